Context: an optimization exercise on an open-source flow, tuned for small area, a short achievable clock period and few clock cycles. The choices shown serve that exercise and are no tape-out recipe.
The RTL was checked by simulation tests, not by an equivalence proof against the original design.
Order is by start time. A run may have started before the one above it ended, and the first run may already hold edits.
The series may have gaps, and a smaller design here may also do less where the tests do not look.
Power is estimated from default activity; no workload was simulated.

==> design.v <==
module acd_axu (
    input  wire        clk,
    input  wire        rst,           
    input  wire        in_valid,
    output wire        in_ready,
    input  wire [31:0] in_insn,       
    input  wire [31:0] in_a,          
    input  wire [31:0] in_b,          
    output reg         out_valid,
    output reg         out_wr,        
    output reg         out_illegal,   
    output reg  [7:0]  out_flags,     
    output reg  [31:0] out_data       
);
    localparam [5:0] OP_MD  = 6'h0B;
    localparam [5:0] OP_ACC = 6'h18;
    localparam F_AOV   = 0;
    localparam F_DZ    = 1;
    localparam F_SAT   = 2;
    localparam F_SQNEG = 7;
    localparam [95:0] AC_MAX = {1'b0, {95{1'b1}}};
    localparam [95:0] AC_MIN = {1'b1, {95{1'b0}}};
    localparam [1:0] S_IDLE = 2'd0;
    localparam [1:0] S_EXEC = 2'd1;
    localparam [1:0] S_DIV  = 2'd2;
    localparam [1:0] S_SQRT = 2'd3;
    reg [1:0]  state;
    reg [31:0] insn;
    reg [31:0] a;
    reg [31:0] b;
    reg [95:0] acc [0:3];
    assign in_ready = (state == S_IDLE);
    wire [5:0] op   = insn[31:26];
    wire [9:0] fn   = insn[9:0];
    wire [1:0] ac_i = insn[21:20];
    wire [1:0] as_i = insn[19:18];
    wire       f_as = |insn[19:18];
    wire       f_ra = |insn[17:14];
    wire       f_rb = |insn[13:10];
    wire is_md  = (op == OP_MD);
    wire is_acc = (op == OP_ACC);
    wire md_mul   = is_md && fn == 10'h000;
    wire md_mulh  = is_md && fn == 10'h001;
    wire md_mulhu = is_md && fn == 10'h002;
    wire md_divu  = is_md && fn == 10'h003;
    wire md_remu  = is_md && fn == 10'h004;
    wire md_isqrt = is_md && fn == 10'h005;
    wire ac_mac   = is_acc && fn == 10'h000;
    wire ac_msu   = is_acc && fn == 10'h001;
    wire ac_mpy   = is_acc && fn == 10'h002;
    wire ac_clr   = is_acc && fn == 10'h003;
    wire ac_add   = is_acc && fn == 10'h004;
    wire ac_sub   = is_acc && fn == 10'h005;
    wire ac_mov   = is_acc && fn == 10'h006;
    wire ac_sum   = is_acc && fn == 10'h007;
    wire ac_neg   = is_acc && fn == 10'h008;
    wire ac_abs   = is_acc && fn == 10'h009;
    wire ac_sqrt  = is_acc && fn == 10'h00A;
    wire ac_sat   = is_acc && fn == 10'h00B;
    wire ac_rd    = is_acc && (fn == 10'h010 || fn == 10'h011 || fn == 10'h012);
    wire ac_wr    = is_acc && (fn == 10'h014 || fn == 10'h015 || fn == 10'h016);
    wire ac_shr   = is_acc && fn >= 10'h080 && fn <= 10'h0DF;
    wire ac_shl   = is_acc && fn >= 10'h100 && fn <= 10'h15F;
    wire uses_as = ac_mov || ac_sum;
    wire uses_ra = ac_mac || ac_msu || ac_mpy || ac_add || ac_sub ||
                   ac_sqrt || ac_sat || ac_rd || ac_wr;
    wire uses_rb = ac_mac || ac_msu || ac_mpy;
    wire md_known  = md_mul || md_mulh || md_mulhu || md_divu || md_remu || md_isqrt;
    wire acc_known = ac_mac || ac_msu || ac_mpy || ac_clr || ac_add || ac_sub ||
                     ac_mov || ac_sum || ac_neg || ac_abs || ac_sqrt || ac_sat ||
                     ac_rd || ac_wr || ac_shr || ac_shl;
    wire illegal = !(md_known || acc_known) ||
                   (md_isqrt && f_rb) ||
                   (is_acc && ((f_as && !uses_as) || (f_ra && !uses_ra) ||
                               (f_rb && !uses_rb)));
    wire [95:0] acv = acc[ac_i];
    wire [95:0] asv = acc[as_i];
    wire        mul_uns = md_mulhu;
    wire [32:0] ma = {mul_uns ? 1'b0 : a[31], a};
    wire [32:0] mb = {mul_uns ? 1'b0 : b[31], b};
    wire signed [65:0] prod = $signed(ma) * $signed(mb);
    wire [95:0] prod96 = {{32{prod[63]}}, prod[63:0]};
    wire [95:0] a96    = {{64{a[31]}}, a};
    reg  [95:0] add_x;
    reg  [95:0] add_y;
    reg         add_neg;
    always @(*) begin
        add_x   = acv;
        add_y   = prod96;
        add_neg = 1'b0;
        if (ac_msu) add_neg = 1'b1;
        if (ac_add) add_y = a96;
        if (ac_sub) begin add_y = a96; add_neg = 1'b1; end
        if (ac_sum) add_y = asv;
    end
    wire [96:0] add_full = add_neg ? ({add_x[95], add_x} - {add_y[95], add_y})
                                   : ({add_x[95], add_x} + {add_y[95], add_y});
    wire        add_ovf  = add_full[96] != add_full[95];
    wire [95:0] add_res  = add_ovf ? (add_full[96] ? AC_MIN : AC_MAX) : add_full[95:0];
    wire        ac_is_min = (acv == AC_MIN);
    wire [95:0] neg_res   = ac_is_min ? AC_MAX : (~acv + 96'd1);
    wire [95:0] abs_res   = acv[95] ? neg_res : acv;
    wire [6:0]   sh_n     = fn[6:0];
    wire [95:0]  shr_res  = $signed(acv) >>> sh_n;
    wire [191:0] shl_wide = {{96{acv[95]}}, acv} << sh_n;
    wire         shl_ovf  = !((&shl_wide[191:95]) || !(|shl_wide[191:95]));
    wire [95:0]  shl_res  = shl_ovf ? (acv[95] ? AC_MIN : AC_MAX) : shl_wide[95:0];
    wire        sat_hi  = !acv[95] && (|acv[94:31]);
    wire        sat_lo  = acv[95] && !(&acv[94:31]);
    wire [31:0] sat_res = sat_hi ? 32'h7FFF_FFFF : sat_lo ? 32'h8000_0000 : acv[31:0];
    wire [1:0]  w_i    = fn[1:0];
    wire [31:0] rd_res = (w_i == 2'd0) ? acv[31:0] : (w_i == 2'd1) ? acv[63:32] : acv[95:64];
    reg  [95:0] wr_res;
    always @(*) begin
        wr_res = acv;
        case (w_i)
            2'd0:    wr_res[31:0]  = a;
            2'd1:    wr_res[63:32] = a;
            default: wr_res[95:64] = a;
        endcase
    end
    reg  [31:0] dv_q;      
    reg  [31:0] dv_r;      
    reg  [5:0]  cnt;
    wire [32:0] dv_sh  = {dv_r[31:0], dv_q[31]};
    wire [33:0] dv_try = {1'b0, dv_sh} - {2'b00, b};
    wire        dv_ge  = !dv_try[33];
    wire [32:0] dv_rn  = dv_ge ? dv_try[32:0] : dv_sh;
    reg  [63:0] sq_x;
    reg  [33:0] sq_r;
    reg  [31:0] sq_q;
    wire [35:0] sq_sh  = {sq_r, sq_x[63:62]};
    wire [35:0] sq_t   = {2'b00, sq_q, 2'b01};
    wire [36:0] sq_try = {1'b0, sq_sh} - {1'b0, sq_t};
    wire        sq_ge  = !sq_try[36];
    integer k;
    always @(posedge clk) begin
        if (rst) begin
            state       <= S_IDLE;
            out_valid   <= 1'b0;
            out_wr      <= 1'b0;
            out_illegal <= 1'b0;
            out_flags   <= 8'd0;
            out_data    <= 32'd0;
            for (k = 0; k < 4; k = k + 1)
                acc[k] <= 96'd0;
        end else begin
            out_valid <= 1'b0;
            case (state)
                S_IDLE: begin
                    if (in_valid) begin
                        insn  <= in_insn;
                        a     <= in_a;
                        b     <= in_b;
                        state <= S_EXEC;
                    end
                end
                S_EXEC: begin
                    out_valid   <= 1'b1;
                    out_wr      <= 1'b0;
                    out_illegal <= 1'b0;
                    out_flags   <= 8'd0;
                    out_data    <= 32'd0;
                    state       <= S_IDLE;
                    if (illegal) begin
                        out_illegal <= 1'b1;
                    end else if (is_md) begin
                        if (md_divu || md_remu) begin
                            out_valid <= 1'b0;
                            dv_q      <= a;
                            dv_r      <= 32'd0;
                            cnt       <= 6'd0;
                            state     <= S_DIV;
                        end else if (md_isqrt) begin
                            out_valid <= 1'b0;
                            sq_x      <= {32'd0, a};
                            sq_r      <= 34'd0;
                            sq_q      <= 32'd0;
                            cnt       <= 6'd0;
                            state     <= S_SQRT;
                        end else begin
                            out_wr   <= 1'b1;
                            out_data <= md_mul ? prod[31:0] : prod[63:32];
                        end
                    end else begin
                        if (ac_mac || ac_msu || ac_add || ac_sub || ac_sum) begin
                            acc[ac_i] <= add_res;
                            out_flags[F_AOV] <= add_ovf;
                        end
                        if (ac_mpy) acc[ac_i] <= prod96;
                        if (ac_clr) acc[ac_i] <= 96'd0;
                        if (ac_mov) acc[ac_i] <= asv;
                        if (ac_neg) begin
                            acc[ac_i] <= neg_res;
                            out_flags[F_AOV] <= ac_is_min;
                        end
                        if (ac_abs) begin
                            acc[ac_i] <= abs_res;
                            out_flags[F_AOV] <= ac_is_min;
                        end
                        if (ac_shr) acc[ac_i] <= shr_res;
                        if (ac_shl) begin
                            acc[ac_i] <= shl_res;
                            out_flags[F_AOV] <= shl_ovf;
                        end
                        if (ac_wr) acc[ac_i] <= wr_res;
                        if (ac_sat) begin
                            out_wr   <= 1'b1;
                            out_data <= sat_res;
                            out_flags[F_SAT] <= sat_hi || sat_lo;
                        end
                        if (ac_rd) begin
                            out_wr   <= 1'b1;
                            out_data <= rd_res;
                        end
                        if (ac_sqrt) begin
                            out_wr <= 1'b1;
                            if (acv[95]) begin
                                out_data <= 32'd0;
                                out_flags[F_SQNEG] <= 1'b1;
                            end else if (|acv[94:64]) begin
                                out_data <= 32'hFFFF_FFFF;
                                out_flags[F_AOV] <= 1'b1;
                            end else begin
                                out_valid <= 1'b0;
                                sq_x      <= acv[63:0];
                                sq_r      <= 34'd0;
                                sq_q      <= 32'd0;
                                cnt       <= 6'd0;
                                state     <= S_SQRT;
                            end
                        end
                    end
                end
                S_DIV: begin
                    dv_r <= dv_rn[31:0];
                    dv_q <= {dv_q[30:0], dv_ge};
                    cnt  <= cnt + 6'd1;
                    if (cnt == 6'd31) begin
                        out_valid   <= 1'b1;
                        out_wr      <= 1'b1;
                        out_illegal <= 1'b0;
                        out_flags   <= 8'd0;
                        out_flags[F_DZ] <= (b == 32'd0);
                        out_data    <= md_divu ? {dv_q[30:0], dv_ge} : dv_rn[31:0];
                        state       <= S_IDLE;
                    end
                end
                S_SQRT: begin
                    sq_x <= {sq_x[61:0], 2'b00};
                    sq_r <= sq_ge ? sq_try[33:0] : sq_sh[33:0];
                    sq_q <= {sq_q[30:0], sq_ge};
                    cnt  <= cnt + 6'd1;
                    if (cnt == 6'd31) begin
                        out_valid   <= 1'b1;
                        out_wr      <= 1'b1;
                        out_illegal <= 1'b0;
                        out_flags   <= 8'd0;
                        out_data    <= {sq_q[30:0], sq_ge};
                        state       <= S_IDLE;
                    end
                end
            endcase
        end
    end
endmodule
==> run.sh <==
#!/bin/bash
# synth_recipe.tcl (not shown) runs the flow's synth.tcl, then flattens the netlist and writes it again
# the make line also repeats each setting of config.mk as NAME=value (left out here)
make -C /OpenROAD-flow-scripts/flow DESIGN_CONFIG=/design/flow/config.mk WORK_HOME=/design/flow/orfs CLKGATE_MAP_FILE= SYNTH_SCRIPT=/design/flow/synth_recipe.tcl finish
==> config.mk <==
export PLATFORM = sky130hd
export DESIGN_NAME = acd_axu
export DESIGN_NICKNAME = acd_axu
export VERILOG_FILES = /design/flow/design.v
export SDC_FILE = /design/flow/constraint.sdc
export NUM_CORES = 8
export LEC_CHECK = 0
export CAP_MARGIN = 20
export CORE_MARGIN = 2
export CORE_UTILIZATION = 35
export SETUP_SLACK_MARGIN = 0.3
export SLEW_MARGIN = 20
==> constraint.sdc <==
create_clock -name core_clock -period 16.0 [get_ports {clk}]
set_input_delay 3.2000 -clock core_clock [delete_from_list [all_inputs] [get_ports {clk}]]
set_output_delay 3.2000 -clock core_clock [all_outputs]
set_load 0.01 [all_outputs]
==> flow_summary.json, run 1 <==
{
  "drive_gt1_share_pct": 15.4,
  "placed_area_mm2": 0.129,
  "ctsHoldBuffers": 0,
  "synth_flop_cell": "edfxtp_1",
  "synthesis.area_mm2": 0.116,
  "path_buf_inv": 20,
  "area_growth_pct": 15.8,
  "critPathArrivalTime_ns": 15.87,
  "skew_ns": 0.184,
  "reg2reg_slack_ns": 0.73,
  "critical_path_required_ns": 16.60,
  "cts_tree": "done",
  "timing.rr.start": "insn[6]",
  "grt_first_pass_wirelength_um": 1020000,
  "cp_max_fo": 6,
  "drc_errors": 0,
  "clkLatencyLatePin_ns": 0.97,
  "cts_buffers": 100,
  "track_usage_pct": 43.7,
  "wl_um": 758000,
  "tightest_slew_ns": 1.43,
  "htree_levels": 3,
  "start_util_pct": 35.1,
  "seq_area_frac_synth_pct": 18.3,
  "wl_per_cell_um": 39.6,
  "drtIter0Drc": 20500,
  "drv_cap": 0,
  "synth_cell_type_count": 114,
  "setup_viol": 0,
  "gr-total-overflow": 0,
  "cp.depth": 69,
  "cp_slowest_cell": "fa_1",
  "cts_root_buf": "clkbuf_16",
  "vias": 127000,
  "rsz0062_at_grt": "no",
  "status": "finished clean",
  "postLayoutCellArea_mm2": 0.134,
  "fill_cells": 33900,
  "layout_common_cells": "1920 x nand2_1, 1379 x inv_1, 1347 x nor2_1, 1309 x buf_4, 1125 x fa_1",
  "clk_pin_slew_ns": 0.06,
  "cts_sinks": 721,
  "ant_nets": 0,
  "post-route-period-util_pct": 95.5,
  "die_h_um": 580,
  "ys_warn_count": 1,
  "fp.dieArea_mm2": 0.336,
  "synthCells": 14100,
  "avgSynthCellArea_um2": 8.23,
  "startpoint_type": "register",
  "crit_top_cell": "fa_1",
  "dp_hpwl_um": 589000,
  "std_cell_rows": 211,
  "finalCoreUtilization_pct": 40.7,
  "cts_buffer_depth": 4,
  "grt_max_degree": 102,
  "max_stage_delay_ns": 0.58,
  "holdPathEnd": "out_flags[2]",
  "period_minus_slack_ns": 15.27,
  "vias_per_cell": 6.60,
  "fp.dieW_um": 580,
  "antenna_found_initial": 164,
  "endpoint_kind": "register",
  "io_buffers": 134,
  "hold_depth": 2,
  "ff2ff_path_depth": 69,
  "grt_pass1_vias": 118000,
  "slew_viol_final": 0,
  "dp_cells": 18800,
  "nNetsFinal": 16200,
  "dr.pass1.iters": 11,
  "worst_r2r_endpoint": "acc[2][92]",
  "finalHoldViolations": 0,
  "crit_family": "adder cells",
  "critPathKind": "reg -> reg",
  "io_pins": 143,
  "yosys_register_bits": 721,
  "coreArea_mm2": 0.330,
  "synth_edf_count": 676,
  "slew_headroom_pct": 4.74,
  "min_path_type": "reg -> reg",
  "gp_congestion": 1.14,
  "hold_start": "out_flags[2]",
  "stdcell_count": 19200,
  "layout_commonest_cell": "nand2_1",
  "fmax_mhz": 65.5,
  "synthArstFlopShare_pct": 0
}
[synth_stat cells (76+ instances only)]
cell      instances  area share [%]
inv_1          1390             4.5
o22ai_1         152            0.82
nand4_1         105            0.57
a211oi_1        145            0.94
ha_1            376             4.1
nand2_1        1937             6.3
or3_1            82            0.44
edfxtp_1        676              18
nor2_1         1379             4.5
a21o_1          147            0.95
nor4_1           90            0.49
mux2i_1         441             3.8
and2_1          422             2.3
o211ai_1        113            0.73
nor3_1          249             1.1
and3_1           80            0.43
o21ai_0         801             3.5
a21oi_1         878             3.8
xnor2_1         223             1.7
clkbuf_1        906             2.9
mux4_2          250             4.9
a31oi_1         181            0.98
nand3_1         215            0.93
mux2_2          130             1.3
a22oi_1          76            0.49
xor2_1          127            0.96
buf_1           122            0.39
fa_1           1127              19
[cell type report]
type,instances,area [um^2],area share (%)
multi-input cells,10900,86300,64.3
repair buffers,1507,12300,9.16
well taps,4366,5460,4.07
flip-flops and latches,721,21200,15.8
diodes,137,343,0.255
inverters,1399,5280,3.93
clock buffers,122,2680,2.00
clock inverters,60,711,0.529
[per-stage QoR]
step | setup WS, ns | hold slack [ns] | TNS, ns
after floorplan | 0.977 | 0.476 | 0
after global placement | -0.315 | 0.438 | -4.74
after detailed placement | -0.364 | 0.445 | -5.78
after CTS | 0.297 | 0.452 | 0
after global routing | 0.283 | 0.500 | 0
final | 0.728 | 0.451 | 0
[what timing repair did]
item | in CTS | in global routing
resized for setup | 24 | 150
setup buffers | 9 | 45
cloned | 0 | 3
setup endpoints to repair | 369 | 381
pin swaps | 1 | 63
[worst min-delay path, stage by stage (launching register included)]
cell and delay (ns):
dfxtp_1 0.30, nand2_1 0.05, a21oi_1 0.05
[sequential cells by signal, summed over array words and instances, names as in the netlist, named ones only]
| signal | count |
|---|---|
| sq_q | 32 |
| out_flags | 4 |
| insn | 28 |
| sq_r | 34 |
| a | 32 |
| out_data | 32 |
| dv_r | 32 |
| out_valid | 1 |
| out_illegal | 1 |
| dv_q | 32 |
| b | 32 |
| state | 2 |
| acc | 384 |
| cnt | 6 |
| out_wr | 1 |
| sq_x | 64 |
[routing by layer]
metal  GRT usage [%]  vias to the layer above  routed length, um  part of all wire [%]
met5           0.751                        -                871                  0.11
met4            29.3                       62              64200                   8.5
met3            18.9                     2771             107000                    14
met2            59.5                    10300             295000                    39
met1            55.5                    63300             291000                    38
li1                -                    50100                  -                     -
[logic make-up after synthesis]
logic type / synth area share (%)
simple gates: 18.7
compound gates: 18.5
buf+inv: 8.44
fa+ha+maj: 23.5
mux: 9.96
flops: 18.3
xor+xnor: 2.64
other cells: 0.00323
[worst max path at each step]
stage,from,to,slack (ns)
2_1_floorplan,insn[31],acc[2][56],0.98
3_3_place_gp,insn[5],acc[0][11],-0.31
3_5_place_dp,insn[6],acc[0][11],-0.36
4_1_cts,insn[6],acc[3][53],0.30
5_1_grt,insn[8],acc[1][18],0.28
6_report,insn[6],acc[2][92],0.73
Testbench counts, summed over its fixed seeds: cycles 66,344.
Power of run 1 is left out: the tool's default activity adds up to more than one toggle a clock period on the data nets, which glitch-free logic cannot reach.
--- run 2: outline of the changes from run 1 ---
design.v: 266 -> 1743 lines; modules unchanged: 0
  acd_axu: edited, 266 -> 420 lines
  acd_clz32: new, 8 lines
  acd_clz64: new, 32 lines
  acd_mul: new, 1283 lines, shown in part
==> module acd_axu as of run 2 <==
module acd_axu (
    input  wire        clk,
    input  wire        rst,           
    input  wire        in_valid,
    output wire        in_ready,
    input  wire [31:0] in_insn,       
    input  wire [31:0] in_a,          
    input  wire [31:0] in_b,          
    output reg         out_valid,
    output reg         out_wr,        
    output reg         out_illegal,   
    output reg  [7:0]  out_flags,     
    output reg  [31:0] out_data       
);
    localparam [95:0] AC_MAX = {1'b0, {95{1'b1}}};
    localparam [95:0] AC_MIN = {1'b1, {95{1'b0}}};
    localparam DC  = 8;    
    localparam DCW = 3;
    localparam DD  = 4;    
    localparam DDW = 2;
    genvar gi;
    integer k;
    reg        i0_v;
    reg [31:0] i0_insn, i0_a, i0_b;
    reg        rdy;
    wire m_free;                       
    assign in_ready = rdy;
    wire take   = in_valid && rdy;
    wire i0_ld  = !i0_v || m_free;     
    always @(posedge clk) begin
        if (i0_ld) begin
            i0_insn <= in_insn;
            i0_a    <= in_a;
            i0_b    <= in_b;
        end
        if (rst)
            i0_v <= 1'b0;
        else if (i0_ld)
            i0_v <= take;
    end
    wire [5:0] d_op = i0_insn[31:26];
    wire [9:0] d_fn = i0_insn[9:0];
    wire d_fas = |i0_insn[19:18];
    wire d_fra = |i0_insn[17:14];
    wire d_frb = |i0_insn[13:10];
    wire d_md  = (d_op == 6'h0B);
    wire d_acc = (d_op == 6'h18);
    wire d_mul   = d_md && d_fn == 10'h000;
    wire d_mulh  = d_md && d_fn == 10'h001;
    wire d_mulhu = d_md && d_fn == 10'h002;
    wire d_divu  = d_md && d_fn == 10'h003;
    wire d_remu  = d_md && d_fn == 10'h004;
    wire d_isqrt = d_md && d_fn == 10'h005;
    wire d_mac  = d_acc && d_fn == 10'h000;
    wire d_msu  = d_acc && d_fn == 10'h001;
    wire d_mpy  = d_acc && d_fn == 10'h002;
    wire d_clr  = d_acc && d_fn == 10'h003;
    wire d_add  = d_acc && d_fn == 10'h004;
    wire d_sub  = d_acc && d_fn == 10'h005;
    wire d_mov  = d_acc && d_fn == 10'h006;
    wire d_sum  = d_acc && d_fn == 10'h007;
    wire d_neg  = d_acc && d_fn == 10'h008;
    wire d_abs  = d_acc && d_fn == 10'h009;
    wire d_sqrt = d_acc && d_fn == 10'h00A;
    wire d_sat  = d_acc && d_fn == 10'h00B;
    wire d_rd   = d_acc && (d_fn == 10'h010 || d_fn == 10'h011 || d_fn == 10'h012);
    wire d_wr   = d_acc && (d_fn == 10'h014 || d_fn == 10'h015 || d_fn == 10'h016);
    wire d_shr  = d_acc && d_fn >= 10'h080 && d_fn <= 10'h0DF;
    wire d_shl  = d_acc && d_fn >= 10'h100 && d_fn <= 10'h15F;
    wire d_uses_as = d_mov || d_sum;
    wire d_uses_ra = d_mac || d_msu || d_mpy || d_add || d_sub ||
                     d_sqrt || d_sat || d_rd || d_wr;
    wire d_uses_rb = d_mac || d_msu || d_mpy;
    wire d_md_known  = d_mul || d_mulh || d_mulhu || d_divu || d_remu || d_isqrt;
    wire d_acc_known = d_mac || d_msu || d_mpy || d_clr || d_add || d_sub ||
                       d_mov || d_sum || d_neg || d_abs || d_sqrt || d_sat ||
                       d_rd || d_wr || d_shr || d_shl;
    wire d_ill = !(d_md_known || d_acc_known) ||
                 (d_isqrt && d_frb) ||
                 (d_acc && ((d_fas && !d_uses_as) || (d_fra && !d_uses_ra) ||
                            (d_frb && !d_uses_rb)));
    wire [32:0] mul_a = {d_mulhu ? 1'b0 : i0_a[31], i0_a};
    wire [32:0] mul_b = {d_mulhu ? 1'b0 : i0_b[31], i0_b};
    wire [66:0] mul_s, mul_c;
    acd_mul u_mul (.a(mul_a), .b(mul_b), .s(mul_s), .c(mul_c));
    wire d_anz = |i0_a;
    wire d_bnz = |i0_b;
    wire [5:0] d_lza, d_lzb;
    acd_clz32 u_lza (.v(i0_a), .lz(d_lza));
    acd_clz32 u_lzb (.v(i0_b), .lz(d_lzb));
    reg        m_v;
    reg        m_ill;
    reg        m_mul, m_mulhx, m_div, m_rem, m_isqrt;
    reg        m_mac, m_msu, m_mpy, m_clr, m_add, m_sub, m_mov, m_sum;
    reg        m_neg, m_abs, m_sqrt, m_sat, m_rd, m_wr, m_shr, m_shl;
    reg [1:0]  m_ac, m_as, m_w;
    reg [6:0]  m_sh;
    reg [66:0] m_s, m_c;
    reg [31:0] m_a, m_b;
    reg        m_psign, m_pnz, m_anz, m_bnz;
    reg [4:0]  m_lzb;
    reg [5:0]  m_lza;
    wire x_stall;
    assign m_free = !m_v || !x_stall;
    always @(posedge clk) begin
        if (m_free) begin
            m_ill   <= d_ill;
            m_mul   <= d_mul;
            m_mulhx <= d_mulh || d_mulhu;
            m_div   <= d_divu || d_remu;
            m_rem   <= d_remu;
            m_isqrt <= d_isqrt;
            m_mac   <= d_mac;
            m_msu   <= d_msu;
            m_mpy   <= d_mpy;
            m_clr   <= d_clr;
            m_add   <= d_add;
            m_sub   <= d_sub;
            m_mov   <= d_mov;
            m_sum   <= d_sum;
            m_neg   <= d_neg;
            m_abs   <= d_abs;
            m_sqrt  <= d_sqrt;
            m_sat   <= d_sat;
            m_rd    <= d_rd;
            m_wr    <= d_wr;
            m_shr   <= d_shr;
            m_shl   <= d_shl;
            m_ac    <= i0_insn[21:20];
            m_as    <= i0_insn[19:18];
            m_w     <= i0_insn[1:0];
            m_sh    <= i0_insn[6:0];
            m_s     <= mul_s;
            m_c     <= mul_c;
            m_a     <= i0_a;
            m_b     <= i0_b;
            m_psign <= (i0_a[31] ^ i0_b[31]) && d_anz && d_bnz;
            m_pnz   <= d_anz && d_bnz;
            m_anz   <= d_anz;
            m_bnz   <= d_bnz;
            m_lzb   <= d_lzb[4:0];
            m_lza   <= d_lza;
        end
        if (rst)
            m_v <= 1'b0;
        else if (m_free)
            m_v <= i0_v;
    end
    reg [95:0] acc0, acc1, acc2, acc3;
    reg [95:0] acv, asv;
    always @(*) begin
        case (m_ac)
            2'd0: acv = acc0;
            2'd1: acv = acc1;
            2'd2: acv = acc2;
            default: acv = acc3;
        endcase
        case (m_as)
            2'd0: asv = acc0;
            2'd1: asv = acc1;
            2'd2: asv = acc2;
            default: asv = acc3;
        endcase
    end
    wire [95:0] a96 = {{64{m_a[31]}}, m_a};
    wire        prodop = m_mac || m_mpy || m_mul || m_mulhx;
    wire [95:0] ps96 = {{29{1'b1}}, m_s};
    wire [95:0] pc96 = {29'd0, m_c};
    reg [95:0] wmask, wword;
    always @(*) begin
        case (m_w)
            2'd0: begin wmask = {64'd0, 32'hFFFF_FFFF}; wword = {64'd0, m_a}; end
            2'd1: begin wmask = {32'd0, 32'hFFFF_FFFF, 32'd0}; wword = {32'd0, m_a, 32'd0}; end
            default: begin wmask = {32'hFFFF_FFFF, 64'd0}; wword = {m_a, 64'd0}; end
        endcase
    end
    wire x_inv = m_neg || (m_abs && acv[95]);
    wire x_en  = m_mac || m_msu || m_add || m_sub || m_sum || m_neg || m_abs || m_wr;
    wire [95:0] opx = ((acv ^ {96{x_inv}}) & {96{x_en}}) & ~({96{m_wr}} & wmask);
    reg [95:0] opy1, opy2;
    always @(*) begin
        opy1 = 96'd0;
        opy2 = 96'd0;
        if (prodop)          begin opy1 = ps96;  opy2 = pc96;  end
        if (m_msu)           begin opy1 = ~ps96; opy2 = ~pc96; end
        if (m_add)           opy1 = a96;
        if (m_sub)           opy1 = ~a96;
        if (m_sum || m_mov)  opy1 = asv;
        if (m_wr)            opy1 = wword;
    end
    wire csa_cin = m_msu;
    wire add_cin = m_msu || m_sub || x_inv;
    wire [95:0] csa_s = opx ^ opy1 ^ opy2;
    wire [95:0] csa_c = {(opx[94:0] & opy1[94:0]) | (opx[94:0] & opy2[94:0]) |
                         (opy1[94:0] & opy2[94:0]), csa_cin};
    wire [95:0] sum = csa_s + csa_c + {95'd0, add_cin};
    reg y_sign;
    always @(*) begin
        y_sign = 1'b0;
        if (m_mac) y_sign = m_psign;
        if (m_msu) y_sign = !m_psign && m_pnz;
        if (m_add) y_sign = m_a[31];
        if (m_sub) y_sign = !m_a[31] && m_anz;
        if (m_sum) y_sign = asv[95];
    end
    wire ovf_en  = m_mac || m_msu || m_add || m_sub || m_sum || m_neg || m_abs;
    wire add_ovf = ovf_en && (opx[95] == y_sign) && (sum[95] != opx[95]);
    wire [95:0] add_res = add_ovf ? (opx[95] ? AC_MIN : AC_MAX) : sum;
    wire [6:0] lz_ac;
    acd_clz64 u_lzac (.v(acv[63:0]), .lz(lz_ac));
    wire iu_norm = m_div || m_isqrt || m_sqrt;
    wire sh_left = m_shl || iu_norm;
    reg  [6:0] sh_n;
    always @(*) begin
        if (m_div)        sh_n = {2'b00, ~m_lzb};                 
        else if (m_isqrt) sh_n = {1'b0, m_lza[5:1], 1'b0} + 7'd32;
        else if (m_sqrt)  sh_n = {lz_ac[6:1], 1'b0};
        else              sh_n = m_sh;
    end
    wire [95:0] sh_in = (m_div || m_isqrt) ? {64'd0, m_a} : acv;
    wire        sh_fill = m_shr && acv[95];
    reg  [95:0] sh_x;
    always @(*) begin
        for (k = 0; k < 96; k = k + 1)
            sh_x[k] = sh_left ? sh_in[95 - k] : sh_in[k];
    end
    wire [95:0] sh_1 = sh_n[6] ? {{64{sh_fill}}, sh_x[95:64]} : sh_x;
    wire [95:0] sh_2 = sh_n[5] ? {{32{sh_fill}}, sh_1[95:32]} : sh_1;
    wire [95:0] sh_3 = sh_n[4] ? {{16{sh_fill}}, sh_2[95:16]} : sh_2;
    wire [95:0] sh_4 = sh_n[3] ? {{8{sh_fill}},  sh_3[95:8]}  : sh_3;
    wire [95:0] sh_5 = sh_n[2] ? {{4{sh_fill}},  sh_4[95:4]}  : sh_4;
    wire [95:0] sh_6 = sh_n[1] ? {{2{sh_fill}},  sh_5[95:2]}  : sh_5;
    wire [95:0] sh_7 = sh_n[0] ? {sh_fill,       sh_6[95:1]}  : sh_6;
    reg  [95:0] sh_out;
    always @(*) begin
        for (k = 0; k < 96; k = k + 1)
            sh_out[k] = sh_left ? sh_7[95 - k] : sh_7[k];
    end
    reg [94:0] shl_mask;
    always @(*) begin
        for (k = 0; k < 95; k = k + 1)
            shl_mask[k] = ({1'b0, m_sh} >= 8'd95 - k);
    end
    wire shl_ovf = |((acv[94:0] ^ {95{acv[95]}}) & shl_mask);
    wire [95:0] shl_res = shl_ovf ? (acv[95] ? AC_MIN : AC_MAX) : sh_out;
    wire ac_we = m_mac || m_msu || m_mpy || m_clr || m_add || m_sub || m_mov ||
                 m_sum || m_neg || m_abs || m_wr || m_shr || m_shl;
    wire [95:0] ac_wd = m_shr ? sh_out : m_shl ? shl_res : add_res;
    wire sat_hi = !acv[95] && (|acv[94:31]);
    wire sat_lo = acv[95] && !(&acv[94:31]);
    wire [31:0] sat_res = sat_hi ? 32'h7FFF_FFFF : sat_lo ? 32'h8000_0000 : acv[31:0];
    wire [31:0] rd_res = (m_w == 2'd0) ? acv[31:0] : (m_w == 2'd1) ? acv[63:32] : acv[95:64];
    wire sq_neg = acv[95];
    wire sq_big = !acv[95] && (|acv[94:64]);
    wire x_iu = !m_ill && ((m_div && m_bnz) || m_isqrt || (m_sqrt && !sq_neg && !sq_big));
    wire x_hasdata = !m_ill && (m_mul || m_mulhx || m_div || m_isqrt || m_sqrt || m_sat || m_rd);
    reg [31:0] x_data;
    always @(*) begin
        x_data = rd_res;
        if (m_mul)   x_data = sum[31:0];
        if (m_mulhx) x_data = sum[63:32];
        if (m_sat)   x_data = sat_res;
        if (m_sqrt)  x_data = sq_neg ? 32'd0 : 32'hFFFF_FFFF;
        if (m_div)   x_data = m_rem ? m_a : 32'hFFFF_FFFF;     
    end
    wire x_aov = !m_ill && (add_ovf || (m_shl && shl_ovf) || (m_sqrt && sq_big));
    wire x_dz  = !m_ill && m_div && !m_bnz;
    wire x_sat = !m_ill && m_sat && (sat_hi || sat_lo);
    wire x_sqn = !m_ill && m_sqrt && sq_neg;
    reg [6:0]     cq [0:DC-1];    
    reg [31:0]    dq [0:DD-1];
    reg [DD-1:0]  dq_ok;
    reg [DCW-1:0] cq_wp, cq_rp;
    reg [DCW:0]   cq_n;
    reg [DDW-1:0] dq_wp, dq_rp;
    reg [DDW:0]   dq_n;
    wire cq_full = (cq_n == DC);
    wire dq_full = (dq_n == DD);
    reg        iu_busy;
    wire       iu_fin;
    wire [31:0] iu_res;
    reg [DDW-1:0] iu_slot;
    wire iu_free = !iu_busy || iu_fin;
    assign x_stall = cq_full || (x_hasdata && dq_full) || (x_iu && !iu_free);
    wire x_go = m_v && !x_stall;
    wire [6:0] cq_head = cq[cq_rp];
    wire       pop = (cq_n != 0) && (!cq_head[6] || dq_ok[dq_rp]);
    always @(posedge clk) begin
        if (x_go) begin
            cq[cq_wp] <= {x_hasdata, x_hasdata, m_ill, x_sqn, x_sat, x_dz, x_aov};
        end
        for (k = 0; k < DD; k = k + 1) begin
            if (iu_fin && iu_slot == k)
                dq[k] <= iu_res;
            else if (x_go && x_hasdata && dq_wp == k)
                dq[k] <= x_data;
        end
        if (rst) begin
            cq_wp <= 0; cq_rp <= 0; cq_n <= 0;
            dq_wp <= 0; dq_rp <= 0; dq_n <= 0;
            dq_ok <= 0;
            out_valid <= 1'b0;
        end else begin
            for (k = 0; k < DD; k = k + 1) begin
                if (iu_fin && iu_slot == k)
                    dq_ok[k] <= 1'b1;
                else if (x_go && x_hasdata && dq_wp == k)
                    dq_ok[k] <= !x_iu;
                else if (pop && cq_head[6] && dq_rp == k)
                    dq_ok[k] <= 1'b0;
            end
            if (x_go) cq_wp <= cq_wp + 1'b1;
            if (pop)  cq_rp <= cq_rp + 1'b1;
            cq_n <= cq_n + (x_go ? 1'b1 : 1'b0) - (pop ? 1'b1 : 1'b0);
            if (x_go && x_hasdata) dq_wp <= dq_wp + 1'b1;
            if (pop && cq_head[6]) dq_rp <= dq_rp + 1'b1;
            dq_n <= dq_n + ((x_go && x_hasdata) ? 1'b1 : 1'b0)
                         - ((pop && cq_head[6]) ? 1'b1 : 1'b0);
            out_valid <= pop;
        end
        if (pop) begin
            out_wr      <= cq_head[5];
            out_illegal <= cq_head[4];
            out_flags   <= {cq_head[3], 4'd0, cq_head[2:0]};
            out_data    <= dq[dq_rp];
        end
    end
    always @(posedge clk) begin
        if (rst) begin
            acc0 <= 96'd0;
            acc1 <= 96'd0;
            acc2 <= 96'd0;
            acc3 <= 96'd0;
        end else if (x_go && !m_ill && ac_we) begin
            case (m_ac)
                2'd0: acc0 <= ac_wd;
                2'd1: acc1 <= ac_wd;
                2'd2: acc2 <= ac_wd;
                default: acc3 <= ac_wd;
            endcase
        end
    end
    reg        iu_div, iu_rem;
    reg [33:0] iu_r;
    reg [63:0] iu_x;
    reg [31:0] iu_q;
    reg [31:0] iu_b;
    reg [5:0]  iu_cnt;       
    wire [37:0] rp1 = iu_div ? {3'd0, iu_r[33:0], iu_x[63]}   : {2'd0, iu_r[33:0], iu_x[63:62]};
    wire [37:0] u2  = iu_div ? {2'd0, iu_r[33:0], iu_x[63:62]} : {iu_r[33:0], iu_x[63:60]};
    wire [37:0] t1  = iu_div ? {6'd0, iu_b} : {4'd0, iu_q, 2'b01};
    wire [37:0] t2a = iu_div ? {6'd0, iu_b} : {3'd0, iu_q, 3'b001};
    wire [37:0] t2b = iu_div ? {6'd0, iu_b} : {3'd0, iu_q, 3'b101};
    wire [37:0] kt1 = iu_div ? {5'd0, iu_b, 1'b0} : {2'd0, iu_q, 4'b0100};
    wire [37:0] d1  = rp1 - t1;
    wire [37:0] d2a = u2 - t2a;
    wire [37:0] d2b = u2 - kt1 - t2b;
    wire g1  = !d1[37];
    wire g2  = g1 ? !d2b[37] : !d2a[37];
    wire [37:0] d1n = iu_div ? {d1[36:0], iu_x[62]} : {d1[35:0], iu_x[61:60]};
    wire [37:0] r2  = g1 ? (g2 ? d2b : d1n) : (g2 ? d2a : u2);
    wire [37:0] r1  = g1 ? d1 : rp1;
    wire two = (iu_cnt >= 6'd2);
    wire [33:0] r_n = two ? r2[33:0] : r1[33:0];
    wire [31:0] q_n = two ? {iu_q[29:0], g1, g2} : {iu_q[30:0], g1};
    wire [63:0] x_n = two ? (iu_div ? {iu_x[61:0], 2'b00} : {iu_x[59:0], 4'd0})
                          : (iu_div ? {iu_x[62:0], 1'b0}  : {iu_x[61:0], 2'b00});
    wire no_step = (iu_cnt == 6'd0);
    assign iu_fin = iu_busy && (iu_cnt <= 6'd2);
    assign iu_res = no_step ? 32'd0 : (iu_div && iu_rem) ? r_n[31:0] : q_n;
    wire iu_go = x_go && x_iu;
    always @(posedge clk) begin
        if (iu_go) begin
            iu_div  <= m_div;
            iu_rem  <= m_rem;
            iu_b    <= m_b;
            iu_slot <= dq_wp;
            iu_q    <= 32'd0;
            if (m_div) begin
                iu_r   <= {2'd0, sh_out[63:32]};
                iu_x   <= {sh_out[31:0], 32'd0};
                iu_cnt <= {1'b0, m_lzb} + 6'd1;
            end else begin
                iu_r   <= 34'd0;
                iu_x   <= sh_out[63:0];
                iu_cnt <= 6'd32 - {1'b0, sh_n[6:1]};
            end
        end else if (iu_busy) begin
            iu_r   <= r_n;
            iu_q   <= q_n;
            iu_x   <= x_n;
            iu_cnt <= two ? iu_cnt - 6'd2 : 6'd0;
        end
        if (rst)
            iu_busy <= 1'b0;
        else if (iu_go)
            iu_busy <= 1'b1;
        else if (iu_fin)
            iu_busy <= 1'b0;
    end
    wire d_hasdata = !d_ill && (d_md_known || d_sqrt || d_sat || d_rd);
    wire d_iucand  = !d_ill && (d_divu || d_remu || d_isqrt || d_sqrt);
    wire m_iucand  = !m_ill && (m_div || m_isqrt || m_sqrt);
    wire n_i0_v = i0_ld ? take : i0_v;
    wire n_m_v  = m_free ? i0_v : m_v;
    wire n_hd   = m_free ? d_hasdata : x_hasdata;
    wire n_iuc  = m_free ? d_iucand : m_iucand;
    wire [DCW:0] n_cq_n = cq_n + (x_go ? 1'b1 : 1'b0) - (pop ? 1'b1 : 1'b0);
    wire [DDW:0] n_dq_n = dq_n + ((x_go && x_hasdata) ? 1'b1 : 1'b0)
                               - ((pop && cq_head[6]) ? 1'b1 : 1'b0);
    wire go_short = m_div ? (m_lzb <= 5'd1) : m_isqrt ? (m_lza >= 6'd28) : (lz_ac >= 7'd60);
    wire n_iu_free = iu_go ? go_short : (!iu_busy || iu_fin || (iu_cnt <= 6'd4));
    wire n_stall = (n_cq_n == DC) || (n_hd && n_dq_n == DD) || (n_iuc && !n_iu_free);
    always @(posedge clk) begin
        if (rst)
            rdy <= 1'b1;
        else
            rdy <= !n_i0_v || !n_m_v || !n_stall;
    end
endmodule
==> module acd_clz32 as of run 2 <==
module acd_clz32 (
    input  wire [31:0] v,
    output wire [5:0]  lz
);
    wire [6:0] l;
    acd_clz64 u (.v({v, 32'hFFFF_FFFF}), .lz(l));
    assign lz = l[5:0];
endmodule
==> module acd_clz64 as of run 2 <==
module acd_clz64 (
    input  wire [63:0] v,
    output reg  [6:0]  lz
);
    reg [15:0] z4;  reg [1:0] l4 [0:15];
    reg [7:0]  z8;  reg [2:0] l8 [0:7];
    reg [3:0]  z16; reg [3:0] l16 [0:3];
    reg [1:0]  z32; reg [4:0] l32 [0:1];
    reg [3:0]  nib;
    integer g;
    always @(*) begin
        for (g = 0; g < 16; g = g + 1) begin
            nib = v[63 - 4*g -: 4];
            z4[g] = (nib == 4'd0);
            l4[g] = nib[3] ? 2'd0 : nib[2] ? 2'd1 : nib[1] ? 2'd2 : 2'd3;
        end
        for (g = 0; g < 8; g = g + 1) begin
            z8[g] = z4[2*g] & z4[2*g+1];
            l8[g] = z4[2*g] ? {1'b1, l4[2*g+1]} : {1'b0, l4[2*g]};
        end
        for (g = 0; g < 4; g = g + 1) begin
            z16[g] = z8[2*g] & z8[2*g+1];
            l16[g] = z8[2*g] ? {1'b1, l8[2*g+1]} : {1'b0, l8[2*g]};
        end
        for (g = 0; g < 2; g = g + 1) begin
            z32[g] = z16[2*g] & z16[2*g+1];
            l32[g] = z16[2*g] ? {1'b1, l16[2*g+1]} : {1'b0, l16[2*g]};
        end
        if (z32[0] & z32[1]) lz = 7'd64;
        else lz = z32[0] ? {2'b01, l32[1]} : {2'b00, l32[0]};
    end
endmodule
==> module acd_mul as of run 2, first 39 of 1283 lines <==
module acd_mul (
    input  wire [32:0] a,
    input  wire [32:0] b,
    output wire [66:0] s,
    output wire [66:0] c
);
    wire [34:0] bx = {b[32], b, 1'b0};
    wire [2:0] bd0 = bx[2:0];
    wire one0 = bd0[0] ^ bd0[1];
    wire two0 = (bd0[2] & ~bd0[1] & ~bd0[0]) | (~bd0[2] & bd0[1] & bd0[0]);
    wire neg0 = bd0[2];
    wire [33:0] pp0 = (({34{one0}} & {a[32], a}) | ({34{two0}} & {a, 1'b0})) ^ {34{neg0}};
    wire [2:0] bd1 = bx[4:2];
    wire one1 = bd1[0] ^ bd1[1];
    wire two1 = (bd1[2] & ~bd1[1] & ~bd1[0]) | (~bd1[2] & bd1[1] & bd1[0]);
    wire neg1 = bd1[2];
    wire [33:0] pp1 = (({34{one1}} & {a[32], a}) | ({34{two1}} & {a, 1'b0})) ^ {34{neg1}};
    wire [2:0] bd2 = bx[6:4];
    wire one2 = bd2[0] ^ bd2[1];
    wire two2 = (bd2[2] & ~bd2[1] & ~bd2[0]) | (~bd2[2] & bd2[1] & bd2[0]);
    wire neg2 = bd2[2];
    wire [33:0] pp2 = (({34{one2}} & {a[32], a}) | ({34{two2}} & {a, 1'b0})) ^ {34{neg2}};
    wire [2:0] bd3 = bx[8:6];
    wire one3 = bd3[0] ^ bd3[1];
    wire two3 = (bd3[2] & ~bd3[1] & ~bd3[0]) | (~bd3[2] & bd3[1] & bd3[0]);
    wire neg3 = bd3[2];
    wire [33:0] pp3 = (({34{one3}} & {a[32], a}) | ({34{two3}} & {a, 1'b0})) ^ {34{neg3}};
    wire [2:0] bd4 = bx[10:8];
    wire one4 = bd4[0] ^ bd4[1];
    wire two4 = (bd4[2] & ~bd4[1] & ~bd4[0]) | (~bd4[2] & bd4[1] & bd4[0]);
    wire neg4 = bd4[2];
    wire [33:0] pp4 = (({34{one4}} & {a[32], a}) | ({34{two4}} & {a, 1'b0})) ^ {34{neg4}};
    wire [2:0] bd5 = bx[12:10];
    wire one5 = bd5[0] ^ bd5[1];
    wire two5 = (bd5[2] & ~bd5[1] & ~bd5[0]) | (~bd5[2] & bd5[1] & bd5[0]);
    wire neg5 = bd5[2];
    wire [33:0] pp5 = (({34{one5}} & {a[32], a}) | ({34{two5}} & {a, 1'b0})) ^ {34{neg5}};
    wire [2:0] bd6 = bx[14:12];
    wire one6 = bd6[0] ^ bd6[1];
--- a/config.mk
+++ b/config.mk
@@ -5,8 +5,8 @@
 export SDC_FILE = /design/flow/constraint.sdc
 export NUM_CORES = 8
 export LEC_CHECK = 0
-export CAP_MARGIN = 20
+export CAP_MARGIN = 30
 export CORE_MARGIN = 2
 export CORE_UTILIZATION = 35
-export SETUP_SLACK_MARGIN = 0.3
+export SETUP_SLACK_MARGIN = 5
 export SLEW_MARGIN = 20
==> flow_summary.json, run 2 <==
{
  "status": "finished clean",
  "post-route-period-util_pct": 63.0,
  "critPathArrivalTime_ns": 10.85,
  "yosysTopAreaCell": "edfxtp_1",
  "gr-total-overflow": 0,
  "synth_top_area_share_pct": 17.6,
  "swShare_pct": 49.8,
  "io_pins": 143,
  "post-cts-setup-buffers": 0,
  "drv_cap": 0,
  "cp-startpoint": "m_ac[0]",
  "layout_common_cells": "1509 x nand2_1, 1415 x a21oi_1, 1371 x nor2_1, 1027 x o21ai_0, 724 x inv_1",
  "antenna_found_initial": 72,
  "min_path_type": "reg -> reg",
  "std_cell_rows": 211,
  "grt_max_degree": 160,
  "yosys-top-cells-count": "1514 x nand2_1, 1429 x a21oi_1, 1398 x nor2_1",
  "tightest_slew_ns": 1.26,
  "slew_viol_final": 0,
  "io_buffers": 134,
  "cts_tree": "done",
  "dpl_worst_slack_ns": 6.11,
  "coreArea_mm2": 0.331,
  "ff2ff_path_depth": 23,
  "cts_sinks": 1130,
  "multi_input_area_mm2": 0.0800,
  "vias_per_cell": 6.43,
  "finalHoldViolations": 0,
  "worst_r2r_endpoint": "acc1[85]",
  "fmax_mhz": 99.2,
  "holdWs_ns": 0.405,
  "clkLatencyLatePin_ns": 0.89,
  "synth_cell_type_count": 105,
  "regArea_mm2": 0.0295,
  "p_leak_nw": 48.6,
  "pwr-share-seq_pct": 20.9,
  "hold_depth": 0,
  "drc_errors": 0,
  "htree_levels": 4,
  "ctsHoldBuffers": 0,
  "tns_ns": 0,
  "synth.area.top_cells": "edfxtp_1 18%, fa_1 10%, dfxtp_1 7.6%, a21oi_1 6.1%, nand2_1 4.9%",
  "timing.rr.start": "m_ac[0]",
  "p_sw_w": 0.00977,
  "fill_cells": 34200,
  "wl_per_cell_um": 33.8,
  "slew_headroom_pct": 15.9,
  "seq_area_frac_synth_pct": 25.3,
  "critical_path_required_ns": 16.77,
  "nNetsFinal": 14800,
  "start_util_pct": 35.2,
  "postLayoutSetupSlackWorst_ns": 5.92,
  "setup_viol": 0,
  "largest_reg_flops": 128,
  "synthCells": 14300,
  "drtIter0Drc": 16800,
  "synth_edf_count": 685,
  "synth_flop_cell": "edfxtp_1",
  "skew_ns": 0.105,
  "synthesis.area_mm2": 0.117,
  "critPathCapture": "acc1[85]",
  "ant_nets": 0,
  "endpoint_kind": "register",
  "wl_um": 619000,
  "p_int_w": 0.00986,
  "combPwrFrac_pct": 62.5,
  "reg2reg_slack_ns": 5.92,
  "cts_buffers": 142,
  "fp.dieW_um": 581,
  "fp.dieArea_mm2": 0.338,
  "track_usage_pct": 35.4,
  "cp_max_fo": 96,
  "yosysMostFrequentCell": "nand2_1",
  "critPathKind": "reg -> reg",
  "yosys_register_bits": 1130,
  "avgSynthCellArea_um2": 8.15,
  "dr.pass1.iters": 7,
  "clk_pin_slew_ns": 0.08,
  "rsz0062_at_grt": "no",
  "grt_pass1_vias": 108000,
  "ys_warn_count": 7,
  "vias": 118000,
  "ir_drop_uv": 473,
  "power_density_mw_per_mm2": 153,
  "cts_buffer_depth": 4,
  "cts_root_buf": "clkbuf_16",
  "grt_first_pass_wirelength_um": 858000,
  "die_h_um": 581,
  "p_clk_share_pct": 16.6,
  "area_growth_pct": 9.87,
  "gp_congestion": 1.09,
  "largest_register": "dq",
  "layout_commonest_cell": "nand2_1",
  "period_minus_slack_ns": 10.08,
  "postCtsResizedCells": 0,
  "synthArstFlopShare_pct": 0,
  "startpoint_type": "register",
  "drive_gt1_share_pct": 9.30,
  "dp_hpwl_um": 448000
}
## run 2: cell types whose count changed in the layout (fill, tap and decap cells not counted), sizes merged, moves of 400 or more
cell	change
a21oi	+552
buf	-839
dfxtp	+400
fa	-535
inv	-660
nand2	-424
## run 2: cell type report
class / instances / share of cell area (%)
tap: 4366 / 4.26
sequential: 1130 / 23.0
multi-input combinational: 11100 / 62.4
antenna: 51 / 0.0996
timing repair buffer: 669 / 4.46
clock inverter: 58 / 0.430
inverter: 737 / 2.17
clock buffer: 195 / 3.16
## run 2: worst min path at each step
stage | start | to | slack, ns
after global routing | m_b[14] | iu_b[14] | 0.42
final | m_b[8] | iu_b[8] | 0.41
after detailed placement | m_b[14] | iu_b[14] | 0.41
after floorplan | m_b[0] | iu_b[0] | 0.40
after CTS | m_b[18] | iu_b[18] | 0.41
after global placement | m_b[23] | iu_b[23] | 0.40
## run 2: power groups by stage
stage	Combinational, W	Clock [W]	Sequential [W]
after floorplan	0.00634	0	0.00409
after global placement	0.0116	0	0.00416
after detailed placement	0.0118	0	0.00417
after CTS	0.0118	0.00330	0.00411
after global routing	0.0129	0.00340	0.00413
final	0.0123	0.00326	0.00410
## run 2: cells by family (layout without fill, tap and decap cells)
logic type / count (synthesis) / after routing / share of synthesized area [%]
flip-flops: 1130 / 1130 / 25.3
adder cells (fa/ha/maj): 955 / 955 / 13.9
other: 1 / 55 / 0.00322
AND/OR/NAND/NOR: 4385 / 4385 / 17.1
multiplexers: 717 / 717 / 8.58
buffers and inverters: 2082 / 1659 / 6.84
AO/OA/AOI/OAI: 4447 / 4447 / 23.8
XOR/XNOR: 591 / 591 / 4.44
## run 2: per-layer routing
| metal | part of all wire [%] | GRT usage, % |
|---|---|---|
| met1 | 39 | 45.5 |
| met2 | 41 | 50.9 |
| met3 | 11 | 9.68 |
| met4 | 8.6 | 25.9 |
| met5 | 0.070 | 0 |
## run 2: worst max-delay path, cell delays in order (launching register included)
cell and delay [ns]:
edfxtp_1 0.90, buf_12 0.50, mux4_2 0.78, a21oi_4 0.23
buf_12 0.45, xnor2_1 0.20, nand2_1 0.09, fa_1 0.49
inv_1 0.04, ha_1 0.38, a21oi_1 0.41, o21ai_0 0.26
a2111oi_0 0.49, a21oi_1 0.26, nand4bb_1 0.28, o211a_1 0.37
o2111ai_1 0.42, a21oi_1 0.16, or4_1 0.97, nor3_1 0.73
a21oi_1 0.15, a211oi_1 0.48, a211oi_2 0.16, a211oi_1 0.31
## run 2: through the flow
| step | cells | area [um^2] | power (W) | utilization, % |
|---|---|---|---|---|
| after global routing | 18300 | 128000 | 0.0205 | 38.7 |
| final | 18300 | 128000 | 0.0196 | 38.7 |
| after detailed placement | 18000 | 123000 | 0.0159 | 37.1 |
| after global placement | 17900 | 123000 | 0.0158 | 37.0 |
| after floorplan | 14300 | 117000 | 0.0104 | - |
| after CTS | 18200 | 128000 | 0.0192 | 38.5 |
Testbench counts for the RTL of run 2, summed over its fixed seeds: cycles 18,051.
==> inputs of run 3 (changes only) <==
==> flow/run.sh (new file) <==
#!/bin/bash
set -euo pipefail
bash standard.sh synth > synth.log 2>&1
bash standard.sh SETUP_SLACK_MARGIN=10.5 finish > layout.log 2>&1
==> standard.sh (new file) <==
#!/bin/bash
# synth_recipe.tcl (not shown) runs the flow's synth.tcl, then flattens the netlist and writes it again
# the make line also repeats each setting of config.mk as NAME=value (left out here)
make -C /OpenROAD-flow-scripts/flow DESIGN_CONFIG=/design/flow/config.mk WORK_HOME=/design/flow/orfs CLKGATE_MAP_FILE= SYNTH_SCRIPT=/design/flow/synth_recipe.tcl "${@:-finish}"
--- a/config.mk
+++ b/config.mk
@@ -10,3 +10,4 @@
 export CORE_UTILIZATION = 35
 export SETUP_SLACK_MARGIN = 5
 export SLEW_MARGIN = 20
+export TNS_END_PERCENT = 5
removed: run.sh
==> flow_summary.json, run 3 <==
{
  "synth_flop_cell": "edfxtp_1",
  "fmax_mhz": 139,
  "tightest_slew_ns": 1.25,
  "critPathArrivalTime_ns": 7.92,
  "die_h_um": 581,
  "yosysMostFrequentCell": "nand2_1",
  "p_sw_w": 0.0102,
  "wl_um": 629000,
  "critical_path_required_ns": 16.74,
  "power_density_mw_per_mm2": 152,
  "slew_viol_final": 0,
  "layout_commonest_cell": "nand2_1",
  "drtIter0Drc": 18900,
  "synthArstFlopShare_pct": 0,
  "setup_viol": 0,
  "nNetsFinal": 15100,
  "grt_max_degree": 152,
  "std_cell_rows": 211,
  "synth.area.top_cells": "edfxtp_1 18%, fa_1 10%, dfxtp_1 7.6%, a21oi_1 6.1%, nand2_1 4.9%",
  "max_stage_delay_ns": 0.62,
  "grt_first_pass_wirelength_um": 867000,
  "stdcell_count": 18600,
  "yosys_register_bits": 1130,
  "synthCells": 14300,
  "endpoint_kind": "register",
  "postLayoutCellArea_mm2": 0.137,
  "area_growth_pct": 17.4,
  "dp_cells": 17900,
  "clkLatencyLatePin_ns": 0.91,
  "largest_register": "dq",
  "start_util_pct": 35.2,
  "dr.pass1.iters": 17,
  "yosys-top-cells-count": "1514 x nand2_1, 1429 x a21oi_1, 1398 x nor2_1",
  "fp.dieArea_mm2": 0.338,
  "track_usage_pct": 35.8,
  "grt_pass1_vias": 111000,
  "io_pins": 143,
  "finalHoldViolations": 0,
  "p_leak_nw": 52.0,
  "pwr-share-seq_pct": 19.8,
  "drc_errors": 0,
  "drv_cap": 0,
  "placed_area_mm2": 0.123,
  "slew_headroom_pct": 16.1,
  "skew_ns": 0.129,
  "status": "finished clean",
  "cts_buffers": 143,
  "tns_ns": 0,
  "largest_reg_flops": 128,
  "fp.dieW_um": 581,
  "antenna_found_initial": 60,
  "vias": 122000,
  "synthesis.area_mm2": 0.117,
  "wl_per_cell_um": 33.8,
  "swShare_pct": 49.1,
  "htree_levels": 4,
  "yosysTopAreaCell": "edfxtp_1",
  "path_cells": "buf_4, bufbuf_16, mux4_2, inv_1, xnor2_1, nor2_1, fa_1, ha_1, a21o_1, a21o_1, a21oi_1, nor2_1, nor3_2, o21ai_4, o2111ai_4, a21oi_2, or4_4, buf_12, buf_4, buf_4, o21ai_4, nand4_1, buf_6, o21ai_1",
  "rsz0062_at_grt": "yes",
  "avgSynthCellArea_um2": 8.15,
  "synth_top_area_share_pct": 17.6,
  "dpl_worst_slack_ns": 6.62,
  "seq_area_frac_synth_pct": 25.3,
  "cp_slowest_cell": "or4_4",
  "cts_tree": "done",
  "reg2reg_slack_ns": 8.82,
  "ys_warn_count": 7,
  "dp_hpwl_um": 429000,
  "p_int_w": 0.0106,
  "layout_common_cells": "1491 x nand2_1, 1332 x nor2_1, 1316 x a21oi_1, 932 x o21ai_0, 716 x inv_1",
  "cp_max_fo": 51,
  "ctsHoldBuffers": 0,
  "drive_gt1_share_pct": 15.0,
  "startpoint_type": "register",
  "period_minus_slack_ns": 7.18,
  "critPathKind": "reg -> reg",
  "synth_cell_type_count": 105,
  "io_buffers": 134,
  "total_power_w": 0.0207,
  "p_clk_share_pct": 16.0,
  "gr-total-overflow": 0,
  "crit_top_cell": "buf_4",
  "postLayoutSetupSlackWorst_ns": 8.82,
  "cts_sinks": 1130,
  "cts_buffer_depth": 4,
  "fill_cells": 33200,
  "min_path_type": "reg -> reg",
  "post-route-period-util_pct": 44.9,
  "gp_congestion": 1.11,
  "cts_root_buf": "clkbuf_16",
  "vias_per_cell": 6.54,
  "coreArea_mm2": 0.331,
  "synth_edf_count": 685,
  "clk_pin_slew_ns": 0.06,
  "ir_drop_uv": 313,
  "ant_nets": 0,
  "combPwrFrac_pct": 64.2
}
run 3: cell counts after synthesis:
No cell type changed its count.
run 3: worst paths after layout:
kind / startpoint / to / depth (start not counted)
max: m_ac[1] / acc3[76] / 24
min: m_b[28] / iu_b[28] / 0
max reg2reg: m_ac[1] / acc3[76] / 24
min reg2reg: m_b[28] / iu_b[28] / 0
run 3: cell families (layout without fill, tap and decap cells):
| group | count (synthesis) | after routing | share of synthesized area [%] |
|---|---|---|---|
| AOI/OAI and AO/OA | 4447 | 4447 | 23.8 |
| and+or+nand+nor | 4385 | 4386 | 17.1 |
| buffers and inverters | 2082 | 1963 | 6.84 |
| DFF | 1130 | 1130 | 25.3 |
| adders and majority gates | 955 | 955 | 13.9 |
| muxes | 717 | 718 | 8.58 |
| xor gates and xnor gates | 591 | 591 | 4.44 |
| other | 1 | 58 | 0.00322 |
run 3: metal layers:
layer,track usage [%],wire [um],up-vias
met1,44.3,231000,59200
met5,0.454,989,-
met3,13.8,87400,2297
li1,-,-,50900
met2,50.0,252000,9257
met4,26.5,57100,46
run 3: area by class of cell:
class	instances	area [um^2]	share of cell area, %
diodes	54	135	0.0987
repair inverters	2	17.5	0.0128
clock inverters	68	693	0.507
flip-flops and latches	1130	29500	21.5
repair buffers	973	10400	7.57
multi-input cells	11100	83900	61.3
well taps	4366	5460	3.99
clock buffers	183	3950	2.89
inverters	737	2800	2.05
run 3: power by group through the flow:
stage	logic (W)	clock network (W)	registers, W
3_3_place_gp	0.0116	0	0.00416
4_1_cts	0.0125	0.00335	0.00411
2_1_floorplan	0.00638	0	0.00409
5_1_grt	0.0139	0.00346	0.00413
3_5_place_dp	0.0117	0	0.00416
6_report	0.0133	0.00333	0.00411
run 3: timing repair:
action,in CTS,in global routing
pin swaps,171,104
setup buffers,216,88
setup endpoints to repair,1237,1181
gates resized for setup,711,283
cloned,49,11
run 3: worst max-delay path, delay by kind of cell (launching register included):
family / cells / cell delay [ns]
buf+inv: 7 / 1.91
compound gates: 8 / 1.67
simple gates: 5 / 1.28
fa+ha+maj: 2 / 0.89
mux: 1 / 0.60
flops: 1 / 0.42
xor+xnor: 1 / 0.18
run 3: metrics by stage:
step                hold WS, ns  utilization [%]
global route              0.416             41.3
finish                    0.414             41.3
floorplan                 0.400                -
detailed placement        0.405             37.1
CTS                       0.418             40.5
global placement          0.402             37.0
==> inputs of run 4 (changes only) <==
--- a/design.v
+++ b/design.v
@@ -12,16 +12,14 @@
     output reg  [7:0]  out_flags,     
     output reg  [31:0] out_data       
 );
-    localparam [95:0] AC_MAX = {1'b0, {95{1'b1}}};
-    localparam [95:0] AC_MIN = {1'b1, {95{1'b0}}};
-    localparam DC  = 8;    
-    localparam DCW = 3;
-    localparam DD  = 4;    
-    localparam DDW = 2;
-    genvar gi;
+    localparam DC  = 16;   
+    localparam DCW = 4;
+    localparam DD  = 8;    
+    localparam DDW = 3;
     integer k;
     reg        i0_v;
     reg [31:0] i0_insn, i0_a, i0_b;
+    reg        i0_mulhu;
     reg        rdy;
     wire m_free;                       
     assign in_ready = rdy;
@@ -29,9 +27,10 @@
     wire i0_ld  = !i0_v || m_free;     
     always @(posedge clk) begin
         if (i0_ld) begin
-            i0_insn <= in_insn;
-            i0_a    <= in_a;
-            i0_b    <= in_b;
+            i0_insn  <= in_insn;
+            i0_a     <= in_a;
+            i0_b     <= in_b;
+            i0_mulhu <= (in_insn[31:26] == 6'h0B) && (in_insn[9:0] == 10'h002);
         end
         if (rst)
             i0_v <= 1'b0;
@@ -79,8 +78,10 @@
                  (d_isqrt && d_frb) ||
                  (d_acc && ((d_fas && !d_uses_as) || (d_fra && !d_uses_ra) ||
                             (d_frb && !d_uses_rb)));
-    wire [32:0] mul_a = {d_mulhu ? 1'b0 : i0_a[31], i0_a};
-    wire [32:0] mul_b = {d_mulhu ? 1'b0 : i0_b[31], i0_b};
+    wire d_hasdata = !d_ill && (d_md_known || d_sqrt || d_sat || d_rd);
+    wire d_iucand  = !d_ill && (d_divu || d_remu || d_isqrt || d_sqrt);
+    wire [32:0] mul_a = {!i0_mulhu && i0_a[31], i0_a};
+    wire [32:0] mul_b = {!i0_mulhu && i0_b[31], i0_b};
     wire [66:0] mul_s, mul_c;
     acd_mul u_mul (.a(mul_a), .b(mul_b), .s(mul_s), .c(mul_c));
     wire d_anz = |i0_a;
@@ -88,23 +89,58 @@
     wire [5:0] d_lza, d_lzb;
     acd_clz32 u_lza (.v(i0_a), .lz(d_lza));
     acd_clz32 u_lzb (.v(i0_b), .lz(d_lzb));
+    wire       d_dimm  = (d_lza > d_lzb);
+    wire [5:0] d_ddiff = d_lzb - d_lza;
+    reg  [95:0] acc0, acc1, acc2, acc3;
+    reg  [63:0] d_acl;
+    always @(*) begin
+        case (i0_insn[21:20])
+            2'd0: d_acl = acc0[63:0];
+            2'd1: d_acl = acc1[63:0];
+            2'd2: d_acl = acc2[63:0];
+            default: d_acl = acc3[63:0];
+        endcase
+    end
+    wire [6:0] d_lzac;
+    acd_clz64 u_lzac (.v(d_acl), .lz(d_lzac));
+    wire x_acw;                        
+    reg  [1:0] m_ac;
+    wire d_lzok = !(x_acw && m_ac == i0_insn[21:20]);
+    reg [6:0] d_shamt;
+    reg [5:0] d_icnt;
+    always @(*) begin
+        d_shamt = d_shr ? ((d_fn[6:0] == 7'd0) ? 7'd0 : 7'd96 - d_fn[6:0]) : d_fn[6:0];
+        d_icnt  = 6'd0;
+        if (d_divu || d_remu) begin
+            d_shamt = {2'b00, ~d_ddiff[4:0]};
+            d_icnt  = d_ddiff + 6'd1;
+        end
+        if (d_isqrt) begin
+            d_shamt = {1'b0, d_lza[5:1], 1'b0} + 7'd32;
+            d_icnt  = 6'd16 - {1'b0, d_lza[5:1]};
+        end
+    end
     reg        m_v;
-    reg        m_ill;
+    reg        m_ill, m_hd, m_iuc;
     reg        m_mul, m_mulhx, m_div, m_rem, m_isqrt;
     reg        m_mac, m_msu, m_mpy, m_clr, m_add, m_sub, m_mov, m_sum;
     reg        m_neg, m_abs, m_sqrt, m_sat, m_rd, m_wr, m_shr, m_shl;
-    reg [1:0]  m_ac, m_as, m_w;
-    reg [6:0]  m_sh;
+    reg [3:0]  m_aco, m_aso;           
+    reg [1:0]  m_w;
+    reg [6:0]  m_shamt;                 
+    reg [6:0]  m_shn;                   
+    reg [5:0]  m_icnt;
+    reg [5:0]  m_sqz;                   
     reg [66:0] m_s, m_c;
     reg [31:0] m_a, m_b;
-    reg        m_psign, m_pnz, m_anz, m_bnz;
-    reg [4:0]  m_lzb;
-    reg [5:0]  m_lza;
+    reg        m_psign, m_pnz, m_anz, m_bnz, m_dimm;
     wire x_stall;
     assign m_free = !m_v || !x_stall;
     always @(posedge clk) begin
         if (m_free) begin
             m_ill   <= d_ill;
+            m_hd    <= d_hasdata;
+            m_iuc   <= d_iucand;
             m_mul   <= d_mul;
             m_mulhx <= d_mulh || d_mulhu;
             m_div   <= d_divu || d_remu;
@@ -127,9 +163,15 @@
             m_shr   <= d_shr;
             m_shl   <= d_shl;
             m_ac    <= i0_insn[21:20];
-            m_as    <= i0_insn[19:18];
+            for (k = 0; k < 4; k = k + 1) begin
+                m_aco[k] <= (i0_insn[21:20] == k);
+                m_aso[k] <= (i0_insn[19:18] == k);
+            end
             m_w     <= i0_insn[1:0];
-            m_sh    <= i0_insn[6:0];
+            m_shamt <= d_shamt;
+            m_shn   <= d_fn[6:0];
+            m_icnt  <= d_icnt;
+            m_sqz   <= d_lzok ? d_lzac[6:1] : 6'd0;
             m_s     <= mul_s;
             m_c     <= mul_c;
             m_a     <= i0_a;
@@ -138,30 +180,26 @@
             m_pnz   <= d_anz && d_bnz;
             m_anz   <= d_anz;
             m_bnz   <= d_bnz;
-            m_lzb   <= d_lzb[4:0];
-            m_lza   <= d_lza;
+            m_dimm  <= d_dimm;
         end
         if (rst)
             m_v <= 1'b0;
         else if (m_free)
             m_v <= i0_v;
     end
-    reg [95:0] acc0, acc1, acc2, acc3;
-    reg [95:0] acv, asv;
-    always @(*) begin
-        case (m_ac)
-            2'd0: acv = acc0;
-            2'd1: acv = acc1;
-            2'd2: acv = acc2;
-            default: acv = acc3;
-        endcase
-        case (m_as)
-            2'd0: asv = acc0;
-            2'd1: asv = acc1;
-            2'd2: asv = acc2;
-            default: asv = acc3;
-        endcase
-    end
+    reg [3:0] ac_ovr, ac_ovs, ac_sgn;
+    wire [3:0] selc = m_aco & ~ac_ovr;
+    wire [3:0] sels = m_aso & ~ac_ovr;
+    wire ovc_hi = |(m_aco & ac_ovr & ac_ovs & ac_sgn);      
+    wire ovc_lo = |(m_aco & ac_ovr & ac_ovs & ~ac_sgn);     
+    wire ovs_hi = |(m_aso & ac_ovr & ac_ovs & ac_sgn);
+    wire ovs_lo = |(m_aso & ac_ovr & ac_ovs & ~ac_sgn);
+    wire [95:0] acv = ({96{selc[0]}} & acc0) | ({96{selc[1]}} & acc1) |
+                      ({96{selc[2]}} & acc2) | ({96{selc[3]}} & acc3) |
+                      {ovc_hi, {95{ovc_lo}}};
+    wire [95:0] asv = ({96{sels[0]}} & acc0) | ({96{sels[1]}} & acc1) |
+                      ({96{sels[2]}} & acc2) | ({96{sels[3]}} & acc3) |
+                      {ovs_hi, {95{ovs_lo}}};
     wire [95:0] a96 = {{64{m_a[31]}}, m_a};
     wire        prodop = m_mac || m_mpy || m_mul || m_mulhx;
     wire [95:0] ps96 = {{29{1'b1}}, m_s};
@@ -174,7 +212,7 @@
             default: begin wmask = {32'hFFFF_FFFF, 64'd0}; wword = {m_a, 64'd0}; end
         endcase
     end
-    wire x_inv = m_neg || (m_abs && acv[95]);
+    wire x_inv = m_neg || m_abs;
     wire x_en  = m_mac || m_msu || m_add || m_sub || m_sum || m_neg || m_abs || m_wr;
     wire [95:0] opx = ((acv ^ {96{x_inv}}) & {96{x_en}}) & ~({96{m_wr}} & wmask);
     reg [95:0] opy1, opy2;
@@ -193,7 +231,8 @@
     wire [95:0] csa_s = opx ^ opy1 ^ opy2;
     wire [95:0] csa_c = {(opx[94:0] & opy1[94:0]) | (opx[94:0] & opy2[94:0]) |
                          (opy1[94:0] & opy2[94:0]), csa_cin};
-    wire [95:0] sum = csa_s + csa_c + {95'd0, add_cin};
+    wire [96:0] sum97 = {csa_s, 1'b1} + {csa_c, add_cin};
+    wire [95:0] sum   = sum97[96:1];
     reg y_sign;
     always @(*) begin
         y_sign = 1'b0;
@@ -203,219 +242,266 @@
         if (m_sub) y_sign = !m_a[31] && m_anz;
         if (m_sum) y_sign = asv[95];
     end
-    wire ovf_en  = m_mac || m_msu || m_add || m_sub || m_sum || m_neg || m_abs;
+    wire ovf_en  = m_mac || m_msu || m_add || m_sub || m_sum || m_neg || (m_abs && acv[95]);
     wire add_ovf = ovf_en && (opx[95] == y_sign) && (sum[95] != opx[95]);
-    wire [95:0] add_res = add_ovf ? (opx[95] ? AC_MIN : AC_MAX) : sum;
-    wire [6:0] lz_ac;
-    acd_clz64 u_lzac (.v(acv[63:0]), .lz(lz_ac));
-    wire iu_norm = m_div || m_isqrt || m_sqrt;
-    wire sh_left = m_shl || iu_norm;
-    reg  [6:0] sh_n;
-    always @(*) begin
-        if (m_div)        sh_n = {2'b00, ~m_lzb};                 
-        else if (m_isqrt) sh_n = {1'b0, m_lza[5:1], 1'b0} + 7'd32;
-        else if (m_sqrt)  sh_n = {lz_ac[6:1], 1'b0};
-        else              sh_n = m_sh;
-    end
+    wire [6:0]  sh_n = m_sqrt ? {m_sqz, 1'b0} : m_shamt;
     wire [95:0] sh_in = (m_div || m_isqrt) ? {64'd0, m_a} : acv;
     wire        sh_fill = m_shr && acv[95];
-    reg  [95:0] sh_x;
-    always @(*) begin
-        for (k = 0; k < 96; k = k + 1)
-            sh_x[k] = sh_left ? sh_in[95 - k] : sh_in[k];
-    end
-    wire [95:0] sh_1 = sh_n[6] ? {{64{sh_fill}}, sh_x[95:64]} : sh_x;
-    wire [95:0] sh_2 = sh_n[5] ? {{32{sh_fill}}, sh_1[95:32]} : sh_1;
-    wire [95:0] sh_3 = sh_n[4] ? {{16{sh_fill}}, sh_2[95:16]} : sh_2;
-    wire [95:0] sh_4 = sh_n[3] ? {{8{sh_fill}},  sh_3[95:8]}  : sh_3;
-    wire [95:0] sh_5 = sh_n[2] ? {{4{sh_fill}},  sh_4[95:4]}  : sh_4;
-    wire [95:0] sh_6 = sh_n[1] ? {{2{sh_fill}},  sh_5[95:2]}  : sh_5;
-    wire [95:0] sh_7 = sh_n[0] ? {sh_fill,       sh_6[95:1]}  : sh_6;
+    wire [95:0] sh_1 = sh_n[6] ? {sh_in[31:0], sh_in[95:32]} : sh_in;
+    wire [95:0] sh_2 = sh_n[5] ? {sh_1[63:0], sh_1[95:64]} : sh_1;
+    wire [95:0] sh_3 = sh_n[4] ? {sh_2[79:0], sh_2[95:80]} : sh_2;
+    wire [95:0] sh_4 = sh_n[3] ? {sh_3[87:0], sh_3[95:88]} : sh_3;
+    wire [95:0] sh_5 = sh_n[2] ? {sh_4[91:0], sh_4[95:92]} : sh_4;
+    wire [95:0] sh_6 = sh_n[1] ? {sh_5[93:0], sh_5[95:94]} : sh_5;
+    wire [95:0] sh_7 = sh_n[0] ? {sh_6[94:0], sh_6[95]}    : sh_6;
+    reg  [95:0] th;
     reg  [95:0] sh_out;
     always @(*) begin
         for (k = 0; k < 96; k = k + 1)
-            sh_out[k] = sh_left ? sh_7[95 - k] : sh_7[k];
+            th[k] = (k < m_shn);
+        for (k = 0; k < 96; k = k + 1) begin
+            sh_out[k] = sh_7[k];
+            if (m_shl && th[k])      sh_out[k] = 1'b0;
+            if (m_shr && th[95 - k]) sh_out[k] = sh_fill;
+        end
     end
     reg [94:0] shl_mask;
     always @(*) begin
         for (k = 0; k < 95; k = k + 1)
-            shl_mask[k] = ({1'b0, m_sh} >= 8'd95 - k);
+            shl_mask[k] = ({1'b0, m_shn} >= 8'd95 - k);
     end
     wire shl_ovf = |((acv[94:0] ^ {95{acv[95]}}) & shl_mask);
-    wire [95:0] shl_res = shl_ovf ? (acv[95] ? AC_MIN : AC_MAX) : sh_out;
     wire ac_we = m_mac || m_msu || m_mpy || m_clr || m_add || m_sub || m_mov ||
                  m_sum || m_neg || m_abs || m_wr || m_shr || m_shl;
-    wire [95:0] ac_wd = m_shr ? sh_out : m_shl ? shl_res : add_res;
+    wire abs_pos = m_abs && !acv[95];
+    wire [95:0] ac_early = (m_shr || m_shl) ? sh_out : acv;
+    wire [95:0] ac_wd = (m_shr || m_shl || abs_pos) ? ac_early : sum;
+    wire ac_sat  = add_ovf || (m_shl && shl_ovf);
+    wire ac_ssgn = m_shl ? acv[95] : opx[95];
     wire sat_hi = !acv[95] && (|acv[94:31]);
     wire sat_lo = acv[95] && !(&acv[94:31]);
     wire [31:0] sat_res = sat_hi ? 32'h7FFF_FFFF : sat_lo ? 32'h8000_0000 : acv[31:0];
     wire [31:0] rd_res = (m_w == 2'd0) ? acv[31:0] : (m_w == 2'd1) ? acv[63:32] : acv[95:64];
     wire sq_neg = acv[95];
     wire sq_big = !acv[95] && (|acv[94:64]);
-    wire x_iu = !m_ill && ((m_div && m_bnz) || m_isqrt || (m_sqrt && !sq_neg && !sq_big));
-    wire x_hasdata = !m_ill && (m_mul || m_mulhx || m_div || m_isqrt || m_sqrt || m_sat || m_rd);
+    wire x_iu  = !m_ill && ((m_div && m_bnz && !m_dimm) || m_isqrt ||
+                            (m_sqrt && !sq_neg && !sq_big));
+    wire x_iuc = m_iuc;                
+    wire x_hd  = m_hd;
     reg [31:0] x_data;
     always @(*) begin
         x_data = rd_res;
-        if (m_mul)   x_data = sum[31:0];
-        if (m_mulhx) x_data = sum[63:32];
         if (m_sat)   x_data = sat_res;
         if (m_sqrt)  x_data = sq_neg ? 32'd0 : 32'hFFFF_FFFF;
-        if (m_div)   x_data = m_rem ? m_a : 32'hFFFF_FFFF;     
+        if (m_div)   x_data = m_rem ? m_a : m_bnz ? 32'd0 : 32'hFFFF_FFFF;
+        if (m_mul)   x_data = sum[31:0];
+        if (m_mulhx) x_data = sum[63:32];
     end
     wire x_aov = !m_ill && (add_ovf || (m_shl && shl_ovf) || (m_sqrt && sq_big));
     wire x_dz  = !m_ill && m_div && !m_bnz;
     wire x_sat = !m_ill && m_sat && (sat_hi || sat_lo);
     wire x_sqn = !m_ill && m_sqrt && sq_neg;
-    reg [6:0]     cq [0:DC-1];    
+    reg [5:0]     cq [0:DC-1];    
     reg [31:0]    dq [0:DD-1];
     reg [DD-1:0]  dq_ok;
     reg [DCW-1:0] cq_wp, cq_rp;
     reg [DCW:0]   cq_n;
     reg [DDW-1:0] dq_wp, dq_rp;
     reg [DDW:0]   dq_n;
-    wire cq_full = (cq_n == DC);
-    wire dq_full = (dq_n == DD);
-    reg        iu_busy;
-    wire       iu_fin;
-    wire [31:0] iu_res;
-    reg [DDW-1:0] iu_slot;
-    wire iu_free = !iu_busy || iu_fin;
-    assign x_stall = cq_full || (x_hasdata && dq_full) || (x_iu && !iu_free);
+    reg        w_v, w_hd, w_ok;
+    reg [4:0]  w_fl;              
+    reg [31:0] w_data;
+    wire [DCW:0] cq_used = cq_n + (w_v ? 1'b1 : 1'b0);
+    wire [DDW:0] dq_used = dq_n + ((w_v && w_hd) ? 1'b1 : 1'b0);
+    wire cq_full = (cq_used >= DC);
+    wire dq_full = (dq_used >= DD);
+    wire [DDW-1:0] x_slot = dq_wp + ((w_v && w_hd) ? 1'b1 : 1'b0);
+    wire        e0_busy, e0_fin, e1_busy, e1_fin, e0_wv, e1_wv;
+    wire [31:0] e0_res, e1_res;
+    wire [DDW-1:0] e0_slot, e1_slot;    
+    wire [5:0]  e0_cnt, e1_cnt;
+    wire e0_free = !e0_busy || e0_fin;
+    wire e1_free = !e1_busy || e1_fin;
+    assign x_stall = cq_full || (x_hd && dq_full) || (x_iuc && !e0_free && !e1_free);
     wire x_go = m_v && !x_stall;
-    wire [6:0] cq_head = cq[cq_rp];
-    wire       pop = (cq_n != 0) && (!cq_head[6] || dq_ok[dq_rp]);
+    assign x_acw = x_go && !m_ill && ac_we;
+    wire go0 = x_go && x_iu && e0_free;
+    wire go1 = x_go && x_iu && !e0_free;
+    wire [5:0] cq_head = cq[cq_rp];
+    wire       pop = (cq_n != 0) && (!cq_head[5] || dq_ok[dq_rp]);
+    wire       w_dpush = w_v && w_hd;
     always @(posedge clk) begin
-        if (x_go) begin
-            cq[cq_wp] <= {x_hasdata, x_hasdata, m_ill, x_sqn, x_sat, x_dz, x_aov};
-        end
+        w_hd   <= x_hd;
+        w_ok   <= !x_iu;
+        w_fl   <= {m_ill, x_sqn, x_sat, x_dz, x_aov};
+        w_data <= x_data;
+        if (w_v)
+            cq[cq_wp] <= {w_hd, w_fl};
         for (k = 0; k < DD; k = k + 1) begin
-            if (iu_fin && iu_slot == k)
-                dq[k] <= iu_res;
-            else if (x_go && x_hasdata && dq_wp == k)
-                dq[k] <= x_data;
+            if (e0_wv && e0_slot == k)
+                dq[k] <= e0_res;
+            else if (e1_wv && e1_slot == k)
+                dq[k] <= e1_res;
+            else if (w_dpush && dq_wp == k)
+                dq[k] <= w_data;
         end
         if (rst) begin
+            w_v <= 1'b0;
             cq_wp <= 0; cq_rp <= 0; cq_n <= 0;
             dq_wp <= 0; dq_rp <= 0; dq_n <= 0;
             dq_ok <= 0;
             out_valid <= 1'b0;
         end else begin
+            w_v <= x_go;
             for (k = 0; k < DD; k = k + 1) begin
-                if (iu_fin && iu_slot == k)
+                if ((e0_wv && e0_slot == k) || (e1_wv && e1_slot == k))
                     dq_ok[k] <= 1'b1;
-                else if (x_go && x_hasdata && dq_wp == k)
-                    dq_ok[k] <= !x_iu;
-                else if (pop && cq_head[6] && dq_rp == k)
+                else if (w_dpush && dq_wp == k)
+                    dq_ok[k] <= w_ok;
+                else if (pop && cq_head[5] && dq_rp == k)
                     dq_ok[k] <= 1'b0;
             end
-            if (x_go) cq_wp <= cq_wp + 1'b1;
-            if (pop)  cq_rp <= cq_rp + 1'b1;
-            cq_n <= cq_n + (x_go ? 1'b1 : 1'b0) - (pop ? 1'b1 : 1'b0);
-            if (x_go && x_hasdata) dq_wp <= dq_wp + 1'b1;
-            if (pop && cq_head[6]) dq_rp <= dq_rp + 1'b1;
-            dq_n <= dq_n + ((x_go && x_hasdata) ? 1'b1 : 1'b0)
-                         - ((pop && cq_head[6]) ? 1'b1 : 1'b0);
+            if (w_v) cq_wp <= cq_wp + 1'b1;
+            if (pop) cq_rp <= cq_rp + 1'b1;
+            cq_n <= cq_n + (w_v ? 1'b1 : 1'b0) - (pop ? 1'b1 : 1'b0);
+            if (w_dpush) dq_wp <= dq_wp + 1'b1;
+            if (pop && cq_head[5]) dq_rp <= dq_rp + 1'b1;
+            dq_n <= dq_n + (w_dpush ? 1'b1 : 1'b0)
+                         - ((pop && cq_head[5]) ? 1'b1 : 1'b0);
             out_valid <= pop;
         end
-        if (pop) begin
-            out_wr      <= cq_head[5];
-            out_illegal <= cq_head[4];
-            out_flags   <= {cq_head[3], 4'd0, cq_head[2:0]};
-            out_data    <= dq[dq_rp];
-        end
+        out_wr      <= cq_head[5];
+        out_illegal <= cq_head[4];
+        out_flags   <= {cq_head[3], 4'd0, cq_head[2:0]};
+        out_data    <= dq[dq_rp];
     end
     always @(posedge clk) begin
+        if (x_acw) begin
+            if (m_aco[0]) acc0 <= ac_wd;
+            if (m_aco[1]) acc1 <= ac_wd;
+            if (m_aco[2]) acc2 <= ac_wd;
+            if (m_aco[3]) acc3 <= ac_wd;
+        end
         if (rst) begin
-            acc0 <= 96'd0;
-            acc1 <= 96'd0;
-            acc2 <= 96'd0;
-            acc3 <= 96'd0;
-        end else if (x_go && !m_ill && ac_we) begin
-            case (m_ac)
-                2'd0: acc0 <= ac_wd;
-                2'd1: acc1 <= ac_wd;
-                2'd2: acc2 <= ac_wd;
-                default: acc3 <= ac_wd;
-            endcase
+            ac_ovr <= 4'hF;
+            ac_ovs <= 4'h0;
+        end else if (x_acw) begin
+            for (k = 0; k < 4; k = k + 1)
+                if (m_aco[k]) begin
+                    ac_ovr[k] <= ac_sat;
+                    ac_ovs[k] <= 1'b1;
+                    ac_sgn[k] <= ac_ssgn;
+                end
         end
     end
-    reg        iu_div, iu_rem;
-    reg [33:0] iu_r;
-    reg [63:0] iu_x;
-    reg [31:0] iu_q;
-    reg [31:0] iu_b;
-    reg [5:0]  iu_cnt;       
-    wire [37:0] rp1 = iu_div ? {3'd0, iu_r[33:0], iu_x[63]}   : {2'd0, iu_r[33:0], iu_x[63:62]};
-    wire [37:0] u2  = iu_div ? {2'd0, iu_r[33:0], iu_x[63:62]} : {iu_r[33:0], iu_x[63:60]};
-    wire [37:0] t1  = iu_div ? {6'd0, iu_b} : {4'd0, iu_q, 2'b01};
-    wire [37:0] t2a = iu_div ? {6'd0, iu_b} : {3'd0, iu_q, 3'b001};
-    wire [37:0] t2b = iu_div ? {6'd0, iu_b} : {3'd0, iu_q, 3'b101};
-    wire [37:0] kt1 = iu_div ? {5'd0, iu_b, 1'b0} : {2'd0, iu_q, 4'b0100};
+    wire [33:0] e_r = m_div ? {2'd0, sh_out[63:32]} : 34'd0;
+    wire [63:0] e_x = m_div ? {sh_out[31:0], 32'd0} : sh_out[63:0];
+    wire [5:0]  e_cnt = m_sqrt ? 6'd32 - m_sqz : m_icnt;
+    acd_iu #(.SW(DDW)) u_e0 (
+        .clk(clk), .rst(rst), .start(go0), .div_i(m_div), .rem_i(m_rem),
+        .r_i(e_r), .x_i(e_x), .b_i(m_b), .cnt_i(e_cnt), .slot_i(x_slot),
+        .busy(e0_busy), .fin(e0_fin), .wv(e0_wv), .res(e0_res), .slot(e0_slot), .cnt(e0_cnt));
+    acd_iu #(.SW(DDW)) u_e1 (
+        .clk(clk), .rst(rst), .start(go1), .div_i(m_div), .rem_i(m_rem),
+        .r_i(e_r), .x_i(e_x), .b_i(m_b), .cnt_i(e_cnt), .slot_i(x_slot),
+        .busy(e1_busy), .fin(e1_fin), .wv(e1_wv), .res(e1_res), .slot(e1_slot), .cnt(e1_cnt));
+    wire n_i0_v = i0_ld ? take : i0_v;
+    wire n_m_v  = m_free ? i0_v : m_v;
+    wire n_hd   = m_free ? d_hasdata : x_hd;
+    wire n_iuc  = m_free ? d_iucand : x_iuc;
+    wire [DCW:0] n_cq_n = cq_n + (w_v ? 1'b1 : 1'b0) - (pop ? 1'b1 : 1'b0);
+    wire [DDW:0] n_dq_n = dq_n + (w_dpush ? 1'b1 : 1'b0)
+                               - ((pop && cq_head[5]) ? 1'b1 : 1'b0);
+    wire [DCW:0] n_cq_used = n_cq_n + (x_go ? 1'b1 : 1'b0);
+    wire [DDW:0] n_dq_used = n_dq_n + ((x_go && x_hd) ? 1'b1 : 1'b0);
+    wire go_short = (e_cnt <= 6'd3);
+    wire n_e0_free = go0 ? go_short : (!e0_busy || e0_fin || (e0_cnt <= 6'd6));
+    wire n_e1_free = go1 ? go_short : (!e1_busy || e1_fin || (e1_cnt <= 6'd6));
+    wire n_stall = (n_cq_used >= DC) || (n_hd && n_dq_used >= DD) ||
+                   (n_iuc && !n_e0_free && !n_e1_free);
+    always @(posedge clk) begin
+        if (rst)
+            rdy <= 1'b1;
+        else
+            rdy <= !n_i0_v || !n_m_v || !n_stall;
+    end
+endmodule
+module acd_iu #(parameter SW = 3) (
+    input  wire          clk,
+    input  wire          rst,
+    input  wire          start,
+    input  wire          div_i,
+    input  wire          rem_i,
+    input  wire [33:0]   r_i,
+    input  wire [63:0]   x_i,
+    input  wire [31:0]   b_i,
+    input  wire [5:0]    cnt_i,
+    input  wire [SW-1:0] slot_i,
+    output reg           busy,
+    output wire          fin,
+    output reg           wv,         
+    output reg  [31:0]   res,
+    output reg  [SW-1:0] slot,
+    output reg  [5:0]    cnt         
+);
+    reg        dv, rm;
+    reg [SW-1:0] eslot;
+    reg [33:0] r;
+    reg [63:0] x;
+    reg [31:0] q;
+    reg [31:0] b;
+    wire [37:0] rp1 = dv ? {3'd0, r, x[63]}    : {2'd0, r, x[63:62]};
+    wire [37:0] u2  = dv ? {2'd0, r, x[63:62]} : {r, x[63:60]};
+    wire [37:0] t1  = dv ? {6'd0, b} : {4'd0, q, 2'b01};
+    wire [37:0] t2a = dv ? {6'd0, b} : {3'd0, q, 3'b001};
+    wire [37:0] t2b = dv ? {6'd0, b} : {3'd0, q, 3'b101};
+    wire [37:0] kt1 = dv ? {5'd0, b, 1'b0} : {2'd0, q, 4'b0100};
     wire [37:0] d1  = rp1 - t1;
     wire [37:0] d2a = u2 - t2a;
     wire [37:0] d2b = u2 - kt1 - t2b;
     wire g1  = !d1[37];
     wire g2  = g1 ? !d2b[37] : !d2a[37];
-    wire [37:0] d1n = iu_div ? {d1[36:0], iu_x[62]} : {d1[35:0], iu_x[61:60]};
+    wire [37:0] d1n = dv ? {d1[36:0], x[62]} : {d1[35:0], x[61:60]};
     wire [37:0] r2  = g1 ? (g2 ? d2b : d1n) : (g2 ? d2a : u2);
     wire [37:0] r1  = g1 ? d1 : rp1;
-    wire two = (iu_cnt >= 6'd2);
-    wire [33:0] r_n = two ? r2[33:0] : r1[33:0];
-    wire [31:0] q_n = two ? {iu_q[29:0], g1, g2} : {iu_q[30:0], g1};
-    wire [63:0] x_n = two ? (iu_div ? {iu_x[61:0], 2'b00} : {iu_x[59:0], 4'd0})
-                          : (iu_div ? {iu_x[62:0], 1'b0}  : {iu_x[61:0], 2'b00});
-    wire no_step = (iu_cnt == 6'd0);
-    assign iu_fin = iu_busy && (iu_cnt <= 6'd2);
-    assign iu_res = no_step ? 32'd0 : (iu_div && iu_rem) ? r_n[31:0] : q_n;
-    wire iu_go = x_go && x_iu;
+    wire [31:0] q2  = {q[29:0], g1, g2};
+    wire [37:0] rp3 = dv ? {r2[36:0], x[61]} : {r2[35:0], x[59:58]};
+    wire [37:0] t3  = dv ? {6'd0, b} : {4'd0, q2, 2'b01};
+    wire [37:0] d3  = rp3 - t3;
+    wire g3  = !d3[37];
+    wire [37:0] r3  = g3 ? d3 : rp3;
+    wire three = (cnt >= 6'd3);
+    wire two   = (cnt == 6'd2);
+    wire [33:0] r_n = three ? r3[33:0] : two ? r2[33:0] : r1[33:0];
+    wire [31:0] q_n = three ? {q[28:0], g1, g2, g3} : two ? q2 : {q[30:0], g1};
+    wire [63:0] x_n = three ? (dv ? {x[60:0], 3'b000} : {x[57:0], 6'd0})
+                            : (dv ? {x[61:0], 2'b00}  : {x[59:0], 4'd0});
+    assign fin = busy && (cnt <= 6'd3);
+    wire [31:0] res_n = (cnt == 6'd0) ? 32'd0 : (dv && rm) ? r_n[31:0] : q_n;
     always @(posedge clk) begin
-        if (iu_go) begin
-            iu_div  <= m_div;
-            iu_rem  <= m_rem;
-            iu_b    <= m_b;
-            iu_slot <= dq_wp;
-            iu_q    <= 32'd0;
-            if (m_div) begin
-                iu_r   <= {2'd0, sh_out[63:32]};
-                iu_x   <= {sh_out[31:0], 32'd0};
-                iu_cnt <= {1'b0, m_lzb} + 6'd1;
-            end else begin
-                iu_r   <= 34'd0;
-                iu_x   <= sh_out[63:0];
-                iu_cnt <= 6'd32 - {1'b0, sh_n[6:1]};
-            end
-        end else if (iu_busy) begin
-            iu_r   <= r_n;
-            iu_q   <= q_n;
-            iu_x   <= x_n;
-            iu_cnt <= two ? iu_cnt - 6'd2 : 6'd0;
+        r   <= start ? r_i : r_n;
+        q   <= start ? 32'd0 : q_n;
+        x   <= start ? x_i : x_n;
+        cnt <= start ? cnt_i : three ? cnt - 6'd3 : 6'd0;
+        res  <= res_n;
+        slot <= eslot;
+        if (start) begin
+            dv    <= div_i;
+            rm    <= rem_i;
+            b     <= b_i;
+            eslot <= slot_i;
         end
+        if (rst) begin
+            busy <= 1'b0;
+            wv   <= 1'b0;
+        end else
+            wv   <= fin;
         if (rst)
-            iu_busy <= 1'b0;
-        else if (iu_go)
-            iu_busy <= 1'b1;
-        else if (iu_fin)
-            iu_busy <= 1'b0;
-    end
-    wire d_hasdata = !d_ill && (d_md_known || d_sqrt || d_sat || d_rd);
-    wire d_iucand  = !d_ill && (d_divu || d_remu || d_isqrt || d_sqrt);
-    wire m_iucand  = !m_ill && (m_div || m_isqrt || m_sqrt);
-    wire n_i0_v = i0_ld ? take : i0_v;
-    wire n_m_v  = m_free ? i0_v : m_v;
-    wire n_hd   = m_free ? d_hasdata : x_hasdata;
-    wire n_iuc  = m_free ? d_iucand : m_iucand;
-    wire [DCW:0] n_cq_n = cq_n + (x_go ? 1'b1 : 1'b0) - (pop ? 1'b1 : 1'b0);
-    wire [DDW:0] n_dq_n = dq_n + ((x_go && x_hasdata) ? 1'b1 : 1'b0)
-                               - ((pop && cq_head[6]) ? 1'b1 : 1'b0);
-    wire go_short = m_div ? (m_lzb <= 5'd1) : m_isqrt ? (m_lza >= 6'd28) : (lz_ac >= 7'd60);
-    wire n_iu_free = iu_go ? go_short : (!iu_busy || iu_fin || (iu_cnt <= 6'd4));
-    wire n_stall = (n_cq_n == DC) || (n_hd && n_dq_n == DD) || (n_iuc && !n_iu_free);
-    always @(posedge clk) begin
-        if (rst)
-            rdy <= 1'b1;
-        else
-            rdy <= !n_i0_v || !n_m_v || !n_stall;
+            busy <= 1'b0;
+        else if (start)
+            busy <= 1'b1;
+        else if (fin)
+            busy <= 1'b0;
     end
 endmodule
 module acd_clz32 (
==> flow/run.sh (replaced) <==
#!/bin/bash
set -euo pipefail
bash standard.sh synth > synth.log 2>&1
bash standard.sh SETUP_SLACK_MARGIN=11.5 finish > layout.log 2>&1
--- a/config.mk
+++ b/config.mk
@@ -5,9 +5,10 @@
 export SDC_FILE = /design/flow/constraint.sdc
 export NUM_CORES = 8
 export LEC_CHECK = 0
+export ABC_AREA = 1
 export CAP_MARGIN = 30
 export CORE_MARGIN = 2
-export CORE_UTILIZATION = 35
+export CORE_UTILIZATION = 70
 export SETUP_SLACK_MARGIN = 5
 export SLEW_MARGIN = 20
 export TNS_END_PERCENT = 5
==> flow_summary.json, run 4 <==
{
  "status": "aborted with a tool error",
  "lastStage": "5_1_grt",
  "firstError": "[ERROR GRT-0116] Global routing finished with congestion. Check the congestion regions in the DRC Viewer.",
  "synth_fa_ha_area_share_pct": 12.5,
  "seq_area_frac_synth_pct": 29.5,
  "grt_first_pass_wirelength_um": 1300000,
  "cts_buffers": 171,
  "std_cell_rows": 169,
  "yosysMostFrequentCell": "nand2_1",
  "track_usage_pct": 80.7,
  "cts_buffer_depth": 3,
  "synthCells": 20600,
  "yosys_register_bits": 1634,
  "synth.mux.area_fraction_pct": 0.215,
  "gr-total-overflow": 417,
  "io_pins": 143,
  "synth_flop_cell": "edfxtp_1",
  "yosys.area_share.simple_pct": 22.5,
  "yosys-top-cells-count": "4422 x nand2_1, 2291 x inv_1, 1801 x nand3_1",
  "fp.dieW_um": 467,
  "synth_edf_count": 1161,
  "io_buffers": 134,
  "dp_hpwl_um": 533000,
  "dp_cells": 22700,
  "grt_pass1_vias": 185000,
  "synth_xor_area_share_pct": 4.89,
  "htree_levels": 4,
  "synthArstFlopShare_pct": 0,
  "start_util_pct": 70.6,
  "grt_max_degree": 166,
  "cts_root_buf": "clkbuf_16",
  "synth_top_area_share_pct": 23.2,
  "synth_comb_area_leader": "simple AND/OR/NAND/NOR gates",
  "yosysTopAreaCell": "edfxtp_1",
  "synth_compound_area_share_pct": 21.0,
  "synth.area.top_cells": "edfxtp_1 23%, nand2_1 11%, fa_1 8.4%, dfxtp_1 6.3%, nand3_1 6.0%",
  "ctsHoldBuffers": 0,
  "placed_area_mm2": 0.155,
  "gp_congestion": 1.43,
  "ys_warn_count": 8,
  "die_h_um": 467,
  "synth_cell_type_count": 83,
  "synthesis.area_mm2": 0.150,
  "avgSynthCellArea_um2": 7.28,
  "cts_sinks": 1634
}
run 4: how the worst max path moves through the flow:
stage / start / to / cells after the start
after detailed placement: u_e0.dv / u_e0.r[31] / 35
after global placement: u_e0.dv / u_e0.r[31] / 37
after CTS: m_sum / acc1[93] / 28
after floorplan: u_e0.dv / u_e0.res[30] / 59
run 4: logic make-up after synthesis:
kind of cell | after synthesis
adders and majority gates | 1119
muxes | 32
AOI/OAI and AO/OA | 5307
buffers and inverters | 3663
and+or+nand+nor | 8012
DFF | 1634
other | 1
xor gates and xnor gates | 838
run 4: through the flow:
stage	worst slack [ns]	util, %
floorplan	9.14	-
CTS	9.00	79.2
global placement	5.39	72.7
detailed placement	5.18	72.8
run 4: what timing repair did:
| item | 4_1_cts |
|---|---|
| gates cloned | 84 |
| pin swaps | 312 |
| endpoints found under the setup margin | 1438 |
| resized for setup | 968 |
| setup buffers | 253 |
run 4: metal layers:
| layer | global-route usage, % | overflow |
|---|---|---|
| met3 | 68.7 | 37 |
| met5 | 39.0 | 10 |
| met1 | 81.8 | 32 |
| met2 | 93.7 | 199 |
| met4 | 78.8 | 139 |
Testbench counts for the RTL of run 4, summed over its fixed seeds: cycles 12,524.
==> inputs of run 5 (changes only) <==
--- a/design.v
+++ b/design.v
@@ -92,6 +92,7 @@
     wire       d_dimm  = (d_lza > d_lzb);
     wire [5:0] d_ddiff = d_lzb - d_lza;
     reg  [95:0] acc0, acc1, acc2, acc3;
+    reg  [3:0]  ac_ovr, ac_ovs, ac_sgn;    
     reg  [63:0] d_acl;
     always @(*) begin
         case (i0_insn[21:20])
@@ -171,7 +172,7 @@
             m_shamt <= d_shamt;
             m_shn   <= d_fn[6:0];
             m_icnt  <= d_icnt;
-            m_sqz   <= d_lzok ? d_lzac[6:1] : 6'd0;
+            m_sqz   <= !d_lzok ? 6'd0 : ac_ovr[i0_insn[21:20]] ? 6'd32 : d_lzac[6:1];
             m_s     <= mul_s;
             m_c     <= mul_c;
             m_a     <= i0_a;
@@ -187,7 +188,6 @@
         else if (m_free)
             m_v <= i0_v;
     end
-    reg [3:0] ac_ovr, ac_ovs, ac_sgn;
     wire [3:0] selc = m_aco & ~ac_ovr;
     wire [3:0] sels = m_aso & ~ac_ovr;
     wire ovc_hi = |(m_aco & ac_ovr & ac_ovs & ac_sgn);      
@@ -414,9 +414,9 @@
                                - ((pop && cq_head[5]) ? 1'b1 : 1'b0);
     wire [DCW:0] n_cq_used = n_cq_n + (x_go ? 1'b1 : 1'b0);
     wire [DDW:0] n_dq_used = n_dq_n + ((x_go && x_hd) ? 1'b1 : 1'b0);
-    wire go_short = (e_cnt <= 6'd3);
-    wire n_e0_free = go0 ? go_short : (!e0_busy || e0_fin || (e0_cnt <= 6'd6));
-    wire n_e1_free = go1 ? go_short : (!e1_busy || e1_fin || (e1_cnt <= 6'd6));
+    wire go_short = (e_cnt <= 6'd2);
+    wire n_e0_free = go0 ? go_short : (!e0_busy || e0_fin || (e0_cnt <= 6'd4));
+    wire n_e1_free = go1 ? go_short : (!e1_busy || e1_fin || (e1_cnt <= 6'd4));
     wire n_stall = (n_cq_used >= DC) || (n_hd && n_dq_used >= DD) ||
                    (n_iuc && !n_e0_free && !n_e1_free);
     always @(posedge clk) begin
@@ -464,25 +464,17 @@
     wire [37:0] d1n = dv ? {d1[36:0], x[62]} : {d1[35:0], x[61:60]};
     wire [37:0] r2  = g1 ? (g2 ? d2b : d1n) : (g2 ? d2a : u2);
     wire [37:0] r1  = g1 ? d1 : rp1;
-    wire [31:0] q2  = {q[29:0], g1, g2};
-    wire [37:0] rp3 = dv ? {r2[36:0], x[61]} : {r2[35:0], x[59:58]};
-    wire [37:0] t3  = dv ? {6'd0, b} : {4'd0, q2, 2'b01};
-    wire [37:0] d3  = rp3 - t3;
-    wire g3  = !d3[37];
-    wire [37:0] r3  = g3 ? d3 : rp3;
-    wire three = (cnt >= 6'd3);
-    wire two   = (cnt == 6'd2);
-    wire [33:0] r_n = three ? r3[33:0] : two ? r2[33:0] : r1[33:0];
-    wire [31:0] q_n = three ? {q[28:0], g1, g2, g3} : two ? q2 : {q[30:0], g1};
-    wire [63:0] x_n = three ? (dv ? {x[60:0], 3'b000} : {x[57:0], 6'd0})
-                            : (dv ? {x[61:0], 2'b00}  : {x[59:0], 4'd0});
-    assign fin = busy && (cnt <= 6'd3);
+    wire two = (cnt >= 6'd2);
+    wire [33:0] r_n = two ? r2[33:0] : r1[33:0];
+    wire [31:0] q_n = two ? {q[29:0], g1, g2} : {q[30:0], g1};
+    wire [63:0] x_n = dv ? {x[61:0], 2'b00} : {x[59:0], 4'd0};
+    assign fin = busy && (cnt <= 6'd2);
     wire [31:0] res_n = (cnt == 6'd0) ? 32'd0 : (dv && rm) ? r_n[31:0] : q_n;
     always @(posedge clk) begin
         r   <= start ? r_i : r_n;
         q   <= start ? 32'd0 : q_n;
         x   <= start ? x_i : x_n;
-        cnt <= start ? cnt_i : three ? cnt - 6'd3 : 6'd0;
+        cnt <= start ? cnt_i : two ? cnt - 6'd2 : 6'd0;
         res  <= res_n;
         slot <= eslot;
         if (start) begin
==> flow/run.sh (replaced) <==
#!/bin/bash
set -uo pipefail
bash standard.sh synth > synth.log 2>&1 || exit 1
for u in 45 38 30; do
    if bash standard.sh SETUP_SLACK_MARGIN=11.5 CORE_UTILIZATION=$u finish > layout_u$u.log 2>&1; then
        exit 0
    fi
    bash standard.sh clean_floorplan clean_place clean_cts clean_route clean_finish > clean_u$u.log 2>&1
done
exit 1
--- a/config.mk
+++ b/config.mk
@@ -8,7 +8,7 @@
 export ABC_AREA = 1
 export CAP_MARGIN = 30
 export CORE_MARGIN = 2
-export CORE_UTILIZATION = 70
+export CORE_UTILIZATION = 45
 export SETUP_SLACK_MARGIN = 5
 export SLEW_MARGIN = 20
 export TNS_END_PERCENT = 5
==> flow_summary.json, run 5 <==
{
  "clkLatencyLatePin_ns": 0.99,
  "gr-total-overflow": 0,
  "cts_tree": "done",
  "yosysTopAreaCell": "edfxtp_1",
  "cts_buffers": 191,
  "drv_cap": 0,
  "postLayoutCellArea_mm2": 0.180,
  "ys_warn_count": 8,
  "finalCoreUtilization_pct": 57.0,
  "area_growth_pct": 25.9,
  "fp.dieArea_mm2": 0.322,
  "synthesis.area_mm2": 0.143,
  "slew_headroom_pct": 16.1,
  "slew_viol_final": 0,
  "min_path_type": "reg -> reg",
  "track_usage_pct": 51.4,
  "std_cell_rows": 206,
  "crit_family": "compound AO/OA/AOI/OAI gates",
  "die_h_um": 567,
  "synth_cell_type_count": 72,
  "tns_ns": 0,
  "wl_per_cell_um": 36.0,
  "antenna_found_initial": 126,
  "vias": 162000,
  "synth_edf_count": 1163,
  "gp_congestion": 1.12,
  "power_density_mw_per_mm2": 211,
  "post-route-period-util_pct": 34.1,
  "placed_area_mm2": 0.149,
  "path_buf_inv": 8,
  "critPathKind": "reg -> reg",
  "skew_ns": 0.155,
  "ir_drop_uv": 638,
  "cp_slowest_cell": "xnor2_2",
  "cts_root_buf": "clkbuf_16",
  "avgSynthCellArea_um2": 7.36,
  "fill_cells": 29300,
  "path_cells": "buf_12, inv_4, nand3_4, buf_12, buf_4, buf_16, a21oi_2, a21oi_1, o21ai_1, o211ai_1, nand3_1, o21ai_1, inv_1, fa_1, fa_2, o21ai_4, a21oi_4, buf_4, o21ai_4, a21oi_4, buf_4, xnor2_2, nand2_1, nand3_2",
  "setup_viol": 0,
  "crit_top_cell": "buf_4",
  "yosysMostFrequentCell": "nand2_1",
  "status": "finished clean",
  "largest_register": "dq",
  "finalHoldViolations": 0,
  "drc_errors": 0,
  "grt_first_pass_wirelength_um": 1160000,
  "ant_nets": 0,
  "critical_path_required_ns": 16.74,
  "synth_top_area_share_pct": 24.5,
  "synthCells": 19400,
  "cts_buffer_depth": 4,
  "drtIter0Drc": 28000,
  "dp_hpwl_um": 599000,
  "synth_flop_cell": "edfxtp_1",
  "io_buffers": 134,
  "period_minus_slack_ns": 5.46,
  "grt_max_degree": 176,
  "wl_um": 880000,
  "drive_gt1_share_pct": 18.5,
  "tightest_slew_ns": 1.25,
  "ff2ff_path_depth": 24,
  "layout_commonest_cell": "nand2_1",
  "startpoint_type": "register",
  "fmax_mhz": 183,
  "dr.pass1.iters": 10,
  "start_util_pct": 45.3,
  "coreArea_mm2": 0.315,
  "cp_max_fo": 8,
  "yosys_register_bits": 1634,
  "p_leak_nw": 75.8,
  "seq_area_frac_synth_pct": 31.1,
  "cp.depth": 24,
  "hold_depth": 0,
  "max_stage_delay_ns": 0.49,
  "endpoint_kind": "register",
  "layout_common_cells": "3973 x nand2_1, 2054 x nand3_1, 1875 x inv_1, 1222 x o21ai_0, 1163 x edfxtp_1",
  "htree_levels": 4,
  "vias_per_cell": 6.65,
  "grt_pass1_vias": 144000,
  "io_pins": 143,
  "clk_pin_slew_ns": 0.07,
  "cts_sinks": 1634,
  "yosys-top-cells-count": "4330 x nand2_1, 2166 x nand3_1, 2117 x inv_1",
  "synthArstFlopShare_pct": 0,
  "rsz0062_at_grt": "yes",
  "nNetsFinal": 21100,
  "synth.area.top_cells": "edfxtp_1 24%, nand2_1 11%, fa_1 8.8%, nand3_1 7.6%, dfxtp_1 6.6%",
  "fp.dieW_um": 567,
  "largest_reg_flops": 256,
  "critPathArrivalTime_ns": 6.20
}
[run 5: report_power, final]
group	switching (W)	internal (W)
clock network	0.00202	0.00266
registers	0.000586	0.00604
logic	0.0175	0.00918
total	0.0201	0.0179
[run 5: cells by family after synthesis]
kind of cell	after synthesis	share of synthesized area, %
fa+ha+maj	1047	12.5
buf+inv	3412	9.30
mux	35	0.247
compound gates	4414	18.2
simple gates	8085	24.0
other cells	1	0.00263
xor+xnor	780	4.78
flops	1634	31.1
[run 5: cell type report]
class | instances | area [um^2] | share of cell area, %
Antenna cell | 132 | 330 | 0.184
Clock buffer | 245 | 5210 | 2.90
Clock inverter | 111 | 1340 | 0.743
Inverter | 2187 | 8820 | 4.91
Multi-Input combinational cell | 14400 | 95900 | 53.3
Sequential cell | 1634 | 44400 | 24.7
Tap cell | 4160 | 5200 | 2.90
Timing Repair Buffer | 1571 | 18500 | 10.3
Timing Repair inverter | 12 | 138 | 0.0766
[run 5: routing by layer]
layer  vias up  part of all wire (%)  global-route usage [%]
met5         -                  0.16                    1.40
met1     77300                    35                    64.2
met3      3655                    16                    21.4
met4        67                    10                    41.1
li1      67300                     -                       -
met2     14100                    38                    68.9
[run 5: final timing paths]
kind	endpoint	slack, ns	start
max	acc3[17]	10.54	m_mul
min	u_e0.slot[1]	0.34	u_e0.eslot[1]
max reg2reg	acc3[17]	10.54	m_mul
min reg2reg	u_e0.slot[1]	0.34	u_e0.eslot[1]
[run 5: per-stage QoR]
step                      cells  setup WS [ns]  power [W]  hold WS (ns)
after floorplan           19400          10.22     0.0180         0.323
after global placement    22900           7.34     0.0270         0.325
after detailed placement  23000           7.52     0.0273         0.329
after CTS                 24000          10.66     0.0345         0.346
after global routing      24300          10.60     0.0389         0.357
final                     24400          10.54     0.0380         0.344
[run 5: repair_timing]
item                                   in CTS  in global routing
endpoints found under the hold margin       0                  0
setup endpoints to repair                1563               1522
hold buffers                                0                  0
setup buffers                             534                278
pin swaps                                 353                316
resized for setup                        2303                968
gates cloned                              101                 60
Testbench counts for the RTL of run 5, summed over its fixed seeds: cycles 13,439.
==> inputs of run 6 (changes only) <==
==> flow/run.sh (replaced) <==
#!/bin/bash
set -uo pipefail
bash standard.sh synth > synth.log 2>&1 || exit 1
for u in 52 45 38; do
    if bash standard.sh SETUP_SLACK_MARGIN=11 CORE_UTILIZATION=$u finish > layout_u$u.log 2>&1; then
        exit 0
    fi
    bash standard.sh clean_floorplan clean_place clean_cts clean_route clean_finish > clean_u$u.log 2>&1
done
exit 1
--- a/config.mk
+++ b/config.mk
@@ -8,7 +8,7 @@
 export ABC_AREA = 1
 export CAP_MARGIN = 30
 export CORE_MARGIN = 2
-export CORE_UTILIZATION = 45
+export CORE_UTILIZATION = 52
 export SETUP_SLACK_MARGIN = 5
 export SLEW_MARGIN = 20
 export TNS_END_PERCENT = 5
==> flow_summary.json, run 6 <==
{
  "status": "finished clean",
  "area_growth_pct": 17.8,
  "cts_root_buf": "clkbuf_16",
  "cts_sinks": 1634,
  "ant_nets": 0,
  "power_density_mw_per_mm2": 200,
  "synth.area.top_cells": "edfxtp_1 24%, nand2_1 11%, fa_1 8.8%, nand3_1 7.6%, dfxtp_1 6.6%",
  "wl_um": 807000,
  "yosysMostFrequentCell": "nand2_1",
  "critPathArrivalTime_ns": 6.51,
  "grt_max_degree": 147,
  "synth_cell_type_count": 72,
  "slew_headroom_pct": 9.50,
  "layout_commonest_cell": "nand2_1",
  "ctsHoldBuffers": 0,
  "holdWs_ns": 0.337,
  "largest_register": "dq",
  "grt_first_pass_wirelength_um": 1100000,
  "min_path_type": "reg -> reg",
  "vias_per_cell": 6.87,
  "period_minus_slack_ns": 5.85,
  "clkLatencyLatePin_ns": 0.96,
  "yosys_register_bits": 1634,
  "io_pins": 143,
  "largest_reg_flops": 256,
  "swShare_pct": 52.6,
  "combPwrFrac_pct": 67.6,
  "skew_ns": 0.0847,
  "p_leak_nw": 71.4,
  "yosys-top-cells-count": "4330 x nand2_1, 2166 x nand3_1, 2117 x inv_1",
  "reg2reg_slack_ns": 10.15,
  "finalHoldViolations": 0,
  "cp_slowest_cell": "inv_1",
  "crit_top_cell": "inv_2",
  "coreArea_mm2": 0.273,
  "drive_gt1_share_pct": 13.2,
  "synthCells": 19400,
  "synth_flop_cell": "edfxtp_1",
  "critical_path_required_ns": 16.66,
  "antenna_found_initial": 106,
  "cp_max_fo": 7,
  "layout_common_cells": "4099 x nand2_1, 2089 x nand3_1, 1999 x inv_1, 1327 x o21ai_0, 1163 x edfxtp_1",
  "io_buffers": 134,
  "synth_edf_count": 1163,
  "fp.dieW_um": 528,
  "cts_buffer_depth": 4,
  "drc_errors": 0,
  "start_util_pct": 52.2,
  "fmax_mhz": 171,
  "die_h_um": 528,
  "vias": 160000,
  "tightest_slew_ns": 1.36,
  "clk_pin_slew_ns": 0.06,
  "seq_area_frac_synth_pct": 31.1,
  "dr.pass1.iters": 13,
  "max_stage_delay_ns": 0.99,
  "fp.dieArea_mm2": 0.279,
  "setup_viol": 0,
  "endpoint_kind": "register",
  "cts_tree": "done",
  "p_sw_w": 0.0177,
  "grt_pass1_vias": 145000,
  "dp_hpwl_um": 568000,
  "ys_warn_count": 8,
  "yosysTopAreaCell": "edfxtp_1",
  "pwr-share-seq_pct": 19.5,
  "track_usage_pct": 55.8,
  "ir_drop_uv": 420,
  "p_int_w": 0.0159,
  "slew_viol_final": 0,
  "critPathKind": "reg -> reg",
  "tns_ns": 0,
  "wl_per_cell_um": 34.7,
  "synthesis.area_mm2": 0.143,
  "p_clk_share_pct": 12.9,
  "post-route-period-util_pct": 36.5,
  "synth_top_area_share_pct": 24.5,
  "avgSynthCellArea_um2": 7.36,
  "cts_buffers": 183,
  "startpoint_type": "register",
  "std_cell_rows": 192,
  "path_cells": "inv_1, a21oi_1, o21ai_1, o211ai_1, o311ai_4, o21ai_1, inv_2, fa_1, inv_2, ha_4, a21o_1, a21oi_4, inv_2, a21oi_2, inv_1, nand2_1, nand2_2, xor2_1, nand2_1, nand3_1",
  "fill_cells": 24500,
  "nNetsFinal": 20600,
  "gp_congestion": 1.14,
  "gr-total-overflow": 0,
  "drv_cap": 0,
  "rsz0062_at_grt": "yes",
  "synthArstFlopShare_pct": 0,
  "drtIter0Drc": 28700,
  "htree_levels": 4
}
-- run 6: through the flow --
step / instances / area, um^2 / total power [W] / setup WS (ns) / util, %
2_1_floorplan: 19400 / 143000 / 0.0180 / 10.20 / -
3_3_place_gp: 22300 / 147000 / 0.0257 / 7.50 / 53.8
3_5_place_dp: 22300 / 147000 / 0.0259 / 7.50 / 53.9
4_1_cts: 23100 / 166000 / 0.0318 / 10.73 / 60.9
5_1_grt: 23200 / 168000 / 0.0347 / 10.35 / 61.5
6_report: 23300 / 168000 / 0.0336 / 10.15 / 61.6
-- run 6: logic make-up (layout without fill, tap and decap cells) --
logic type / count (synthesis) / after routing / share of synthesized area, %
flip-flops: 1634 / 1634 / 31.1
buffers and inverters: 3412 / 3555 / 9.30
multiplexers: 35 / 35 / 0.247
AND/OR/NAND/NOR: 8085 / 8087 / 24.0
XOR/XNOR: 780 / 780 / 4.78
AO/OA/AOI/OAI: 4414 / 4414 / 18.2
adder cells (fa/ha/maj): 1047 / 1047 / 12.5
other: 1 / 127 / 0.00263
-- run 6: power by group through the flow --
stage               clock network, W  logic, W  registers, W
floorplan                          0    0.0116       0.00635
global placement                   0    0.0191       0.00658
detailed placement                 0    0.0193       0.00659
CTS                          0.00432    0.0209       0.00653
global route                 0.00447    0.0237       0.00659
finish                       0.00434    0.0227       0.00658
-- run 6: final timing paths --
check | startpoint | endpoint | cells after the start
max | m_a[4] | acc1[21] | 20
min | u_e0.eslot[0] | u_e0.slot[0] | 0
max reg2reg | m_a[4] | acc1[21] | 20
min reg2reg | u_e0.eslot[0] | u_e0.slot[0] | 0
-- run 6: per-layer routing --
metal  GRT usage [%]  share of wire (%)  wire (um)
met4            49.8                 12      94100
met5            4.16               0.19       1570
met3            26.6                 17     134000
met2            74.6                 38     308000
met1            65.5                 33     269000
-- run 6: final cells by class --
| class | count | area, um^2 | share of cell area, % |
|---|---|---|---|
| Tap cell | 3589 | 4490 | 2.67 |
| Sequential cell | 1634 | 44400 | 26.4 |
| Clock buffer | 229 | 4960 | 2.95 |
| Timing Repair inverter | 6 | 45.0 | 0.0268 |
| Clock inverter | 105 | 1060 | 0.630 |
| Multi-Input combinational cell | 14400 | 92600 | 55.0 |
| Timing Repair Buffer | 1028 | 11900 | 7.05 |
| Antenna cell | 123 | 308 | 0.183 |
| Inverter | 2187 | 8640 | 5.13 |
-- run 6: critical path, delay by kind of cell (launching register included) --
| kind | cells | cell delay [ns] |
|---|---|---|
| buffers and inverters | 5 | 1.37 |
| AOI/OAI and AO/OA | 8 | 1.70 |
| and+or+nand+nor | 4 | 1.08 |
| DFF | 1 | 0.39 |
| xor gates and xnor gates | 1 | 0.42 |
| adders and majority gates | 2 | 0.65 |
-- run 6: repair_timing --
item | CTS | global route
cloned | 64 | 2
pin swaps | 327 | 94
setup buffers | 352 | 45
setup endpoints to repair | 1337 | 975
resized for setup | 1937 | 197
==> inputs of run 7 (changes only) <==
--- a/flow/run.sh
+++ b/flow/run.sh
@@ -1,7 +1,7 @@
 #!/bin/bash
 set -uo pipefail
 bash standard.sh synth > synth.log 2>&1 || exit 1
-for u in 52 45 38; do
+for u in 57 50 43; do
     if bash standard.sh SETUP_SLACK_MARGIN=11 CORE_UTILIZATION=$u finish > layout_u$u.log 2>&1; then
         exit 0
     fi
--- a/config.mk
+++ b/config.mk
@@ -8,7 +8,7 @@
 export ABC_AREA = 1
 export CAP_MARGIN = 30
 export CORE_MARGIN = 2
-export CORE_UTILIZATION = 52
+export CORE_UTILIZATION = 57
 export SETUP_SLACK_MARGIN = 5
 export SLEW_MARGIN = 20
 export TNS_END_PERCENT = 5
==> flow_summary.json, run 7 <==
{
  "synthesis.area_mm2": 0.143,
  "synth_edf_count": 1163,
  "drv_cap": 0,
  "yosysTopAreaCell": "edfxtp_1",
  "cp_slowest_cell": "o211ai_1",
  "crit_top_cell": "nand2_1",
  "seq_area_frac_synth_pct": 31.1,
  "io_buffers": 134,
  "yosysMostFrequentCell": "nand2_1",
  "p_leak_nw": 72.4,
  "fmax_mhz": 174,
  "ys_warn_count": 8,
  "layout_common_cells": "4079 x nand2_1, 2093 x nand3_1, 1968 x inv_1, 1308 x o21ai_0, 1163 x edfxtp_1",
  "post-route-period-util_pct": 35.9,
  "period_minus_slack_ns": 5.75,
  "dp_hpwl_um": 562000,
  "largest_register": "dq",
  "drtIter0Drc": 27200,
  "cts_buffers": 186,
  "area_growth_pct": 19.9,
  "critPathArrivalTime_ns": 6.54,
  "power_density_mw_per_mm2": 205,
  "synth_flop_cell": "edfxtp_1",
  "crit_family": "buffers and inverters",
  "fp.dieW_um": 538,
  "gp_congestion": 1.17,
  "io_pins": 143,
  "slew_headroom_pct": 13.1,
  "layout_commonest_cell": "nand2_1",
  "ant_nets": 0,
  "tightest_slew_ns": 1.30,
  "vias_per_cell": 6.73,
  "die_h_um": 538,
  "yosys-top-cells-count": "4330 x nand2_1, 2166 x nand3_1, 2117 x inv_1",
  "skew_ns": 0.109,
  "synth_cell_type_count": 72,
  "fp.dieArea_mm2": 0.290,
  "cts_sinks": 1634,
  "grt_max_degree": 161,
  "endpoint_kind": "register",
  "drc_errors": 0,
  "critPathKind": "reg -> reg",
  "clk_pin_slew_ns": 0.06,
  "fill_cells": 26000,
  "max_stage_delay_ns": 1.13,
  "drive_gt1_share_pct": 14.6,
  "tns_ns": 0,
  "status": "finished clean",
  "ir_drop_uv": 638,
  "coreArea_mm2": 0.285,
  "grt_pass1_vias": 140000,
  "synthCells": 19400,
  "cts_root_buf": "clkbuf_16",
  "min_path_type": "reg -> reg",
  "setup_viol": 0,
  "cts_buffer_depth": 4,
  "antenna_found_initial": 108,
  "rsz0062_at_grt": "yes",
  "wl_per_cell_um": 34.3,
  "finalCoreUtilization_pct": 60.2,
  "avgSynthCellArea_um2": 7.36,
  "synthArstFlopShare_pct": 0,
  "clkLatencyLatePin_ns": 0.97,
  "slew_viol_final": 0,
  "start_util_pct": 50.2,
  "yosys_register_bits": 1634,
  "track_usage_pct": 52.5,
  "finalHoldViolations": 0,
  "gr-total-overflow": 0,
  "cts_tree": "done",
  "path_buf_inv": 7,
  "htree_levels": 4,
  "std_cell_rows": 196,
  "nNetsFinal": 20700,
  "startpoint_type": "register",
  "cp_max_fo": 69,
  "dr.pass1.iters": 8,
  "grt_first_pass_wirelength_um": 1080000,
  "synth_top_area_share_pct": 24.5,
  "wl_um": 809000,
  "largest_reg_flops": 256,
  "synth.area.top_cells": "edfxtp_1 24%, nand2_1 11%, fa_1 8.8%, nand3_1 7.6%, dfxtp_1 6.6%",
  "vias": 159000,
  "critical_path_required_ns": 16.79,
  "path_cells": "buf_12, inv_4, nor2_4, buf_12, buf_16, nand2_1, nand2_1, nor2_1, nand2_4, clkinv_4, nor2_4, buf_6, inv_1, o211ai_1, nand2_1, nand2_1"
}
run 7: cell counts after synthesis:
Identical to the previous run, type by type.
run 7: per-layer routing:
layer	share of wire, %	vias up	GRT usage [%]	routed length (um)
met1	35	75000	65.0	281000
li1	-	66400	-	-
met2	38	13600	70.6	310000
met4	10	76	40.2	81100
met3	17	3543	23.6	134000
met5	0.19	-	1.56	1530
run 7: power breakdown:
part           internal [W]  switching, W
clock network       0.00254       0.00195
logic               0.00804        0.0160
registers           0.00604      0.000553
run 7: final cells by class:
cell class	count	area [um^2]	share of cell area, %
Sequential cell	1634	44400	25.9
Timing Repair inverter	9	80.1	0.0467
Clock buffer	237	5070	2.96
Antenna cell	103	258	0.150
Multi-Input combinational cell	14400	93300	54.5
Timing Repair Buffer	1173	13600	7.93
Inverter	2187	8750	5.11
Tap cell	3762	4710	2.75
Clock inverter	98	1130	0.662
run 7: repair_timing:
item,in CTS,in global routing
resized for setup,1508,895
hold buffers,0,0
setup endpoints to repair,1186,1039
cloned,53,53
endpoints found under the hold margin,0,0
setup buffers,299,216
pin swaps,184,240
run 7: metrics by stage:
stage | hold WS, ns | power [W] | instance area [um^2] | instances | setup WS (ns)
detailed placement | 0.328 | 0.0269 | 148000 | 22500 | 6.79
global route | 0.330 | 0.0363 | 171000 | 23500 | 10.08
floorplan | 0.323 | 0.0180 | 143000 | 19400 | 10.20
finish | 0.316 | 0.0351 | 171000 | 23600 | 10.25
global placement | 0.324 | 0.0266 | 147000 | 22500 | 6.83
CTS | 0.325 | 0.0325 | 164000 | 23200 | 10.51
run 7: cells by family (layout without fill, tap and decap cells):
logic type / count (synthesis) / in the layout / synth area share [%]
other: 1 / 107 / 0.00263
AO/OA/AOI/OAI: 4414 / 4414 / 18.2
XOR/XNOR: 780 / 780 / 4.78
AND/OR/NAND/NOR: 8085 / 8092 / 24.0
multiplexers: 35 / 35 / 0.247
buffers and inverters: 3412 / 3704 / 9.30
flip-flops: 1634 / 1634 / 31.1
adder cells (fa/ha/maj): 1047 / 1047 / 12.5
run 7: worst paths after layout:
path                            cells past startpoint  slack [ns]          start            to
worst min-delay path                                0        0.32  u_e1.eslot[2]  u_e1.slot[2]
worst max register to register                     16       10.25       m_aco[1]      acc2[81]
worst max-delay path                               16       10.25       m_aco[1]      acc2[81]
worst min register to register                      0        0.32  u_e1.eslot[2]  u_e1.slot[2]
==> inputs of run 8 (changes only) <==
--- a/flow/run.sh
+++ b/flow/run.sh
@@ -1,7 +1,7 @@
 #!/bin/bash
 set -uo pipefail
 bash standard.sh synth > synth.log 2>&1 || exit 1
-for u in 57 50 43; do
+for u in 52 45 38; do
     if bash standard.sh SETUP_SLACK_MARGIN=11 CORE_UTILIZATION=$u finish > layout_u$u.log 2>&1; then
         exit 0
     fi
--- a/config.mk
+++ b/config.mk
@@ -6,9 +6,9 @@
 export NUM_CORES = 8
 export LEC_CHECK = 0
 export ABC_AREA = 1
-export CAP_MARGIN = 30
+export CAP_MARGIN = 40
 export CORE_MARGIN = 2
-export CORE_UTILIZATION = 57
+export CORE_UTILIZATION = 52
 export SETUP_SLACK_MARGIN = 5
-export SLEW_MARGIN = 20
+export SLEW_MARGIN = 40
 export TNS_END_PERCENT = 5
==> flow_summary.json, run 8 <==
{
  "status": "finished clean",
  "wl_um": 804000,
  "htree_levels": 4,
  "cp_max_fo": 15,
  "synthCells": 19400,
  "total_power_w": 0.0338,
  "cts_tree": "done",
  "finalCoreUtilization_pct": 61.7,
  "avgSynthCellArea_um2": 7.36,
  "wl_per_cell_um": 34.6,
  "synth_flop_cell": "edfxtp_1",
  "grt_max_degree": 147,
  "track_usage_pct": 55.0,
  "slew_viol_final": 0,
  "nNetsFinal": 20500,
  "critical_path_required_ns": 16.69,
  "setup_viol": 0,
  "critPathKind": "reg -> reg",
  "synthesis.area_mm2": 0.143,
  "io_buffers": 134,
  "finalHoldViolations": 0,
  "post-route-period-util_pct": 35.8,
  "die_h_um": 528,
  "rsz0062_at_grt": "yes",
  "slew_headroom_pct": 29.6,
  "drive_gt1_share_pct": 13.8,
  "p_leak_nw": 71.3,
  "grt_pass1_vias": 143000,
  "period_minus_slack_ns": 5.73,
  "yosys-top-cells-count": "4330 x nand2_1, 2166 x nand3_1, 2117 x inv_1",
  "drv_cap": 0,
  "cts_buffer_depth": 4,
  "start_util_pct": 52.2,
  "area_growth_pct": 18.1,
  "io_pins": 143,
  "holdPathEnd": "u_e0.slot[0]",
  "std_cell_rows": 192,
  "synth_top_area_share_pct": 24.5,
  "min_path_type": "reg -> reg",
  "reg2reg_slack_ns": 10.27,
  "startpoint_type": "register",
  "antenna_found_initial": 111,
  "yosys_register_bits": 1634,
  "skew_ns": 0.113,
  "grt_first_pass_wirelength_um": 1080000,
  "ff2ff_path_depth": 23,
  "ir_drop_uv": 412,
  "coreArea_mm2": 0.273,
  "ys_warn_count": 8,
  "drtIter0Drc": 28900,
  "fp.dieW_um": 528,
  "fp.dieArea_mm2": 0.279,
  "endpoint_kind": "register",
  "fill_cells": 24500,
  "synth_cell_type_count": 72,
  "worst_r2r_endpoint": "w_data[18]",
  "power_density_mw_per_mm2": 201,
  "synthArstFlopShare_pct": 0,
  "clk_pin_slew_ns": 0.07,
  "cts_buffers": 183,
  "synth.area.top_cells": "edfxtp_1 24%, nand2_1 11%, fa_1 8.8%, nand3_1 7.6%, dfxtp_1 6.6%",
  "critPathArrivalTime_ns": 6.42,
  "synth_edf_count": 1163,
  "layout_common_cells": "4085 x nand2_1, 2097 x nand3_1, 1978 x inv_1, 1280 x o21ai_0, 1163 x edfxtp_1",
  "seq_area_frac_synth_pct": 31.1,
  "tightest_slew_ns": 1.06,
  "fmax_mhz": 175,
  "gp_congestion": 1.14,
  "layout_commonest_cell": "nand2_1",
  "vias": 160000,
  "cts_root_buf": "clkbuf_16",
  "dr.pass1.iters": 12,
  "timing.rr.start": "m_aco[1]",
  "dp_hpwl_um": 566000,
  "gr-total-overflow": 0,
  "dpl_worst_slack_ns": 7.67,
  "largest_register": "dq",
  "vias_per_cell": 6.86,
  "postLayoutSetupSlackWorst_ns": 10.27,
  "hold_depth": 0,
  "yosysTopAreaCell": "edfxtp_1",
  "clkLatencyLatePin_ns": 0.98,
  "drc_errors": 0,
  "cts_sinks": 1634,
  "hold_start": "u_e0.eslot[0]",
  "ant_nets": 0,
  "tns_ns": 0,
  "largest_reg_flops": 256,
  "yosysMostFrequentCell": "nand2_1"
}
-- run 8: cell counts after synthesis --
No cell type changed its count.
-- run 8: where the power goes --
| part | internal [W] | switching [W] | total [W] |
|---|---|---|---|
| logic | 0.00762 | 0.0153 | 0.0229 |
| clock network | 0.00244 | 0.00192 | 0.00436 |
| registers | 0.00604 | 0.000550 | 0.00659 |
-- run 8: area by class of cell --
cell class	instances	area, um^2	area share [%]
Clock inverter	101	1060	0.629
Sequential cell	1634	44400	26.3
Inverter	2187	8660	5.14
Antenna cell	128	320	0.190
Multi-Input combinational cell	14400	93100	55.2
Clock buffer	233	5000	2.97
Timing Repair inverter	3	23.8	0.0141
Tap cell	3589	4490	2.66
Timing Repair Buffer	1024	11600	6.87
-- run 8: logic make-up after synthesis --
| logic type | share of synthesized area, % |
|---|---|
| other cells | 0.00263 |
| mux | 0.247 |
| xor+xnor | 4.78 |
| buf+inv | 9.30 |
| flops | 31.1 |
| simple gates | 24.0 |
| compound gates | 18.2 |
| fa+ha+maj | 12.5 |
-- run 8: through the flow --
| step | hold slack (ns) | cell area [um^2] | cells |
|---|---|---|---|
| CTS | 0.333 | 164000 | 23000 |
| floorplan | 0.323 | 143000 | 19400 |
| global placement | 0.325 | 147000 | 22300 |
| finish | 0.333 | 169000 | 23300 |
| detailed placement | 0.329 | 148000 | 22300 |
| global route | 0.343 | 168000 | 23200 |
-- run 8: timing repair --
action                                   CTS  global route
gates cloned                              46            21
gates resized for setup                 1722           511
setup buffers                            282           129
endpoints found under the setup margin  1210          1019
pin swaps                                262           199
hold buffers                               0             0
endpoints found under the hold margin      0             0
-- run 8: worst max-delay path, stage by stage, from the launching register on --
cell and delay (ns):
edfxtp_1 0.44, buf_4 0.19, nand4_1 0.08, nand2_1 0.11, nor2_4 0.18, buf_12 0.19, buf_12 0.20, nand2_1 0.12
buf_12 0.19, clkinvlp_4 0.23, nand2_2 0.10, a21oi_4 0.28, fa_1 0.51, ha_4 0.32, nand2_1 0.10, nor2_1 0.14
inv_1 0.11, nor2_2 0.26, nand2_1 0.16, o21a_1 0.27, nand2_4 0.13, nor2_1 0.06, o21ai_0 0.56, nand2_2 0.47
-- run 8: worst max-delay path by stage --
stage                        to  slack [ns]  startpoint
floorplan              acc0[59]       10.20       m_msu
global placement     w_data[25]        7.50    m_aco[1]
detailed placement     acc0[57]        7.67    m_aco[1]
CTS                 u_e1.res[2]       10.65     u_e1.dv
global route           acc3[66]       10.32    m_aso[2]
finish               w_data[18]       10.27    m_aco[1]
-- run 8: layer usage --
layer / wire, um / global-route usage, %
met3: 132000 / 25.3
met2: 309000 / 74.2
met5: 847 / 0.762
met1: 269000 / 65.2
met4: 93500 / 47.8
==> inputs of run 9 (changes only) <==
==> flow/run.sh (replaced) <==
#!/bin/bash
set -uo pipefail
bash standard.sh synth > synth.log 2>&1 || exit 1
for u in 52 45 38; do
    if bash standard.sh SETUP_SLACK_MARGIN=10.5 CORE_UTILIZATION=$u finish > layout_u$u.log 2>&1; then
        exit 0
    fi
    bash standard.sh clean_floorplan clean_place clean_cts clean_route clean_finish > clean_u$u.log 2>&1
done
exit 1
--- a/config.mk
+++ b/config.mk
@@ -6,9 +6,9 @@
 export NUM_CORES = 8
 export LEC_CHECK = 0
 export ABC_AREA = 1
-export CAP_MARGIN = 40
+export CAP_MARGIN = 30
 export CORE_MARGIN = 2
 export CORE_UTILIZATION = 52
 export SETUP_SLACK_MARGIN = 5
-export SLEW_MARGIN = 40
+export SLEW_MARGIN = 20
 export TNS_END_PERCENT = 5
==> flow_summary.json, run 9 <==
{
  "fmax_mhz": 165,
  "timing.rr.start": "m_sqrt",
  "vias": 158000,
  "start_util_pct": 52.2,
  "hold_start": "u_e0.eslot[1]",
  "seq_area_frac_synth_pct": 31.1,
  "dp_hpwl_um": 559000,
  "ctsHoldBuffers": 0,
  "vias_per_cell": 6.82,
  "critPathKind": "reg -> reg",
  "grt_pass1_vias": 140000,
  "tightest_slew_ns": 1.24,
  "grt_max_degree": 172,
  "p_clk_share_pct": 13.9,
  "period_minus_slack_ns": 6.08,
  "skew_ns": 0.0915,
  "yosysTopAreaCell": "edfxtp_1",
  "synth.area.top_cells": "edfxtp_1 24%, nand2_1 11%, fa_1 8.8%, nand3_1 7.6%, dfxtp_1 6.6%",
  "yosys-top-cells-count": "4330 x nand2_1, 2166 x nand3_1, 2117 x inv_1",
  "slew_viol_final": 0,
  "ff2ff_path_depth": 19,
  "hold_depth": 0,
  "wl_per_cell_um": 34.1,
  "layout_commonest_cell": "nand2_1",
  "critical_path_required_ns": 16.59,
  "endpoint_kind": "register",
  "drtIter0Drc": 28600,
  "drv_cap": 0,
  "p_leak_nw": 69.7,
  "synthArstFlopShare_pct": 0,
  "nNetsFinal": 20400,
  "synth_edf_count": 1163,
  "synthesis.area_mm2": 0.143,
  "cts_root_buf": "clkbuf_16",
  "avgSynthCellArea_um2": 7.36,
  "cts_buffer_depth": 4,
  "antenna_found_initial": 96,
  "clkLatencyLatePin_ns": 0.98,
  "power_density_mw_per_mm2": 199,
  "cp_max_fo": 81,
  "synthCells": 19400,
  "finalHoldViolations": 0,
  "ir_drop_uv": 369,
  "synth_flop_cell": "edfxtp_1",
  "htree_levels": 4,
  "synth_top_area_share_pct": 24.5,
  "largest_reg_flops": 256,
  "worst_r2r_endpoint": "acc2[40]",
  "slew_headroom_pct": 17.5,
  "path_cells": "inv_2, buf_4, nand2_1, nand2_4, buf_6, inv_2, buf_8, nand3_1, nand3_1, nand3_1, nand3_1, nand3_1, nand3_1, nand2_1, nand2_1, nand3b_1, nand2_1, nand2_1, o211ai_1",
  "combPwrFrac_pct": 65.9,
  "drc_errors": 0,
  "ys_warn_count": 8,
  "dr.pass1.iters": 12,
  "largest_register": "dq",
  "total_power_w": 0.0325,
  "synth_cell_type_count": 72,
  "track_usage_pct": 54.1,
  "p_sw_w": 0.0169,
  "startpoint_type": "register",
  "crit_top_cell": "nand3_1",
  "max_stage_delay_ns": 0.61,
  "reg2reg_slack_ns": 9.92,
  "area_growth_pct": 14.3,
  "setup_viol": 0,
  "p_int_w": 0.0155,
  "fp.dieArea_mm2": 0.279,
  "holdPathEnd": "u_e0.slot[1]",
  "critPathArrivalTime_ns": 6.67,
  "cts_sinks": 1634,
  "drive_gt1_share_pct": 10.9,
  "wl_um": 789000,
  "fp.dieW_um": 528,
  "cp-startpoint": "m_sqrt",
  "grt_first_pass_wirelength_um": 1070000,
  "cp_slowest_cell": "nand2_1",
  "gr-total-overflow": 0,
  "std_cell_rows": 192,
  "cts_buffers": 185,
  "post-route-period-util_pct": 38.0,
  "layout_common_cells": "4174 x nand2_1, 2137 x nand3_1, 2023 x inv_1, 1380 x o21ai_0, 1163 x edfxtp_1",
  "gp_congestion": 1.15,
  "clk_pin_slew_ns": 0.06,
  "cts_tree": "done",
  "postLayoutSetupSlackWorst_ns": 9.92,
  "yosysMostFrequentCell": "nand2_1",
  "status": "finished clean",
  "dpl_worst_slack_ns": 7.62,
  "min_path_type": "reg -> reg",
  "ant_nets": 0,
  "coreArea_mm2": 0.273,
  "pwr-share-seq_pct": 20.2,
  "swShare_pct": 52.1,
  "tns_ns": 0,
  "yosys_register_bits": 1634,
  "rsz0062_at_grt": "yes",
  "io_pins": 143,
  "io_buffers": 134,
  "die_h_um": 528
}
-- run 9: cell count changes in the layout (fill, tap and decap cells not counted), moves of 57 or more --
cell,previous run,this run
a21oi_1,870,945
buf_4,601,525
nand2_1,4085,4174
nand2_2,153,96
nor2_1,901,963
o21ai_0,1280,1380
o21ai_1,171,111
-- run 9: how the worst max path moves through the flow --
stage | endpoint | cells after the start
final | acc2[40] | 19
after global routing | acc0[67] | 29
after CTS | u_e1.res[10] | 28
after detailed placement | acc0[57] | 23
after global placement | acc0[57] | 20
after floorplan | acc0[59] | 21
-- run 9: kinds of logic (layout without fill, tap and decap cells) --
| group | after synthesis | count (layout) | synth area share [%] |
|---|---|---|---|
| compound gates | 4414 | 4414 | 18.2 |
| xor+xnor | 780 | 780 | 4.78 |
| fa+ha+maj | 1047 | 1047 | 12.5 |
| buf+inv | 3412 | 3392 | 9.30 |
| flops | 1634 | 1634 | 31.1 |
| mux | 35 | 35 | 0.247 |
| other cells | 1 | 137 | 0.00263 |
| simple gates | 8085 | 8094 | 24.0 |
-- run 9: layer usage --
metal  up-vias  global-route usage (%)  share of wire [%]
li1      65800                       -                  -
met1     74000                    64.5                 34
met2     14100                    73.0                 39
met3      3892                    25.3                 16
met4        58                    45.2                 11
met5         -                    1.56               0.13
-- run 9: critical path: cells and delay by family (launching register included) --
kind            cells  cell delay [ns]
buf+inv             5             1.63
compound gates      1             0.30
flops               1             0.41
simple gates       13             3.18
-- run 9: metrics by stage --
step	instances	hold WS, ns	instance area (um^2)	util [%]
final	23100	0.339	163000	59.7
after global routing	23000	0.347	163000	59.6
after CTS	22900	0.342	160000	58.6
after detailed placement	22300	0.329	147000	53.9
after global placement	22300	0.325	147000	53.8
after floorplan	19400	0.323	143000	-
-- run 9: what timing repair did --
action | 4_1_cts | 5_1_grt
setup endpoints to repair | 1059 | 761
gates resized for setup | 961 | 365
setup buffers | 158 | 106
pin swaps | 79 | 79
gates cloned | 47 | 17
-- run 9: final cells by class --
type | instances | area, um^2
diodes | 133 | 333
well taps | 3589 | 4490
repair buffers | 856 | 9300
clock buffers | 238 | 5090
clock inverters | 105 | 1250
multi-input cells | 14400 | 89900
fillers | 25300 | 110000
repair inverters | 6 | 46.3
flip-flops and latches | 1634 | 44400
inverters | 2187 | 8540
-- run 9: power groups by stage --
| stage | combinational (W) | sequential [W] | clock, W |
|---|---|---|---|
| finish | 0.0214 | 0.00654 | 0.00452 |
| global route | 0.0225 | 0.00657 | 0.00465 |
| CTS | 0.0198 | 0.00649 | 0.00450 |
| detailed placement | 0.0191 | 0.00657 | 0 |
| global placement | 0.0189 | 0.00657 | 0 |
| floorplan | 0.0116 | 0.00635 | 0 |
==> inputs of run 10 (changes only) <==
==> flow/run.sh (replaced) <==
#!/bin/bash
set -uo pipefail
bash standard.sh synth > synth.log 2>&1 || exit 1
for u in 52 45 38; do
    if bash standard.sh SETUP_SLACK_MARGIN=11 CORE_UTILIZATION=$u finish > layout_u$u.log 2>&1; then
        exit 0
    fi
    bash standard.sh clean_floorplan clean_place clean_cts clean_route clean_finish > clean_u$u.log 2>&1
done
exit 1
--- a/config.mk
+++ b/config.mk
@@ -6,9 +6,9 @@
 export NUM_CORES = 8
 export LEC_CHECK = 0
 export ABC_AREA = 1
-export CAP_MARGIN = 30
+export CAP_MARGIN = 50
 export CORE_MARGIN = 2
 export CORE_UTILIZATION = 52
 export SETUP_SLACK_MARGIN = 5
-export SLEW_MARGIN = 20
+export SLEW_MARGIN = 60
 export TNS_END_PERCENT = 5
==> flow_summary.json, run 10 <==
{
  "startpoint_type": "register",
  "critPathArrivalTime_ns": 6.41,
  "postLayoutCellArea_mm2": 0.172,
  "antenna_found_initial": 112,
  "wl_per_cell_um": 34.6,
  "avgSynthCellArea_um2": 7.36,
  "layout_common_cells": "4039 x nand2_1, 2085 x nand3_1, 1958 x inv_1, 1245 x o21ai_0, 1163 x edfxtp_1",
  "ant_nets": 0,
  "tns_ns": 0,
  "vias_per_cell": 6.89,
  "drv_cap": 0,
  "min_path_type": "reg -> reg",
  "slew_headroom_pct": 30.8,
  "total_power_w": 0.0345,
  "grt_first_pass_wirelength_um": 1100000,
  "coreArea_mm2": 0.273,
  "nNetsFinal": 20700,
  "htree_levels": 4,
  "rsz0062_at_grt": "yes",
  "layout_commonest_cell": "nand2_1",
  "area_growth_pct": 20.8,
  "grt_pass1_vias": 145000,
  "post-route-period-util_pct": 35.2,
  "synth.area.top_cells": "edfxtp_1 24%, nand2_1 11%, fa_1 8.8%, nand3_1 7.6%, dfxtp_1 6.6%",
  "std_cell_rows": 192,
  "tightest_slew_ns": 1.03,
  "period_minus_slack_ns": 5.63,
  "synthesis.area_mm2": 0.143,
  "drc_errors": 0,
  "vias": 161000,
  "yosysTopAreaCell": "edfxtp_1",
  "drive_gt1_share_pct": 15.6,
  "clk_pin_slew_ns": 0.06,
  "ys_warn_count": 8,
  "die_h_um": 528,
  "critical_path_required_ns": 16.78,
  "finalHoldViolations": 0,
  "wl_um": 810000,
  "power_density_mw_per_mm2": 200,
  "start_util_pct": 52.2,
  "cts_sinks": 1634,
  "io_buffers": 134,
  "cts_buffer_depth": 4,
  "skew_ns": 0.0966,
  "slew_viol_final": 0,
  "gr-total-overflow": 0,
  "grt_max_degree": 99,
  "track_usage_pct": 55.6,
  "status": "finished clean",
  "yosys_register_bits": 1634,
  "synthCells": 19400,
  "setup_viol": 0,
  "fp.dieArea_mm2": 0.279,
  "cts_root_buf": "clkbuf_16",
  "synth_cell_type_count": 72,
  "clkLatencyLatePin_ns": 0.97,
  "synth_flop_cell": "edfxtp_1",
  "synthArstFlopShare_pct": 0,
  "yosys-top-cells-count": "4330 x nand2_1, 2166 x nand3_1, 2117 x inv_1",
  "ir_drop_uv": 537,
  "cp_max_fo": 35,
  "synth_top_area_share_pct": 24.5,
  "dp_hpwl_um": 568000,
  "drtIter0Drc": 29300,
  "seq_area_frac_synth_pct": 31.1,
  "gp_congestion": 1.14,
  "critPathKind": "reg -> reg",
  "largest_reg_flops": 256,
  "reg2reg_slack_ns": 10.37,
  "dr.pass1.iters": 14,
  "largest_register": "dq",
  "placed_area_mm2": 0.150,
  "synth_edf_count": 1163,
  "fp.dieW_um": 528,
  "cts_buffers": 186,
  "fmax_mhz": 177,
  "endpoint_kind": "register",
  "yosysMostFrequentCell": "nand2_1",
  "cts_tree": "done",
  "p_leak_nw": 72.7,
  "io_pins": 143
}
## run 10: cell counts after synthesis
No cell type changed its count.
## run 10: final timing paths
path                        to           from  cells past startpoint
setup / recovery       acc1[1]       m_aco[0]                     20
hold / removal    u_e0.slot[0]  u_e0.eslot[0]                      0
setup reg to reg       acc1[1]       m_aco[0]                     20
hold reg to reg   u_e0.slot[0]  u_e0.eslot[0]                      0
## run 10: cell type report
cell class	instances	area, um^2
Fill cell	23800	101000
Antenna cell	133	333
Inverter	2187	8750
Timing Repair inverter	4	50.0
Tap cell	3589	4490
Clock inverter	109	1170
Clock buffer	237	5210
Multi-Input combinational cell	14400	94400
Sequential cell	1634	44400
Timing Repair Buffer	1163	13700
## run 10: through the flow
stage / setup slack (ns) / hold slack, ns / cells / utilization, %
3_3_place_gp: 7.50 / 0.325 / 22300 / 53.8
2_1_floorplan: 10.20 / 0.323 / 19400 / -
3_5_place_dp: 8.03 / 0.329 / 22400 / 54.8
5_1_grt: 10.53 / 0.344 / 23300 / 63.0
4_1_cts: 10.81 / 0.329 / 23200 / 61.8
6_report: 10.37 / 0.331 / 23400 / 63.1
## run 10: worst max-delay path, stage by stage (launching register included)
cell and delay [ns]:
edfxtp_1 0.39, buf_12 0.13, inv_4 0.04, nor2_4 0.18
buf_12 0.24, bufbuf_16 0.35, nand2_1 0.07, nand2_1 0.07
nor2_1 0.08, nand2_4 0.45, nor2_4 0.11, buf_4 0.25
inv_1 0.34, buf_4 0.48, nand2_1 0.15, inv_2 0.07
buf_4 0.31, buf_4 0.59, nand2_1 0.41, o211ai_1 0.36
buf_4 0.25
## run 10: layer usage
metal	global-route usage, %	vias up	share of wire (%)
met5	3.45	-	0.21
li1	-	66400	-
met1	65.1	75300	33
met2	74.4	15000	38
met4	49.1	83	12
met3	27.0	4522	17
## run 10: kinds of logic after synthesis
logic type | Yosys count | share of synthesized area (%)
and+or+nand+nor | 8085 | 24.0
adders and majority gates | 1047 | 12.5
DFF | 1634 | 31.1
xor gates and xnor gates | 780 | 4.78
AOI/OAI and AO/OA | 4414 | 18.2
other | 1 | 0.00263
buffers and inverters | 3412 | 9.30
muxes | 35 | 0.247
## run 10: repair_timing
| action | 4_1_cts | 5_1_grt |
|---|---|---|
| cloned | 65 | 7 |
| setup buffers | 372 | 98 |
| pin swaps | 355 | 215 |
| hold buffers | 0 | 0 |
| setup endpoints to repair | 936 | 739 |
| gates resized for setup | 1818 | 422 |
## run 10: power by group
part           internal [W]  switching [W]
registers           0.00604       0.000553
clock network       0.00256        0.00195
logic               0.00780         0.0156
total                0.0164         0.0181
==> inputs of run 11 (changes only) <==
==> flow/run.sh (replaced) <==
#!/bin/bash
set -uo pipefail
bash standard.sh synth > synth.log 2>&1 || exit 1
for u in 52 45 38; do
    if bash standard.sh SETUP_SLACK_MARGIN=11.5 CORE_UTILIZATION=$u finish > layout_u$u.log 2>&1; then
        exit 0
    fi
    bash standard.sh clean_floorplan clean_place clean_cts clean_route clean_finish > clean_u$u.log 2>&1
done
exit 1
--- a/config.mk
+++ b/config.mk
@@ -6,9 +6,9 @@
 export NUM_CORES = 8
 export LEC_CHECK = 0
 export ABC_AREA = 1
-export CAP_MARGIN = 50
+export CAP_MARGIN = 40
 export CORE_MARGIN = 2
 export CORE_UTILIZATION = 52
 export SETUP_SLACK_MARGIN = 5
-export SLEW_MARGIN = 60
+export SLEW_MARGIN = 40
 export TNS_END_PERCENT = 5
==> flow_summary.json, run 11 <==
{
  "status": "finished clean",
  "drv_cap": 0,
  "drive_gt1_share_pct": 15.5,
  "synth_cell_type_count": 72,
  "slew_viol_final": 0,
  "slew_headroom_pct": 26.9,
  "clkLatencyLatePin_ns": 0.99,
  "finalHoldViolations": 0,
  "synth_xor_area_share_pct": 4.78,
  "synth.area.top_cells": "edfxtp_1 24%, nand2_1 11%, fa_1 8.8%, nand3_1 7.6%, dfxtp_1 6.6%",
  "synth_top_area_share_pct": 24.5,
  "io_pins": 143,
  "cts_root_buf": "clkbuf_16",
  "placed_area_mm2": 0.147,
  "tns_ns": 0,
  "drc_errors": 0,
  "power_density_mw_per_mm2": 202,
  "timing.rr.start": "m_sqrt",
  "postLayoutSetupSlackWorst_ns": 10.34,
  "cts_buffers": 180,
  "reg2reg_slack_ns": 10.34,
  "synth.mux.area_fraction_pct": 0.247,
  "avgSynthCellArea_um2": 7.36,
  "cts_sinks": 1634,
  "dp_hpwl_um": 547000,
  "ir_drop_uv": 468,
  "crit_top_cell": "nand3_1",
  "yosys_register_bits": 1634,
  "synth_flop_cell": "edfxtp_1",
  "p_leak_nw": 72.6,
  "ff2ff_path_depth": 18,
  "yosys-top-cells-count": "4330 x nand2_1, 2166 x nand3_1, 2117 x inv_1",
  "yosysMostFrequentCell": "nand2_1",
  "synthCells": 19400,
  "critPathArrivalTime_ns": 6.27,
  "nNetsFinal": 20700,
  "postLayoutCellArea_mm2": 0.172,
  "post-route-period-util_pct": 35.4,
  "coreArea_mm2": 0.273,
  "tightest_slew_ns": 1.09,
  "wl_per_cell_um": 34.2,
  "hold_depth": 0,
  "grt_first_pass_wirelength_um": 1060000,
  "synth_compound_area_share_pct": 18.2,
  "track_usage_pct": 53.9,
  "die_h_um": 528,
  "skew_ns": 0.134,
  "startpoint_type": "register",
  "synthArstFlopShare_pct": 0,
  "setup_viol": 0,
  "layout_commonest_cell": "nand2_1",
  "vias_per_cell": 6.83,
  "holdWs_ns": 0.343,
  "fp.dieW_um": 528,
  "synth_comb_area_leader": "simple AND/OR/NAND/NOR gates",
  "synthesis.area_mm2": 0.143,
  "gr-total-overflow": 0,
  "ant_nets": 0,
  "min_path_type": "reg -> reg",
  "max_stage_delay_ns": 0.73,
  "htree_levels": 4,
  "clk_pin_slew_ns": 0.06,
  "std_cell_rows": 192,
  "hold_start": "u_e0.eslot[1]",
  "ys_warn_count": 8,
  "fp.dieArea_mm2": 0.279,
  "largest_reg_flops": 256,
  "dp_cells": 22300,
  "endpoint_kind": "register",
  "dpl_worst_slack_ns": 8.06,
  "cp_max_fo": 50,
  "stdcell_count": 23500,
  "antenna_found_initial": 100,
  "largest_register": "dq",
  "seq_area_frac_synth_pct": 31.1,
  "drtIter0Drc": 29900,
  "cts_buffer_depth": 4,
  "area_growth_pct": 20.4,
  "grt_pass1_vias": 139000,
  "layout_common_cells": "4043 x nand2_1, 2088 x nand3_1, 1922 x inv_1, 1276 x o21ai_0, 1163 x edfxtp_1",
  "start_util_pct": 52.2,
  "yosysTopAreaCell": "edfxtp_1",
  "synth_fa_ha_area_share_pct": 12.5,
  "yosys.area_share.simple_pct": 24.0,
  "cp_slowest_cell": "nand2_1",
  "critical_path_required_ns": 16.61,
  "wl_um": 801000,
  "path_cells": "inv_4, nor2_1, inv_2, o21ai_4, buf_4, inv_8, buf_6, nand3_1, nand3_1, nand3_1, nand3_1, nand3_1, nand2_1, nand2_1, nand3b_1, nand2_1, nand2_1, nand3_4",
  "cts_tree": "done",
  "worst_r2r_endpoint": "acc1[60]",
  "rsz0062_at_grt": "yes",
  "grt_max_degree": 101,
  "gp_congestion": 1.18,
  "holdPathEnd": "u_e0.slot[1]",
  "fmax_mhz": 177,
  "synth_edf_count": 1163,
  "dr.pass1.iters": 14,
  "period_minus_slack_ns": 5.66,
  "critPathKind": "reg -> reg",
  "vias": 160000,
  "io_buffers": 134
}
[run 11: cell types whose count changed in the layout (fill, tap and decap cells not counted), sizes merged]
cell           previous run  this run
clkbuf                  260       271
nand3                  2166      2167
clkdlybuf4s50           132       131
diode                   133       149
dlygate4sd2               0         2
clkinv                  107        97
inv                    2117      2105
nor2                   1128      1132
buf                     963       978
nand2                  4338      4339
bufbuf                   45        35
bufinv                   15        23
clkinvlp                 61        74
[run 11: kinds of logic (layout without fill, tap and decap cells)]
kind of cell,Yosys count,after routing
other,1,153
AO/OA/AOI/OAI,4414,4414
XOR/XNOR,780,780
flip-flops,1634,1634
AND/OR/NAND/NOR,8085,8092
adder cells (fa/ha/maj),1047,1047
multiplexers,35,35
buffers and inverters,3412,3716
[run 11: worst max path at each step]
stage	startpoint	slack, ns	endpoint
5_1_grt	m_aco[0]	10.46	acc1[81]
3_3_place_gp	ac_ovr[3]	7.65	w_data[25]
3_5_place_dp	ac_ovr[3]	8.06	acc0[51]
2_1_floorplan	w_v	10.22	m_a[0]
4_1_cts	i0_b[11]	10.76	m_s[40]
6_report	m_sqrt	10.34	acc1[60]
[run 11: repair_timing]
item | CTS | global route
setup buffers | 296 | 267
pin swaps | 196 | 293
gates cloned | 64 | 54
gates resized for setup | 1547 | 959
endpoints found under the hold margin | 0 | 0
hold buffers | 0 | 0
setup endpoints to repair | 1223 | 1326
[run 11: power by group]
| part | leakage [nW] | internal (W) | switching, W |
|---|---|---|---|
| combinational | 54.5 | 0.00809 | 0.0156 |
| clock | 3.05 | 0.00258 | 0.00192 |
| sequential | 15.0 | 0.00604 | 0.000562 |
| total | 72.6 | 0.0167 | 0.0180 |
[run 11: final cells by class]
class / count / area [um^2]
tap: 3589 / 4490
sequential: 1634 / 44400
clock buffer: 224 / 4970
clock inverter: 104 / 1300
fill: 24100 / 101000
timing repair inverter: 8 / 85.1
antenna: 149 / 373
timing repair buffer: 1193 / 13700
multi-input combinational: 14400 / 93900
inverter: 2187 / 8770
[run 11: worst max-delay path: cells and delay by family, from the launching register on]
| family | cells | cell delay (ns) |
|---|---|---|
| compound gates | 1 | 0.05 |
| simple gates | 12 | 3.16 |
| flops | 1 | 0.49 |
| buf+inv | 5 | 1.51 |
[run 11: per-stage QoR]
stage | power [W] | utilization (%)
floorplan | 0.0180 | -
global placement | 0.0259 | 53.8
detailed placement | 0.0261 | 53.9
CTS | 0.0319 | 60.1
global route | 0.0360 | 62.8
finish | 0.0348 | 62.9
[run 11: metal layers]
layer / track usage [%] / wire length, um / vias up
li1: - / - / 66500
met1: 64.3 / 270000 / 74900
met2: 71.9 / 304000 / 14500
met3: 26.7 / 137000 / 4176
met4: 43.6 / 89300 / 68
met5: 3.74 / 1210 / -

==> what the ideal ports hide <==
The results above use ideal ports. As a check the final layouts listed here were re-extracted and re-timed, cells and wires unchanged.
Step 1, drivers: a clkbuf_16 drives clk and a buf_2 each remaining input, both assumed.
Step 2 adds t to the input delays and takes it off the output delays; t is the mean of the earliest and latest rising clock arrival at the registers after step 1. Input paths then give back, and output paths get back, about the clock's delay inside the block.
Three values: no drivers, after step 1, after step 2; two values: the first two.
| run | t (ns) | setup WS [ns] | worst hold slack (ns) | slew at the worst register clock pin (ns) |
|---|---|---|---|---|
| run 1 | 0.996 | 0.728 / 0.728 / 0.728 | 0.451 / 0.451 / 0.451 | 0.08 / 0.08 |
| run 2 | 0.967 | 5.924 / 5.924 / 5.924 | 0.405 / 0.405 / 0.405 | 0.08 / 0.08 |
| run 3 | 0.970 | 8.824 / 8.824 / 8.824 | 0.414 / 0.414 / 0.414 | 0.08 / 0.08 |
| run 5 | 1.040 | 10.540 / 10.540 / 10.540 | 0.344 / 0.344 / 0.344 | 0.11 / 0.11 |
| run 6 | 1.032 | 10.154 / 10.154 / 10.154 | 0.337 / 0.337 / 0.337 | 0.08 / 0.08 |
| run 7 | 1.042 | 10.250 / 10.250 / 10.250 | 0.316 / 0.316 / 0.316 | 0.08 / 0.08 |
| run 8 | 1.048 | 10.273 / 10.273 / 10.273 | 0.333 / 0.333 / 0.333 | 0.07 / 0.07 |
| run 9 | 1.054 | 9.925 / 9.925 / 9.925 | 0.339 / 0.339 / 0.339 | 0.11 / 0.11 |
| run 10 | 1.036 | 10.365 / 10.365 / 10.365 | 0.331 / 0.331 / 0.331 | 0.07 / 0.07 |
| run 11 | 1.047 | 10.337 / 10.337 / 10.337 | 0.343 / 0.343 / 0.343 | 0.10 / 0.10 |
After both steps every run listed still meets setup and hold.
